Background: an optimization exercise with open tools, aiming at small area, a short achievable clock period and few clock cycles per item. Do not read the settings as production practice. Function was checked by simulation only, so behaviour that the tests miss may differ from the original. The runs stand in the order in which they began. Some may have run side by side, so a run need not build on the results above it, and the first need not be the original design. Not every run is shown, and edits may drop behaviour that the tests do not exercise. Power and IR drop assume default switching activity.

--- flow/config.mk ---
export PLATFORM = sky130hd
export DESIGN_NAME = loop_slot
export DESIGN_NICKNAME = loop_slot
export VERILOG_FILES = /design/flow/design.v
export SDC_FILE = /design/flow/constraint.sdc
export NUM_CORES = 4
export LEC_CHECK = 0
export CAP_MARGIN = 20
export CORE_MARGIN = 2
export CORE_UTILIZATION = 40
export PLACE_DENSITY = 0.6
export SLEW_MARGIN = 20
--- flow/constraint.sdc ---
create_clock -name core_clock -period 20.0 [get_ports {clk}]
set_input_delay 4.0000 -clock core_clock [delete_from_list [all_inputs] [get_ports {clk}]]
set_output_delay 4.0000 -clock core_clock [all_outputs]
set_load 0.01 [all_outputs]
--- flow/design.v ---
module loop_slot (
    input  wire         clk,
    input  wire         rst,
    input  wire [3:0]   nx,           
    input  wire [2:0]   nm,           
    input  wire [2:0]   ny,           
    input  wire [7:0]   int_en,
    input  wire [15:0]  int_out,      
    input  wire [7:0]   int_pol,
    input  wire [127:0] out_lo,       
    input  wire [127:0] out_hi,
    output wire         coef_re,
    output wire [7:0]   coef_addr,
    input  wire [31:0]  coef_data,
    input  wire         x_we,
    input  wire [2:0]   x_widx,
    input  wire [31:0]  x_wdata,
    input  wire         start,
    input  wire [127:0] m_in,         
    input  wire [31:0]  r1,
    input  wire [31:0]  r2,
    input  wire [3:0]   cut_valid,    
    input  wire [3:0]   cut_dir,      
    output wire         ready,
    output reg          done,
    output wire [127:0] u_out,        
    output wire [255:0] x_out,        
    output reg  [7:0]   acc_sat
);
    localparam [1:0] S_IDLE = 2'd0, S_RUN = 2'd1, S_DRAIN = 2'd2, S_FIN = 2'd3;
    reg [1:0]  state;
    reg signed [31:0] x  [0:7];
    reg signed [31:0] xn [0:7];
    reg signed [31:0] y  [0:3];
    reg signed [31:0] u  [0:3];
    reg signed [31:0] mv [0:3];
    reg signed [31:0] r1v, r2v;
    reg        [3:0]  cutv, cutd;
    genvar g;
    generate
        for (g = 0; g < 4; g = g + 1) begin : g_u
            assign u_out[32*g +: 32] = u[g];
        end
        for (g = 0; g < 8; g = g + 1) begin : g_x
            assign x_out[32*g +: 32] = x[g];
        end
    endgenerate
    assign ready = (state == S_IDLE);
    reg [3:0] row;
    reg [3:0] col;
    reg [13:0] used;               
    integer c;
    always @* begin
        for (c = 0; c < 8; c = c + 1)
            used[c] = (c < nx);
        for (c = 0; c < 4; c = c + 1)
            used[8 + c] = (c < nm);
        used[12] = 1'b1;
        used[13] = 1'b1;
    end
    reg [3:0] col_next;
    reg [3:0] col_first;
    integer j;
    always @* begin
        col_next = 4'd14;
        for (j = 13; j >= 0; j = j - 1)
            if (j > col && used[j])
                col_next = j[3:0];
        col_first = 4'd14;
        for (j = 13; j >= 0; j = j - 1)
            if (used[j])
                col_first = j[3:0];
    end
    wire       last_col = (col_next == 4'd14);
    wire [3:0] row_last_out = 4'd8 + {1'b0, ny} - 4'd1;
    wire       last_row = (row == nx - 4'd1);
    wire [3:0] row_next = (row == row_last_out) ? 4'd0 : row + 4'd1;
    wire [7:0] addr_calc = {4'd0, row} * 8'd14 + {4'd0, col};
    assign coef_re   = (state == S_RUN);
    assign coef_addr = addr_calc;
    reg        e_valid;
    reg [3:0]  e_row;
    reg [3:0]  e_col;
    reg        e_first;
    reg        e_last;
    reg signed [31:0] acc;
    reg signed [31:0] vsel;
    always @* begin
        if (e_col < 4'd8)       vsel = x[e_col[2:0]];
        else if (e_col < 4'd12) vsel = mv[e_col[1:0]];
        else if (e_col == 4'd12) vsel = r1v;
        else                     vsel = r2v;
    end
    wire signed [63:0] prod    = $signed(coef_data) * vsel;
    wire signed [63:0] prod_r  = (prod + 64'sd536870912) >>> 30;
    wire               p_hi    = (prod_r > 64'sd2147483647);
    wire               p_lo    = (prod_r < -64'sd2147483648);
    wire signed [31:0] prod_s  = p_hi ? 32'sh7FFFFFFF : p_lo ? 32'sh80000000 : prod_r[31:0];
    wire signed [31:0] acc_in  = e_first ? 32'sd0 : acc;
    wire signed [32:0] sum     = {acc_in[31], acc_in} + {prod_s[31], prod_s};
    wire               s_hi    = (sum > 33'sd2147483647);
    wire               s_lo    = (sum < -33'sd2147483648);
    wire signed [31:0] sum_s   = s_hi ? 32'sh7FFFFFFF : s_lo ? 32'sh80000000 : sum[31:0];
    wire [1:0]         n_sat   = {1'b0, p_hi | p_lo} + {1'b0, s_hi | s_lo};
    wire [8:0]         sat_sum = {1'b0, acc_sat} + {7'd0, n_sat};
    reg signed [1:0] satk [0:3];     
    integer k;
    always @* begin
        for (k = 0; k < 4; k = k + 1) begin
            if (cutv[k])
                satk[k] = cutd[k] ? 2'sd1 : -2'sd1;
            else if (y[k] > $signed(out_hi[32*k +: 32]))
                satk[k] = 2'sd1;
            else if (y[k] < $signed(out_lo[32*k +: 32]))
                satk[k] = -2'sd1;
            else
                satk[k] = 2'sd0;
            if (k >= ny)
                satk[k] = 2'sd0;
        end
    end
    always @(posedge clk) begin
        if (rst) begin
            state   <= S_IDLE;
            done    <= 1'b0;
            e_valid <= 1'b0;
            acc_sat <= 8'd0;
        end else begin
            done <= 1'b0;
            if (e_valid) begin
                acc <= sum_s;
                acc_sat <= sat_sum[8] ? 8'hFF : sat_sum[7:0];
                if (e_last) begin
                    if (e_row >= 4'd8) y[e_row[1:0]] <= sum_s;
                    else               xn[e_row[2:0]] <= sum_s;
                end
            end
            e_valid <= 1'b0;
            case (state)
                S_IDLE: begin
                    if (x_we)
                        x[x_widx] <= x_wdata;
                    if (start) begin
                        mv[0] <= m_in[31:0];
                        mv[1] <= m_in[63:32];
                        mv[2] <= m_in[95:64];
                        mv[3] <= m_in[127:96];
                        r1v   <= r1;
                        r2v   <= r2;
                        cutv  <= cut_valid;
                        cutd  <= cut_dir;
                        row   <= 4'd8;
                        col   <= col_first;
                        state <= S_RUN;
                    end
                end
                S_RUN: begin
                    e_valid <= 1'b1;
                    e_row   <= row;
                    e_col   <= col;
                    e_first <= (col == col_first);
                    e_last  <= last_col;
                    if (last_col) begin
                        col <= col_first;
                        if (last_row)
                            state <= S_DRAIN;
                        else
                            row <= row_next;
                    end else begin
                        col <= col_next;
                    end
                end
                S_DRAIN: state <= S_FIN;
                S_FIN: begin
                    for (k = 0; k < 4; k = k + 1) begin
                        if (y[k] > $signed(out_hi[32*k +: 32]))      u[k] <= out_hi[32*k +: 32];
                        else if (y[k] < $signed(out_lo[32*k +: 32])) u[k] <= out_lo[32*k +: 32];
                        else                                          u[k] <= y[k];
                    end
                    for (k = 0; k < 8; k = k + 1) begin
                        if (k < nx) begin
                            if (int_en[k] &&
                                (((int_pol[k] ? -satk[int_out[2*k +: 2]] : satk[int_out[2*k +: 2]]) > 0 && xn[k] > x[k]) ||
                                 ((int_pol[k] ? -satk[int_out[2*k +: 2]] : satk[int_out[2*k +: 2]]) < 0 && xn[k] < x[k])))
                                x[k] <= x[k];
                            else
                                x[k] <= xn[k];
                        end
                    end
                    done  <= 1'b1;
                    state <= S_IDLE;
                end
            endcase
        end
    end
endmodule
--- flow/run.sh ---
#!/bin/bash
# synth_recipe.tcl (not shown) runs the flow's synth.tcl, then flattens the netlist and writes it again
# the make line also repeats each setting of config.mk as NAME=value (left out here)
make -C /OpenROAD-flow-scripts/flow DESIGN_CONFIG=/design/flow/config.mk WORK_HOME=/design/flow/orfs CLKGATE_MAP_FILE= SYNTH_SCRIPT=/design/flow/synth_recipe.tcl finish
==> run summary, run 1 <==
status=finished clean; Worst Hold Depth=1; Critical Path AT=18290 ps; Synth warnings=4; post-CTS resize count=0; Num CTS Buffers=roughly 110; drt total wl=roughly 370000 um; dominant cell type by area after synthesis=edfxtp_1; CTS tree=built; Worst EP required=around 21000 ps; Die Wd=~500 um; most used cell, CP=fa_1; max cap viols=0; port bufs=between 900 and 1000; Hold Path Origin=acc_sat[6]; commonest non-fill, non-tap cells in the layout=inv_1, fa_1, edfxtp_1; terminus of the critical flop-to-flop path=acc_sat[7]; clock-pin slew of the registers on the worst-case setup and hold paths=70 ps; top cell type's share of synthesized area=about 32%; Peak Freq=56.6 MHz; Setup CP Type=in -> reg; met2 GRT Util=about 49%; clk buf depth=3; Hold Fails Final Rpt=0; nets=between 10000 and 15000; mapped cell area=roughly 0.094 mm^2; Vias/cell=between 5 and 6; sequential fraction of the synthesis area=around 33%; Core Area=around 0.23 mm^2; vias in the first global route=roughly 74000; grt ovf=0; Max-slew headroom=between 10% and 20%; syn_area_per_cell=between 10 and 15 um^2; drt wl/cell=slightly below 30 um; via count=just over 70000; # Post-CTS Setup Buffers=0; measured slew at the worst slew-check pin=roughly 1200 ps; First-pass DRT Iterations=6; CTS Sinks=slightly above 1000; largest net degree at the start of global routing=87; die area=0.239 mm^2; ys flop type=edfxtp_1; die height=489 um; Skew-Pair Late Insertion Delay=770 ps; clock skew=just over 40 ps; Tightest Hold Check Type=reg -> reg; Root Buffer=clkbuf_16; Post-synth EDFFs=a little over 1000; M3 GR Usage=under 10%; crit path launch type=input port; Yosys cell types=84; CP max stage cell=fa_1; setup tns final=0 ps; R2R depth=54; Net Count, Synth=11100; initial DRC count=between 6000 and 7000; post-synthesis async set-or-reset flop share=0%; Critical Path End Type=flip-flop; post-route antenna net violation count=0; gr usage total=30.9%; GPL Wtd Cong=slightly below 1; Largest stage delay, worst path=between 900 and 1000 ps; fin crit period=about 18000 ps; most common cell after layout, fill and taps aside=inv_1; unrepaired setup endpoints after global routing=false; initial antenna violation count=61; layout cell share with drive strength beyond 1=around 8.2%; Cell Rows=178; Slew Limit Fails=0; Final setup viols=0; Layout Area Growth over Synthesis=18.9%; post-synthesis register bit count=between 1000 and 1500; main area contributors after synthesis=edfxtp_1, fa_1, ha_1; dpl hpwl=slightly below 300000 um; Syn Inst Count=roughly 8700; num ports=about 970; worst hold endpoint=acc_sat[6]; grt met1 use=between 30 and 40%; Worst Path Max Fanout=14; Worst R2R Start=e_col[0]; Top Usage Layer GRT=met2; first-pass GRT wire length=~530000 um; Hold-fix buffers, CTS=0; # fillers=21600; ratio of final minimum period to clock period=between 80% and 90%; H-tree levels=3; DRC=0; r2r setup slk=between 3000 and 4000 ps; Starting Density=40.1%
## area by class of cell
type / instances / area (um^2) / area share (%)
repair buffers: 1133 / 10900 / 9.77
clock inverters: 79 / 821 / 0.733
multi-input cells: 5570 / 56100 / 50.1
well taps: 3150 / 3940 / 3.52
diodes: 35 / 87.6 / 0.0782
clock buffers: 124 / 2780 / 2.48
flip-flops and latches: 1033 / 30900 / 27.6
inverters: 1717 / 6450 / 5.76
## metal layers
metal | vias up | routed length, um
li1 | 30400 | -
met1 | 36500 | 143000
met2 | 3700 | 172000
met3 | 723 | 36600
met4 | 30 | 20400
met5 | - | 331
## cells by family after synthesis
family | after synthesis | synth area share [%]
XOR/XNOR | 107 | 0.995
AND/OR/NAND/NOR | 1966 | 10.4
buffers and inverters | 2064 | 8.25
AO/OA/AOI/OAI | 1126 | 7.42
adder cells (fa/ha/maj) | 1844 | 33.2
flip-flops | 1033 | 32.8
multiplexers | 527 | 7.05
## critical path: cells and delay by family
kind | cells | cell delay, ps
compound gates | 13 | 3590
xor+xnor | 2 | 980
fa+ha+maj | 13 | 5850
buf+inv | 11 | 2510
simple gates | 9 | 1320
## worst max-delay path by stage
stage	from	end	slack [ps]
after detailed placement	coef_data[31]	acc_sat[7]	1420
after CTS	coef_data[31]	acc_sat[7]	2260
after global placement	coef_data[9]	acc_sat[7]	1810
after floorplan	coef_data[31]	acc_sat[7]	3590
final	coef_data[31]	acc_sat[7]	2340
after global routing	coef_data[31]	acc_sat[6]	1080
## synthesized netlist by cell type (10+ instances only)
master and n:
o211ai_1 32, o31ai_1 20, or3_1 10, xor2_1 45, nand3_1 66, nand2b_1 39
nand2_1 729, clkbuf_1 312, a21o_1 184, buf_1 22, mux2_2 232, buf_2 10
a31oi_1 39, o21ai_1 11, nor2b_1 93, dfxtp_1 15, a221oi_1 32, mux2_1 29
a2111oi_0 13, inv_1 1717, o21bai_1 21, a211oi_1 31, or2_2 17, nand4_1 111
nor2_1 267, and2_1 516, o21a_1 19, nor4_1 18, nor3_1 40, o21ai_0 267
xnor2_1 62, and3_1 18, mux4_2 83, a21oi_1 368, ha_1 747, edfxtp_1 1018
fa_1 1089, mux2i_1 183
## registers in the layout (all words and copies together), names as in the netlist, 2 cells and up, named ones only
| register | cells |
|---|---|
| u | 128 |
| r1v | 32 |
| acc | 32 |
| row | 4 |
| cutv | 4 |
| cutd | 4 |
| e_row | 4 |
| mv | 128 |
| acc_sat | 8 |
| r2v | 32 |
| col | 4 |
| state | 2 |
| x | 256 |
| y | 128 |
| e_col | 4 |
| xn | 256 |
## stage by stage
stage / hold slack [ps] / instances / utilization, % / worst slack (ps) / area, um^2
2_1_floorplan: 464 / 8667 / - / 3590 / 94200
3_3_place_gp: 506 / 12600 / 46.1 / 1810 / 108000
3_5_place_dp: 497 / 12600 / 46.1 / 1420 / 108000
4_1_cts: 515 / 12800 / 47.7 / 2260 / 112000
5_1_grt: 561 / 12800 / 47.7 / 1080 / 112000
6_report: 520 / 12800 / 47.7 / 2340 / 112000
Testbench counts, summed over its fixed seeds: cycles 195,240, samples 1,920.
Power of run 1 is left out: the tool's default activity adds up to more than one toggle a clock period on the data nets, which glitch-free logic cannot reach.
==> run 2: too many edits to list; what changed since run 1 <==
flow/design.v: 196 -> 3471 lines; modules unchanged: 0
  loop_slot: edited, 196 -> 232 lines
  ls_multree: new, 3239 lines, shown in part
==> module loop_slot as of run 2 <==
module loop_slot (
    input  wire         clk,
    input  wire         rst,
    input  wire [3:0]   nx,           
    input  wire [2:0]   nm,           
    input  wire [2:0]   ny,           
    input  wire [7:0]   int_en,
    input  wire [15:0]  int_out,      
    input  wire [7:0]   int_pol,
    input  wire [127:0] out_lo,       
    input  wire [127:0] out_hi,
    output wire         coef_re,
    output wire [7:0]   coef_addr,
    input  wire [31:0]  coef_data,
    input  wire         x_we,
    input  wire [2:0]   x_widx,
    input  wire [31:0]  x_wdata,
    input  wire         start,
    input  wire [127:0] m_in,         
    input  wire [31:0]  r1,
    input  wire [31:0]  r2,
    input  wire [3:0]   cut_valid,    
    input  wire [3:0]   cut_dir,      
    output wire         ready,
    output reg          done,
    output wire [127:0] u_out,        
    output wire [255:0] x_out,        
    output reg  [7:0]   acc_sat
);
    integer k;
    genvar g;
    reg        idle;                  
    reg        cre;
    assign ready   = idle;
    assign coef_re = cre;
    reg signed [31:0] x  [0:7];
    reg signed [31:0] xn [0:7];
    reg signed [31:0] u  [0:3];
    reg signed [31:0] mv [0:3];
    reg signed [31:0] r1v, r2v;
    reg        [3:0]  cutv, cutd;
    reg        [3:0]  nxr;
    reg        [2:0]  nmr, nyr;
    reg        [7:0]  ien, ipol;
    reg        [15:0] iout;
    generate
        for (g = 0; g < 4; g = g + 1) begin : g_u
            assign u_out[32*g +: 32] = u[g];
        end
        for (g = 0; g < 8; g = g + 1) begin : g_x
            assign x_out[32*g +: 32] = x[g];
        end
    endgenerate
    always @(posedge clk) begin
        if (idle) begin
            mv[0] <= m_in[31:0];
            mv[1] <= m_in[63:32];
            mv[2] <= m_in[95:64];
            mv[3] <= m_in[127:96];
            r1v   <= r1;
            r2v   <= r2;
            cutv  <= cut_valid;
            cutd  <= cut_dir;
            nxr   <= nx;
            nmr   <= nm;
            nyr   <= ny;
            ien   <= int_en;
            ipol  <= int_pol;
            iout  <= int_out;
        end
    end
    reg        run;                   
    reg [3:0]  irow, icol;
    reg [7:0]  iaddr;
    assign coef_addr = iaddr;
    wire       issue = run | (idle & start);
    wire [3:0] col1 = (nx > 4'd1) ? 4'd1 : (nm != 3'd0) ? 4'd8 : 4'd12;
    reg  [3:0] coln;
    reg        lastc;
    always @* begin
        lastc = 1'b0;
        if (icol < 4'd7 && icol + 4'd1 < nxr)
            coln = icol + 4'd1;
        else if (icol < 4'd8)
            coln = (nmr != 3'd0) ? 4'd8 : 4'd12;
        else if (icol < 4'd11 && icol - 4'd7 < {1'b0, nmr})
            coln = icol + 4'd1;
        else if (icol < 4'd12)
            coln = 4'd12;
        else if (icol == 4'd12)
            coln = 4'd13;
        else begin
            coln = 4'd0;
            lastc = 1'b1;
        end
    end
    wire [3:0] row_last_out = 4'd7 + {1'b0, nyr};
    wire       lastr        = (irow == nxr - 4'd1);
    wire [3:0] rown         = (irow == row_last_out) ? 4'd0 : irow + 4'd1;
    wire       last_read    = lastc & lastr;
    wire [3:0] n_row  = lastc ? rown : irow;
    wire [3:0] n_col  = idle ? col1 : coln;
    wire [7:0] n_addr = {4'd0, n_row} * 8'd14 + {4'd0, n_col};
    reg        bv, bfirst, blast, bfinal;
    reg [3:0]  brow, bcol;
    reg        cv, cfirst, clast, cfinal;
    reg [3:0]  crow;
    reg        dv, dfirst, dlast, dfinal;
    reg [3:0]  drow;
    reg        ev, efirst, elast, efinal;
    reg [3:0]  erow;
    reg        fv;
    reg [1:0]  frow;
    reg        commit;
    reg signed [31:0] cq, vq;
    reg        [63:0] ts, tc;
    reg signed [31:0] ps;
    reg               psat;
    reg signed [31:0] acc;
    reg signed [31:0] lo_r, hi_r;
    reg        [3:0]  shi, slo;
    reg signed [31:0] vsel;
    always @* begin
        if (bcol < 4'd8)        vsel = x[bcol[2:0]];
        else if (bcol < 4'd12)  vsel = mv[bcol[1:0]];
        else if (bcol == 4'd12) vsel = r1v;
        else                    vsel = r2v;
    end
    wire [63:0] t_s, t_c;
    ls_multree u_mul (.a(cq), .b(vq), .s(t_s), .c(t_c));
    wire [63:0]        full   = ts + tc;
    wire               p_ovf  = ~((full[63] == full[62]) && (full[62] == full[61]));
    wire signed [31:0] prod_s = p_ovf ? (full[63] ? 32'sh80000000 : 32'sh7FFFFFFF) : full[61:30];
    wire signed [31:0] acc_in = efirst ? 32'sd0 : acc;
    wire signed [32:0] sum    = {acc_in[31], acc_in} + {ps[31], ps};
    wire               s_ovf  = sum[32] ^ sum[31];
    wire signed [31:0] sum_s  = s_ovf ? (sum[32] ? 32'sh80000000 : 32'sh7FFFFFFF) : sum[31:0];
    wire [1:0]         n_sat  = {1'b0, psat} + {1'b0, s_ovf};
    wire [8:0]         sat_sum = {1'b0, acc_sat} + {7'd0, n_sat};
    wire f_hi = acc > hi_r;
    wire f_lo = acc < lo_r;
    reg signed [1:0] satk [0:3];
    reg        [7:0] frz;
    reg signed [1:0] sv;
    always @* begin
        for (k = 0; k < 4; k = k + 1) begin
            if (cutv[k])    satk[k] = cutd[k] ? 2'sd1 : -2'sd1;
            else if (shi[k]) satk[k] = 2'sd1;
            else if (slo[k]) satk[k] = -2'sd1;
            else             satk[k] = 2'sd0;
        end
        for (k = 0; k < 8; k = k + 1) begin
            sv = ipol[k] ? -satk[iout[2*k +: 2]] : satk[iout[2*k +: 2]];
            frz[k] = ien[k] && ((sv > 0 && xn[k] > x[k]) || (sv < 0 && xn[k] < x[k]));
        end
    end
    always @(posedge clk) begin
        cq   <= coef_data;
        vq   <= vsel;
        ts   <= t_s;
        tc   <= t_c;
        ps   <= prod_s;
        psat <= p_ovf;
        lo_r <= out_lo[32*erow[1:0] +: 32];
        hi_r <= out_hi[32*erow[1:0] +: 32];
        if (ev) begin
            acc <= sum_s;
            if (elast && !erow[3]) xn[erow[2:0]] <= sum_s;
        end
        if (fv) begin
            u[frow]   <= f_hi ? hi_r : f_lo ? lo_r : acc;
            shi[frow] <= f_hi;
            slo[frow] <= f_lo;
        end
        if (idle && x_we)
            x[x_widx] <= x_wdata;
        if (commit)
            for (k = 0; k < 8; k = k + 1)
                if (k < nxr && !frz[k])
                    x[k] <= xn[k];
        brow <= irow;   bcol <= icol;
        bfirst <= (icol == 4'd0); blast <= lastc; bfinal <= last_read;
        crow <= brow;   cfirst <= bfirst; clast <= blast; cfinal <= bfinal;
        drow <= crow;   dfirst <= cfirst; dlast <= clast; dfinal <= cfinal;
        erow <= drow;   efirst <= dfirst; elast <= dlast; efinal <= dfinal;
        frow <= erow[1:0];
        if (rst) begin
            idle    <= 1'b1;
            cre     <= 1'b0;
            run     <= 1'b0;
            irow    <= 4'd8;
            icol    <= 4'd0;
            iaddr   <= 8'd112;
            bv      <= 1'b0;
            cv      <= 1'b0;
            dv      <= 1'b0;
            ev      <= 1'b0;
            fv      <= 1'b0;
            commit  <= 1'b0;
            done    <= 1'b0;
            acc_sat <= 8'd0;
        end else begin
            cre    <= 1'b1;
            bv     <= issue;
            cv     <= bv;
            dv     <= cv;
            ev     <= dv;
            fv     <= ev & elast & erow[3];
            commit <= ev & efinal;
            done   <= commit;
            if (issue) begin
                if (last_read) begin
                    run   <= 1'b0;
                    irow  <= 4'd8;
                    icol  <= 4'd0;
                    iaddr <= 8'd112;
                end else begin
                    run   <= 1'b1;
                    irow  <= n_row;
                    icol  <= n_col;
                    iaddr <= n_addr;
                end
            end
            if (idle && start)
                idle <= 1'b0;
            else if (commit)
                idle <= 1'b1;
            if (ev)
                acc_sat <= sat_sum[8] ? 8'hFF : sat_sum[7:0];
        end
    end
endmodule
==> module ls_multree as of run 2, first 117 of 3239 lines <==
module ls_multree (
    input  wire [31:0] a,
    input  wire [31:0] b,
    output wire [63:0] s,
    output wire [63:0] c
);
    wire one0;
    wire two0;
    wire neg0;
    wire pp1;
    wire pp2;
    wire pp3;
    wire pp4;
    wire pp5;
    wire pp6;
    wire pp7;
    wire pp8;
    wire pp9;
    wire pp10;
    wire pp11;
    wire pp12;
    wire pp13;
    wire pp14;
    wire pp15;
    wire pp16;
    wire pp17;
    wire pp18;
    wire pp19;
    wire pp20;
    wire pp21;
    wire pp22;
    wire pp23;
    wire pp24;
    wire pp25;
    wire pp26;
    wire pp27;
    wire pp28;
    wire pp29;
    wire pp30;
    wire pp31;
    wire pp32;
    wire pp33;
    wire ppn34;
    wire one1;
    wire two1;
    wire neg1;
    wire pp35;
    wire pp36;
    wire pp37;
    wire pp38;
    wire pp39;
    wire pp40;
    wire pp41;
    wire pp42;
    wire pp43;
    wire pp44;
    wire pp45;
    wire pp46;
    wire pp47;
    wire pp48;
    wire pp49;
    wire pp50;
    wire pp51;
    wire pp52;
    wire pp53;
    wire pp54;
    wire pp55;
    wire pp56;
    wire pp57;
    wire pp58;
    wire pp59;
    wire pp60;
    wire pp61;
    wire pp62;
    wire pp63;
    wire pp64;
    wire pp65;
    wire pp66;
    wire pp67;
    wire ppn68;
    wire one2;
    wire two2;
    wire neg2;
    wire pp69;
    wire pp70;
    wire pp71;
    wire pp72;
    wire pp73;
    wire pp74;
    wire pp75;
    wire pp76;
    wire pp77;
    wire pp78;
    wire pp79;
    wire pp80;
    wire pp81;
    wire pp82;
    wire pp83;
    wire pp84;
    wire pp85;
    wire pp86;
    wire pp87;
    wire pp88;
    wire pp89;
    wire pp90;
    wire pp91;
    wire pp92;
    wire pp93;
    wire pp94;
    wire pp95;
    wire pp96;
    wire pp97;
    wire pp98;
    wire pp99;
    wire pp100;
    wire pp101;
    wire ppn102;
==> run summary, run 2 <==
most common cell after layout, fill and taps aside=clkdlybuf4s50_1; Slew Limit Fails=0; M3 GR Usage=approximately 8.4%; crit path launch type=input port; num ports=approximately 970; H-tree levels=4; Top Usage Layer GRT=met2; commonest non-fill, non-tap cells in the layout=clkdlybuf4s50_1, edfxtp_1, inv_1; Worst Path Max Fanout=3; Yosys cell types=88; Largest stage delay, worst path=just over 800 ps; sw frac=between 40% and 50%; CTS tree=built; top cell type's share of synthesized area=between 30 and 40%; first-pass GRT wire length=around 540000 um; nets=10900; Core Area=around 0.22 mm^2; Syn Inst Count=about 9000; largest net degree at the start of global routing=83; Final setup viols=0; mapped cell area=0.0897 mm^2; Setup CP Type=in -> reg; fin util=between 40% and 50%; main area contributors after synthesis=edfxtp_1, fa_1, dfxtp_1; die height=approximately 480 um; Cell Rows=between 150 and 200; initial antenna violation count=44; sequential fraction of the synthesis area=about two fifths; Num CTS Buffers=151; setup tns final=0 ps; P_sw=between 7 and 8 mW; Skew-Pair Late Insertion Delay=around 870 ps; Critical Path AT=roughly 7400 ps; status=finished clean; CP max stage cell=o41ai_1; Pwr Total=~16 mW; met2 GRT Util=approximately 52%; Hold Fails Final Rpt=0; post-synthesis register bit count=between 1000 and 1500; Starting Density=40.3%; die area=between 0.2 and 0.25 mm^2; via count=about 76000; First-pass DRT Iterations=6; ratio of final minimum period to clock period=33.3%; Peak Freq=150 MHz; Logic pwr share=about three fifths; CTS Sinks=roughly 1300; measured slew at the worst slew-check pin=1260 ps; ys flop type=edfxtp_1; Max-slew headroom=15.4%; post-route antenna net violation count=0; clock-pin slew of the registers on the worst-case setup and hold paths=~60 ps; DRC=0; layout cell share with drive strength beyond 1=about a tenth; Worst EP required=a little over 20000 ps; Net Count, Synth=about 10000; grt met1 use=about two fifths; VDD IR-drop max=between 0.2 and 0.3 mV; drt total wl=about 390000 um; Post-synth EDFFs=about 900; fin crit period=~6700 ps; Critical Path End Type=flip-flop; Tightest Hold Check Type=reg -> reg; count leader, synth=edfxtp_1; Hold-fix buffers, CTS=0; clock skew=~96 ps; Root Buffer=clkbuf_16; syn_area_per_cell=roughly 10 um^2; synth cell count leaders=edfxtp_1, inv_1, a21oi_1; GPL Wtd Cong=about 0.98; Vias/cell=between 6 and 7; grt ovf=0; most used cell, CP=o21ai_0; power share of the clock group=17.8%; Die Wd=477 um; Layout Area Growth over Synthesis=19.6%; worst path cell trace=clkdlybuf4s50_1 -> or4b_2 -> o41ai_1 -> inv_1 -> fa_1 -> nor2b_1 -> o21ai_0 -> nor3b_1 -> xor2_1 -> o21ai_0; max cap viols=0; CP top delay family=simple AND/OR/NAND/NOR gates; gr usage total=between 30% and 40%; power per cell area=about 150 mW/mm^2; LEAKAGE=41.6 nW; Synth warnings=3; port bufs=slightly below 1000; unrepaired setup endpoints after global routing=false; dpl hpwl=a little under 300000 um; clk buf depth=3; # Post-CTS Setup Buffers=0; dominant cell type by area after synthesis=edfxtp_1; initial DRC count=just over 9000; sequential share of power=23.6%; drt wl/cell=30.9 um; Buf+Inv Stages, Crit Path=2; vias in the first global route=72400; post-CTS resize count=0; post-synthesis async set-or-reset flop share=0%; Pint=~8.5 mW
[run 2: cell count changes after synthesis, sizes merged, moves of 163 or more]
cell,change
a21oi,+399
and2,-486
clkbuf,+311
dfxtp,+338
fa,-667
ha,-251
inv,-875
nand2,-233
nor2,+430
o21ai,+375
o22ai,+163
[run 2: through the flow]
step / cells / instance area [um^2] / hold slack, ps / setup slack, ps
6_report: 12500 / 107000 / 326 / 13330
5_1_grt: 12500 / 107000 / 330 / 13220
4_1_cts: 12500 / 107000 / 326 / 13400
3_5_place_dp: 12200 / 102000 / 312 / 12530
3_3_place_gp: 12200 / 102000 / 311 / 12440
2_1_floorplan: 8859 / 89700 / 310 / 10340
[run 2: worst paths after layout]
kind	start	to	slack, ps	cells past startpoint
worst max-delay path	nx[1]	iaddr[7]	13330	10
worst min-delay path	brow[2]	crow[2]	330	0
worst max register to register	vq[9]	tc[32]	13540	15
worst min register to register	brow[2]	crow[2]	330	0
[run 2: layout make-up]
class	count	area (um^2)
diodes	27	67.6
clock buffers	186	3980
clock inverters	89	1060
fillers	20400	115000
inverters	847	3180
multi-input cells	5972	49100
flip-flops and latches	1275	34900
well taps	2975	3720
repair buffers	1164	11200
[run 2: kinds of logic after synthesis]
kind of cell | Yosys count | share of synthesized area (%)
compound gates | 2539 | 17.5
xor+xnor | 149 | 1.46
fa+ha+maj | 1004 | 17.3
buf+inv | 1612 | 6.81
flops | 1275 | 38.8
mux | 587 | 9.88
simple gates | 1693 | 8.32
[run 2: power groups by stage]
stage	sequential, mW	clock (mW)	combinational (mW)
3_3_place_gp	3.80	0	9.03
5_1_grt	3.77	2.97	10.3
6_report	3.76	2.83	9.32
3_5_place_dp	3.80	0	9.14
2_1_floorplan	3.63	0	5.54
4_1_cts	3.75	2.87	9.20
[run 2: metal layers]
layer / up-vias / wire length, um / part of all wire, %
met3: 821 / 38400 / 9.9
met1: 38000 / 147000 / 38
met5: - / 87 / 0.022
met2: 4202 / 175000 / 45
li1: 33100 / - / -
met4: 12 / 25900 / 6.7
Testbench counts for the RTL of run 2, summed over its fixed seeds: cycles 199,080, samples 1,920.
## Run 3: large edit since run 2, in outline
flow/design.v: 3471 -> 3398 lines; modules unchanged: 0
  loop_slot: edited, 232 -> 253 lines
  ls_multree: edited, 3239 -> 3145 lines, shown in part
==> module loop_slot, changes in run 3 <==
@@ -99,8 +99,9 @@
     wire [3:0] rown         = (irow == row_last_out) ? 4'd0 : irow + 4'd1;
     wire       last_read    = lastc & lastr;
     wire [3:0] n_row  = lastc ? rown : irow;
-    wire [3:0] n_col  = idle ? col1 : coln;
-    wire [7:0] n_addr = {4'd0, n_row} * 8'd14 + {4'd0, n_col};
+    wire [7:0] n_addr = {4'd0, n_row} * 8'd14 + {4'd0, coln};
+    wire       two_x  = |nx[3:1];
+    wire [7:0] addr1  = {4'b0111, ~two_x, ~two_x & (nm == 3'd0), 1'b0, two_x};
     reg        bv, bfirst, blast, bfinal;
     reg [3:0]  brow, bcol;
     reg        cv, cfirst, clast, cfinal;
@@ -112,7 +113,8 @@
     reg        fv;
     reg [1:0]  frow;
     reg        commit;
-    reg signed [31:0] cq, vq;
+    reg signed [31:0] cq;
+    reg        [15:0] bone, btwo, bneg;   
     reg        [63:0] ts, tc;
     reg signed [31:0] ps;
     reg               psat;
@@ -126,8 +128,17 @@
         else if (bcol == 4'd12) vsel = r1v;
         else                    vsel = r2v;
     end
+    reg [15:0] e_one, e_two, e_neg;
+    always @* begin
+        for (k = 0; k < 16; k = k + 1) begin
+            e_one[k] = vsel[2*k] ^ ((k == 0) ? 1'b0 : vsel[2*k-1]);
+            e_two[k] = (vsel[2*k+1] & ~vsel[2*k] & ~((k == 0) ? 1'b0 : vsel[2*k-1])) |
+                       (~vsel[2*k+1] & vsel[2*k] & ((k == 0) ? 1'b0 : vsel[2*k-1]));
+            e_neg[k] = vsel[2*k+1];
+        end
+    end
     wire [63:0] t_s, t_c;
-    ls_multree u_mul (.a(cq), .b(vq), .s(t_s), .c(t_c));
+    ls_multree u_mul (.a(cq), .one(bone), .two(btwo), .neg(bneg), .s(t_s), .c(t_c));
     wire [63:0]        full   = ts + tc;
     wire               p_ovf  = ~((full[63] == full[62]) && (full[62] == full[61]));
     wire signed [31:0] prod_s = p_ovf ? (full[63] ? 32'sh80000000 : 32'sh7FFFFFFF) : full[61:30];
@@ -135,7 +146,8 @@
     wire signed [32:0] sum    = {acc_in[31], acc_in} + {ps[31], ps};
     wire               s_ovf  = sum[32] ^ sum[31];
     wire signed [31:0] sum_s  = s_ovf ? (sum[32] ? 32'sh80000000 : 32'sh7FFFFFFF) : sum[31:0];
-    wire [1:0]         n_sat  = {1'b0, psat} + {1'b0, s_ovf};
+    reg                fsat_p, fsat_s;   
+    wire [1:0]         n_sat  = {1'b0, fsat_p} + {1'b0, fsat_s};
     wire [8:0]         sat_sum = {1'b0, acc_sat} + {7'd0, n_sat};
     wire f_hi = acc > hi_r;
     wire f_lo = acc < lo_r;
@@ -156,7 +168,11 @@
     end
     always @(posedge clk) begin
         cq   <= coef_data;
-        vq   <= vsel;
+        bone <= e_one;
+        btwo <= e_two;
+        bneg <= e_neg;
+        fsat_p <= ev & psat & ~rst;
+        fsat_s <= ev & s_ovf & ~rst;
         ts   <= t_s;
         tc   <= t_c;
         ps   <= prod_s;
@@ -208,7 +224,13 @@
             fv     <= ev & elast & erow[3];
             commit <= ev & efinal;
             done   <= commit;
-            if (issue) begin
+            if (idle) begin
+                if (start) begin
+                    run   <= 1'b1;
+                    icol  <= col1;
+                    iaddr <= addr1;
+                end
+            end else if (run) begin
                 if (last_read) begin
                     run   <= 1'b0;
                     irow  <= 4'd8;
@@ -217,7 +239,7 @@
                 end else begin
                     run   <= 1'b1;
                     irow  <= n_row;
-                    icol  <= n_col;
+                    icol  <= coln;
                     iaddr <= n_addr;
                 end
             end
@@ -225,8 +247,7 @@
                 idle <= 1'b0;
             else if (commit)
                 idle <= 1'b1;
-            if (ev)
-                acc_sat <= sat_sum[8] ? 8'hFF : sat_sum[7:0];
+            acc_sat <= sat_sum[8] ? 8'hFF : sat_sum[7:0];
         end
     end
 endmodule
==> module ls_multree as of run 3, first 115 of 3145 lines <==
module ls_multree (
    input  wire [31:0] a,
    input  wire [15:0] one,
    input  wire [15:0] two,
    input  wire [15:0] neg,
    output wire [63:0] s,
    output wire [63:0] c
);
    wire pp1;
    wire pp2;
    wire pp3;
    wire pp4;
    wire pp5;
    wire pp6;
    wire pp7;
    wire pp8;
    wire pp9;
    wire pp10;
    wire pp11;
    wire pp12;
    wire pp13;
    wire pp14;
    wire pp15;
    wire pp16;
    wire pp17;
    wire pp18;
    wire pp19;
    wire pp20;
    wire pp21;
    wire pp22;
    wire pp23;
    wire pp24;
    wire pp25;
    wire pp26;
    wire pp27;
    wire pp28;
    wire pp29;
    wire pp30;
    wire pp31;
    wire pp32;
    wire pp33;
    wire ppn34;
    wire pp35;
    wire pp36;
    wire pp37;
    wire pp38;
    wire pp39;
    wire pp40;
    wire pp41;
    wire pp42;
    wire pp43;
    wire pp44;
    wire pp45;
    wire pp46;
    wire pp47;
    wire pp48;
    wire pp49;
    wire pp50;
    wire pp51;
    wire pp52;
    wire pp53;
    wire pp54;
    wire pp55;
    wire pp56;
    wire pp57;
    wire pp58;
    wire pp59;
    wire pp60;
    wire pp61;
    wire pp62;
    wire pp63;
    wire pp64;
    wire pp65;
    wire pp66;
    wire pp67;
    wire ppn68;
    wire pp69;
    wire pp70;
    wire pp71;
    wire pp72;
    wire pp73;
    wire pp74;
    wire pp75;
    wire pp76;
    wire pp77;
    wire pp78;
    wire pp79;
    wire pp80;
    wire pp81;
    wire pp82;
    wire pp83;
    wire pp84;
    wire pp85;
    wire pp86;
    wire pp87;
    wire pp88;
    wire pp89;
    wire pp90;
    wire pp91;
    wire pp92;
    wire pp93;
    wire pp94;
    wire pp95;
    wire pp96;
    wire pp97;
    wire pp98;
    wire pp99;
    wire pp100;
    wire pp101;
    wire ppn102;
    wire pp103;
    wire pp104;
    wire pp105;
    wire pp106;
    wire pp107;
==> run summary, run 3 <==
post-synthesis async set-or-reset flop share=0%; Skew-Pair Late Insertion Delay=a little over 800 ps; First-pass DRT Iterations=8; ys flop type=edfxtp_1; ratio of final minimum period to clock period=approximately 31%; # fillers=between 15000 and 20000; initial DRC count=between 6000 and 7000; Net Count, Synth=8062; port bufs=just under 1000; dpl hpwl=228000 um; vias in the first global route=between 50000 and 60000; r2r setup slk=between 10000 and 15000 ps; CP max stage cell=dfxtp_4; Cell Rows=approximately 160; die area=slightly above 0.2 mm^2; drt wl/cell=~31 um; clock skew=between 60 and 70 ps; # Post-CTS Setup Buffers=0; num ports=between 900 and 1000; placed insts=roughly 9900; CTS tree=built; gr usage total=approximately 30%; Tightest Hold Check Type=reg -> reg; status=finished clean; Root Buffer=clkbuf_16; largest net degree at the start of global routing=between 150 and 200; die height=around 450 um; DRC=0; Hold-fix buffers, CTS=0; via count=59600; layout cell share with drive strength beyond 1=between 10% and 20%; non-filler instance count after layout=between 10000 and 15000; main area contributors after synthesis=edfxtp_1, fa_1, dfxtp_1; H-tree levels=4; setup tns final=0 ps; clock-pin slew of the registers on the worst-case setup and hold paths=about 60 ps; Worst Path Max Fanout=38; grt ovf=0; Synth warnings=3; CTS Sinks=1294; fin crit period=slightly above 6000 ps; drt total wl=313000 um; GPL Wtd Cong=between 0.9 and 1; sequential fraction of the synthesis area=43.5%; Starting Density=around two fifths; Setup CP Type=reg -> out; Vias/cell=roughly 5.8; Critical Path End Type=primary output; Die Wd=453 um; top cell type's share of synthesized area=around a third; count leader, synth=edfxtp_1; Layout Area Growth over Synthesis=21.9%; Slew Limit Fails=0; Max-slew headroom=between 20% and 30%; Syn Inst Count=roughly 6600; clk buf depth=3; Yosys cell types=85; Peak Freq=about 160 MHz; Largest stage delay, worst path=approximately 730 ps; Worst EP required=approximately 16000 ps; Num CTS Buffers=around 150; unrepaired setup endpoints after global routing=false; max cap viols=0; synth cell count leaders=edfxtp_1, inv_1, a22oi_1; first-pass GRT wire length=roughly 440000 um; Critical Path AT=between 2000 and 2500 ps; post-route antenna net violation count=0; nets=about 8900; post-CTS resize count=0; mapped cell area=roughly 0.081 mm^2; syn_area_per_cell=roughly 12 um^2; CP top delay family=flip-flops; worst path cell trace=clkdlybuf4s50_1; Core Area=around 0.2 mm^2; Post-synth EDFFs=922; crit path launch type=flip-flop; measured slew at the worst slew-check pin=approximately 1200 ps; most common cell after layout, fill and taps aside=clkdlybuf4s50_1; hold_ws=around 320 ps; Final setup viols=0; post-synthesis register bit count=1294; dominant cell type by area after synthesis=edfxtp_1; Buf+Inv Stages, Crit Path=1; commonest non-fill, non-tap cells in the layout=clkdlybuf4s50_1, edfxtp_1, inv_1; initial antenna violation count=53; Hold Fails Final Rpt=0
run 3: changes by cell type after synthesis, sizes merged, moves of 159 or more:
cell    previous run  this run
clkbuf           623       280
xnor2             90       329
nand2            496       166
o21ai            653       161
a22oi            152       502
a21oi            768       218
xor2              59       298
a211oi           181        22
nor2             697       124
run 3: area by class of cell:
type | instances | area (um^2) | area share [%]
Antenna cell | 16 | 40.0 | 0.0407
Clock inverter | 79 | 749 | 0.761
Clock buffer | 196 | 4090 | 4.15
Tap cell | 2656 | 3320 | 3.38
Timing Repair Buffer | 1093 | 10700 | 10.8
Inverter | 850 | 3190 | 3.24
Sequential cell | 1294 | 35200 | 35.8
Multi-Input combinational cell | 4042 | 41200 | 41.8
run 3: cells by family (layout without fill, tap and decap cells):
logic type / count (synthesis) / after routing / synth area share [%]
simple gates: 679 / 679 / 4.30
buf+inv: 1239 / 2218 / 5.88
xor+xnor: 627 / 627 / 6.80
fa+ha+maj: 924 / 924 / 18.2
flops: 1294 / 1294 / 43.5
compound gates: 1230 / 1230 / 10.4
other cells: 0 / 16 / 0
mux: 582 / 582 / 10.9
run 3: path summary, 6_finish.rpt:
path / startpoint / to / depth (start not counted)
setup / recovery: idle / ready / 1
hold / removal: cfirst / dfirst / 0
setup reg to reg: efirst / xn[2][26] / 15
hold reg to reg: cfirst / dfirst / 0
run 3: layer usage:
layer	part of all wire, %	global-route usage [%]	routed length, um
met1	39	39.0	122000
met3	9.5	7.47	29800
met4	4.2	11.4	13200
met5	0.039	0	122
met2	47	47.8	147000
run 3: per-stage QoR:
stage                     instance area, um^2  util [%]  setup slack, ps
after floorplan                         80800         -            10340
after detailed placement                93500      46.7            13190
after global placement                  93500      46.7            13210
final                                   98400      49.1            13780
after global routing                    98400      49.1            13690
after CTS                               98400      49.1            13720
Testbench counts for the RTL of run 3, summed over its fixed seeds: cycles 199,080, samples 1,920.
Power of run 3 is not shown: the default activity estimate is doubtful for this run.
==> run 4: changes to the inputs <==
==> flow/flow/run.sh (new file) <==
#!/bin/bash
# Own layout flow: the standard synthesis and layout (standard.sh), with two
# changes to how the layout is made:
#  - the port buffers are sky130_fd_sc_hd__buf_1 instead of the delay buffer
#    buffer_ports picks on its own;
set -euo pipefail
MARGIN=${MARGIN:-14.5}
bash standard.sh synth > synth.log 2>&1
bash standard.sh "BUFFER_PORTS_ARGS=-buffer_cell sky130_fd_sc_hd__buf_1" \
    "SETUP_SLACK_MARGIN=$MARGIN" finish > layout.log 2>&1
==> flow/standard.sh (new file) <==
#!/bin/bash
# synth_recipe.tcl (not shown) runs the flow's synth.tcl, then flattens the netlist and writes it again
# the make line also repeats each setting of config.mk as NAME=value (left out here)
make -C /OpenROAD-flow-scripts/flow DESIGN_CONFIG=/design/flow/config.mk WORK_HOME=/design/flow/orfs CLKGATE_MAP_FILE= SYNTH_SCRIPT=/design/flow/synth_recipe.tcl "${@:-finish}"
removed: flow/run.sh
==> run summary, run 4 <==
crit path launch type=flip-flop; placed inst area=between 0.08 and 0.09 mm^2; terminus of the critical flop-to-flop path=x[7][14]; die area=0.206 mm^2; Worst EP required=about 16000 ps; DRC=0; r2r setup slk=approximately 14000 ps; Yosys cell types=85; Worst R2R Start=x[7][20]; unrepaired setup endpoints after global routing=true; Cell Rows=164; syn_area_per_cell=~12 um^2; post-route antenna net violation count=0; worst path cell trace=buf_6; initial DRC count=about 6700; M3 GR Usage=6.99%; post-synthesis register bit count=1294; Worst Hold Depth=0; Peak Freq=around 180 MHz; via count=between 60000 and 70000; Skew-Pair Late Insertion Delay=~830 ps; Layout Area Growth over Synthesis=17.5%; commonest non-fill, non-tap cells in the layout=edfxtp_1, inv_1, buf_1; Critical Path AT=~1600 ps; Buf+Inv Stages, Crit Path=1; dominant cell type by area after synthesis=edfxtp_1; worst hold endpoint=drow[2]; setup tns final=0 ps; Setup CP Type=reg -> out; Synth warnings=3; main area contributors after synthesis=edfxtp_1, fa_1, dfxtp_1; non-filler instance count after layout=10400; top cell type's share of synthesized area=about a third; CP top delay family=flip-flops; count leader, synth=edfxtp_1; Vias/cell=5.78; ratio of final minimum period to clock period=about 28%; placed insts=between 9000 and 10000; fin crit period=5610 ps; first-pass GRT wire length=about 440000 um; Tightest Hold Check Type=reg -> reg; CP max stage cell=edfxtp_1; clock-pin slew of the registers on the worst-case setup and hold paths=approximately 60 ps; Slew Limit Fails=0; R2R depth=13; grt ovf=0; Num CTS Buffers=between 100 and 150; Largest stage delay, worst path=roughly 560 ps; Starting Density=~40%; mapped cell area=slightly above 0.08 mm^2; vias in the first global route=roughly 60000; Hold-fix buffers, CTS=0; initial antenna violation count=between 40 and 50; Hold Fails Final Rpt=0; Syn Inst Count=approximately 6600; layout cell share with drive strength beyond 1=between 10% and 20%; Worst Path Max Fanout=3; CTS Sinks=~1300; Core Area=between 0.2 and 0.25 mm^2; met2 GRT Util=a little under half; status=finished clean; GPL Wtd Cong=0.943; Max-slew headroom=21.4%; Critical Path End Type=primary output; max cap viols=0; largest net degree at the start of global routing=just over 80; Root Buffer=clkbuf_16; Die Wd=453 um; ys flop type=edfxtp_1; Net Count, Synth=between 8000 and 9000; measured slew at the worst slew-check pin=1150 ps; dpl hpwl=between 200000 and 250000 um; clk buf depth=3; drt wl/cell=roughly 30 um; H-tree levels=4; num ports=around 1000; final instance area=0.0949 mm^2; clock skew=56.0 ps; sequential fraction of the synthesis area=43.5%; grt met1 use=a little under two fifths; gr usage total=29.6%; nets=between 9000 and 10000; Top Usage Layer GRT=met2; most common cell after layout, fill and taps aside=edfxtp_1; Hold Path Origin=crow[2]; die height=around 450 um; post-synthesis async set-or-reset flop share=0%; port bufs=971; synth cell count leaders=edfxtp_1, inv_1, a22oi_1; First-pass DRT Iterations=6; drt total wl=around 310000 um; CTS tree=built; Post-synth EDFFs=around 900; Final setup viols=0
[run 4: cell counts after synthesis]
Identical to the previous run, type by type.
[run 4: timing repair]
action / CTS / global route
gates resized for setup: 257 / 44
endpoints found under the setup margin: 285 / 183
pin swaps: 1 / 0
setup buffers: 166 / 32
[run 4: final cells by class]
| type | count | area [um^2] |
|---|---|---|
| clock inverters | 89 | 1040 |
| inverters | 850 | 3190 |
| flip-flops and latches | 1294 | 35200 |
| diodes | 15 | 37.5 |
| multi-input cells | 4042 | 41200 |
| clock buffers | 183 | 3960 |
| fillers | 18200 | 105000 |
| repair buffers | 1290 | 6890 |
| well taps | 2656 | 3320 |
[run 4: worst max path at each step]
stage,startpoint,end,depth (start not counted)
finish,x[0][18],x_out[18],1
global route,x[0][18],x_out[18],1
CTS,x[0][18],x_out[18],1
detailed placement,x_widx[0],x[0][14],4
global placement,x_widx[0],x[0][10],4
floorplan,x_widx[0],x[2][0],2
[run 4: metrics by stage]
step,hold WS [ps],worst slack (ps),utilization [%]
after detailed placement,312,13580,43.7
after global routing,323,14380,47.4
after CTS,319,14370,47.2
after global placement,311,13620,43.7
after floorplan,310,13860,-
final,319,14390,47.4
[run 4: kinds of logic (layout without fill, tap and decap cells)]
kind of cell	count (synthesis)	count (layout)	share of synthesized area (%)
AO/OA/AOI/OAI	1230	1230	10.4
flip-flops	1294	1294	43.5
buffers and inverters	1239	2412	5.88
XOR/XNOR	627	627	6.80
other	0	15	0
adder cells (fa/ha/maj)	924	924	18.2
AND/OR/NAND/NOR	679	679	4.30
multiplexers	582	582	10.9
[run 4: layer usage]
layer	vias to the layer above	share of wire, %
li1	25600	-
met1	30800	38
met2	3117	47
met3	706	8.9
met4	22	6.3
met5	-	0.048
Power of run 4 is not shown: the default activity estimate is doubtful for this run.
==> run 5: changes to the inputs <==
--- a/flow/design.v
+++ b/flow/design.v
@@ -34,7 +34,7 @@
     assign ready   = idle;
     assign coef_re = cre;
     reg signed [31:0] x  [0:7];
-    reg signed [31:0] xn [0:7];
+    reg signed [31:0] xn [0:6];          
     reg signed [31:0] u  [0:3];
     reg signed [31:0] mv [0:3];
     reg signed [31:0] r1v, r2v;
@@ -110,16 +110,15 @@
     reg [3:0]  drow;
     reg        ev, efirst, elast, efinal;
     reg [3:0]  erow;
-    reg        fv;
-    reg [1:0]  frow;
-    reg        commit;
+    reg        fv, ffinal;
+    reg [3:0]  frow;
     reg signed [31:0] cq;
     reg        [15:0] bone, btwo, bneg;   
     reg        [63:0] ts, tc;
     reg signed [31:0] ps;
     reg               psat;
     reg signed [31:0] acc;
-    reg signed [31:0] lo_r, hi_r;
+    reg signed [31:0] cmpa, cmpb;       
     reg        [3:0]  shi, slo;
     reg signed [31:0] vsel;
     always @* begin
@@ -149,11 +148,11 @@
     reg                fsat_p, fsat_s;   
     wire [1:0]         n_sat  = {1'b0, fsat_p} + {1'b0, fsat_s};
     wire [8:0]         sat_sum = {1'b0, acc_sat} + {7'd0, n_sat};
-    wire f_hi = acc > hi_r;
-    wire f_lo = acc < lo_r;
+    wire f_gt = acc > cmpa;
+    wire f_lt = acc < cmpb;
     reg signed [1:0] satk [0:3];
-    reg        [7:0] frz;
     reg signed [1:0] sv;
+    reg              frz;
     always @* begin
         for (k = 0; k < 4; k = k + 1) begin
             if (cutv[k])    satk[k] = cutd[k] ? 2'sd1 : -2'sd1;
@@ -161,11 +160,12 @@
             else if (slo[k]) satk[k] = -2'sd1;
             else             satk[k] = 2'sd0;
         end
-        for (k = 0; k < 8; k = k + 1) begin
-            sv = ipol[k] ? -satk[iout[2*k +: 2]] : satk[iout[2*k +: 2]];
-            frz[k] = ien[k] && ((sv > 0 && xn[k] > x[k]) || (sv < 0 && xn[k] < x[k]));
-        end
+        sv  = ipol[frow[2:0]] ? -satk[iout[2*frow[2:0] +: 2]] : satk[iout[2*frow[2:0] +: 2]];
+        frz = ien[frow[2:0]] && ((sv > 0 && f_gt) || (sv < 0 && f_lt));
     end
+    wire               sel_a = frow[3] ? f_gt : frz;
+    wire               sel_b = frow[3] & f_lt;
+    wire signed [31:0] fval  = sel_a ? cmpa : sel_b ? cmpb : acc;
     always @(posedge clk) begin
         cq   <= coef_data;
         bone <= e_one;
@@ -177,29 +177,32 @@
         tc   <= t_c;
         ps   <= prod_s;
         psat <= p_ovf;
-        lo_r <= out_lo[32*erow[1:0] +: 32];
-        hi_r <= out_hi[32*erow[1:0] +: 32];
-        if (ev) begin
+        cmpa <= erow[3] ? out_hi[32*erow[1:0] +: 32] : x[erow[2:0]];
+        cmpb <= erow[3] ? out_lo[32*erow[1:0] +: 32] : x[erow[2:0]];
+        if (ev)
             acc <= sum_s;
-            if (elast && !erow[3]) xn[erow[2:0]] <= sum_s;
-        end
         if (fv) begin
-            u[frow]   <= f_hi ? hi_r : f_lo ? lo_r : acc;
-            shi[frow] <= f_hi;
-            slo[frow] <= f_lo;
+            if (frow[3]) begin
+                u[frow[1:0]]   <= fval;
+                shi[frow[1:0]] <= f_gt;
+                slo[frow[1:0]] <= f_lt;
+            end else if (ffinal) begin
+                x[frow[2:0]] <= fval;
+                for (k = 0; k < 7; k = k + 1)
+                    if (k < frow)
+                        x[k] <= xn[k];
+            end else begin
+                xn[frow[2:0]] <= fval;
+            end
         end
         if (idle && x_we)
             x[x_widx] <= x_wdata;
-        if (commit)
-            for (k = 0; k < 8; k = k + 1)
-                if (k < nxr && !frz[k])
-                    x[k] <= xn[k];
         brow <= irow;   bcol <= icol;
         bfirst <= (icol == 4'd0); blast <= lastc; bfinal <= last_read;
         crow <= brow;   cfirst <= bfirst; clast <= blast; cfinal <= bfinal;
         drow <= crow;   dfirst <= cfirst; dlast <= clast; dfinal <= cfinal;
         erow <= drow;   efirst <= dfirst; elast <= dlast; efinal <= dfinal;
-        frow <= erow[1:0];
+        frow <= erow;   ffinal <= efinal;
         if (rst) begin
             idle    <= 1'b1;
             cre     <= 1'b0;
@@ -212,7 +215,6 @@
             dv      <= 1'b0;
             ev      <= 1'b0;
             fv      <= 1'b0;
-            commit  <= 1'b0;
             done    <= 1'b0;
             acc_sat <= 8'd0;
         end else begin
@@ -221,9 +223,8 @@
             cv     <= bv;
             dv     <= cv;
             ev     <= dv;
-            fv     <= ev & elast & erow[3];
-            commit <= ev & efinal;
-            done   <= commit;
+            fv     <= ev & elast;
+            done   <= fv & ffinal;
             if (idle) begin
                 if (start) begin
                     run   <= 1'b1;
@@ -245,7 +246,7 @@
             end
             if (idle && start)
                 idle <= 1'b0;
-            else if (commit)
+            else if (fv && ffinal)
                 idle <= 1'b1;
             acc_sat <= sat_sum[8] ? 8'hFF : sat_sum[7:0];
         end
==> run summary, run 5 <==
measured slew at the worst slew-check pin=between 1000 and 1500 ps; CP max stage cell=edfxtp_1; Critical Path End Type=primary output; Cell Rows=roughly 160; Final setup viols=0; CTS Sinks=roughly 1300; DRC=0; clock-pin slew of the registers on the worst-case setup and hold paths=approximately 60 ps; Num CTS Buffers=between 100 and 150; gr usage total=roughly a third; first-pass GRT wire length=483000 um; count leader, synth=edfxtp_1; GPL Wtd Cong=1.01; vias in the first global route=~60000; status=finished clean; Vias/cell=roughly 6.2; syn_area_per_cell=12.2 um^2; Peak Freq=around 180 MHz; dominant cell type by area after synthesis=edfxtp_1; most common cell after layout, fill and taps aside=edfxtp_1; placed insts=9381; die height=~440 um; H-tree levels=4; Core Area=about 0.19 mm^2; Post-synth EDFFs=between 800 and 900; non-filler instance count after layout=between 9000 and 10000; Skew-Pair Late Insertion Delay=between 800 and 900 ps; Slew Limit Fails=0; post-route antenna net violation count=0; Layout Area Growth over Synthesis=18.3%; initial DRC count=a little under 9000; via count=61700; worst path cell trace=buf_1; Hold Fails Final Rpt=0; dpl hpwl=252000 um; commonest non-fill, non-tap cells in the layout=edfxtp_1, buf_1, a22oi_1; Worst Path Max Fanout=3; ys flop type=edfxtp_1; layout cell share with drive strength beyond 1=a little under a fifth; nets=8445; Yosys cell types=between 80 and 90; setup tns final=0 ps; Net Count, Synth=between 7000 and 8000; CTS tree=built; main area contributors after synthesis=edfxtp_1, fa_1, dfxtp_1; synth cell count leaders=edfxtp_1, a22oi_1, inv_1; Tightest Hold Check Type=reg -> reg; Buf+Inv Stages, Crit Path=1; clock skew=a little under 70 ps; Multi-input gate area=slightly below 0.04 mm^2; Starting Density=~40%; Max-slew headroom=between 10 and 15%; grt ovf=0; First-pass DRT Iterations=6; num ports=slightly below 1000; register area=between 0.03 and 0.04 mm^2; drt wl/cell=approximately 36 um; r2r setup slk=around 15000 ps; initial antenna violation count=62; die area=0.196 mm^2; Largest stage delay, worst path=around 600 ps; Root Buffer=clkbuf_16; Syn Inst Count=6314; fin crit period=around 5600 ps; Setup CP Type=reg -> out; Worst EP required=16000 ps; sequential fraction of the synthesis area=44.4%; ratio of final minimum period to clock period=28.2%; # fillers=17300; port bufs=slightly below 1000; Top reg by flops=x; clk buf depth=3; max cap viols=0; mapped cell area=0.0771 mm^2; post-synthesis register bit count=about 1300; Largest register FFs=roughly 260; largest net degree at the start of global routing=88; unrepaired setup endpoints after global routing=true; CP top delay family=flip-flops; crit path launch type=flip-flop; Die Wd=about 440 um; top cell type's share of synthesized area=a little over a third; Critical Path AT=1650 ps; drt total wl=between 300000 and 400000 um; Synth warnings=3; post-synthesis async set-or-reset flop share=0%
run 5: repair_timing:
item | CTS | global route
setup endpoints to repair | 214 | 288
gates resized for setup | 396 | 77
pin swaps | 0 | 0
setup buffers | 185 | 26
hold buffers | 0 | 0
run 5: routing by layer:
layer	global-route usage, %	part of all wire (%)	wire, um
met5	0	0.035	125
met4	24.5	8.5	30100
met3	9.99	11	40500
met2	53.9	45	158000
met1	42.9	35	124000
run 5: worst paths after layout:
kind	startpoint	cells after the start	end
worst max-delay path	x[1][26]	1	x_out[58]
worst min-delay path	dfirst	0	efirst
worst max register to register	frow[1]	11	xn[5][0]
worst min register to register	dfirst	0	efirst
run 5: cell families after synthesis:
family	after synthesis	share of synthesized area (%)
AOI/OAI and AO/OA	1606	14.2
buffers and inverters	1166	6.34
muxes	351	8.82
and+or+nand+nor	634	4.24
adders and majority gates	668	14.9
DFF	1264	44.4
xor gates and xnor gates	625	7.10
run 5: through the flow:
step	cell area [um^2]	setup WS, ps	util (%)	hold slack [ps]
4_1_cts	90600	14360	47.2	311
3_3_place_gp	83100	13490	43.3	311
6_report	91200	14350	47.5	319
3_5_place_dp	83100	13680	43.3	312
2_1_floorplan	77900	14050	-	310
5_1_grt	91200	14350	47.5	330
run 5: cell type report:
class / count / share of cell area (%)
multi-input cells: 3884 / 42.6
flip-flops and latches: 1264 / 37.6
repair buffers: 1305 / 8.54
clock buffers: 183 / 4.26
well taps: 2526 / 3.47
inverters: 619 / 2.55
clock inverters: 79 / 0.919
diodes: 39 / 0.107
Testbench counts for the RTL of run 5, summed over its fixed seeds: cycles 199,080, samples 1,920.
Power of run 5 is not shown: the default activity estimate is doubtful for this run.
==> run 6: changes to the inputs <==
--- a/flow/config.mk
+++ b/flow/config.mk
@@ -7,6 +7,6 @@
 export LEC_CHECK = 0
 export CAP_MARGIN = 20
 export CORE_MARGIN = 2
-export CORE_UTILIZATION = 40
-export PLACE_DENSITY = 0.6
+export CORE_UTILIZATION = 60
+export PLACE_DENSITY = 0.75
 export SLEW_MARGIN = 20
==> run summary, run 6 <==
H-tree levels=4; Num CTS Buffers=roughly 140; clk buf depth=3; Peak Freq=178 MHz; R2R depth=15; terminus of the critical flop-to-flop path=acc[5]; Setup CP Type=reg -> out; Yosys cell types=85; Die Wd=362 um; hold_ws=between 300 and 400 ps; die height=approximately 360 um; drt total wl=324000 um; CTS Sinks=around 1300; clock-pin slew of the registers on the worst-case setup and hold paths=roughly 60 ps; status=finished clean; layout cell share with drive strength beyond 1=between 10% and 20%; vias in the first global route=59100; ys flop type=edfxtp_1; post-synthesis async set-or-reset flop share=0%; syn_area_per_cell=roughly 12 um^2; main area contributors after synthesis=edfxtp_1, fa_1, dfxtp_1; dpl hpwl=roughly 230000 um; Layout Area Growth over Synthesis=14.9%; clock skew=between 50 and 60 ps; sequential fraction of the synthesis area=between 40% and 50%; top cell type's share of synthesized area=about a third; Core Area=~0.13 mm^2; Hold Fails Final Rpt=0; # fillers=approximately 9000; most common cell after layout, fill and taps aside=edfxtp_1; Largest stage delay, worst path=approximately 570 ps; crit path launch type=flip-flop; Critical Path AT=approximately 1600 ps; Starting Density=around 60%; num ports=just under 1000; worst path cell trace=buf_6; Worst EP required=roughly 16000 ps; Syn Inst Count=about 6300; grt ovf=0; initial antenna violation count=between 40 and 50; Skew-Pair Late Insertion Delay=between 800 and 900 ps; CP top delay family=flip-flops; max cap viols=0; Top reg by flops=x; commonest non-fill, non-tap cells in the layout=edfxtp_1, buf_1, a22oi_1; CP Depth=1; GPL Wtd Cong=around 1.1; Root Buffer=clkbuf_16; register area=approximately 0.034 mm^2; end point of the critical path=x_out[218]; post-synthesis register bit count=approximately 1300; dominant cell type by area after synthesis=edfxtp_1; CP max stage cell=edfxtp_1; largest net degree at the start of global routing=between 150 and 200; Cell Rows=about 130; synth cell count leaders=edfxtp_1, a22oi_1, inv_1; Critical Path End Type=primary output; count leader, synth=edfxtp_1; setup tns final=0 ps; fin crit period=between 5000 and 6000 ps; Max-slew headroom=about 15%; Net Count, Synth=about 7500; Largest register FFs=about 260; die area=about 0.13 mm^2; DRC=0; mapped cell area=0.0771 mm^2; CTS tree=built; port bufs=approximately 970; initial DRC count=between 10000 and 15000; nets=8323; r2r setup slk=14830 ps; Final setup viols=0; Slew Limit Fails=0; drt wl/cell=between 30 and 40 um; first-pass GRT wire length=between 400000 and 500000 um; First-pass DRT Iterations=8; post-route antenna net violation count=0; Vias/cell=7.00; measured slew at the worst slew-check pin=between 1000 and 1500 ps; Tightest Hold Check Type=reg -> reg; Post-synth EDFFs=between 800 and 900; Worst R2R Start=efirst; Synth warnings=3; Multi-input gate area=between 0.03 and 0.04 mm^2; unrepaired setup endpoints after global routing=true; Worst Setup SP=x[6][26]; gr usage total=between 40% and 50%; ratio of final minimum period to clock period=between 20 and 30%; Worst Path Max Fanout=3; via count=~62000; Buf+Inv Stages, Crit Path=1
==> run 6: cell counts after synthesis <==
Identical to the previous run, type by type.
==> run 6: what timing repair did <==
item / CTS / global route
gates resized for setup: 345 / 29
pin swaps: 1 / 2
hold buffers: 0 / 0
setup buffers: 89 / 15
hold endpoints to repair: 0 / 0
setup endpoints to repair: 266 / 236
gates cloned: 1 / 1
==> run 6: worst reg2reg max path, cell delays in order (launching register included) <==
cell      delay [ps]
dfxtp_1          310
buf_4            360
nor2_1           140
ha_1             220
inv_1             80
fa_1             240
nor2b_1           60
o21ai_0          280
a21oi_1          140
o21ai_0          370
o221ai_1         200
a211oi_2         590
o21ai_0          240
o221a_2          470
nor2_2           920
o21ai_0          240
==> run 6: per-stage QoR <==
step | cells | utilization [%] | setup slack (ps) | cell area [um^2]
after floorplan | 6314 | - | 14050 | 77900
after global placement | 8506 | 64.3 | 13310 | 82000
after detailed placement | 8508 | 64.3 | 13280 | 82000
after CTS | 8854 | 69.2 | 14400 | 88200
after global routing | 8886 | 69.4 | 14410 | 88600
final | 8896 | 69.5 | 14380 | 88600
==> run 6: per-layer routing <==
| metal | vias to the layer above | GRT usage [%] | routed length [um] |
|---|---|---|---|
| met4 | 42 | 29.8 | 26000 |
| met2 | 5864 | 66.9 | 132000 |
| met1 | 30700 | 62.9 | 110000 |
| met3 | 1209 | 21.9 | 55800 |
| met5 | - | 0.370 | 310 |
| li1 | 24400 | - | - |
==> run 6: worst min-delay path by stage <==
stage | from | end | slack [ps] | cells past startpoint
6_report | bfinal | cfinal | 320 | 0
5_1_grt | drow[1] | erow[1] | 330 | 0
4_1_cts | drow[1] | erow[1] | 320 | 0
3_5_place_dp | drow[1] | erow[1] | 310 | 0
3_3_place_gp | dfinal | efinal | 310 | 0
2_1_floorplan | bfinal | cfinal | 310 | 0
==> run 6: kinds of logic (layout without fill, tap and decap cells) <==
family | Yosys count | count (layout) | share of synthesized area (%)
flip-flops | 1264 | 1264 | 44.4
buffers and inverters | 1166 | 2063 | 6.34
other | 0 | 21 | 0
AO/OA/AOI/OAI | 1606 | 1607 | 14.2
AND/OR/NAND/NOR | 634 | 635 | 4.24
XOR/XNOR | 625 | 625 | 7.10
multiplexers | 351 | 351 | 8.82
adder cells (fa/ha/maj) | 668 | 668 | 14.9
==> run 6: cell type report <==
type	instances	share of cell area (%)
timing repair buffer	1188	7.03
clock buffer	177	4.20
clock inverter	79	1.14
tap	1662	2.35
multi-input combinational	3886	43.9
inverter	619	2.62
sequential	1264	38.7
antenna	21	0.0593
Power of run 6 is not shown: the default activity estimate is doubtful for this run.
==> run 7: changes to the inputs <==
--- a/flow/design.v
+++ b/flow/design.v
@@ -103,7 +103,7 @@
     wire       two_x  = |nx[3:1];
     wire [7:0] addr1  = {4'b0111, ~two_x, ~two_x & (nm == 3'd0), 1'b0, two_x};
     reg        bv, bfirst, blast, bfinal;
-    reg [3:0]  brow, bcol;
+    reg [3:0]  brow;
     reg        cv, cfirst, clast, cfinal;
     reg [3:0]  crow;
     reg        dv, dfirst, dlast, dfinal;
@@ -120,12 +120,15 @@
     reg signed [31:0] acc;
     reg signed [31:0] cmpa, cmpb;       
     reg        [3:0]  shi, slo;
+    reg        [13:0] bsel;              
     reg signed [31:0] vsel;
     always @* begin
-        if (bcol < 4'd8)        vsel = x[bcol[2:0]];
-        else if (bcol < 4'd12)  vsel = mv[bcol[1:0]];
-        else if (bcol == 4'd12) vsel = r1v;
-        else                    vsel = r2v;
+        vsel = 32'sd0;
+        for (k = 0; k < 8; k = k + 1)
+            vsel = vsel | ({32{bsel[k]}} & x[k]);
+        for (k = 0; k < 4; k = k + 1)
+            vsel = vsel | ({32{bsel[8+k]}} & mv[k]);
+        vsel = vsel | ({32{bsel[12]}} & r1v) | ({32{bsel[13]}} & r2v);
     end
     reg [15:0] e_one, e_two, e_neg;
     always @* begin
@@ -197,7 +200,9 @@
         end
         if (idle && x_we)
             x[x_widx] <= x_wdata;
-        brow <= irow;   bcol <= icol;
+        brow <= irow;
+        for (k = 0; k < 14; k = k + 1)
+            bsel[k] <= (icol == k);
         bfirst <= (icol == 4'd0); blast <= lastc; bfinal <= last_read;
         crow <= brow;   cfirst <= bfirst; clast <= blast; cfinal <= bfinal;
         drow <= crow;   dfirst <= cfirst; dlast <= clast; dfinal <= cfinal;
==> run summary, run 7 <==
status=finished clean; Worst Slack Setup Final=14350 ps; First-pass DRT Iterations=14; Peak Freq=approximately 180 MHz; top cell type's share of synthesized area=between 30% and 40%; main area contributors after synthesis=edfxtp_1, fa_1, dfxtp_1; GPL Wtd Cong=a little over 1; Cell Rows=between 100 and 150; Final setup viols=0; unrepaired setup endpoints after global routing=true; Buf+Inv Stages, Crit Path=1; most common cell after layout, fill and taps aside=edfxtp_1; Post-synth EDFFs=890; Worst Path Max Fanout=3; vias in the first global route=between 60000 and 70000; Slew Limit Fails=0; Yosys cell types=86; synth cell count leaders=edfxtp_1, a22oi_1, inv_1; drt wl/cell=between 30 and 40 um; Worst EP required=16000 ps; num ports=972; Num CTS Buffers=about 140; H-tree levels=4; CTS tree=built; mapped cell area=between 0.07 and 0.08 mm^2; Top Usage Layer GRT=met2; non-filler instance count after layout=about 9400; Largest register FFs=256; Die Wd=361 um; placed insts=8872; die area=roughly 0.13 mm^2; Critical Path AT=1650 ps; post-route antenna net violation count=0; nets=just under 9000; clk buf depth=3; Max-slew headroom=between 10% and 20%; Root Buffer=clkbuf_16; clock-pin slew of the registers on the worst-case setup and hold paths=60 ps; CTS Sinks=1273; CP max stage cell=edfxtp_1; Critical Path End Type=primary output; fin crit period=5650 ps; initial DRC count=12500; final instance area=~0.089 mm^2; DRC=0; drt total wl=between 300000 and 400000 um; Setup CP Type=reg -> out; ratio of final minimum period to clock period=28.3%; Hold Fails Final Rpt=0; Tightest Hold Check Type=reg -> reg; first-pass GRT wire length=468000 um; syn_area_per_cell=roughly 11 um^2; post-synthesis register bit count=1273; met2 GRT Util=between 70% and 80%; port bufs=just under 1000; Vias/cell=7.08; die height=between 300 and 400 um; dominant cell type by area after synthesis=edfxtp_1; Starting Density=between 60% and 70%; Top reg by flops=x; Skew-Pair Late Insertion Delay=a little over 800 ps; measured slew at the worst slew-check pin=~1200 ps; grt ovf=0; dpl hpwl=236000 um; Syn Inst Count=approximately 6600; post-synthesis async set-or-reset flop share=0%; dpl ws=13630 ps; Largest stage delay, worst path=a little over 600 ps; Layout Area Growth over Synthesis=16.2%; gr usage total=about half; placed inst area=0.0820 mm^2; largest net degree at the start of global routing=151; M3 GR Usage=a little over a quarter; Synth warnings=3; Net Count, Synth=around 8000; Core Area=0.126 mm^2; count leader, synth=edfxtp_1; worst path cell trace=buf_6; via count=between 60000 and 70000; sequential fraction of the synthesis area=between 40% and 50%; max cap viols=0; crit path launch type=flip-flop; ys flop type=edfxtp_1; CP top delay family=flip-flops; clock skew=65.9 ps; setup tns final=0 ps; grt met1 use=61.2%; commonest non-fill, non-tap cells in the layout=edfxtp_1, buf_1, a22oi_1; layout cell share with drive strength beyond 1=around 15%; initial antenna violation count=slightly below 60
## run 7: changes by cell type after synthesis, sizes merged, moves of 51 or more
cell	before	now
inv	617	668
mux4	259	132
nor2	134	189
nand3	21	94
a22oi	630	805
nand2	142	219
## run 7: cells by family (layout without fill, tap and decap cells)
logic type                 count (synthesis)  count (layout)  share of synthesized area, %
AOI/OAI and AO/OA                       1831            1832                          16.3
DFF                                     1273            1273                          45.1
buffers and inverters                   1201            2214                          5.95
and+or+nand+nor                          832             833                          5.34
adders and majority gates                670             670                          15.1
xor gates and xnor gates                 621             621                          7.13
muxes                                    219             219                          5.06
other                                      0              40                             0
## run 7: metrics by stage
stage | utilization [%] | hold WS (ps)
4_1_cts | 70.0 | 327
5_1_grt | 70.4 | 329
2_1_floorplan | - | 310
6_report | 70.4 | 326
3_3_place_gp | 65.1 | 310
3_5_place_dp | 65.1 | 313
## run 7: path summary, 6_finish.rpt
check	startpoint	endpoint	slack, ps	cells past startpoint
worst max-delay path	x[2][5]	x_out[69]	14350	1
worst min-delay path	dlast	elast	330	0
worst max register to register	acc[9]	xn[0][4]	14490	12
worst min register to register	dlast	elast	330	0
## run 7: layout make-up
| cell class | count | area, um^2 |
|---|---|---|
| antenna | 40 | 100 |
| clock buffer | 168 | 3630 |
| clock inverter | 83 | 981 |
| fill | 9089 | 37200 |
| inverter | 668 | 2510 |
| multi-input combinational | 4175 | 38200 |
| sequential | 1273 | 34500 |
| tap | 1650 | 2060 |
| timing repair buffer | 1295 | 6680 |
## run 7: routing by layer
metal  vias up  share of wire [%]
li1      25800                  -
met1     31900                 32
met2      6703                 40
met3      1851                 18
met4        38                9.9
met5         -               0.12
## run 7: timing repair
| action | in CTS | in global routing |
|---|---|---|
| hold buffers | 0 | 0 |
| setup buffers | 161 | 24 |
| gates resized for setup | 178 | 67 |
| cloned | 0 | 2 |
| endpoints found under the setup margin | 212 | 221 |
| pin swaps | 1 | 1 |
Testbench counts for the RTL of run 7, summed over its fixed seeds: cycles 199,080, samples 1,920.
Power of run 7 is not shown: the default activity estimate is doubtful for this run.
==> run 8: changes to the inputs <==
--- a/flow/design.v
+++ b/flow/design.v
@@ -141,9 +141,27 @@
     end
     wire [63:0] t_s, t_c;
     ls_multree u_mul (.a(cq), .one(bone), .two(btwo), .neg(bneg), .s(t_s), .c(t_c));
-    wire [63:0]        full   = ts + tc;
-    wire               p_ovf  = ~((full[63] == full[62]) && (full[62] == full[61]));
-    wire signed [31:0] prod_s = p_ovf ? (full[63] ? 32'sh80000000 : 32'sh7FFFFFFF) : full[61:30];
+    function carry32(input [31:0] a, input [31:0] b);
+        reg [31:0] g, p;
+        integer i, n;
+        begin
+            g = a & b;
+            p = a | b;
+            for (n = 16; n >= 1; n = n / 2)
+                for (i = 0; i < n; i = i + 1) begin
+                    g[i] = g[2*i+1] | (p[2*i+1] & g[2*i]);
+                    p[i] = p[2*i+1] & p[2*i];
+                end
+            carry32 = g[0];
+        end
+    endfunction
+    function gt32(input [31:0] a, input [31:0] b);
+        gt32 = carry32({~a[31], a[30:0]}, ~{~b[31], b[30:0]});
+    endfunction
+    wire               c30    = carry32({2'b00, ts[29:0]}, {2'b11, tc[29:0]});   
+    wire [33:0]        full   = ts[63:30] + tc[63:30] + {33'd0, c30};
+    wire               p_ovf  = ~((full[33] == full[32]) && (full[32] == full[31]));
+    wire signed [31:0] prod_s = p_ovf ? (full[33] ? 32'sh80000000 : 32'sh7FFFFFFF) : full[31:0];
     wire signed [31:0] acc_in = efirst ? 32'sd0 : acc;
     wire signed [32:0] sum    = {acc_in[31], acc_in} + {ps[31], ps};
     wire               s_ovf  = sum[32] ^ sum[31];
@@ -151,8 +169,8 @@
     reg                fsat_p, fsat_s;   
     wire [1:0]         n_sat  = {1'b0, fsat_p} + {1'b0, fsat_s};
     wire [8:0]         sat_sum = {1'b0, acc_sat} + {7'd0, n_sat};
-    wire f_gt = acc > cmpa;
-    wire f_lt = acc < cmpb;
+    wire f_gt = gt32(acc, cmpa);
+    wire f_lt = gt32(cmpb, acc);
     reg signed [1:0] satk [0:3];
     reg signed [1:0] sv;
     reg              frz;
--- a/flow/config.mk
+++ b/flow/config.mk
@@ -7,6 +7,6 @@
 export LEC_CHECK = 0
 export CAP_MARGIN = 20
 export CORE_MARGIN = 2
-export CORE_UTILIZATION = 60
-export PLACE_DENSITY = 0.75
+export CORE_UTILIZATION = 50
+export PLACE_DENSITY = 0.7
 export SLEW_MARGIN = 20
==> run summary, run 8 <==
top cell type's share of synthesized area=between 30% and 40%; Skew-Pair Late Insertion Delay=around 800 ps; Vias/cell=roughly 6.8; Simple-Gate Fraction of Synth Area=roughly 5.1%; unrepaired setup endpoints after global routing=true; Die Wd=a little under 400 um; ys flop type=edfxtp_1; main combinational cell family by area after synthesis=compound AO/OA/AOI/OAI gates; Peak Freq=around 180 MHz; drt total wl=roughly 350000 um; post-synthesis async set-or-reset flop share=0%; ratio of final minimum period to clock period=between 20% and 30%; First-pass DRT Iterations=10; Layout Area Growth over Synthesis=17.1%; via count=64800; Synth warnings=3; first-pass GRT wire length=approximately 480000 um; Buf+Inv Stages, Crit Path=1; dpl ws=between 10000 and 15000 ps; measured slew at the worst slew-check pin=1360 ps; Worst EP required=approximately 16000 ps; Worst Slack Setup Final=between 10000 and 15000 ps; commonest non-fill, non-tap cells in the layout=edfxtp_1, buf_1, a22oi_1; Slew Limit Fails=0; Adder-Cell Fraction of Synth Area=14.0%; GPL Wtd Cong=0.997; Syn Inst Count=roughly 6500; post-synthesis mux area share=5.15%; grt ovf=0; Post-synth EDFFs=890; die area=0.154 mm^2; post-route antenna net violation count=0; Yosys cell types=roughly 80; Num CTS Buffers=about 140; Hold-fix buffers, CTS=0; initial DRC count=a little over 10000; CP top delay family=flip-flops; sequential fraction of the synthesis area=45.7%; clk buf depth=3; max cap viols=0; post-synthesis register bit count=approximately 1300; Worst Path Max Fanout=2; mapped cell area=between 0.07 and 0.08 mm^2; Tightest Hold Check Type=reg -> reg; Largest register FFs=~260; vias in the first global route=between 60000 and 70000; Top reg by flops=x; Final setup viols=0; post-synthesis xor/xnor area fraction=between 7 and 8%; nets=about 8500; initial antenna violation count=between 40 and 50; Starting Density=50.3%; placed insts=approximately 9100; fin crit period=about 5600 ps; clock-pin slew of the registers on the worst-case setup and hold paths=60 ps; compound-gate portion of the synthesized area=between 10% and 20%; H-tree levels=4; most common cell after layout, fill and taps aside=edfxtp_1; Core Area=around 0.15 mm^2; Setup CP Type=reg -> out; # fillers=12500; port bufs=a little under 1000; die height=just under 400 um; Largest stage delay, worst path=between 600 and 700 ps; clock skew=52.1 ps; synth cell count leaders=edfxtp_1, a22oi_1, inv_1; drt wl/cell=36.2 um; CP max stage cell=edfxtp_1; fin util=between 50 and 60%; count leader, synth=edfxtp_1; Hold Fails Final Rpt=0; setup tns final=0 ps; layout cell share with drive strength beyond 1=between 10 and 15%; Root Buffer=clkbuf_16; gr usage total=44.4%; Net Count, Synth=~7600; largest net degree at the start of global routing=96; CTS tree=built; syn_area_per_cell=between 10 and 15 um^2; status=finished clean; Critical Path End Type=primary output; dominant cell type by area after synthesis=edfxtp_1; Critical Path AT=~1600 ps; non-filler instance count after layout=roughly 9600; CTS Sinks=roughly 1300; Max-slew headroom=under 10%; crit path launch type=flip-flop; worst path cell trace=buf_1; DRC=0; num ports=972; Cell Rows=~140; dpl hpwl=~240000 um; main area contributors after synthesis=edfxtp_1, fa_1, dfxtp_1
run 8: worst paths after layout:
path                              start         end  slack [ps]  depth (start not counted)
worst max-delay path            x[4][6]  x_out[134]       14360                          1
worst min-delay path            drow[1]     erow[1]         330                          0
worst max register to register  frow[0]   xn[0][25]       14510                         12
worst min register to register  drow[1]     erow[1]         330                          0
run 8: per-layer routing:
metal  track usage (%)  share of wire, %
met4              29.7               8.6
met1              53.2                33
met3              19.5                16
met5             0.159             0.055
met2              64.5                42
run 8: cells by family (layout without fill, tap and decap cells):
group | Yosys count | in the layout
AOI/OAI and AO/OA | 1790 | 1792
xor gates and xnor gates | 617 | 617
adders and majority gates | 593 | 593
buffers and inverters | 1191 | 2244
DFF | 1273 | 1273
muxes | 219 | 219
other | 0 | 23
and+or+nand+nor | 782 | 782
run 8: what timing repair did:
action                     in CTS  in global routing
setup endpoints to repair     313                236
setup buffers                 180                 24
pin swaps                      10                  8
resized for setup             190                 99
gates cloned                    3                  0
run 8: worst reg2reg max path, delay by kind of cell (launching register included):
kind	cells	cell delay, ps
AO/OA/AOI/OAI	2	810
flip-flops	1	330
multiplexers	5	2020
buffers and inverters	4	1850
AND/OR/NAND/NOR	1	170
run 8: layout make-up:
| class | instances | area (um^2) | share of cell area, % |
|---|---|---|---|
| Multi-Input combinational cell | 4003 | 36700 | 41.7 |
| Sequential cell | 1273 | 34500 | 39.2 |
| Timing Repair Buffer | 1334 | 7140 | 8.10 |
| Clock buffer | 190 | 3970 | 4.50 |
| Tap cell | 2016 | 2520 | 2.86 |
| Inverter | 651 | 2450 | 2.78 |
| Clock inverter | 69 | 728 | 0.827 |
| Antenna cell | 23 | 57.6 | 0.0653 |
run 8: per-stage QoR:
step | hold WS (ps) | instance area, um^2
after floorplan | 310 | 75300
after global placement | 310 | 80900
after detailed placement | 312 | 80900
after CTS | 325 | 87600
after global routing | 329 | 88100
final | 325 | 88100
Testbench counts for the RTL of run 8, summed over its fixed seeds: cycles 199,080, samples 1,920.
Power of run 8 is not shown: the default activity estimate is doubtful for this run.
==> run 9: changes to the inputs <==
==> flow/flow/run.sh (replaced) <==
#!/bin/bash
# Own layout flow: the standard synthesis and layout (standard.sh), with
# changes to how the layout is made:
#  - the port buffers are sky130_fd_sc_hd__buf_1 instead of the delay buffer
#    buffer_ports picks on its own;
#  - after global placement each output port's buffer is moved next to the
#    cell that drives it (flow/move_obuf.tcl), so the buffer drives the wire
#    to the port;
set -euo pipefail
MARGIN=${MARGIN:-14.5}
KN=("BUFFER_PORTS_ARGS=-buffer_cell sky130_fd_sc_hd__buf_1" "SETUP_SLACK_MARGIN=$MARGIN")
R=$PWD/orfs/results/sky130hd/loop_slot/base
bash standard.sh synth > synth.log 2>&1
bash standard.sh "${KN[@]}" "$R/3_3_place_gp.odb" > place_gp.log 2>&1
ODB="$R/3_3_place_gp.odb" openroad -no_init -exit flow/move_obuf.tcl > move_obuf.log 2>&1
bash standard.sh "${KN[@]}" finish > layout.log 2>&1
==> flow/flow/move_obuf.tcl (new file) <==
# Moves each output port's buffer from the port to the cell that drives it, so
# that the buffer (not the driving flip-flop) drives the long wire to the port.
# Detailed placement legalizes the moved buffers afterwards.
set odb $::env(ODB)
read_db $odb
set block [ord::get_db_block]
set moved 0
foreach term [$block getBTerms] {
  if {[$term getIoType] != "OUTPUT"} { continue }
  set net [$term getNet]
  set buf ""
  foreach it [$net getITerms] {
    if {[$it isOutputSignal]} { set buf [$it getInst] }
  }
  if {$buf == ""} { continue }
  set innet ""
  foreach it [$buf getITerms] {
    if {[$it isInputSignal]} { set innet [$it getNet] }
  }
  if {$innet == ""} { continue }
  set drv ""
  foreach it [$innet getITerms] {
    if {[$it isOutputSignal]} { set drv [$it getInst] }
  }
  if {$drv == ""} { continue }
  set loc [$drv getLocation]
  $buf setLocation [lindex $loc 0] [lindex $loc 1]
  $buf setPlacementStatus PLACED
  incr moved
}
puts "moved $moved output buffers"
write_db $odb
==> run summary, run 9 <==
Root Buffer=clkbuf_16; Post-synth EDFFs=890; Largest register FFs=around 260; dpl hpwl=around 260000 um; clock-pin slew of the registers on the worst-case setup and hold paths=60 ps; first-pass GRT wire length=~490000 um; Worst EP required=approximately 20000 ps; num ports=between 900 and 1000; Max-slew headroom=roughly a fifth; Layout Area Growth over Synthesis=17.3%; top cell type's share of synthesized area=a little over a third; Slew Limit Fails=0; Largest stage delay, worst path=about 900 ps; Cell Rows=approximately 140; commonest non-fill, non-tap cells in the layout=edfxtp_1, a22oi_1, buf_1; most used cell, CP=buf_4; fin crit period=5590 ps; gr usage total=a little under half; largest net degree at the start of global routing=between 90 and 100; clock skew=between 60 and 70 ps; Critical Path End Type=flip-flop; crit path launch type=flip-flop; First-pass DRT Iterations=13; CTS Sinks=1273; Num CTS Buffers=~140; post-synthesis register bit count=around 1300; CP max stage cell=o21bai_1; Hold Fails Final Rpt=0; Peak Freq=between 150 and 200 MHz; layout cell share with drive strength beyond 1=between 10% and 20%; measured slew at the worst slew-check pin=1210 ps; Tightest Hold Check Type=reg -> reg; DRC=0; drt wl/cell=roughly 38 um; die area=~0.15 mm^2; Net Count, Synth=7604; post-synthesis async set-or-reset flop share=0%; clk buf depth=3; die height=roughly 390 um; Starting Density=around half; Critical Path AT=5930 ps; GPL Wtd Cong=roughly 1.0; nets=approximately 8500; worst path cell trace=buf_4 -> mux4_2 -> mux2i_4 -> mux2_1 -> mux2i_1 -> xor2_1 -> a31o_1 -> buf_4 -> a22oi_4 -> o21bai_1 -> inv_1; count leader, synth=edfxtp_1; most common cell after layout, fill and taps aside=edfxtp_1; Vias/cell=around 6.8; ys flop type=edfxtp_1; Top reg by flops=x; H-tree levels=4; ratio of final minimum period to clock period=between 20% and 30%; mapped cell area=roughly 0.075 mm^2; port bufs=971; Synth warnings=3; Core Area=0.150 mm^2; Die Wd=about 400 um; drt total wl=about 360000 um; synth cell count leaders=edfxtp_1, a22oi_1, inv_1; grt ovf=0; unrepaired setup endpoints after global routing=false; vias in the first global route=about 63000; status=finished clean; initial antenna violation count=37; via count=~65000; initial DRC count=approximately 11000; syn_area_per_cell=approximately 12 um^2; Setup CP Type=reg -> reg; sequential fraction of the synthesis area=a little under half; Yosys cell types=82; main area contributors after synthesis=edfxtp_1, fa_1, dfxtp_1; setup tns final=0 ps; Final setup viols=0; dominant cell type by area after synthesis=edfxtp_1; max cap viols=0; Skew-Pair Late Insertion Delay=830 ps; Worst Path Max Fanout=33; post-route antenna net violation count=0; CTS tree=built; Syn Inst Count=6465
run 9: cell types whose count changed in the layout (fill, tap and decap cells not counted), moves of 5 or more:
cell | previous run | this run
buf_2 | 40 | 180
buf_1 | 837 | 736
buf_6 | 74 | 10
buf_4 | 334 | 390
clkbuf_2 | 37 | 7
bufinv_16 | 7 | 19
clkinv_1 | 13 | 18
run 9: path summary, 6_finish.rpt:
path,from,endpoint,slack [ps],cells past startpoint
hold reg to reg,drow[1],erow[1],310,0
hold / removal,drow[1],erow[1],310,0
setup / recovery,frow[0],xn[0][0],14410,11
setup reg to reg,frow[0],xn[0][0],14410,11
run 9: cell families (layout without fill, tap and decap cells):
kind of cell               count (synthesis)  count (layout)  synth area share [%]
AOI/OAI and AO/OA                       1790            1792                  16.9
xor gates and xnor gates                 617             617                  7.18
adders and majority gates                593             593                  14.0
buffers and inverters                   1191            2251                  6.00
DFF                                     1273            1273                  45.7
muxes                                    219             219                  5.15
other                                      0              22                     0
and+or+nand+nor                          782             782                  5.08
run 9: area by class of cell:
cell class | count | area, um^2
antenna | 22 | 55.1
timing repair buffer | 1334 | 6970
tap | 2016 | 2520
fill | 12400 | 61300
sequential | 1273 | 34500
clock buffer | 183 | 3870
clock inverter | 83 | 1130
inverter | 651 | 2450
multi-input combinational | 4003 | 36800
run 9: repair_timing:
item	4_1_cts	5_1_grt
setup buffers	192	10
hold buffers	0	0
gates resized for setup	303	35
gates cloned	2	2
setup endpoints to repair	339	174
pin swaps	9	8
run 9: worst max-delay path: cells and delay by family (launching register included):
family	cells	cell delay, ps
AOI/OAI and AO/OA	3	1390
DFF	1	320
muxes	4	1730
buffers and inverters	3	1390
xor gates and xnor gates	1	200
run 9: through the flow:
step | util [%] | cells | cell area [um^2] | setup WS (ps) | hold WS [ps]
3_5_place_dp | 54.1 | 9069 | 80900 | 13330 | 312
5_1_grt | 59.0 | 9553 | 88300 | 14480 | 303
6_report | 59.0 | 9565 | 88300 | 14410 | 314
2_1_floorplan | - | 6465 | 75300 | 14060 | 310
4_1_cts | 58.8 | 9529 | 88000 | 14470 | 299
3_3_place_gp | 54.0 | 9066 | 80900 | 13400 | 310
run 9: per-layer routing:
| layer | up-vias | GRT usage (%) | wire [um] |
|---|---|---|---|
| li1 | 25400 | - | - |
| met1 | 31700 | 52.5 | 114000 |
| met2 | 6180 | 66.3 | 149000 |
| met3 | 1722 | 23.0 | 60100 |
| met4 | 20 | 35.7 | 37000 |
| met5 | - | 0.319 | 176 |
Power of run 9 is not shown: the default activity estimate is doubtful for this run.
==> run 10: changes to the inputs <==
--- a/flow/design.v
+++ b/flow/design.v
@@ -173,7 +173,8 @@
     wire f_lt = gt32(cmpb, acc);
     reg signed [1:0] satk [0:3];
     reg signed [1:0] sv;
-    reg              frz;
+    reg              e_up, e_dn;
+    reg              f_up, f_dn;       
     always @* begin
         for (k = 0; k < 4; k = k + 1) begin
             if (cutv[k])    satk[k] = cutd[k] ? 2'sd1 : -2'sd1;
@@ -181,12 +182,26 @@
             else if (slo[k]) satk[k] = -2'sd1;
             else             satk[k] = 2'sd0;
         end
-        sv  = ipol[frow[2:0]] ? -satk[iout[2*frow[2:0] +: 2]] : satk[iout[2*frow[2:0] +: 2]];
-        frz = ien[frow[2:0]] && ((sv > 0 && f_gt) || (sv < 0 && f_lt));
+        sv   = ipol[erow[2:0]] ? -satk[iout[2*erow[2:0] +: 2]] : satk[iout[2*erow[2:0] +: 2]];
+        e_up = erow[3] || (ien[erow[2:0]] && sv > 0);
+        e_dn = erow[3] || (ien[erow[2:0]] && sv < 0);
     end
-    wire               sel_a = frow[3] ? f_gt : frz;
-    wire               sel_b = frow[3] & f_lt;
+    wire               sel_a = f_up & f_gt;
+    wire               sel_b = f_dn & f_lt;
     wire signed [31:0] fval  = sel_a ? cmpa : sel_b ? cmpb : acc;
+    reg        [7:0]  x_en;
+    reg signed [31:0] x_nx [0:7];
+    always @* begin
+        for (k = 0; k < 8; k = k + 1) begin
+            if (idle) begin
+                x_en[k] = x_we && x_widx == k;
+                x_nx[k] = x_wdata;
+            end else begin
+                x_en[k] = fv && !frow[3] && ffinal && (frow[2:0] == k || k < frow);
+                x_nx[k] = (frow[2:0] == k || k == 7) ? fval : xn[k];
+            end
+        end
+    end
     always @(posedge clk) begin
         cq   <= coef_data;
         bone <= e_one;
@@ -207,17 +222,13 @@
                 u[frow[1:0]]   <= fval;
                 shi[frow[1:0]] <= f_gt;
                 slo[frow[1:0]] <= f_lt;
-            end else if (ffinal) begin
-                x[frow[2:0]] <= fval;
-                for (k = 0; k < 7; k = k + 1)
-                    if (k < frow)
-                        x[k] <= xn[k];
-            end else begin
+            end else if (!ffinal) begin
                 xn[frow[2:0]] <= fval;
             end
         end
-        if (idle && x_we)
-            x[x_widx] <= x_wdata;
+        for (k = 0; k < 8; k = k + 1)
+            if (x_en[k])
+                x[k] <= x_nx[k];
         brow <= irow;
         for (k = 0; k < 14; k = k + 1)
             bsel[k] <= (icol == k);
@@ -226,6 +237,7 @@
         drow <= crow;   dfirst <= cfirst; dlast <= clast; dfinal <= cfinal;
         erow <= drow;   efirst <= dfirst; elast <= dlast; efinal <= dfinal;
         frow <= erow;   ffinal <= efinal;
+        f_up <= e_up;   f_dn <= e_dn;
         if (rst) begin
             idle    <= 1'b1;
             cre     <= 1'b0;
==> run summary, run 10 <==
status=finished clean; Tightest Hold Check Type=reg -> reg; Die Wd=around 390 um; grt ovf=0; num ports=972; mapped cell area=about 0.075 mm^2; Worst Path Max Fanout=slightly above 60; post-synthesis register bit count=1275; Yosys cell types=90; die height=roughly 400 um; drt wl/cell=37.6 um; GPL Wtd Cong=between 1 and 1.5; Post-synth EDFFs=just under 900; dpl hpwl=around 250000 um; Multi-input gate area=0.0361 mm^2; measured slew at the worst slew-check pin=~1400 ps; DRC=0; Top reg by flops=x; largest net degree at the start of global routing=between 100 and 150; Worst EP required=between 20000 and 25000 ps; R2R depth=10; clock-pin slew of the registers on the worst-case setup and hold paths=~60 ps; die area=0.153 mm^2; Worst Hold Depth=0; Worst Setup SP=cmpa[20]; count leader, synth=edfxtp_1; most common cell after layout, fill and taps aside=edfxtp_1; via count=66100; drt total wl=~360000 um; Starting Density=about 50%; setup tns final=0 ps; syn_area_per_cell=between 10 and 15 um^2; gr usage total=around 46%; Largest register FFs=roughly 260; CTS tree=built; Critical Path AT=about 6000 ps; port bufs=roughly 1000; nets=around 8600; post-synthesis async set-or-reset flop share=0%; Skew-Pair Late Insertion Delay=just over 800 ps; Worst R2R Start=cmpa[20]; fin crit period=about 5600 ps; Hold Fails Final Rpt=0; Root Buffer=clkbuf_16; main area contributors after synthesis=edfxtp_1, fa_1, dfxtp_1; Core Area=between 0.1 and 0.15 mm^2; Hold-fix buffers, CTS=0; First-pass DRT Iterations=10; Setup CP Type=reg -> reg; top cell type's share of synthesized area=35.7%; CTS Sinks=roughly 1300; unrepaired setup endpoints after global routing=false; Vias/cell=between 6 and 7; first-pass GRT wire length=~490000 um; initial DRC count=11300; Synth warnings=5; clock skew=around 67 ps; register area=~0.035 mm^2; Hold Path Origin=dfirst; Max-slew headroom=under 10%; post-route antenna net violation count=0; dominant cell type by area after synthesis=edfxtp_1; sequential fraction of the synthesis area=between 40% and 50%; Final setup viols=0; crit path launch type=flip-flop; vias in the first global route=63200; H-tree levels=4; Net Count, Synth=approximately 7700; Peak Freq=between 150 and 200 MHz; max cap viols=0; initial antenna violation count=between 40 and 50; Syn Inst Count=around 6600; synth cell count leaders=edfxtp_1, a22oi_1, inv_1; Slew Limit Fails=0; Layout Area Growth over Synthesis=16.1%; ys flop type=edfxtp_1; commonest non-fill, non-tap cells in the layout=edfxtp_1, buf_1, a22oi_1; Cell Rows=approximately 140; layout cell share with drive strength beyond 1=a little over an eighth; clk buf depth=3; # fillers=between 10000 and 15000; Num CTS Buffers=between 100 and 150; Critical Path End Type=flip-flop; ratio of final minimum period to clock period=between 20 and 30%
## run 10: cell types whose count changed after synthesis, sizes merged, moves of 36 or more
cell | before | now
mux4 | 132 | 79
nand2 | 176 | 283
a22oi | 789 | 691
o21ai | 255 | 156
and3 | 120 | 26
o221ai | 8 | 222
o21bai | 44 | 8
o31ai | 137 | 39
a21oi | 193 | 428
## run 10: per-stage QoR
step | hold slack, ps | setup WS, ps | instance area (um^2) | std cells | utilization, %
after floorplan | 310 | 13760 | 74900 | 6594 | -
after global placement | 310 | 14080 | 80300 | 9106 | 53.8
after detailed placement | 312 | 13920 | 80300 | 9108 | 53.8
after CTS | 311 | 14500 | 86700 | 9505 | 58.1
after global routing | 325 | 14500 | 86900 | 9534 | 58.2
final | 306 | 14440 | 87000 | 9545 | 58.3
## run 10: worst max-delay path, cell delays in order, from the launching register on
cell	delay, ps
dfxtp_1	810
nand2b_1	180
o2111a_1	190
a221oi_1	720
a221oi_1	320
nand4b_1	250
o21ai_2	300
nand2_4	770
buf_4	600
nor2_1	80
a21oi_1	860
## run 10: final cells by class
cell class                 count  share of cell area [%]
clock buffer                 188                    4.50
tap                         1944                    2.80
sequential                  1275                    39.7
clock inverter                71                    1.15
timing repair buffer        1297                    7.53
multi-input combinational   4124                    41.5
antenna                       22                  0.0633
inverter                     624                    2.69
## run 10: kinds of logic after synthesis
group | share of synthesized area (%)
multiplexers | 3.69
XOR/XNOR | 7.27
adder cells (fa/ha/maj) | 14.2
flip-flops | 46.0
buffers and inverters | 6.13
AO/OA/AOI/OAI | 17.5
AND/OR/NAND/NOR | 5.28
## run 10: path summary, 6_finish.rpt
path / slack [ps] / to
max: 14440 / xn[0][19]
max reg2reg: 14440 / xn[0][19]
min reg2reg: 310 / efirst
min: 310 / efirst
## run 10: timing repair
item | CTS | global route
gates resized for setup | 273 | 18
pin swaps | 0 | 1
cloned | 1 | 0
setup endpoints to repair | 265 | 53
setup buffers | 137 | 14
## run 10: per-layer routing
| layer | vias to the layer above | part of all wire, % | global-route usage [%] | wire [um] |
|---|---|---|---|---|
| li1 | 25700 | - | - | - |
| met1 | 32200 | 33 | 54.5 | 117000 |
| met2 | 6404 | 41 | 66.0 | 146000 |
| met3 | 1772 | 17 | 22.7 | 60800 |
| met4 | 32 | 9.5 | 31.1 | 34000 |
| met5 | - | 0.096 | 0.829 | 343 |
Testbench counts for the RTL of run 10, summed over its fixed seeds: cycles 199,080, samples 1,920.
Power of run 10 is not shown: the default activity estimate is doubtful for this run.
## Run 11: large edit since run 10, in outline
flow/design.v: 3434 -> 4281 lines; modules unchanged: 0
  loop_slot: edited, 289 -> 292 lines
  ls_multree: edited, 3145 -> 3989 lines, shown in part
==> module loop_slot, changes in run 11 <==
@@ -106,8 +106,6 @@
     reg [3:0]  brow;
     reg        cv, cfirst, clast, cfinal;
     reg [3:0]  crow;
-    reg        dv, dfirst, dlast, dfinal;
-    reg [3:0]  drow;
     reg        ev, efirst, elast, efinal;
     reg [3:0]  erow;
     reg        fv, ffinal;
@@ -115,8 +113,6 @@
     reg signed [31:0] cq;
     reg        [15:0] bone, btwo, bneg;   
     reg        [63:0] ts, tc;
-    reg signed [31:0] ps;
-    reg               psat;
     reg signed [31:0] acc;
     reg signed [31:0] cmpa, cmpb;       
     reg        [3:0]  shi, slo;
@@ -159,13 +155,25 @@
         gt32 = carry32({~a[31], a[30:0]}, ~{~b[31], b[30:0]});
     endfunction
     wire               c30    = carry32({2'b00, ts[29:0]}, {2'b11, tc[29:0]});   
-    wire [33:0]        full   = ts[63:30] + tc[63:30] + {33'd0, c30};
-    wire               p_ovf  = ~((full[33] == full[32]) && (full[32] == full[31]));
-    wire signed [31:0] prod_s = p_ovf ? (full[33] ? 32'sh80000000 : 32'sh7FFFFFFF) : full[31:0];
+    wire               c61    = carry32({ts[60:30], c30}, {tc[60:30], c30});
+    wire               c62    = (ts[61] & tc[61]) | (ts[61] & c61) | (tc[61] & c61);
+    wire               c63    = (ts[62] & tc[62]) | (ts[62] & c62) | (tc[62] & c62);
+    wire [33:31]       p_hi   = {ts[63] ^ tc[63] ^ c63, ts[62] ^ tc[62] ^ c62, ts[61] ^ tc[61] ^ c61};
+    wire               p_ovf  = ~((p_hi[33] == p_hi[32]) && (p_hi[32] == p_hi[31]));
     wire signed [31:0] acc_in = efirst ? 32'sd0 : acc;
-    wire signed [32:0] sum    = {acc_in[31], acc_in} + {ps[31], ps};
-    wire               s_ovf  = sum[32] ^ sum[31];
-    wire signed [31:0] sum_s  = s_ovf ? (sum[32] ? 32'sh80000000 : 32'sh7FFFFFFF) : sum[31:0];
+    wire [33:0]        a3     = {{2{acc_in[31]}}, acc_in};
+    wire [33:0]        cs_s   = a3 ^ ts[63:30] ^ tc[63:30];
+    wire [33:0]        cs_c   = {(a3[32:0] & ts[62:30]) | (a3[32:0] & tc[62:30]) | (ts[62:30] & tc[62:30]), c30};
+    wire [33:0]        sum    = cs_s + cs_c;
+    wire               sum_ovf = ~((sum[33] == sum[32]) && (sum[32] == sum[31]));
+    wire signed [31:0] sum_m  = sum_ovf ? (sum[33] ? 32'sh80000000 : 32'sh7FFFFFFF) : sum[31:0];
+    wire               neg_sat = acc_in[31];
+    wire signed [31:0] sum_n  = neg_sat ? 32'sh80000000 : {1'b1, acc_in[30:0]};
+    wire [31:0]        dec    = acc_in - 32'd1;
+    wire               pos_sat = ~acc_in[31] && (acc_in != 32'sd0);
+    wire signed [31:0] sum_p  = pos_sat ? 32'sh7FFFFFFF : {~dec[31], dec[30:0]};
+    wire               s_ovf  = p_ovf ? (p_hi[33] ? neg_sat : pos_sat) : sum_ovf;
+    wire signed [31:0] sum_s  = p_ovf ? (p_hi[33] ? sum_n : sum_p) : sum_m;
     reg                fsat_p, fsat_s;   
     wire [1:0]         n_sat  = {1'b0, fsat_p} + {1'b0, fsat_s};
     wire [8:0]         sat_sum = {1'b0, acc_sat} + {7'd0, n_sat};
@@ -207,12 +215,10 @@
         bone <= e_one;
         btwo <= e_two;
         bneg <= e_neg;
-        fsat_p <= ev & psat & ~rst;
+        fsat_p <= ev & p_ovf & ~rst;
         fsat_s <= ev & s_ovf & ~rst;
         ts   <= t_s;
         tc   <= t_c;
-        ps   <= prod_s;
-        psat <= p_ovf;
         cmpa <= erow[3] ? out_hi[32*erow[1:0] +: 32] : x[erow[2:0]];
         cmpb <= erow[3] ? out_lo[32*erow[1:0] +: 32] : x[erow[2:0]];
         if (ev)
@@ -234,8 +240,7 @@
             bsel[k] <= (icol == k);
         bfirst <= (icol == 4'd0); blast <= lastc; bfinal <= last_read;
         crow <= brow;   cfirst <= bfirst; clast <= blast; cfinal <= bfinal;
-        drow <= crow;   dfirst <= cfirst; dlast <= clast; dfinal <= cfinal;
-        erow <= drow;   efirst <= dfirst; elast <= dlast; efinal <= dfinal;
+        erow <= crow;   efirst <= cfirst; elast <= clast; efinal <= cfinal;
         frow <= erow;   ffinal <= efinal;
         f_up <= e_up;   f_dn <= e_dn;
         if (rst) begin
@@ -247,7 +252,6 @@
             iaddr   <= 8'd112;
             bv      <= 1'b0;
             cv      <= 1'b0;
-            dv      <= 1'b0;
             ev      <= 1'b0;
             fv      <= 1'b0;
             done    <= 1'b0;
@@ -256,8 +260,7 @@
             cre    <= 1'b1;
             bv     <= issue;
             cv     <= bv;
-            dv     <= cv;
-            ev     <= dv;
+            ev     <= cv;
             fv     <= ev & elast;
             done   <= fv & ffinal;
             if (idle) begin
==> module ls_multree, changes in run 11, first 105 of 4638 lines <==
@@ -556,960 +556,1382 @@
     wire hc548;
     wire fs549;
     wire fc550;
-    wire hs551;
-    wire hc552;
-    wire fs553;
-    wire fc554;
-    wire hs555;
-    wire hc556;
-    wire fs557;
-    wire fc558;
+    wire fx551;
+    wire hs552;
+    wire hc553;
+    wire fs554;
+    wire fc555;
+    wire fx556;
+    wire hs557;
+    wire hc558;
     wire fs559;
     wire fc560;
-    wire hs561;
-    wire hc562;
-    wire fs563;
-    wire fc564;
-    wire fs565;
-    wire fc566;
+    wire fx561;
+    wire fs562;
+    wire fc563;
+    wire fx564;
+    wire hs565;
+    wire hc566;
     wire fs567;
     wire fc568;
-    wire fs569;
-    wire fc570;
-    wire fs571;
-    wire fc572;
+    wire fx569;
+    wire fs570;
+    wire fc571;
+    wire fx572;
     wire fs573;
     wire fc574;
-    wire hs575;
-    wire hc576;
-    wire fs577;
-    wire fc578;
+    wire fx575;
+    wire fs576;
+    wire fc577;
+    wire fx578;
     wire fs579;
     wire fc580;
-    wire fs581;
-    wire fc582;
-    wire hs583;
-    wire hc584;
-    wire fs585;
-    wire fc586;
+    wire fx581;
+    wire fs582;
+    wire fc583;
+    wire fx584;
+    wire hs585;
+    wire hc586;
     wire fs587;
     wire fc588;
-    wire fs589;
-    wire fc590;
-    wire fs591;
-    wire fc592;
+    wire fx589;
+    wire fs590;
+    wire fc591;
+    wire fx592;
     wire fs593;
     wire fc594;
-    wire fs595;
-    wire fc596;
-    wire fs597;
-    wire fc598;
-    wire hs599;
-    wire hc600;
+    wire fx595;
+    wire hs596;
+    wire hc597;
+    wire fs598;
+    wire fc599;
+    wire fx600;
     wire fs601;
     wire fc602;
-    wire fs603;
-    wire fc604;
-    wire fs605;
-    wire fc606;
+    wire fx603;
+    wire fs604;
+    wire fc605;
+    wire fx606;
     wire fs607;
     wire fc608;
-    wire fs609;
==> run summary, run 11 <==
dpl hpwl=between 200000 and 300000 um; # fillers=about 12000; r2r setup slk=approximately 15000 ps; dominant cell type by area after synthesis=edfxtp_1; crit path launch type=flip-flop; mapped cell area=0.0742 mm^2; Simple-Gate Fraction of Synth Area=under 10%; Top Usage Layer GRT=met2; Num CTS Buffers=140; Die Wd=389 um; Worst Hold Depth=0; unrepaired setup endpoints after global routing=false; die height=roughly 390 um; register area=between 0.03 and 0.04 mm^2; initial DRC count=about 12000; most common cell after layout, fill and taps aside=edfxtp_1; count leader, synth=edfxtp_1; CTS tree=built; Critical Path End Type=primary output; Yosys cell types=78; layout cell share with drive strength beyond 1=between 10% and 20%; post-synthesis mux area share=between 3 and 4%; Buf+Inv Stages, Crit Path=1; grt met1 use=between 50% and 60%; die area=0.152 mm^2; post-synthesis register bit count=roughly 1200; Largest stage delay, worst path=approximately 470 ps; Root Buffer=clkbuf_16; main area contributors after synthesis=edfxtp_1, fa_1, dfxtp_1; nets=8591; setup tns final=0 ps; Hold Fails Final Rpt=0; R2R depth=19; Max-slew headroom=a little over a tenth; Adder-Cell Fraction of Synth Area=between 10% and 20%; via count=68200; Top reg by flops=x; max cap viols=0; Synth warnings=5; drt wl/cell=about 40 um; Tightest Hold Check Type=reg -> reg; grt ovf=0; Worst Path Max Fanout=3; CTS Sinks=between 1000 and 1500; post-route antenna net violation count=0; Peak Freq=181 MHz; hold_ws=approximately 330 ps; Slew Limit Fails=0; post-synthesis async set-or-reset flop share=0%; met2 GRT Util=between 60% and 70%; M3 GR Usage=28.1%; syn_area_per_cell=roughly 11 um^2; Multi-input gate area=about 0.037 mm^2; Setup CP Type=reg -> out; port bufs=~970; Core Area=0.148 mm^2; Net Count, Synth=7658; Starting Density=between 50% and 60%; top cell type's share of synthesized area=between 30% and 40%; main combinational cell family by area after synthesis=compound AO/OA/AOI/OAI gates; CP top delay family=flip-flops; First-pass DRT Iterations=13; GPL Wtd Cong=1.03; gr usage total=49.0%; measured slew at the worst slew-check pin=about 1300 ps; terminus of the critical flop-to-flop path=acc[4]; post-synthesis xor/xnor area fraction=7.10%; compound-gate portion of the synthesized area=18.0%; Worst EP required=16000 ps; vias in the first global route=between 60000 and 70000; worst hold endpoint=crow[0]; synth cell count leaders=edfxtp_1, a22oi_1, inv_1; clock skew=around 65 ps; commonest non-fill, non-tap cells in the layout=edfxtp_1, buf_1, a22oi_1; fin crit period=roughly 5500 ps; H-tree levels=4; Layout Area Growth over Synthesis=16.8%; drt total wl=~380000 um; Critical Path AT=roughly 1500 ps; num ports=approximately 970; initial antenna violation count=between 40 and 50; clock-pin slew of the registers on the worst-case setup and hold paths=approximately 60 ps; Skew-Pair Late Insertion Delay=about 840 ps; Vias/cell=around 7.2; Worst R2R Start=ts[26]; ratio of final minimum period to clock period=27.7%; CP max stage cell=edfxtp_1; Final setup viols=0; Cell Rows=roughly 140; status=finished clean; worst path cell trace=buf_4; Hold-fix buffers, CTS=0; DRC=0; Post-synth EDFFs=890; first-pass GRT wire length=516000 um; sequential fraction of the synthesis area=45.3%; Hold Path Origin=brow[0]; Syn Inst Count=~6500; Largest register FFs=roughly 260; ys flop type=edfxtp_1; clk buf depth=3; largest net degree at the start of global routing=around 110
[run 11: changes by cell type in the layout (fill, tap and decap cells not counted), moves of 40 or more]
cell	delta
buf_4	+40
xnor2_1	-110
a221oi_1	+276
xor2_1	+92
inv_1	-154
dfxtp_1	-46
a21oi_1	-220
o21ai_0	+243
nor2_1	+124
o221ai_1	-209
a21o_1	-45
[run 11: stage by stage]
step,instance area (um^2),util [%],worst slack (ps),cells
after floorplan,74300,-,13790,6516
after global placement,79900,54.1,14160,9049
after detailed placement,80000,54.1,14130,9051
after CTS,86200,58.4,14240,9460
after global routing,86700,58.7,14490,9514
final,86700,58.7,14460,9526
[run 11: logic make-up (layout without fill, tap and decap cells)]
group / after synthesis / in the layout
xor gates and xnor gates: 602 / 602
DFF: 1234 / 1234
other: 0 / 32
buffers and inverters: 1004 / 2052
adders and majority gates: 596 / 596
AOI/OAI and AO/OA: 1911 / 1911
and+or+nand+nor: 999 / 999
muxes: 170 / 170
[run 11: layout make-up]
cell class	count	share of cell area, %
flip-flops and latches	1234	38.9
repair buffers	1323	7.88
clock inverters	71	0.979
multi-input cells	4278	42.9
clock buffers	186	4.43
diodes	32	0.0924
well taps	1930	2.79
inverters	472	2.04
[run 11: repair_timing]
action | CTS | global route
cloned | 0 | 0
setup endpoints to repair | 262 | 70
resized for setup | 301 | 34
setup buffers | 152 | 33
pin swaps | 0 | 1
[run 11: worst register-to-register path, stage by stage, from the launching register on]
cell and delay (ps):
dfxtp_1 360, a31oi_1 100, or2_2 320, o2111ai_1 120, a222oi_1 100, a211oi_1 1000, o31ai_1 240, o221ai_1 210
a221o_1 270, a21oi_1 100, fa_1 400, fa_2 360, buf_8 230, inv_1 120, and3_1 190, a21oi_4 80
a311o_1 310, o21ai_2 60, buf_4 370, a21oi_1 160
[run 11: how the worst max path moves through the flow]
stage	startpoint	slack, ps	depth (start not counted)	endpoint
6_report	x[1][20]	14460	1	x_out[52]
5_1_grt	x[5][2]	14490	1	x_out[162]
3_3_place_gp	x_widx[2]	14160	4	x[0][10]
3_5_place_dp	x_widx[2]	14130	4	x[0][17]
2_1_floorplan	x_widx[1]	13790	2	x[5][0]
4_1_cts	x[2][0]	14240	1	x_out[64]
[run 11: per-layer routing]
| metal | up-vias | wire length, um |
|---|---|---|
| li1 | 25900 | - |
| met1 | 32900 | 117000 |
| met4 | 30 | 39800 |
| met3 | 2175 | 70000 |
| met2 | 7162 | 152000 |
| met5 | - | 708 |
Testbench counts for the RTL of run 11, summed over its fixed seeds: cycles 197,160, samples 1,920.
Power of run 11 is not shown: the default activity estimate is doubtful for this run.
==> run 12: changes to the inputs <==
--- a/flow/design.v
+++ b/flow/design.v
@@ -34,7 +34,7 @@
     assign ready   = idle;
     assign coef_re = cre;
     reg signed [31:0] x  [0:7];
-    reg signed [31:0] xn [0:6];          
+    reg signed [31:0] xn [1:7];          
     reg signed [31:0] u  [0:3];
     reg signed [31:0] mv [0:3];
     reg signed [31:0] r1v, r2v;
@@ -95,8 +95,9 @@
         end
     end
     wire [3:0] row_last_out = 4'd7 + {1'b0, nyr};
-    wire       lastr        = (irow == nxr - 4'd1);
-    wire [3:0] rown         = (irow == row_last_out) ? 4'd0 : irow + 4'd1;
+    wire       lastr        = (irow == 4'd0);
+    wire [3:0] rown         = (irow == row_last_out) ? nxr - 4'd1 :
+                              irow[3] ? irow + 4'd1 : irow - 4'd1;
     wire       last_read    = lastc & lastr;
     wire [3:0] n_row  = lastc ? rown : irow;
     wire [7:0] n_addr = {4'd0, n_row} * 8'd14 + {4'd0, coln};
@@ -205,8 +206,8 @@
                 x_en[k] = x_we && x_widx == k;
                 x_nx[k] = x_wdata;
             end else begin
-                x_en[k] = fv && !frow[3] && ffinal && (frow[2:0] == k || k < frow);
-                x_nx[k] = (frow[2:0] == k || k == 7) ? fval : xn[k];
+                x_en[k] = fv && !frow[3] && ffinal && k < nxr;
+                x_nx[k] = (k == 0) ? fval : xn[k];
             end
         end
     end
==> run summary, run 12 <==
final instance area=around 0.084 mm^2; Top Usage Layer GRT=met2; post-synthesis mux area share=3.68%; Root Buffer=clkbuf_16; syn_area_per_cell=between 10 and 15 um^2; Slew Limit Fails=0; largest net degree at the start of global routing=~180; clock-pin slew of the registers on the worst-case setup and hold paths=roughly 60 ps; H-tree levels=4; grt met1 use=a little over half; DRC=0; post-synthesis register bit count=1234; mapped cell area=0.0723 mm^2; initial DRC count=between 10000 and 15000; Post-synth EDFFs=a little under 900; port bufs=971; gr usage total=approximately 44%; Hold Path Origin=brow[1]; die height=roughly 380 um; commonest non-fill, non-tap cells in the layout=edfxtp_1, buf_1, inv_1; dpl hpwl=244000 um; ys flop type=edfxtp_1; setup tns final=0 ps; Starting Density=approximately 50%; placed inst area=approximately 0.08 mm^2; ratio of final minimum period to clock period=between 20% and 30%; Net Count, Synth=about 7400; Syn Inst Count=roughly 6300; Vias/cell=approximately 6.6; met2 GRT Util=a little over three fifths; unrepaired setup endpoints after global routing=false; via count=between 60000 and 70000; clk buf depth=3; status=finished clean; Largest stage delay, worst path=about 450 ps; Buf+Inv Stages, Crit Path=1; Worst Path Max Fanout=3; Critical Path AT=1520 ps; Final setup viols=0; vias in the first global route=around 58000; Layout Area Growth over Synthesis=15.8%; synth cell count leaders=edfxtp_1, inv_1, a22oi_1; Critical Path End Type=primary output; Skew-Pair Late Insertion Delay=a little under 800 ps; M3 GR Usage=20.3%; Die Wd=just under 400 um; max cap viols=0; Worst R2R Start=tc[55]; CTS Sinks=roughly 1200; count leader, synth=edfxtp_1; main combinational cell family by area after synthesis=compound AO/OA/AOI/OAI gates; Top reg by flops=x; Cell Rows=about 140; Synth warnings=5; die area=~0.15 mm^2; Peak Freq=about 180 MHz; crit path launch type=flip-flop; Simple-Gate Fraction of Synth Area=approximately 5.5%; GPL Wtd Cong=about 0.98; measured slew at the worst slew-check pin=roughly 1200 ps; num ports=between 900 and 1000; clock skew=~28 ps; Max-slew headroom=around a fifth; Hold Fails Final Rpt=0; worst path cell trace=buf_2; most common cell after layout, fill and taps aside=edfxtp_1; first-pass GRT wire length=~450000 um; hold_ws=approximately 320 ps; Setup CP Type=reg -> out; # fillers=roughly 12000; Core Area=~0.14 mm^2; Num CTS Buffers=between 100 and 150; top cell type's share of synthesized area=37.0%; Yosys cell types=86; Adder-Cell Fraction of Synth Area=between 15 and 20%; compound-gate portion of the synthesized area=approximately 16%; post-synthesis async set-or-reset flop share=0%; dominant cell type by area after synthesis=edfxtp_1; layout cell share with drive strength beyond 1=roughly an eighth; grt ovf=0; initial antenna violation count=29; fin crit period=roughly 5500 ps; CTS tree=built; main area contributors after synthesis=edfxtp_1, fa_1, dfxtp_1; CP top delay family=flip-flops; drt total wl=around 330000 um; Tightest Hold Check Type=reg -> reg; First-pass DRT Iterations=8; Worst EP required=about 16000 ps; CP max stage cell=edfxtp_1; post-route antenna net violation count=0; sequential fraction of the synthesis area=a little under half; nets=between 8000 and 9000; drt wl/cell=36.0 um; post-synthesis xor/xnor area fraction=7.33%; Worst Setup SP=x[2][21]; Largest register FFs=around 260
run 12: cell types whose count changed in the layout (fill, tap and decap cells not counted), sizes merged, moves of 32 or more:
cell / before / now
a221oi: 330 / 51
inv: 476 / 701
buf: 1311 / 1213
nor2: 339 / 273
o21ai: 399 / 337
nand2b: 66 / 30
o211a: 2 / 38
nand3: 86 / 118
run 12: kinds of logic (layout without fill, tap and decap cells):
kind of cell,Yosys count,in the layout
other cells,0,12
fa+ha+maj,608,608
compound gates,1651,1651
buf+inv,1162,2165
flops,1234,1234
mux,154,154
xor+xnor,605,605
simple gates,885,885
run 12: what timing repair did:
item / in CTS / in global routing
resized for setup: 248 / 32
gates cloned: 0 / 1
hold buffers: 0 / 0
setup buffers: 102 / 18
pin swaps: 3 / 6
endpoints found under the setup margin: 228 / 57
run 12: worst paths after layout:
| path | end | slack (ps) | depth (start not counted) |
|---|---|---|---|
| max | x_out[85] | 14480 | 1 |
| max reg2reg | acc[5] | 14690 | 19 |
| min | crow[1] | 320 | 0 |
| min reg2reg | crow[1] | 320 | 0 |
run 12: layout make-up:
cell class | count | area [um^2] | area share [%]
diodes | 12 | 30.0 | 0.0359
clock buffers | 173 | 3660 | 4.38
clock inverters | 64 | 594 | 0.710
inverters | 695 | 2610 | 3.12
multi-input cells | 3903 | 34600 | 41.3
flip-flops and latches | 1234 | 33700 | 40.3
well taps | 1903 | 2380 | 2.85
repair buffers | 1233 | 6090 | 7.28
run 12: through the flow:
step	utilization [%]	setup slack (ps)	instances
2_1_floorplan	-	14080	6299
3_3_place_gp	54.3	14220	8845
4_1_cts	58.1	14310	9185
3_5_place_dp	54.3	14200	8846
5_1_grt	58.3	14500	9211
6_report	58.3	14480	9217
run 12: per-layer routing:
metal  share of wire (%)  wire (um)  up-vias
li1                    -          -    24200
met1                  34     113000    29800
met2                  41     137000     5506
met3                  17      55200     1017
met4                 8.0      26700       18
met5               0.036        120        -
Testbench counts for the RTL of run 12, summed over its fixed seeds: cycles 197,160, samples 1,920.
Power of run 12 is not shown: the default activity estimate is doubtful for this run.
==> run 13: changes to the inputs <==
--- a/flow/design.v
+++ b/flow/design.v
@@ -34,7 +34,7 @@
     assign ready   = idle;
     assign coef_re = cre;
     reg signed [31:0] x  [0:7];
-    reg signed [31:0] xn [1:7];          
+    reg signed [31:0] xn [0:6];          
     reg signed [31:0] u  [0:3];
     reg signed [31:0] mv [0:3];
     reg signed [31:0] r1v, r2v;
@@ -95,9 +95,8 @@
         end
     end
     wire [3:0] row_last_out = 4'd7 + {1'b0, nyr};
-    wire       lastr        = (irow == 4'd0);
-    wire [3:0] rown         = (irow == row_last_out) ? nxr - 4'd1 :
-                              irow[3] ? irow + 4'd1 : irow - 4'd1;
+    wire       lastr        = (irow == nxr - 4'd1);
+    wire [3:0] rown         = (irow == row_last_out) ? 4'd0 : irow + 4'd1;
     wire       last_read    = lastc & lastr;
     wire [3:0] n_row  = lastc ? rown : irow;
     wire [7:0] n_addr = {4'd0, n_row} * 8'd14 + {4'd0, coln};
@@ -206,8 +205,8 @@
                 x_en[k] = x_we && x_widx == k;
                 x_nx[k] = x_wdata;
             end else begin
-                x_en[k] = fv && !frow[3] && ffinal && k < nxr;
-                x_nx[k] = (k == 0) ? fval : xn[k];
+                x_en[k] = fv && !frow[3] && ffinal && (frow[2:0] == k || k < frow);
+                x_nx[k] = (frow[2:0] == k || k == 7) ? fval : xn[k];
             end
         end
     end
--- a/flow/config.mk
+++ b/flow/config.mk
@@ -8,5 +8,7 @@
 export CAP_MARGIN = 20
 export CORE_MARGIN = 2
 export CORE_UTILIZATION = 50
+export CTS_CLUSTER_DIAMETER = 60
+export CTS_CLUSTER_SIZE = 20
 export PLACE_DENSITY = 0.7
 export SLEW_MARGIN = 20
==> run summary, run 13 <==
CP Depth=1; Buf+Inv Stages, Crit Path=1; max cap viols=1; Largest register FFs=256; Tightest Hold Check Type=reg -> reg; Synth warnings=5; num ports=about 970; Worst Hold Depth=0; Setup CP Type=reg -> out; die area=approximately 0.15 mm^2; GPL Wtd Cong=1.03; Final setup viols=0; initial DRC count=12600; initial antenna violation count=42; clock-pin slew of the registers on the worst-case setup and hold paths=about 90 ps; DRC=0; Cell Rows=around 140; H-tree levels=3; setup tns final=0 ps; SO Viols=max-capacitance violations, max-slew violations; terminus of the critical flop-to-flop path=fsat_s; drt wl/cell=39.9 um; clock skew=slightly below 90 ps; gr usage total=a little under 50%; Vias/cell=~7.1; synth cell count leaders=edfxtp_1, a22oi_1, inv_1; commonest non-fill, non-tap cells in the layout=edfxtp_1, buf_1, a22oi_1; CP top delay family=flip-flops; Yosys cell types=78; First-pass DRT Iterations=11; Layout Area Growth over Synthesis=15.6%; final instance area=0.0858 mm^2; Hold Fails Final Rpt=0; count leader, synth=edfxtp_1; unrepaired setup endpoints after global routing=true; die height=389 um; ratio of final minimum period to clock period=approximately 28%; Skew-Pair Late Insertion Delay=approximately 820 ps; first-pass GRT wire length=around 500000 um; crit path launch type=flip-flop; CP max stage cell=edfxtp_1; Worst Path Max Fanout=3; clk buf depth=3; dominant cell type by area after synthesis=edfxtp_1; hold_ws=321 ps; grt ovf=0; fin util=between 50% and 60%; Top reg by flops=x; post-synthesis register bit count=approximately 1200; r2r setup slk=about 15000 ps; main area contributors after synthesis=edfxtp_1, fa_1, dfxtp_1; Largest stage delay, worst path=around 430 ps; Starting Density=50.3%; Root Buffer=clkbuf_16; Post-synth EDFFs=approximately 900; Num CTS Buffers=112; most common cell after layout, fill and taps aside=edfxtp_1; Max-slew headroom=-7.32%; Slew Limit Fails=6; sequential fraction of the synthesis area=between 40% and 50%; ys flop type=edfxtp_1; R2R depth=16; top cell type's share of synthesized area=about 36%; Peak Freq=roughly 180 MHz; Critical Path AT=between 1500 and 2000 ps; Syn Inst Count=roughly 6500; end point of the critical path=x_out[137]; via count=a little under 70000; nets=between 8000 and 9000; CTS tree=built; status=complete, but fails checks; Worst R2R Start=ts[29]; # fillers=between 10000 and 15000; worst path cell trace=buf_1; mapped cell area=0.0742 mm^2; Worst EP required=16000 ps; port bufs=971; post-route antenna net violation count=0; placed inst area=roughly 0.08 mm^2; dpl hpwl=around 270000 um; post-synthesis async set-or-reset flop share=0%; fin crit period=roughly 5500 ps; Worst Setup SP=x[4][9]; Die Wd=~390 um; CTS Sinks=about 1200; drt total wl=between 300000 and 400000 um; measured slew at the worst slew-check pin=1600 ps; vias in the first global route=approximately 64000; Net Count, Synth=7658; syn_area_per_cell=around 11 um^2; Critical Path End Type=primary output; Core Area=about 0.15 mm^2; largest net degree at the start of global routing=approximately 110; layout cell share with drive strength beyond 1=roughly 14%
-- run 13: stage by stage --
step | setup WS (ps) | instances
detailed placement | 14130 | 9051
global route | 14360 | 9452
finish | 14470 | 9466
global placement | 14160 | 9049
CTS | 14240 | 9421
floorplan | 13790 | 6516
-- run 13: what timing repair did --
action                                 4_1_cts  5_1_grt
hold buffers                                 0        0
setup endpoints to repair                  257       50
setup buffers                              163       11
gates resized for setup                    295       20
endpoints found under the hold margin        0        0
-- run 13: cell families (layout without fill, tap and decap cells) --
logic type      count (synthesis)  in the layout  share of synthesized area, %
compound gates               1911           1911                          18.0
flops                        1234           1234                          45.3
buf+inv                      1004           1991                          5.14
simple gates                  999            999                          6.18
xor+xnor                      602            602                          7.10
fa+ha+maj                     596            596                          14.6
mux                           170            170                          3.74
other cells                     0             33                             0
-- run 13: how the worst min path moves through the flow --
stage	slack, ps	end	from
floorplan	310	cfinal	bfinal
global placement	310	erow[0]	crow[0]
detailed placement	310	elast	clast
CTS	320	erow[2]	crow[2]
global route	330	erow[2]	crow[2]
finish	320	erow[2]	crow[2]
-- run 13: area by class of cell --
cell class | instances | area, um^2 | area share (%)
flip-flops and latches | 1234 | 33700 | 39.3
clock inverters | 84 | 1010 | 1.18
repair buffers | 1312 | 6700 | 7.81
inverters | 472 | 1770 | 2.06
diodes | 33 | 82.6 | 0.0962
well taps | 1930 | 2410 | 2.81
multi-input cells | 4278 | 37200 | 43.3
clock buffers | 123 | 2930 | 3.41
-- run 13: per-layer routing --
| metal | up-vias | wire length [um] | global-route usage [%] |
|---|---|---|---|
| met1 | 32700 | 116000 | 54.8 |
| met4 | 24 | 39200 | 35.8 |
| met5 | - | 387 | 1.28 |
| met3 | 1985 | 70000 | 27.3 |
| li1 | 25800 | - | - |
| met2 | 7118 | 152000 | 68.6 |
Testbench counts for the RTL of run 13, summed over its fixed seeds: cycles 197,160, samples 1,920.
Power of run 13 is not shown: the default activity estimate is doubtful for this run.
==> run 14: changes to the inputs <==
--- a/flow/design.v
+++ b/flow/design.v
@@ -31,10 +31,11 @@
     genvar g;
     reg        idle;                  
     reg        cre;
-    assign ready   = idle;
+    reg        rdy;                   
+    assign ready   = rdy;
     assign coef_re = cre;
     reg signed [31:0] x  [0:7];
-    reg signed [31:0] xn [0:6];          
+    reg signed [31:0] xn [1:7];          
     reg signed [31:0] u  [0:3];
     reg signed [31:0] mv [0:3];
     reg signed [31:0] r1v, r2v;
@@ -95,8 +96,9 @@
         end
     end
     wire [3:0] row_last_out = 4'd7 + {1'b0, nyr};
-    wire       lastr        = (irow == nxr - 4'd1);
-    wire [3:0] rown         = (irow == row_last_out) ? 4'd0 : irow + 4'd1;
+    wire       lastr        = (irow == 4'd0);
+    wire [3:0] rown         = (irow == row_last_out) ? nxr - 4'd1 :
+                              irow[3] ? irow + 4'd1 : irow - 4'd1;
     wire       last_read    = lastc & lastr;
     wire [3:0] n_row  = lastc ? rown : irow;
     wire [7:0] n_addr = {4'd0, n_row} * 8'd14 + {4'd0, coln};
@@ -191,22 +193,22 @@
             else             satk[k] = 2'sd0;
         end
         sv   = ipol[erow[2:0]] ? -satk[iout[2*erow[2:0] +: 2]] : satk[iout[2*erow[2:0] +: 2]];
-        e_up = erow[3] || (ien[erow[2:0]] && sv > 0);
-        e_dn = erow[3] || (ien[erow[2:0]] && sv < 0);
+        e_up = ien[erow[2:0]] && sv > 0;
+        e_dn = ien[erow[2:0]] && sv < 0;
     end
-    wire               sel_a = f_up & f_gt;
-    wire               sel_b = f_dn & f_lt;
-    wire signed [31:0] fval  = sel_a ? cmpa : sel_b ? cmpb : acc;
+    wire signed [31:0] uval  = f_gt ? cmpa : f_lt ? cmpb : acc;
+    wire               frz   = (f_up & f_gt) | (f_dn & f_lt);
+    reg        [7:1]   frzr;              
     reg        [7:0]  x_en;
     reg signed [31:0] x_nx [0:7];
     always @* begin
         for (k = 0; k < 8; k = k + 1) begin
-            if (idle) begin
-                x_en[k] = x_we && x_widx == k;
-                x_nx[k] = x_wdata;
+            if (fv && ffinal) begin
+                x_en[k] = k < nxr && !((k == 0) ? frz : frzr[k]);
+                x_nx[k] = (k == 0) ? acc : xn[k];
             end else begin
-                x_en[k] = fv && !frow[3] && ffinal && (frow[2:0] == k || k < frow);
-                x_nx[k] = (frow[2:0] == k || k == 7) ? fval : xn[k];
+                x_en[k] = idle && x_we && x_widx == k;
+                x_nx[k] = x_wdata;
             end
         end
     end
@@ -225,11 +227,12 @@
             acc <= sum_s;
         if (fv) begin
             if (frow[3]) begin
-                u[frow[1:0]]   <= fval;
+                u[frow[1:0]]   <= uval;
                 shi[frow[1:0]] <= f_gt;
                 slo[frow[1:0]] <= f_lt;
             end else if (!ffinal) begin
-                xn[frow[2:0]] <= fval;
+                xn[frow[2:0]]   <= acc;
+                frzr[frow[2:0]] <= frz;
             end
         end
         for (k = 0; k < 8; k = k + 1)
@@ -243,6 +246,7 @@
         erow <= crow;   efirst <= cfirst; elast <= clast; efinal <= cfinal;
         frow <= erow;   ffinal <= efinal;
         f_up <= e_up;   f_dn <= e_dn;
+        rdy  <= rst | (idle & ~start) | (fv & ffinal);
         if (rst) begin
             idle    <= 1'b1;
             cre     <= 1'b0;
--- a/flow/config.mk
+++ b/flow/config.mk
@@ -8,7 +8,5 @@
 export CAP_MARGIN = 20
 export CORE_MARGIN = 2
 export CORE_UTILIZATION = 50
-export CTS_CLUSTER_DIAMETER = 60
-export CTS_CLUSTER_SIZE = 20
 export PLACE_DENSITY = 0.7
 export SLEW_MARGIN = 20
==> run summary, run 14 <==
top cell type's share of synthesized area=37.0%; CTS Sinks=around 1200; Multi-input gate area=around 0.036 mm^2; grt ovf=0; hold_ws=between 300 and 400 ps; drt total wl=approximately 330000 um; Setup CP Type=reg -> out; Vias/cell=6.71; Max-slew headroom=15.7%; num ports=a little under 1000; Buf+Inv Stages, Crit Path=1; ratio of final minimum period to clock period=27.6%; measured slew at the worst slew-check pin=approximately 1300 ps; mapped cell area=slightly above 0.07 mm^2; worst path cell trace=buf_1; unrepaired setup endpoints after global routing=false; Die Wd=roughly 390 um; first-pass GRT wire length=450000 um; clk buf depth=3; Hold Path Origin=crow[3]; initial antenna violation count=50; sequential fraction of the synthesis area=~46%; register area=around 0.034 mm^2; fin crit period=between 5000 and 6000 ps; Hold Fails Final Rpt=0; Worst Path Max Fanout=3; dominant cell type by area after synthesis=edfxtp_1; post-route antenna net violation count=0; Final setup viols=0; ys flop type=edfxtp_1; Top reg by flops=x; Tightest Hold Check Type=reg -> reg; Synth warnings=5; max cap viols=0; crit path launch type=flip-flop; Skew-Pair Late Insertion Delay=~830 ps; initial DRC count=between 10000 and 15000; syn_area_per_cell=around 12 um^2; setup tns final=0 ps; post-synthesis async set-or-reset flop share=0%; CP max stage cell=edfxtp_1; Post-synth EDFFs=897; main area contributors after synthesis=edfxtp_1, fa_1, dfxtp_1; Yosys cell types=94; # fillers=around 12000; Starting Density=between 50% and 60%; port bufs=~970; layout cell share with drive strength beyond 1=between 10% and 20%; via count=between 60000 and 70000; status=finished clean; nets=between 8000 and 9000; Root Buffer=clkbuf_16; dpl hpwl=between 200000 and 250000 um; gr usage total=around 44%; Layout Area Growth over Synthesis=16.5%; Worst EP required=16000 ps; Syn Inst Count=approximately 6000; commonest non-fill, non-tap cells in the layout=edfxtp_1, buf_1, a22oi_1; clock skew=~82 ps; Worst R2R Start=acc[19]; Largest register FFs=roughly 260; Net Count, Synth=between 7000 and 8000; die height=slightly below 400 um; vias in the first global route=~58000; Critical Path End Type=primary output; count leader, synth=edfxtp_1; H-tree levels=4; largest net degree at the start of global routing=~180; post-synthesis register bit count=about 1200; clock-pin slew of the registers on the worst-case setup and hold paths=60 ps; GPL Wtd Cong=1.08; die area=between 0.1 and 0.15 mm^2; synth cell count leaders=edfxtp_1, a22oi_1, fa_1; Worst Setup SP=x[5][27]; Cell Rows=140; DRC=0; Critical Path AT=roughly 1500 ps; First-pass DRT Iterations=7; CTS tree=built; Slew Limit Fails=0; Largest stage delay, worst path=approximately 450 ps; Num CTS Buffers=139; CP top delay family=flip-flops; Core Area=approximately 0.15 mm^2; Peak Freq=between 150 and 200 MHz; most common cell after layout, fill and taps aside=edfxtp_1; drt wl/cell=36.5 um
run 14: cell types whose count changed in the layout (fill, tap and decap cells not counted), moves of 34 or more:
cell,previous run,this run
a21o_1,31,298
a221oi_1,330,63
o21ai_0,389,126
nor2_1,330,234
buf_4,393,346
a21oi_1,201,161
a22oi_1,670,709
nand2b_1,66,32
run 14: path summary, 6_finish.rpt:
kind	to	slack (ps)	cells after the start
max	x_out[187]	14480	1
min	erow[3]	320	0
max reg2reg	u[1][19]	14640	10
min reg2reg	erow[3]	320	0
run 14: area by class of cell:
type                    instances  share of cell area (%)
well taps                    1917                    2.83
clock inverters                70                   0.993
repair buffers               1263                    7.52
flip-flops and latches       1242                    40.0
inverters                     454                    2.01
clock buffers                 183                    4.50
multi-input cells            3930                    42.0
diodes                         35                   0.103
run 14: routing by layer:
layer | share of wire, % | wire length, um | global-route usage [%] | up-vias
met4 | 10 | 34700 | 35.2 | 22
met2 | 41 | 136000 | 61.4 | 5711
li1 | - | - | - | 24000
met3 | 16 | 52600 | 17.9 | 1336
met5 | 0.046 | 154 | 0.0975 | -
met1 | 33 | 109000 | 52.5 | 30000
run 14: per-stage QoR:
| stage | area [um^2] | setup slack (ps) | instances | utilization [%] |
|---|---|---|---|---|
| 5_1_grt | 84800 | 14510 | 9084 | 58.5 |
| 3_5_place_dp | 78400 | 13520 | 8658 | 54.0 |
| 6_report | 84800 | 14480 | 9094 | 58.5 |
| 2_1_floorplan | 72900 | 14320 | 6116 | - |
| 3_3_place_gp | 78400 | 13570 | 8658 | 54.0 |
| 4_1_cts | 84500 | 14500 | 9049 | 58.3 |
run 14: what timing repair did:
action                     CTS  global route
hold buffers                 0             0
resized for setup          305            15
setup endpoints to repair  269            33
setup buffers              137             5
pin swaps                    0             1
cloned                       1             1
run 14: logic make-up (layout without fill, tap and decap cells):
kind of cell	count (synthesis)	in the layout	synth area share [%]
xor gates and xnor gates	607	607	7.30
buffers and inverters	945	1970	4.98
AOI/OAI and AO/OA	1634	1635	16.1
muxes	193	193	4.33
adders and majority gates	602	602	15.0
and+or+nand+nor	893	893	5.75
other	0	35	0
DFF	1242	1242	46.5
Testbench counts for the RTL of run 14, summed over its fixed seeds: cycles 197,160, samples 1,920.
Power of run 14 is not shown: the default activity estimate is doubtful for this run.
==> run 15: changes to the inputs <==
--- a/flow/flow/run.sh
+++ b/flow/flow/run.sh
@@ -4,8 +4,9 @@
 #  - the port buffers are sky130_fd_sc_hd__buf_1 instead of the delay buffer
 #    buffer_ports picks on its own;
 #  - after global placement each output port's buffer is moved next to the
-#    cell that drives it (flow/move_obuf.tcl), so the buffer drives the wire
-#    to the port;
+#    flip-flop that drives it and also takes over that flip-flop's other
+#    loads (flow/move_obuf.tcl), so the flip-flop drives one short wire and
+#    the buffer drives the wires to the port and to the logic;
 set -euo pipefail
 MARGIN=${MARGIN:-14.5}
 KN=("BUFFER_PORTS_ARGS=-buffer_cell sky130_fd_sc_hd__buf_1" "SETUP_SLACK_MARGIN=$MARGIN")
==> flow/flow/move_obuf.tcl (replaced) <==
# For each output port: moves the port's buffer next to the cell that drives
# it, and lets the buffer also drive that cell's other loads, so that the
# driving flip-flop sees a single short load and the buffer drives the wires
# (to the port and to the logic). Detailed placement legalizes the buffers.
set odb $::env(ODB)
read_db $odb
set block [ord::get_db_block]
set moved 0
set shared 0
foreach term [$block getBTerms] {
  if {[$term getIoType] != "OUTPUT"} { continue }
  set net [$term getNet]
  set buf ""
  foreach it [$net getITerms] {
    if {[$it isOutputSignal]} { set buf [$it getInst] }
  }
  if {$buf == ""} { continue }
  set bin ""
  foreach it [$buf getITerms] {
    if {[$it isInputSignal]} { set bin $it }
  }
  if {$bin == ""} { continue }
  set innet [$bin getNet]
  set drv ""
  set others {}
  foreach it [$innet getITerms] {
    if {[$it isOutputSignal]} {
      set drv [$it getInst]
    } elseif {[$it isInputSignal] && $it != $bin} {
      lappend others $it
    }
  }
  if {$drv == ""} { continue }
  # only when the driver is a flip-flop whose output goes to no other port
  if {[llength [$innet getBTerms]] != 0} { continue }
  set master [[$drv getMaster] getName]
  if {![string match "*df*" $master]} { continue }
  foreach it $others {
    $it disconnect
    $it connect $net
    incr shared
  }
  set loc [$drv getLocation]
  $buf setLocation [lindex $loc 0] [lindex $loc 1]
  $buf setPlacementStatus PLACED
  incr moved
}
puts "moved $moved output buffers, moved $shared loads behind them"
write_db $odb
==> run summary, run 15 <==
status=finished clean; CTS Sinks=between 1000 and 1500; setup tns final=0 ps; dpl hpwl=231000 um; First-pass DRT Iterations=7; post-synthesis async set-or-reset flop share=0%; Cell Rows=140; Setup CP Type=reg -> out; GPL Wtd Cong=1.08; Net Count, Synth=about 7300; die area=~0.15 mm^2; Critical Path End Type=primary output; Skew-Pair Late Insertion Delay=around 820 ps; hold_ws=309 ps; largest net degree at the start of global routing=184; num ports=approximately 970; first-pass GRT wire length=about 440000 um; placed inst area=about 0.08 mm^2; Tightest Hold Check Type=reg -> reg; count leader, synth=edfxtp_1; fin crit period=roughly 5500 ps; Vias/cell=about 6.7; Die Wd=roughly 390 um; CP max stage cell=buf_1; layout cell share with drive strength beyond 1=approximately 12%; Num CTS Buffers=approximately 140; Largest register FFs=~260; max cap viols=0; clk buf depth=3; register area=0.0340 mm^2; most common cell after layout, fill and taps aside=edfxtp_1; syn_area_per_cell=around 12 um^2; clock skew=between 60 and 70 ps; Critical Path AT=between 1500 and 2000 ps; initial antenna violation count=56; initial DRC count=9721; crit path launch type=flip-flop; Buf+Inv Stages, Crit Path=1; commonest non-fill, non-tap cells in the layout=edfxtp_1, buf_1, a22oi_1; Worst Path Max Fanout=3; drt wl/cell=36.2 um; Syn Inst Count=a little over 6000; post-synthesis register bit count=~1200; gr usage total=42.7%; sequential fraction of the synthesis area=46.5%; Synth warnings=5; clock-pin slew of the registers on the worst-case setup and hold paths=60 ps; port bufs=971; DRC=0; grt ovf=0; CTS tree=built; final instance area=0.0836 mm^2; Root Buffer=clkbuf_16; main area contributors after synthesis=edfxtp_1, fa_1, dfxtp_1; drt total wl=between 300000 and 400000 um; nets=8042; top cell type's share of synthesized area=approximately 37%; die height=just under 400 um; unrepaired setup endpoints after global routing=false; Worst EP required=approximately 16000 ps; Core Area=approximately 0.15 mm^2; CP top delay family=buffers and inverters; Hold Fails Final Rpt=0; via count=59800; mapped cell area=between 0.07 and 0.08 mm^2; Yosys cell types=94; Post-synth EDFFs=897; H-tree levels=4; Layout Area Growth over Synthesis=14.8%; worst path cell trace=buf_1; measured slew at the worst slew-check pin=between 1000 and 1500 ps; ys flop type=edfxtp_1; Peak Freq=181 MHz; Slew Limit Fails=0; # fillers=around 12000; Hold-fix buffers, CTS=0; Max-slew headroom=between 15 and 20%; Multi-input gate area=0.0356 mm^2; ratio of final minimum period to clock period=between 20% and 30%; post-route antenna net violation count=0; vias in the first global route=57300; Starting Density=between 50% and 60%; Top reg by flops=x; Final setup viols=0; synth cell count leaders=edfxtp_1, a22oi_1, fa_1; Largest stage delay, worst path=380 ps; dominant cell type by area after synthesis=edfxtp_1
==> run 15: cell counts after synthesis <==
Identical to the previous run, type by type.
==> run 15: layout make-up <==
type | instances | area share [%]
Antenna cell | 42 | 0.126
Clock buffer | 179 | 4.52
Clock inverter | 75 | 1.09
Inverter | 454 | 2.04
Multi-Input combinational cell | 3930 | 42.6
Sequential cell | 1242 | 40.6
Tap cell | 1917 | 2.87
Timing Repair Buffer | 1123 | 6.09
==> run 15: through the flow <==
step | util (%) | setup slack (ps) | instances
2_1_floorplan | - | 14320 | 6116
3_3_place_gp | 54.0 | 13570 | 8658
3_5_place_dp | 54.0 | 13510 | 8658
4_1_cts | 57.4 | 14500 | 8915
5_1_grt | 57.6 | 14500 | 8947
6_report | 57.6 | 14480 | 8962
==> run 15: worst paths after layout <==
check                              from    endpoint  slack, ps  cells after the start
worst max-delay path            x[4][5]  x_out[133]      14480                      1
worst min-delay path              clast       elast        310                      0
worst max register to register   acc[6]      acc[4]      14670                     14
worst min register to register    clast       elast        310                      0
==> run 15: logic make-up (layout without fill, tap and decap cells) <==
| logic type | Yosys count | count (layout) | synth area share (%) |
|---|---|---|---|
| AOI/OAI and AO/OA | 1634 | 1635 | 16.1 |
| DFF | 1242 | 1242 | 46.5 |
| buffers and inverters | 945 | 1831 | 4.98 |
| and+or+nand+nor | 893 | 893 | 5.75 |
| xor gates and xnor gates | 607 | 607 | 7.30 |
| adders and majority gates | 602 | 602 | 15.0 |
| muxes | 193 | 193 | 4.33 |
| other | 0 | 42 | 0 |
==> run 15: repair_timing <==
action / 4_1_cts / 5_1_grt
resized for setup: 205 / 27
setup endpoints to repair: 183 / 49
setup buffers: 2 / 3
gates cloned: 1 / 0
pin swaps: 0 / 1
==> run 15: routing by layer <==
metal	up-vias	wire [um]	global-route usage [%]
met1	29400	105000	50.9
met2	5356	134000	60.5
li1	23700	-	-
met5	-	209	0.0975
met3	1249	53300	18.7
met4	34	31200	32.8
Power of run 15 is not shown: the default activity estimate is doubtful for this run.
==> run 16: changes to the inputs <==
--- a/flow/flow/run.sh
+++ b/flow/flow/run.sh
@@ -8,7 +8,7 @@
 #    loads (flow/move_obuf.tcl), so the flip-flop drives one short wire and
 #    the buffer drives the wires to the port and to the logic;
 set -euo pipefail
-MARGIN=${MARGIN:-14.5}
+MARGIN=${MARGIN:-14.65}
 KN=("BUFFER_PORTS_ARGS=-buffer_cell sky130_fd_sc_hd__buf_1" "SETUP_SLACK_MARGIN=$MARGIN")
 R=$PWD/orfs/results/sky130hd/loop_slot/base
 bash standard.sh synth > synth.log 2>&1
==> run summary, run 16 <==
Yosys cell types=94; grt ovf=0; Setup CP Type=reg -> out; mapped cell area=0.0728 mm^2; Final setup viols=0; terminus of the critical flop-to-flop path=u[1][19]; Buf+Inv Stages, Crit Path=1; Skew-Pair Late Insertion Delay=about 830 ps; met2 GRT Util=60.9%; worst hold endpoint=elast; DRC=0; post-route antenna net violation count=0; CTS tree=built; grt met1 use=roughly half; r2r setup slk=14710 ps; main area contributors after synthesis=edfxtp_1, fa_1, dfxtp_1; clk buf depth=3; initial antenna violation count=64; count leader, synth=edfxtp_1; Root Buffer=clkbuf_16; post-synthesis register bit count=between 1000 and 1500; Worst Hold Depth=0; setup tns final=0 ps; gr usage total=a little over two fifths; unrepaired setup endpoints after global routing=true; Cell Rows=140; dpl hpwl=between 200000 and 250000 um; via count=between 60000 and 70000; Largest stage delay, worst path=around 410 ps; commonest non-fill, non-tap cells in the layout=edfxtp_1, a22oi_1, buf_1; most common cell after layout, fill and taps aside=edfxtp_1; First-pass DRT Iterations=8; ys flop type=edfxtp_1; hold_ws=~310 ps; Top Usage Layer GRT=met2; die height=roughly 390 um; num ports=between 900 and 1000; dpl ws=about 14000 ps; ratio of final minimum period to clock period=27.0%; largest net degree at the start of global routing=around 180; die area=about 0.15 mm^2; status=finished clean; nets=8045; Hold Path Origin=clast; Slew Limit Fails=0; Peak Freq=185 MHz; crit path launch type=flip-flop; Worst Path Max Fanout=3; GPL Wtd Cong=between 1 and 1.5; placed inst area=0.0784 mm^2; Vias/cell=between 6 and 7; port bufs=~970; Net Count, Synth=7268; CP top delay family=flip-flops; CP max stage cell=edfxtp_1; dominant cell type by area after synthesis=edfxtp_1; clock-pin slew of the registers on the worst-case setup and hold paths=60 ps; top cell type's share of synthesized area=roughly 37%; Top reg by flops=x; final instance area=around 0.085 mm^2; Critical Path End Type=primary output; first-pass GRT wire length=445000 um; clock skew=60.5 ps; layout cell share with drive strength beyond 1=about 13%; Critical Path AT=~1400 ps; Die Wd=about 390 um; Hold Fails Final Rpt=0; max cap viols=0; H-tree levels=4; Layout Area Growth over Synthesis=17.2%; Worst Slack Setup Final=~15000 ps; Post-synth EDFFs=897; Syn Inst Count=roughly 6100; sequential fraction of the synthesis area=46.5%; Worst EP required=16000 ps; measured slew at the worst slew-check pin=1250 ps; Largest register FFs=256; Starting Density=around 50%; CTS Sinks=between 1000 and 1500; R2R depth=10; drt wl/cell=approximately 37 um; Max-slew headroom=16.9%; drt total wl=327000 um; Core Area=between 0.1 and 0.15 mm^2; vias in the first global route=slightly below 60000; syn_area_per_cell=between 10 and 15 um^2; post-synthesis async set-or-reset flop share=0%; Num CTS Buffers=139; worst path cell trace=buf_6; synth cell count leaders=edfxtp_1, a22oi_1, fa_1; M3 GR Usage=a little under a fifth; Tightest Hold Check Type=reg -> reg; initial DRC count=~9500; Worst R2R Start=acc[19]; fin crit period=about 5400 ps; # fillers=~12000; Synth warnings=5
==> run 16: cell count changes in the layout (fill, tap and decap cells not counted), moves of 3 or more <==
cell      change
buf_1       -122
buf_2       -114
buf_4         -5
buf_6       +243
clkbuf_4      -3
diode_2       -6
==> run 16: logic make-up after synthesis <==
kind of cell             synth area share [%]
AND/OR/NAND/NOR                          5.75
adder cells (fa/ha/maj)                  15.0
XOR/XNOR                                 7.30
multiplexers                             4.33
AO/OA/AOI/OAI                            16.1
buffers and inverters                    4.98
flip-flops                               46.5
==> run 16: routing by layer <==
| layer | up-vias | share of wire [%] | wire length [um] |
|---|---|---|---|
| li1 | 23700 | - | - |
| met1 | 29600 | 33 | 106000 |
| met2 | 5619 | 41 | 135000 |
| met3 | 1272 | 16 | 54000 |
| met4 | 34 | 9.6 | 31600 |
| met5 | - | 0.076 | 250 |
==> run 16: how the worst max path moves through the flow <==
stage | cells after the start | startpoint | endpoint
CTS | 1 | x[2][25] | x_out[89]
detailed placement | 18 | ts[1] | acc[6]
floorplan | 2 | x_widx[0] | x[6][0]
finish | 1 | x[0][30] | x_out[30]
global placement | 18 | ts[1] | acc[8]
global route | 1 | x[2][27] | x_out[91]
==> run 16: layout make-up <==
| class | count | area (um^2) | share of cell area, % |
|---|---|---|---|
| multi-input combinational | 3930 | 35600 | 41.8 |
| antenna | 36 | 90.1 | 0.106 |
| tap | 1917 | 2400 | 2.81 |
| sequential | 1242 | 34000 | 39.8 |
| inverter | 454 | 1710 | 2.00 |
| clock inverter | 75 | 908 | 1.06 |
| clock buffer | 179 | 3780 | 4.43 |
| timing repair buffer | 1126 | 6810 | 7.98 |
==> run 16: per-stage QoR <==
step                      instances  util (%)
final                          8959      58.8
after global routing           8947      58.8
after CTS                      8915      58.5
after detailed placement       8658      54.0
after global placement         8658      54.0
after floorplan                6116         -
==> run 16: what timing repair did <==
item                                    CTS  global route
pin swaps                                 0             1
setup buffers                             2             5
endpoints found under the setup margin  313           301
resized for setup                       789            60
hold buffers                              0             0
cloned                                    1             1
Power of run 16 is not shown: the default activity estimate is doubtful for this run.
==> run 17: changes to the inputs <==
--- a/flow/flow/run.sh
+++ b/flow/flow/run.sh
@@ -8,7 +8,7 @@
 #    loads (flow/move_obuf.tcl), so the flip-flop drives one short wire and
 #    the buffer drives the wires to the port and to the logic;
 set -euo pipefail
-MARGIN=${MARGIN:-14.65}
+MARGIN=${MARGIN:-14.8}
 KN=("BUFFER_PORTS_ARGS=-buffer_cell sky130_fd_sc_hd__buf_1" "SETUP_SLACK_MARGIN=$MARGIN")
 R=$PWD/orfs/results/sky130hd/loop_slot/base
 bash standard.sh synth > synth.log 2>&1
==> run summary, run 17 <==
status=finished clean; Tightest Hold Check Type=reg -> reg; r2r setup slk=between 10000 and 15000 ps; fin util=59.3%; DRC=0; Critical Path AT=around 1400 ps; Buf+Inv Stages, Crit Path=1; die height=386 um; Critical Path End Type=primary output; Hold-fix buffers, CTS=0; drt wl/cell=about 36 um; clock skew=about 74 ps; Starting Density=between 50% and 60%; port bufs=a little under 1000; post-synthesis async set-or-reset flop share=0%; Max-slew headroom=a little under an eighth; sequential fraction of the synthesis area=46.5%; initial antenna violation count=45; main area contributors after synthesis=edfxtp_1, fa_1, dfxtp_1; hold_ws=a little over 300 ps; Synth warnings=5; first-pass GRT wire length=444000 um; H-tree levels=4; Syn Inst Count=just over 6000; worst path cell trace=buf_6; Peak Freq=185 MHz; CTS Sinks=between 1000 and 1500; Worst Path Max Fanout=3; Root Buffer=clkbuf_16; mapped cell area=approximately 0.073 mm^2; post-route antenna net violation count=0; initial DRC count=around 9400; post-synthesis register bit count=roughly 1200; GPL Wtd Cong=between 1 and 1.5; post-synthesis xor/xnor area fraction=under 10%; Worst Slack Setup Final=approximately 15000 ps; Die Wd=approximately 390 um; dominant cell type by area after synthesis=edfxtp_1; main combinational cell family by area after synthesis=compound AO/OA/AOI/OAI gates; Setup CP Type=reg -> out; nets=8049; Hold Path Origin=brow[2]; grt ovf=0; most common cell after layout, fill and taps aside=edfxtp_1; commonest non-fill, non-tap cells in the layout=edfxtp_1, a22oi_1, buf_1; clock-pin slew of the registers on the worst-case setup and hold paths=about 60 ps; dpl hpwl=about 230000 um; worst hold endpoint=crow[2]; Final setup viols=0; First-pass DRT Iterations=10; num ports=between 900 and 1000; CP max stage cell=edfxtp_1; die area=around 0.15 mm^2; top cell type's share of synthesized area=37.0%; drt total wl=326000 um; Vias/cell=around 6.7; via count=60000; Simple-Gate Fraction of Synth Area=5.75%; count leader, synth=edfxtp_1; Adder-Cell Fraction of Synth Area=roughly 15%; syn_area_per_cell=about 12 um^2; Yosys cell types=94; synth cell count leaders=edfxtp_1, a22oi_1, fa_1; Hold Fails Final Rpt=0; ys flop type=edfxtp_1; ratio of final minimum period to clock period=a little over a quarter; terminus of the critical flop-to-flop path=acc[0]; Worst EP required=roughly 16000 ps; clk buf depth=3; Core Area=approximately 0.15 mm^2; Largest register FFs=256; fin crit period=approximately 5400 ps; Post-synth EDFFs=between 800 and 900; CP top delay family=flip-flops; measured slew at the worst slew-check pin=around 1300 ps; R2R depth=14; CTS tree=built; Layout Area Growth over Synthesis=18.1%; post-synthesis mux area share=~4.3%; gr usage total=42.9%; unrepaired setup endpoints after global routing=true; Net Count, Synth=between 7000 and 8000; layout cell share with drive strength beyond 1=around 16%; crit path launch type=flip-flop; Cell Rows=between 100 and 150; Largest stage delay, worst path=slightly above 400 ps; Slew Limit Fails=0; Skew-Pair Late Insertion Delay=roughly 820 ps; Num CTS Buffers=139; largest net degree at the start of global routing=198; max cap viols=0; compound-gate portion of the synthesized area=between 10% and 20%; vias in the first global route=between 50000 and 60000; Worst R2R Start=acc[28]; Worst Hold Depth=0; Top reg by flops=x; setup tns final=0 ps; dpl ws=13660 ps
-- run 17: cell counts after synthesis --
Identical to the previous run, type by type.
-- run 17: area by class of cell --
| class | instances | area (um^2) |
|---|---|---|
| antenna | 39 | 97.6 |
| clock buffer | 181 | 3940 |
| clock inverter | 73 | 960 |
| fill | 11700 | 59100 |
| inverter | 454 | 1710 |
| multi-input combinational | 3930 | 35700 |
| sequential | 1242 | 34000 |
| tap | 1917 | 2400 |
| timing repair buffer | 1130 | 7170 |
-- run 17: metal layers --
| layer | global-route usage (%) | up-vias | share of wire [%] |
|---|---|---|---|
| met5 | 0.422 | - | 0.074 |
| met1 | 51.2 | 29600 | 33 |
| met3 | 18.3 | 1325 | 16 |
| met4 | 33.3 | 28 | 9.9 |
| met2 | 60.9 | 5382 | 41 |
| li1 | - | 23700 | - |
-- run 17: worst max path at each step --
stage	from	slack, ps	end	depth (start not counted)
after floorplan	x_widx[0]	14320	x[7][0]	2
after global placement	ts[27]	13670	acc[18]	18
after detailed placement	ts[1]	13660	acc[8]	18
after CTS	x[1][28]	14590	x_out[60]	1
after global routing	x[0][26]	14570	x_out[26]	1
final	x[0][26]	14580	x_out[26]	1
-- run 17: repair_timing --
item | 4_1_cts | 5_1_grt
setup endpoints to repair | 437 | 436
setup buffers | 1 | 25
cloned | 1 | 3
resized for setup | 907 | 157
pin swaps | 1 | 5
-- run 17: through the flow --
| stage | cells | instance area (um^2) |
|---|---|---|
| after floorplan | 6116 | 72900 |
| after global placement | 8641 | 78200 |
| after detailed placement | 8641 | 78200 |
| after CTS | 8897 | 85200 |
| after global routing | 8944 | 85900 |
| final | 8966 | 86000 |
-- run 17: logic make-up (layout without fill, tap and decap cells) --
group	count (synthesis)	count (layout)
AO/OA/AOI/OAI	1634	1635
flip-flops	1242	1242
buffers and inverters	945	1838
AND/OR/NAND/NOR	893	893
XOR/XNOR	607	607
adder cells (fa/ha/maj)	602	602
multiplexers	193	193
other	0	39
Power of run 17 is not shown: the default activity estimate is doubtful for this run.
==> run 18: changes to the inputs <==
--- a/flow/design.v
+++ b/flow/design.v
@@ -42,8 +42,9 @@
     reg        [3:0]  cutv, cutd;
     reg        [3:0]  nxr;
     reg        [2:0]  nmr, nyr;
-    reg        [7:0]  ien, ipol;
-    reg        [15:0] iout;
+    wire       [7:0]  ien  = int_en;
+    wire       [7:0]  ipol = int_pol;
+    wire       [15:0] iout = int_out;
     generate
         for (g = 0; g < 4; g = g + 1) begin : g_u
             assign u_out[32*g +: 32] = u[g];
@@ -65,9 +66,6 @@
             nxr   <= nx;
             nmr   <= nm;
             nyr   <= ny;
-            ien   <= int_en;
-            ipol  <= int_pol;
-            iout  <= int_out;
         end
     end
     reg        run;                   
--- a/flow/flow/run.sh
+++ b/flow/flow/run.sh
@@ -8,7 +8,7 @@
 #    loads (flow/move_obuf.tcl), so the flip-flop drives one short wire and
 #    the buffer drives the wires to the port and to the logic;
 set -euo pipefail
-MARGIN=${MARGIN:-14.8}
+MARGIN=${MARGIN:-14.6}
 KN=("BUFFER_PORTS_ARGS=-buffer_cell sky130_fd_sc_hd__buf_1" "SETUP_SLACK_MARGIN=$MARGIN")
 R=$PWD/orfs/results/sky130hd/loop_slot/base
 bash standard.sh synth > synth.log 2>&1
==> run summary, run 18 <==
status=finished clean; nets=approximately 8100; syn_area_per_cell=between 10 and 15 um^2; H-tree levels=4; Peak Freq=around 190 MHz; drt wl/cell=approximately 34 um; mapped cell area=between 0.07 and 0.08 mm^2; Largest stage delay, worst path=about 330 ps; Worst Path Max Fanout=3; unrepaired setup endpoints after global routing=true; initial DRC count=around 9500; Final setup viols=0; layout cell share with drive strength beyond 1=12.2%; Cell Rows=138; dominant cell type by area after synthesis=edfxtp_1; met3 wire length=46200 um; Hold-fix buffers, CTS=0; CTS tree=built; synth cell count leaders=edfxtp_1, a22oi_1, inv_1; max cap viols=0; Adder-Cell Fraction of Synth Area=15.3%; main combinational cell family by area after synthesis=compound AO/OA/AOI/OAI gates; Largest register FFs=256; sequential fraction of the synthesis area=between 40% and 50%; largest net degree at the start of global routing=just under 100; # fillers=11900; clk buf depth=3; num ports=between 900 and 1000; clock-pin slew of the registers on the worst-case setup and hold paths=around 60 ps; post-synthesis xor/xnor area fraction=7.44%; post-synthesis register bit count=between 1000 and 1500; Hold Fails Final Rpt=0; Simple-Gate Fraction of Synth Area=5.69%; commonest non-fill, non-tap cells in the layout=edfxtp_1, buf_1, a22oi_1; Worst R2R Start=acc[4]; compound-gate portion of the synthesized area=17.0%; GPL Wtd Cong=between 1 and 1.5; Starting Density=approximately half; post-synthesis mux area share=~3.5%; Yosys cell types=86; Synth warnings=5; Worst Hold Depth=0; first-pass GRT wire length=424000 um; Die Wd=~380 um; setup tns final=0 ps; Tightest Hold Check Type=reg -> reg; Post-synth EDFFs=approximately 870; Root Buffer=clkbuf_16; Max-slew headroom=around 14%; port bufs=971; post-route antenna net violation count=0; placed inst area=~0.077 mm^2; clock skew=between 50 and 60 ps; die area=0.146 mm^2; CTS Sinks=approximately 1200; grt ovf=0; met1 wire length=between 100000 and 150000 um; dpl hpwl=215000 um; Syn Inst Count=6166; CP top delay family=flip-flops; metal2 WL=between 100000 and 150000 um; ratio of final minimum period to clock period=between 20 and 30%; worst path cell trace=buf_1; Core Area=around 0.14 mm^2; measured slew at the worst slew-check pin=1290 ps; Vias/cell=roughly 6.6; Multi-input gate area=0.0355 mm^2; top cell type's share of synthesized area=between 30 and 40%; Hold Path Origin=crow[0]; register area=around 0.033 mm^2; gr usage total=between 40% and 50%; highest metal used=met5; Critical Path AT=1390 ps; crit path launch type=flip-flop; drt total wl=slightly above 300000 um; Worst EP required=16000 ps; ys flop type=edfxtp_1; r2r setup slk=between 10000 and 15000 ps; final instance area=approximately 0.08 mm^2; R2R depth=15; Skew-Pair Late Insertion Delay=approximately 800 ps; post-synthesis async set-or-reset flop share=0%; Slew Limit Fails=0; count leader, synth=edfxtp_1; CP max stage cell=edfxtp_1; fin crit period=5390 ps; die height=around 380 um; most common cell after layout, fill and taps aside=edfxtp_1; vias in the first global route=57100; main area contributors after synthesis=edfxtp_1, fa_1, dfxtp_1; Net Count, Synth=around 7300; DRC=0; Num CTS Buffers=135; First-pass DRT Iterations=8; terminus of the critical flop-to-flop path=fsat_s; Top reg by flops=x; Layout Area Growth over Synthesis=15.0%; worst hold endpoint=erow[0]; initial antenna violation count=33; Buf+Inv Stages, Crit Path=1; Setup CP Type=reg -> out; via count=59100; Critical Path End Type=primary output
-- run 18: changes by cell type in the layout (fill, tap and decap cells not counted), sizes merged, moves of 11 or more --
cell,before,now
a21oi,164,241
clkbuf,275,206
buf,1036,1103
nand2,281,233
nor2,241,280
edfxtp,897,865
mux2,48,19
o21ai,139,163
a22oi,711,689
inv,457,479
clkinv,52,35
a31oi,47,34
a211oi,16,27
-- run 18: repair_timing --
| action | in CTS | in global routing |
|---|---|---|
| gates cloned | 1 | 0 |
| resized for setup | 300 | 66 |
| setup buffers | 6 | 13 |
| endpoints found under the setup margin | 271 | 109 |
| pin swaps | 4 | 3 |
-- run 18: per-stage QoR --
step                utilization, %  instances  hold WS, ps  setup slack [ps]
finish                        58.1       8945          305             14610
global route                  58.1       8938          319             14480
CTS                           57.8       8901          309             14600
detailed placement            54.3       8644          312             13810
global placement              54.3       8644          311             13840
floorplan                        -       6166          310             14220
-- run 18: worst max path at each step --
stage,start,end,depth (start not counted)
6_report,x[5][23],x_out[183],1
5_1_grt,acc[4],fsat_s,15
4_1_cts,x[2][16],x_out[80],1
3_5_place_dp,x_widx[0],x[0][2],4
3_3_place_gp,x_widx[0],x[0][3],4
2_1_floorplan,x_widx[0],x[1][0],2
-- run 18: logic make-up (layout without fill, tap and decap cells) --
| group | count (synthesis) | count (layout) |
|---|---|---|
| AO/OA/AOI/OAI | 1735 | 1736 |
| flip-flops | 1210 | 1210 |
| buffers and inverters | 978 | 1836 |
| AND/OR/NAND/NOR | 880 | 880 |
| XOR/XNOR | 609 | 609 |
| adder cells (fa/ha/maj) | 605 | 605 |
| multiplexers | 149 | 149 |
| other | 0 | 30 |
-- run 18: metal layers --
layer	GRT usage (%)	vias to the layer above
li1	-	23700
met1	49.7	29100
met2	59.9	5207
met3	15.7	1035
met4	27.0	14
met5	0.0992	-
-- run 18: layout make-up --
class                           instances  area share (%)
Tap cell                             1890            2.87
Timing Repair Buffer                 1118            6.39
Clock inverter                         59           0.796
Antenna cell                           30          0.0911
Inverter                              468            2.13
Sequential cell                      1210            40.0
Multi-Input combinational cell       3979            43.0
Clock buffer                          191            4.67
Testbench counts for the RTL of run 18, summed over its fixed seeds: cycles 197,160, samples 1,920.
Power of run 18 is not shown: the default activity estimate is doubtful for this run.
==> run 19: changes to the inputs <==
--- a/flow/design.v
+++ b/flow/design.v
@@ -245,9 +245,9 @@
         frow <= erow;   ffinal <= efinal;
         f_up <= e_up;   f_dn <= e_dn;
         rdy  <= rst | (idle & ~start) | (fv & ffinal);
+        cre  <= rst | idle | (fv & ffinal) | (run & ~last_read);
         if (rst) begin
             idle    <= 1'b1;
-            cre     <= 1'b0;
             run     <= 1'b0;
             irow    <= 4'd8;
             icol    <= 4'd0;
@@ -259,7 +259,6 @@
             done    <= 1'b0;
             acc_sat <= 8'd0;
         end else begin
-            cre    <= 1'b1;
             bv     <= issue;
             cv     <= bv;
             ev     <= cv;
==> run summary, run 19 <==
post-synthesis register bit count=roughly 1200; Core Area=around 0.14 mm^2; largest net degree at the start of global routing=approximately 160; clk buf depth=3; Yosys cell types=86; drt wl/cell=36.8 um; mapped cell area=between 0.07 and 0.08 mm^2; terminus of the critical flop-to-flop path=acc[18]; max cap viols=0; first-pass GRT wire length=~440000 um; Hold Fails Final Rpt=0; initial DRC count=10700; Max-slew headroom=between 10% and 20%; Critical Path AT=about 1400 ps; Die Wd=382 um; commonest non-fill, non-tap cells in the layout=edfxtp_1, buf_1, a22oi_1; clock-pin slew of the registers on the worst-case setup and hold paths=60 ps; Layout Area Growth over Synthesis=15.1%; gr usage total=a little over two fifths; top cell type's share of synthesized area=a little over a third; via count=between 50000 and 60000; syn_area_per_cell=roughly 12 um^2; Peak Freq=about 180 MHz; Hold-fix buffers, CTS=0; ys flop type=edfxtp_1; worst path cell trace=buf_6; First-pass DRT Iterations=9; GPL Wtd Cong=~1.1; CP max stage cell=edfxtp_1; Tightest Hold Check Type=reg -> reg; Final setup viols=0; drt total wl=327000 um; Worst Path Max Fanout=3; measured slew at the worst slew-check pin=around 1300 ps; Worst EP required=approximately 16000 ps; Skew-Pair Late Insertion Delay=approximately 810 ps; Buf+Inv Stages, Crit Path=1; Syn Inst Count=6106; vias in the first global route=between 50000 and 60000; most common cell after layout, fill and taps aside=edfxtp_1; CTS Sinks=1210; Worst R2R Start=tc[18]; dpl hpwl=about 230000 um; Largest stage delay, worst path=420 ps; Hold Path Origin=crow[0]; Starting Density=between 50% and 60%; synth cell count leaders=edfxtp_1, a22oi_1, inv_1; Vias/cell=6.74; Worst Hold Depth=0; num ports=around 1000; R2R depth=19; dominant cell type by area after synthesis=edfxtp_1; port bufs=just under 1000; die area=about 0.15 mm^2; # fillers=around 12000; clock skew=between 50 and 60 ps; die height=382 um; ratio of final minimum period to clock period=27.1%; Setup CP Type=reg -> out; Root Buffer=clkbuf_16; count leader, synth=edfxtp_1; initial antenna violation count=60; CTS tree=built; Num CTS Buffers=between 100 and 150; layout cell share with drive strength beyond 1=12.2%; worst hold endpoint=erow[0]; fin crit period=between 5000 and 6000 ps; Critical Path End Type=primary output; Net Count, Synth=7257; post-route antenna net violation count=0; nets=7992; H-tree levels=4; Top reg by flops=x; DRC=0; Post-synth EDFFs=between 800 and 900; Largest register FFs=roughly 260; sequential fraction of the synthesis area=45.9%; Cell Rows=between 100 and 150; post-synthesis async set-or-reset flop share=0%; Slew Limit Fails=0; r2r setup slk=~15000 ps; unrepaired setup endpoints after global routing=true; grt ovf=0; Synth warnings=5; CP top delay family=flip-flops; main area contributors after synthesis=edfxtp_1, fa_1, dfxtp_1; setup tns final=0 ps; crit path launch type=flip-flop; status=finished clean
## run 19: cell count changes after synthesis, sizes merged, moves of 11 or more
cell and delta:
a21o +14, a21oi -56, a22oi -19, buf +14, clkbuf -18, mux2i +26, nor2 -37, nor2b -15
o211ai +11, o22ai +12
## run 19: metrics by stage
| step | instance area (um^2) | std cells | hold slack (ps) | setup WS (ps) | util [%] |
|---|---|---|---|---|---|
| floorplan | 71700 | 6106 | 310 | 14300 | - |
| global placement | 76900 | 8582 | 310 | 14190 | 54.2 |
| detailed placement | 77000 | 8584 | 312 | 14150 | 54.2 |
| global route | 82300 | 8859 | 334 | 14560 | 58.0 |
| CTS | 81800 | 8828 | 327 | 14360 | 57.6 |
| finish | 82400 | 8888 | 328 | 14580 | 58.1 |
## run 19: area by class of cell
type | instances | area, um^2 | area share, %
Tap cell | 1890 | 2360 | 2.87
Multi-Input combinational cell | 3918 | 35300 | 42.8
Timing Repair Buffer | 1106 | 5530 | 6.71
Sequential cell | 1210 | 33000 | 40.1
Inverter | 472 | 1770 | 2.15
Clock inverter | 64 | 569 | 0.691
Clock buffer | 180 | 3740 | 4.54
Antenna cell | 48 | 120 | 0.146
## run 19: worst max path at each step
| stage | startpoint | to | slack [ps] | depth (start not counted) |
|---|---|---|---|---|
| 6_report | x[2][18] | x_out[82] | 14580 | 1 |
| 5_1_grt | ts[1] | acc[19] | 14560 | 20 |
| 4_1_cts | x[2][9] | x_out[73] | 14360 | 1 |
| 3_5_place_dp | x_widx[0] | x[6][5] | 14150 | 4 |
| 3_3_place_gp | int_out[8] | f_up | 14190 | 9 |
| 2_1_floorplan | x_widx[0] | x[6][0] | 14300 | 2 |
## run 19: layer usage
metal | vias up | part of all wire [%] | wire length [um] | track usage [%]
met3 | 1214 | 17 | 56200 | 20.1
met2 | 5538 | 41 | 134000 | 61.7
li1 | 23600 | - | - | -
met4 | 30 | 8.7 | 28400 | 29.2
met1 | 29600 | 33 | 108000 | 53.2
met5 | - | 0.061 | 201 | 0.595
## run 19: timing repair
item	in CTS	in global routing
pin swaps	0	9
gates cloned	0	3
setup buffers	0	7
endpoints found under the setup margin	272	113
endpoints found under the hold margin	0	0
gates resized for setup	355	122
## run 19: cells by family after synthesis
group           Yosys count  synth area share [%]
fa+ha+maj               608                  15.3
flops                  1210                  45.9
simple gates            847                  5.49
compound gates         1687                  16.8
mux                     174                  3.84
xor+xnor                602                  7.36
buf+inv                 978                  5.25
Testbench counts for the RTL of run 19, summed over its fixed seeds: cycles 197,160, samples 1,920.
Power of run 19 is not shown: the default activity estimate is doubtful for this run.
==> run 20: changes to the inputs <==
--- a/flow/flow/run.sh
+++ b/flow/flow/run.sh
@@ -8,7 +8,7 @@
 #    loads (flow/move_obuf.tcl), so the flip-flop drives one short wire and
 #    the buffer drives the wires to the port and to the logic;
 set -euo pipefail
-MARGIN=${MARGIN:-14.6}
+MARGIN=${MARGIN:-14.7}
 KN=("BUFFER_PORTS_ARGS=-buffer_cell sky130_fd_sc_hd__buf_1" "SETUP_SLACK_MARGIN=$MARGIN")
 R=$PWD/orfs/results/sky130hd/loop_slot/base
 bash standard.sh synth > synth.log 2>&1
==> run summary, run 20 <==
status=finished clean; Tightest Hold Check Type=reg -> reg; Critical Path AT=around 1400 ps; largest net degree at the start of global routing=roughly 210; synth cell count leaders=edfxtp_1, a22oi_1, inv_1; Peak Freq=~180 MHz; Slew Limit Fails=0; num ports=972; Num CTS Buffers=approximately 130; post-synthesis register bit count=1210; mapped cell area=~0.07 mm^2; DRC=0; GPL Wtd Cong=slightly above 1; grt ovf=0; vias in the first global route=56400; Post-synth EDFFs=865; initial antenna violation count=54; drt wl/cell=between 30 and 40 um; first-pass GRT wire length=~440000 um; Skew-Pair Late Insertion Delay=about 830 ps; Critical Path End Type=primary output; post-route antenna net violation count=0; setup tns final=0 ps; nets=~8000; hold_ws=about 320 ps; Max-slew headroom=approximately an eighth; syn_area_per_cell=between 10 and 15 um^2; Yosys cell types=86; clock skew=42.3 ps; Vias/cell=approximately 6.7; Final setup viols=0; commonest non-fill, non-tap cells in the layout=edfxtp_1, a22oi_1, buf_1; unrepaired setup endpoints after global routing=true; via count=~60000; measured slew at the worst slew-check pin=about 1300 ps; initial DRC count=~10000; die height=~380 um; CP top delay family=flip-flops; gr usage total=42.8%; Setup CP Type=reg -> out; Syn Inst Count=6106; fin util=around three fifths; Cell Rows=138; Top reg by flops=x; Starting Density=approximately half; layout cell share with drive strength beyond 1=14.5%; sequential fraction of the synthesis area=between 40% and 50%; count leader, synth=edfxtp_1; First-pass DRT Iterations=8; clk buf depth=3; ratio of final minimum period to clock period=between 20% and 30%; Hold Fails Final Rpt=0; ys flop type=edfxtp_1; Buf+Inv Stages, Crit Path=1; dpl hpwl=231000 um; CTS Sinks=approximately 1200; Layout Area Growth over Synthesis=17.3%; dominant cell type by area after synthesis=edfxtp_1; fin crit period=5430 ps; post-synthesis async set-or-reset flop share=0%; H-tree levels=4; dpl ws=roughly 14000 ps; main area contributors after synthesis=edfxtp_1, fa_1, dfxtp_1; Largest stage delay, worst path=approximately 400 ps; drt total wl=322000 um; max cap viols=0; die area=approximately 0.15 mm^2; Worst EP required=around 16000 ps; crit path launch type=flip-flop; Core Area=between 0.1 and 0.15 mm^2; port bufs=about 970; Root Buffer=clkbuf_16; top cell type's share of synthesized area=36.3%; Largest register FFs=approximately 260; Synth warnings=5; # fillers=roughly 12000; Net Count, Synth=7257; Worst Path Max Fanout=3; most common cell after layout, fill and taps aside=edfxtp_1; clock-pin slew of the registers on the worst-case setup and hold paths=~60 ps; Die Wd=between 300 and 400 um; Worst Slack Setup Final=14570 ps; CTS tree=built; CP max stage cell=edfxtp_1; worst path cell trace=buf_6
==> run 20: cell types whose count changed in the layout (fill, tap and decap cells not counted), sizes merged <==
cell / change
bufinv: +5
clkinvlp: +3
clkinv: -7
buf: -52
clkbuf: +63
inv: -1
diode: +1
==> run 20: cell type report <==
cell class	count	area [um^2]	share of cell area, %
Antenna cell	49	123	0.146
Clock buffer	178	3720	4.43
Clock inverter	64	778	0.926
Inverter	472	1770	2.11
Multi-Input combinational cell	3918	35300	42.0
Sequential cell	1210	33000	39.3
Tap cell	1890	2360	2.81
Timing Repair Buffer	1119	6970	8.30
==> run 20: metal layers <==
metal | track usage (%) | vias up | routed length, um
met2 | 60.3 | 5349 | 132000
met3 | 19.2 | 1254 | 52200
met4 | 30.5 | 20 | 29400
met5 | 0.0661 | - | 141
li1 | - | 23600 | -
met1 | 52.1 | 29600 | 108000
==> run 20: worst paths after layout <==
path	start	endpoint	slack, ps	cells past startpoint
hold reg to reg	clast	elast	320	0
setup / recovery	x[2][9]	x_out[73]	14570	1
setup reg to reg	acc[15]	x[0][7]	14830	11
hold / removal	clast	elast	320	0
==> run 20: repair_timing <==
action	in CTS	in global routing
setup buffers	1	17
setup endpoints to repair	427	422
gates cloned	0	1
pin swaps	2	4
hold buffers	0	0
resized for setup	841	129
==> run 20: cells by family after synthesis <==
family                   count (synthesis)  synth area share [%]
XOR/XNOR                               602                  7.36
adder cells (fa/ha/maj)                608                  15.3
flip-flops                            1210                  45.9
multiplexers                           174                  3.84
AND/OR/NAND/NOR                        847                  5.49
buffers and inverters                  978                  5.25
AO/OA/AOI/OAI                         1687                  16.8
==> run 20: stage by stage <==
step / instance area [um^2] / instances
after CTS: 83500 / 8833
final: 84000 / 8900
after global routing: 84000 / 8879
after detailed placement: 77000 / 8590
after global placement: 77000 / 8590
after floorplan: 71700 / 6106
Power of run 20 is not shown: the default activity estimate is doubtful for this run.
==> run 21: changes to the inputs <==
--- a/flow/flow/run.sh
+++ b/flow/flow/run.sh
@@ -8,7 +8,7 @@
 #    loads (flow/move_obuf.tcl), so the flip-flop drives one short wire and
 #    the buffer drives the wires to the port and to the logic;
 set -euo pipefail
-MARGIN=${MARGIN:-14.7}
+MARGIN=${MARGIN:-14.6}
 KN=("BUFFER_PORTS_ARGS=-buffer_cell sky130_fd_sc_hd__buf_1" "SETUP_SLACK_MARGIN=$MARGIN")
 R=$PWD/orfs/results/sky130hd/loop_slot/base
 bash standard.sh synth > synth.log 2>&1
--- a/flow/config.mk
+++ b/flow/config.mk
@@ -5,8 +5,8 @@
 export SDC_FILE = /design/flow/constraint.sdc
 export NUM_CORES = 4
 export LEC_CHECK = 0
-export CAP_MARGIN = 20
+export CAP_MARGIN = 30
 export CORE_MARGIN = 2
 export CORE_UTILIZATION = 50
 export PLACE_DENSITY = 0.7
-export SLEW_MARGIN = 20
+export SLEW_MARGIN = 30
==> run summary, run 21 <==
CP Depth=1; Setup CP Type=reg -> out; H-tree levels=4; Critical Path AT=1430 ps; die height=between 300 and 400 um; dpl ws=between 10000 and 15000 ps; DRC=0; CP max stage cell=edfxtp_1; main area contributors after synthesis=edfxtp_1, fa_1, dfxtp_1; placed inst area=around 0.077 mm^2; Synth warnings=5; compound-gate portion of the synthesized area=around 17%; commonest non-fill, non-tap cells in the layout=edfxtp_1, buf_1, a22oi_1; num ports=around 970; Max-slew headroom=a little under a fifth; gr usage total=approximately 44%; dpl hpwl=between 200000 and 250000 um; Syn Inst Count=around 6000; syn_area_per_cell=approximately 12 um^2; setup tns final=0 ps; post-synthesis async set-or-reset flop share=0%; nets=7988; clock skew=around 49 ps; R2R depth=13; Adder-Cell Fraction of Synth Area=between 15 and 20%; Die Wd=382 um; Layout Area Growth over Synthesis=15.3%; crit path launch type=flip-flop; ratio of final minimum period to clock period=27.2%; GPL Wtd Cong=approximately 1.1; Buf+Inv Stages, Crit Path=1; post-synthesis mux area share=under 10%; final instance area=0.0826 mm^2; Cell Rows=138; Critical Path End Type=primary output; count leader, synth=edfxtp_1; top cell type's share of synthesized area=a little over a third; CTS tree=built; Net Count, Synth=approximately 7300; Peak Freq=184 MHz; Root Buffer=clkbuf_16; CTS Sinks=about 1200; ys flop type=edfxtp_1; die area=around 0.15 mm^2; post-synthesis register bit count=1210; drt wl/cell=about 37 um; Largest stage delay, worst path=340 ps; Yosys cell types=86; non-filler instance count after layout=8877; post-route antenna net violation count=0; Tightest Hold Check Type=reg -> reg; Num CTS Buffers=about 130; Worst R2R Start=acc[14]; measured slew at the worst slew-check pin=between 1000 and 1500 ps; post-synthesis xor/xnor area fraction=~7.4%; terminus of the critical flop-to-flop path=acc[23]; Largest register FFs=approximately 260; synth cell count leaders=edfxtp_1, a22oi_1, inv_1; Post-synth EDFFs=a little under 900; dominant cell type by area after synthesis=edfxtp_1; unrepaired setup endpoints after global routing=true; Multi-input gate area=around 0.035 mm^2; via count=approximately 60000; sequential fraction of the synthesis area=between 40% and 50%; most common cell after layout, fill and taps aside=edfxtp_1; first-pass GRT wire length=around 440000 um; initial antenna violation count=between 40 and 50; vias in the first global route=between 50000 and 60000; CP top delay family=flip-flops; placed insts=roughly 8600; Skew-Pair Late Insertion Delay=between 800 and 900 ps; Top reg by flops=x; mapped cell area=0.0716 mm^2; Core Area=around 0.14 mm^2; status=finished clean; Worst Path Max Fanout=3; clk buf depth=3; port bufs=971; Vias/cell=between 6 and 7; worst path cell trace=buf_4; Hold Fails Final Rpt=0; # fillers=11800; end point of the critical path=x_out[41]; Starting Density=approximately half; Worst Setup SP=x[1][9]; grt ovf=0; Final setup viols=0; Worst EP required=16000 ps; Simple-Gate Fraction of Synth Area=under 10%; register area=roughly 0.033 mm^2; fin crit period=between 5000 and 6000 ps; drt total wl=approximately 330000 um; clock-pin slew of the registers on the worst-case setup and hold paths=70 ps; Worst Slack Setup Final=14570 ps; main combinational cell family by area after synthesis=compound AO/OA/AOI/OAI gates; initial DRC count=approximately 10000; max cap viols=0; Slew Limit Fails=0; First-pass DRT Iterations=9; layout cell share with drive strength beyond 1=between 10% and 20%; largest net degree at the start of global routing=~160; r2r setup slk=about 15000 ps
==> run 21: cell counts after synthesis <==
No cell type changed its count.
==> run 21: worst min path at each step <==
stage	slack, ps	startpoint	end	cells past startpoint
4_1_cts	320	brow[2]	crow[2]	0
6_report	320	brow[2]	crow[2]	0
3_3_place_gp	310	crow[2]	erow[2]	0
5_1_grt	330	crow[0]	erow[0]	0
2_1_floorplan	310	bfinal	cfinal	0
3_5_place_dp	310	cfirst	efirst	0
==> run 21: logic make-up after synthesis <==
family | count (synthesis)
xor+xnor | 602
flops | 1210
fa+ha+maj | 608
simple gates | 847
compound gates | 1687
mux | 174
buf+inv | 978
==> run 21: metal layers <==
metal / part of all wire (%) / wire, um / vias to the layer above / GRT usage, %
li1: - / - / 23500 / -
met4: 8.6 / 28100 / 34 / 29.0
met1: 33 / 108000 / 29500 / 53.6
met5: 0.21 / 679 / - / 0.430
met3: 17 / 55400 / 1206 / 19.4
met2: 41 / 134000 / 5499 / 61.6
==> run 21: area by class of cell <==
cell class | count | area share [%]
antenna | 39 | 0.118
clock buffer | 185 | 4.71
clock inverter | 62 | 0.803
inverter | 472 | 2.15
multi-input combinational | 3918 | 42.7
sequential | 1210 | 40.0
tap | 1890 | 2.86
timing repair buffer | 1101 | 6.63
==> run 21: timing repair <==
action                                 CTS  global route
hold buffers                             0             0
endpoints found under the hold margin    0             0
resized for setup                      356           123
pin swaps                                0             2
setup buffers                            0             5
setup endpoints to repair              278           110
gates cloned                             0             2
==> run 21: per-stage QoR <==
stage / utilization [%] / hold slack, ps
final: 58.2 / 319
after global routing: 58.1 / 331
after CTS: 57.8 / 324
after detailed placement: 54.3 / 314
after global placement: 54.2 / 310
after floorplan: - / 310
Power of run 21 is not shown: the default activity estimate is doubtful for this run.

afterwards: timing with drivers on the ports:
How much do the figures lean on ideal ports? The routed layouts below were timed once more, with nothing changed but the port constraints.
Step 1 assumes that a clkbuf_16 drives the clock port and a buf_2 every other input.
Step 2 also shifts input and output timing later by t, the mid clock arrival at the registers, as if the neighbouring blocks saw the same clock.
Three values: ideal, step 1, step 2; two values: the first two.
run | t (ns) | setup WS [ns] | latest minus earliest clock arrival (ns)
run 1 | 0.847 | 2.341 / 2.356 / 1.509 | 0.043 / 0.043
run 2 | 0.931 | 13.334 / 13.417 / 12.486 | 0.096 / 0.096
run 3 | 0.879 | 13.783 / 13.688 / 13.169 | 0.063 / 0.064
run 4 | 0.907 | 14.389 / 14.290 / 14.129 | 0.064 / 0.064
run 5 | 0.907 | 14.353 / 14.250 / 13.603 | 0.080 / 0.080
run 6 | 0.879 | 14.378 / 14.288 / 13.526 | 0.060 / 0.060
run 7 | 0.889 | 14.347 / 14.252 / 13.484 | 0.068 / 0.068
run 8 | 0.875 | 14.358 / 14.262 / 13.480 | 0.060 / 0.061
run 9 | 0.898 | 14.413 / 14.365 / 13.549 | 0.072 / 0.072
run 10 | 0.878 | 14.439 / 14.380 / 14.022 | 0.077 / 0.076
run 11 | 0.901 | 14.462 / 14.364 / 14.032 | 0.065 / 0.065
run 12 | 0.871 | 14.479 / 14.381 / 14.082 | 0.029 / 0.029
run 13 | 0.874 | 14.473 / 14.372 / 14.098 | 0.103 / 0.102
run 14 | 0.869 | 14.478 / 14.395 / 13.785 | 0.082 / 0.082
run 15 | 0.883 | 14.482 / 14.391 / 13.763 | 0.063 / 0.063
run 16 | 0.887 | 14.593 / 14.502 / 14.093 | 0.061 / 0.061
run 17 | 0.867 | 14.584 / 14.503 / 14.054 | 0.080 / 0.079
run 18 | 0.869 | 14.605 / 14.516 / 14.017 | 0.056 / 0.057
run 19 | 0.882 | 14.581 / 14.484 / 14.093 | 0.054 / 0.054
run 20 | 0.896 | 14.572 / 14.481 / 14.089 | 0.044 / 0.044
run 21 | 0.885 | 14.566 / 14.474 / 14.092 | 0.054 / 0.054
The setup slack of run 8, which loses most, moves by -0.096 ns with the drivers and by -0.878 ns with both steps.
